This design comes from an exercise in tuning for small area, a short achievable clock period and few clock cycles per item on the open sky130 flow, not from production work.
Where RTL was checked, it was by simulation tests only, not by an equivalence proof against the original.
Order is by start time. A run may have started before the one above it ended, and the first run may already hold edits.
Some runs may be left out. An edit can pass the tests and still lose a function that they never use.
Only the layout flow was run in runs 3 to 5 and 9; the RTL was not checked for function there.
No activity file was given, so power comes from the tool's default toggle rates.

==> design.v <==
module thoken_dec (
    input  wire        clk,
    input  wire        rst,
    input  wire        start_valid,
    output wire        start_ready,
    input  wire [1:0]  start_bpp,      
    input  wire [15:0] start_bytes,    
    input  wire        in_valid,
    output wire        in_ready,
    input  wire [7:0]  in_data,
    output reg         px_valid,
    output reg  [3:0]  px_data,
    output reg         done,
    output reg         ok
);
    localparam S_IDLE  = 4'd0,
               S_OP    = 4'd1,
               S_XREF  = 4'd2,
               S_VAL   = 4'd3,
               S_ZCNT  = 4'd4,
               S_LEN   = 4'd5,
               S_RUN   = 4'd6,
               S_ROW   = 4'd7,
               S_LIT   = 4'd8,
               S_PAD   = 4'd9,
               S_DRAIN = 4'd10,
               S_DONE  = 4'd11;
    reg [3:0]  state;
    reg [3:0]  bpp;           
    reg [15:0] nbytes;        
    reg [15:0] taken;         
    reg [7:0]  bbuf;          
    reg [3:0]  bcnt;          
    reg [8:0]  x;             
    reg [7:0]  y;             
    reg        first_row;
    reg        row_copy;      
    reg        xref;
    reg [3:0]  fld;           
    reg [3:0]  fcnt;          
    reg [3:0]  val;           
    reg [3:0]  z;             
    reg [9:0]  len;           
    reg        good;          
    reg [3:0]  up_buf [0:255];
    wire [3:0] up = first_row ? 4'd0 : up_buf[255];
    wire need_bit = (state == S_OP) || (state == S_XREF) || (state == S_VAL) ||
                    (state == S_ZCNT) || (state == S_LEN) || (state == S_LIT);
    wire have_bit = (bcnt != 4'd0);
    wire bit_in   = bbuf[0];
    wire more     = (taken != nbytes);
    assign start_ready = (state == S_IDLE);
    assign in_ready    = ((need_bit && !have_bit) || state == S_DRAIN) && more;
    wire take_byte = in_valid && in_ready;
    wire use_bit   = need_bit && have_bit;
    wire overrun   = need_bit && !have_bit && !more;
    reg        emit;
    reg [3:0]  emit_val;
    wire [3:0] lit_val = (fld << 1) | {3'd0, bit_in};
    always @(*) begin
        emit = 1'b0;
        emit_val = 4'd0;
        case (state)
            S_RUN: begin emit = 1'b1; emit_val = xref ? (val ^ up) : val; end
            S_ROW: begin emit = 1'b1; emit_val = row_copy ? up : 4'd0; end
            S_LIT: if (use_bit && fcnt == bpp - 4'd1) begin emit = 1'b1; emit_val = lit_val; end
            default: ;
        endcase
    end
    wire row_end = emit && (x == 9'd255);
    integer i;
    always @(posedge clk) begin
        if (emit) begin
            up_buf[0] <= emit_val;
            for (i = 1; i < 256; i = i + 1)
                up_buf[i] <= up_buf[i-1];
        end
    end
    always @(posedge clk) begin
        if (rst) begin
            state    <= S_IDLE;
            px_valid <= 1'b0;
            px_data  <= 4'd0;
            done     <= 1'b0;
            ok       <= 1'b0;
            bcnt     <= 4'd0;
            taken    <= 16'd0;
            nbytes   <= 16'd0;
        end else begin
            px_valid <= emit;
            if (emit)
                px_data <= emit_val;
            done <= 1'b0;
            if (take_byte) begin
                bbuf  <= in_data;
                bcnt  <= 4'd8;
                taken <= taken + 16'd1;
            end else if (use_bit) begin
                bbuf <= {1'b0, bbuf[7:1]};
                bcnt <= bcnt - 4'd1;
            end
            if (emit) begin
                x <= row_end ? 9'd0 : x + 9'd1;
                if (row_end) begin
                    y <= y + 8'd1;
                    first_row <= 1'b0;
                end
            end
            if (overrun) begin
                good  <= 1'b0;
                state <= S_DRAIN;
            end else begin
                case (state)
                    S_IDLE: if (start_valid) begin
                        bpp       <= (start_bpp == 2'd0) ? 4'd1 : (start_bpp == 2'd1) ? 4'd2 : 4'd4;
                        nbytes    <= start_bytes;
                        taken     <= 16'd0;
                        bcnt      <= 4'd0;
                        x         <= 9'd0;
                        y         <= 8'd0;
                        first_row <= 1'b1;
                        good      <= 1'b1;
                        fcnt      <= 4'd0;
                        state     <= S_OP;
                    end
                    S_OP: if (use_bit) begin
                        if (fcnt == 4'd0) begin
                            fld  <= {3'd0, bit_in};
                            fcnt <= 4'd1;
                        end else begin
                            fcnt <= 4'd0;
                            case ({fld[0], bit_in})
                                2'b00: begin row_copy <= 1'b0; state <= S_ROW; end
                                2'b01: begin row_copy <= 1'b1; state <= S_ROW; end
                                2'b10: state <= S_XREF;
                                2'b11: begin fld <= 4'd0; state <= S_LIT; end
                            endcase
                        end
                    end
                    S_XREF: if (use_bit) begin
                        xref  <= bit_in;
                        fld   <= 4'd0;
                        fcnt  <= 4'd0;
                        state <= S_VAL;
                    end
                    S_VAL: if (use_bit) begin
                        if (fcnt == bpp - 4'd1) begin
                            val   <= lit_val;
                            fcnt  <= 4'd0;
                            z     <= 4'd0;
                            state <= S_ZCNT;
                        end else begin
                            fld  <= lit_val;
                            fcnt <= fcnt + 4'd1;
                        end
                    end
                    S_ZCNT: if (use_bit) begin
                        if (!bit_in) begin
                            if (z == 4'd8) begin
                                good  <= 1'b0;
                                state <= S_DRAIN;
                            end else
                                z <= z + 4'd1;
                        end else if (z == 4'd0) begin
                            len   <= 10'd1;
                            state <= S_RUN;
                        end else begin
                            len   <= 10'd1;
                            fcnt  <= 4'd0;
                            state <= S_LEN;
                        end
                    end
                    S_LEN: if (use_bit) begin
                        if (fcnt == z - 4'd1) begin
                            if ({1'b0, x} + {len[8:0], bit_in} > 10'd256) begin
                                good  <= 1'b0;
                                state <= S_DRAIN;
                            end else begin
                                len   <= {len[8:0], bit_in};
                                state <= S_RUN;
                            end
                        end else begin
                            len  <= {len[8:0], bit_in};
                            fcnt <= fcnt + 4'd1;
                        end
                    end
                    S_RUN: begin
                        len <= len - 10'd1;
                        if (row_end) begin
                            fcnt  <= 4'd0;
                            state <= (y == 8'd255) ? S_PAD : S_OP;
                        end
                        else if (len == 10'd1) begin
                            fld   <= 4'd0;
                            fcnt  <= 4'd0;
                            state <= S_VAL;
                        end
                    end
                    S_ROW: if (row_end) begin
                        fcnt  <= 4'd0;
                        state <= (y == 8'd255) ? S_PAD : S_OP;
                    end
                    S_LIT: if (use_bit) begin
                        if (fcnt == bpp - 4'd1) begin
                            fld  <= 4'd0;
                            fcnt <= 4'd0;
                            if (row_end) state <= (y == 8'd255) ? S_PAD : S_OP;
                        end else begin
                            fld  <= lit_val;
                            fcnt <= fcnt + 4'd1;
                        end
                    end
                    S_PAD: begin
                        if (bbuf != 8'd0 || more) good <= 1'b0;
                        state <= S_DRAIN;
                    end
                    S_DRAIN: if (!more || (take_byte && taken == nbytes - 16'd1))
                        state <= S_DONE;
                    S_DONE: begin
                        done  <= 1'b1;
                        ok    <= good;
                        state <= S_IDLE;
                    end
                    default: state <= S_IDLE;
                endcase
            end
        end
    end
endmodule
==> run.sh <==
#!/bin/bash
# synth_recipe.tcl (not shown) runs the flow's synth.tcl, then flattens the netlist and writes it again
# the make line also repeats each setting of config.mk as NAME=value (left out here)
make -C /OpenROAD-flow-scripts/flow DESIGN_CONFIG=/design/flow/config.mk WORK_HOME=/design/flow/orfs CLKGATE_MAP_FILE= SYNTH_SCRIPT=/design/flow/synth_recipe.tcl finish
==> config.mk <==
export PLATFORM = sky130hd
export DESIGN_NAME = thoken_dec
export DESIGN_NICKNAME = thoken_dec
export VERILOG_FILES = /design/flow/design.v
export SDC_FILE = /design/flow/constraint.sdc
export NUM_CORES = 4
export LEC_CHECK = 0
export CAP_MARGIN = 20
export CORE_MARGIN = 2
export CORE_UTILIZATION = 40
export SLEW_MARGIN = 20
==> constraint.sdc <==
create_clock -name core_clock -period 7.0 [get_ports {clk}]
set_input_delay 1.4000 -clock core_clock [delete_from_list [all_inputs] [get_ports {clk}]]
set_output_delay 1.4000 -clock core_clock [all_outputs]
set_load 0.01 [all_outputs]
==> results of run 1 <==
-- power by group through the flow --
| stage | Sequential (W) | Clock (W) | Combinational [W] |
|---|---|---|---|
| final | 0.00783 | 0.00558 | 0.00120 |
| after global routing | 0.00785 | 0.00606 | 0.00133 |
| after CTS | 0.00783 | 0.00579 | 0.00120 |
| after detailed placement | 0.00796 | 0 | 0.00120 |
| after global placement | 0.00796 | 0 | 0.00118 |
| after floorplan | 0.00804 | 0 | 0.000885 |
-- sequential cells by signal, summed over array words and instances (netlist names), 3 cells and up --
signal and cells:
taken 16, x 9, px_data 4, bcnt 4, z 4, state 4, y 8, bbuf 8
fcnt 4, fld 3, bpp 3, up_buf 1024, nbytes 16, val 4, len 10
-- area by class of cell --
cell class	count	area (um^2)	area share (%)
clock buffers	136	2830	6.58
clock inverters	59	623	1.45
inverters	30	116	0.271
multi-input cells	591	3820	8.90
flip-flops and latches	1128	33400	77.8
well taps	1254	1570	3.65
repair buffers	57	581	1.35
-- layer usage --
layer / part of all wire, % / global-route usage [%]
met5: 0 / 0
met4: 3.0 / 4.66
met2: 41 / 15.6
met3: 4.4 / 2.51
met1: 51 / 17.5
-- cell usage in the layout (no fill, tap or decap), types with 25 or more instances in the layout --
cell / n
nor2_1: 92
xor2_1: 31
inv_1: 29
clkbuf_1: 25
dfxtp_1: 47
xnor2_1: 34
a21oi_1: 38
edfxtp_1: 1081
clkinv_1: 30
clkbuf_16: 107
o21ai_0: 36
nand2_1: 75
clkdlybuf4s50_1: 38
-- cell families (layout without fill, tap and decap cells) --
| kind of cell | Yosys count | after routing | share of synthesized area, % |
|---|---|---|---|
| multiplexers | 19 | 19 | 0.531 |
| AO/OA/AOI/OAI | 171 | 171 | 3.11 |
| XOR/XNOR | 66 | 66 | 1.54 |
| flip-flops | 1128 | 1128 | 89.2 |
| adder cells (fa/ha/maj) | 23 | 23 | 0.788 |
| buffers and inverters | 66 | 282 | 0.695 |
| AND/OR/NAND/NOR | 312 | 312 | 4.18 |
-- cells in the mapped netlist, types with 4 or more instances --
cell type	number
nand3_1	16
and2_1	10
o21ai_0	36
nand4_1	13
o21a_1	6
a31oi_1	4
a21o_1	7
o22ai_1	9
a22oi_1	5
ha_1	22
nor4b_1	5
dfxtp_1	47
a211oi_1	5
nor2b_1	12
xor2_1	31
nand2b_1	7
or2_2	6
mux2i_1	12
mux2_2	7
or3_1	9
nor4_1	12
a2111oi_0	5
nand2_1	75
nand3b_1	4
xnor2_1	35
inv_1	30
and3_1	10
clkbuf_1	31
o211ai_1	13
a21oi_1	38
nor2_1	93
nor3_1	22
a22o_1	13
edfxtp_1	1081
-- through the flow --
| step | std cells | utilization (%) | power, W |
|---|---|---|---|
| after CTS | 3255 | 46.1 | 0.0148 |
| after detailed placement | 3060 | 42.4 | 0.00916 |
| final | 3255 | 46.1 | 0.0146 |
| after floorplan | 1785 | - | 0.00892 |
| after global routing | 3255 | 46.1 | 0.0152 |
| after global placement | 3060 | 42.4 | 0.00914 |
-- worst max-delay path, cell delays in order, from the launching register on --
cell and delay, ns:
dfxtp_1 0.85, o21ai_0 0.40, a21oi_2 0.48, a21boi_4 0.21
clkinvlp_4 0.66, buf_12 0.78, buf_4 0.64
-- final timing paths --
| check | startpoint | to | slack (ns) | cells past startpoint |
|---|---|---|---|---|
| worst max-delay path | state[0] | up_buf[252][1] | 2.54 | 6 |
| worst min-delay path | up_buf[191][0] | up_buf[192][0] | 0.40 | 0 |
| worst max register to register | state[0] | up_buf[252][1] | 2.54 | 6 |
| worst min register to register | up_buf[191][0] | up_buf[192][0] | 0.40 | 0 |
==> summary.txt, run 1 <==
Outcome
  – Outcome: no timing/DRC/antenna violations

Yosys
  – Register area share after synthesis: 89.2%
  – Top_reg_cell synth: edfxtp_1
  – Seq cells post-synth: 1128
  – Avg Inst Size Synth: 21.0 um^2
  – Gate Count Post-Synth: 1785
  – Post-synth ARST share: 0%
  – Post-synthesis cell type count: 72
  – Synth top area share: 86.6%
  – Synth area leader: edfxtp_1
  – Synth top area cells: edfxtp_1 (87%), dfxtp_1 (2.5%), nor2_1 (0.93%)
  – Yosys warns: 2
  – Post-synth EDFFs: 1081
  – Mapped Nets: 1838
  – Mapped Area: 37500 um^2

Power
  – Net Sw Frac: 22.5%
  – Leakage dissipation: 13.5 nW
  – Reg power frac: 53.6%
  – Power Density: 340 nW/um^2
  – Power Internal: 0.0113 W
  – Combinational Power Share: 8.2%
  – Clock power frac: 38.2%
  – Maximum vdd ir drop: 0.198 mV
  – Psw: 0.00329 W

Cells and area
  – Layout area overhead: 14.6%
  – Fraction of layout cells with a size suffix above 1: 9.40%
  – Final instance area: 42900 um^2
  – Ant diodes: 0
  – Nets: 1967
  – Fillers: 7711

Setup path
  – Critical path peak fanout: 196
  – Worst EP arrival: 4.76 ns
  – Crit path kind: reg2reg
  – CP required: 7.30 ns
  – Critical Path End Type: register
  – Critical Path Source Type: register

Drt
  – Routed WL: 55000 um
  – Vias per std cell: 4.78
  – Avg WL per Cell: 16.9 um
  – Vias: 15600
  – DRT iter0 DRCs: 1442
  – DRC Markers: 0
  – Pre-antenna DRT Iters: 5
  – Final ANT Viol Nets: 0

Clock tree
  – CTS H-tree depth: 3
  – Post-CTS setup buffer count: 0
  – Max clock buf depth: 3
  – Clk sinks: 1128
  – Count of hold-fix buffers inserted at cts: 0
  – CTS tree: built
  – Post_cts resized: 0
  – Clk slew on worst S/H paths: 0.06 ns
  – CTS root buffer: clkbuf_16
  – Worst skew pair latency: 0.67 ns
  – Num CTS Buffers: 106

Placed design
  – Dpl cell area: 39500 um^2
  – Post-DP HPWL: 28500 um
  – Routability Congestion: 0.822
  – IO Port Bufs: 38
  – Dpl ws: 2.50 ns

Floorplanning
  – Die height: 310 um
  – Initial cell density of the core: 40.3%
  – Core area: 93000 um^2
  – FP Rows: 112
  – Total die area: 96100 um^2
  – Die width: 310 um
  – Top Ports: 39

Global route
  – First-pass GRT wire length: 86400 um
  – Initial antenna violation count: 0
  – Largest net degree at the start of global routing: 197
  – Vias in the first global route: 15200
  – Total GRT Usage: 11.4%
  – GRT overflow: 0

Timing
  – Worst Tran Pin Value: 0.981 ns
  – Hold slack: 0.400 ns
  – Fin crit period: 4.46 ns
  – Slack of the critical path: 2.54 ns
  – Count of final hold-check violations: 0
  – Max Fclk: 224 MHz
  – Setup TNS: 0 ns
  – Relative slew margins: 34.6%
  – Final setup vio count: 0
  – Slew Limit Fails: 0
  – RSZ-0062 raised after global routing: no
  – Period utilization: 63.7%
  – Final Skew: 0.0415 ns

Flow run
  – Max Cap Viol: 0

Hold path
  – Path type of the worst min-delay path: reg2reg
Testbench counts, summed over its fixed seeds: cycles 1,856,522, items 1,179,648.
==> run 2: changes to the inputs <==
==> design.v (replaced) <==
module thoken_dec (
    input  wire        clk,
    input  wire        rst,
    input  wire        start_valid,
    output wire        start_ready,
    input  wire [1:0]  start_bpp,      
    input  wire [15:0] start_bytes,    
    input  wire        in_valid,
    output wire        in_ready,
    input  wire [7:0]  in_data,
    output reg         px_valid,
    output reg  [3:0]  px_data,
    output reg         done,
    output reg         ok
);
    localparam S_IDLE  = 2'd0,
               S_DEC   = 2'd1,
               S_FIN   = 2'd2,
               S_DRAIN = 2'd3;
    localparam M_ROW = 2'd0,       
               M_LIT = 2'd1,       
               M_RUN = 2'd2;       
    reg [1:0]  state;
    reg [1:0]  mode;
    reg        b1, b2, b4;         
    reg [15:0] nleft;              
    reg        more;               
    reg [7:0]  ib;                 
    reg        ibv;
    reg [31:0] w;                  
    reg [5:0]  wcnt;               
    reg [8:0]  rem;                
    reg [7:0]  ydec;               
    reg        row0;               
    reg        rxr;                
    reg        bad;
    reg        pv;
    reg [3:0]  pval;
    reg        pxr;
    reg [3:0]  pz;
    reg        mv;
    reg [3:0]  mval;
    reg        mxr;
    reg [8:0]  mlen;
    reg        m1;
    reg        nv;
    reg [3:0]  nval;
    reg        nxr;
    reg [8:0]  nlen;
    reg        n1;                 
    reg        cv;
    reg [3:0]  cval;
    reg        cxr;
    reg [8:0]  ccnt;               
    reg        clast;              
    reg [255:0] d0, d1, d2, d3;
    reg [7:0]  lag;                
    reg        started;
    reg        sync;               
    wire exhausted = !more && !ibv;
    wire merge     = (state == S_DEC) && ibv && (wcnt <= 6'd24);
    assign start_ready = (state == S_IDLE);
    assign in_ready    = more && (((state == S_DEC) && (!ibv || (wcnt <= 6'd24))) ||
                                  (state == S_DRAIN));
    wire take = in_valid && in_ready;
    wire [3:0] up   = {d3[255], d2[255], d1[255], d0[255]};
    wire       emit = cv && sync;
    wire [3:0] px   = cxr ? (cval ^ up) : cval;
    wire       cfree = !cv || (emit && clast);
    wire       nfree = !mv || cfree;
    wire [31:0] st;                
    genvar gi;
    generate for (gi = 0; gi < 32; gi = gi + 1) begin : g_st
        assign st[gi] = w[31 - gi];
    end endgenerate
    wire is_row = (mode == M_ROW);
    wire is_lit = (mode == M_LIT);
    wire is_run = (mode == M_RUN);
    wire c_fill = is_row && !st[0];             
    wire c_rlit = is_row && st[0] && st[1];     
    wire c_rrun = is_row && st[0] && !st[1];    
    wire c_p1   = is_run && !pv;                
    wire c_p2   = is_run && pv;                 
    wire zapp   = c_rrun || c_p1;
    function [3:0] fld;
        input [6:0] s;             
        input       f1, f2;
        begin
            if (f1)      fld = {3'd0, s[0]};
            else if (f2) fld = {2'd0, s[0], s[1]};
            else         fld = {s[0], s[1], s[2], s[3]};
        end
    endfunction
    wire [3:0] v0 = fld(st[6:0], b1, b2);
    wire [3:0] v2 = fld(st[8:2], b1, b2);
    wire [3:0] v3 = fld(st[9:3], b1, b2);
    wire [3:0] dval = c_rrun ? v3 : c_rlit ? v2 : v0;
    wire [8:0] seg = is_row ? (b1 ? st[12:4] : b2 ? st[13:5] : st[15:7])
                            : (b1 ? st[9:1]  : b2 ? st[10:2] : st[12:4]);
    reg  [8:0] zh;                 
    reg  [3:0] z;
    integer k;
    always @(*) begin
        zh = 9'd0;
        z  = 4'd0;
        for (k = 8; k >= 0; k = k - 1)
            if (seg[k]) begin
                zh = 9'd1 << k;
                z  = k;
            end
    end
    wire znone = (seg == 9'd0);
    reg [3:0] pre;
    always @(*) begin
        if (c_fill)      pre = 4'd2;
        else if (c_rlit) pre = b1 ? 4'd3 : b2 ? 4'd4 : 4'd6;
        else if (c_rrun) pre = b1 ? 4'd5 : b2 ? 4'd6 : 4'd8;
        else if (is_lit) pre = b1 ? 4'd1 : b2 ? 4'd2 : 4'd4;
        else if (c_p1)   pre = b1 ? 4'd2 : b2 ? 4'd3 : 4'd5;
        else             pre = pz;
    end
    wire [4:0] cons = {1'b0, pre} + (zapp ? {1'b0, z} : 5'd0);
    wire bits_ok = exhausted ||
                   (is_row ? (wcnt >= 6'd16) :
                    is_lit ? (wcnt >= 6'd4)  :
                    pv     ? (wcnt >= 6'd8)  : (wcnt >= 6'd13));
    wire [7:0] lbits = w[31:24] >> (4'd8 - pz);
    wire [8:0] plen  = (9'd1 << pz) | {1'b0, lbits};
    wire complete = c_fill || c_rlit || is_lit || (zapp && seg[0]) || c_p2;
    wire to_p     = zapp && !seg[0] && !znone;
    wire dec      = (state == S_DEC) && bits_ok && (nfree || !complete);
    wire [6:0] wleft   = {1'b0, wcnt} + (merge ? 7'd8 : 7'd0) - {2'd0, cons};
    wire       overrun = wleft[6];
    wire       err_z   = zapp && znone;
    wire       err_len = c_p2 && (plen > rem);
    wire       err     = overrun || err_z || err_len;
    wire [3:0] tval = c_fill ? 4'd0 : c_p2 ? pval : dval;
    wire       txr  = c_fill ? (st[1] && !row0) :
                      c_p2   ? pxr :
                      c_rrun ? (st[2] && !row0) :
                      c_p1   ? rxr : 1'b0;
    wire [8:0] tlen = c_fill ? 9'd256 : c_p2 ? plen : 9'd1;
    wire       t1   = !c_fill && !c_p2;
    wire       row_end = c_fill || (c_p2 ? (plen == rem) : (rem == 9'd1));
    wire [7:0]  ibr = {ib[0], ib[1], ib[2], ib[3], ib[4], ib[5], ib[6], ib[7]};
    wire [31:0] wm  = merge ? (w | ({ibr, 24'd0} >> wcnt)) : w;
    wire [31:0] wa  = wm << pre;
    reg  [31:0] wz;
    always @(*) begin
        wz = 32'd0;
        for (k = 0; k < 9; k = k + 1)
            if (zh[k]) wz = wz | (wa << k);
    end
    wire [31:0] wn = zapp ? wz : wa;
    wire [7:0] lag_n = (started && !emit) ? lag + 8'd1 : lag;
    always @(posedge clk) begin
        d0 <= {d0[254:0], emit ? px[0] : d0[255]};
        d1 <= {d1[254:0], emit ? px[1] : d1[255]};
        d2 <= {d2[254:0], emit ? px[2] : d2[255]};
        d3 <= {d3[254:0], emit ? px[3] : d3[255]};
    end
    always @(posedge clk) begin
        if (rst) begin
            state    <= S_IDLE;
            px_valid <= 1'b0;
            px_data  <= 4'd0;
            done     <= 1'b0;
            ok       <= 1'b0;
            more     <= 1'b0;
            ibv      <= 1'b0;
            pv       <= 1'b0;
            nv       <= 1'b0;
            mv       <= 1'b0;
            cv       <= 1'b0;
        end else begin
            px_valid <= emit;
            px_data  <= px;
            done     <= 1'b0;
            lag     <= lag_n;
            sync    <= (lag_n == 8'd0);
            if (emit) started <= 1'b1;
            if (take) begin
                nleft <= nleft - 16'd1;
                more  <= (nleft != 16'd1);
            end
            if (take && state == S_DEC) begin
                ib  <= in_data;
                ibv <= 1'b1;
            end else if (merge || state != S_DEC)
                ibv <= 1'b0;
            if (cfree) begin
                cv    <= nv;
                cval  <= nval;
                cxr   <= nxr;
                ccnt  <= nlen;
                clast <= n1;
            end else if (emit) begin
                ccnt  <= ccnt - 9'd1;
                clast <= (ccnt == 9'd2);
            end
            if (cfree) begin
                nv   <= mv;
                nval <= mval;
                nxr  <= mxr;
                nlen <= mlen;
                n1   <= m1;
                mv   <= 1'b0;
            end
            case (state)
                S_IDLE: if (start_valid) begin
                    b1      <= (start_bpp == 2'd0);
                    b2      <= (start_bpp == 2'd1);
                    b4      <= (start_bpp == 2'd2);
                    nleft   <= start_bytes;
                    more    <= (start_bytes != 16'd0);
                    w       <= 32'd0;
                    wcnt    <= 6'd0;
                    mode    <= M_ROW;
                    rem     <= 9'd256;
                    ydec    <= 8'd0;
                    row0    <= 1'b1;
                    bad     <= 1'b0;
                    lag     <= 8'd0;
                    sync    <= 1'b1;
                    started <= 1'b0;
                    state   <= S_DEC;
                end
                S_DEC: begin
                    w    <= dec ? wn : wm;
                    wcnt <= dec ? wleft[5:0] : (wcnt + (merge ? 6'd8 : 6'd0));
                    if (dec) begin
                        if (err) begin
                            bad   <= 1'b1;
                            pv    <= 1'b0;
                            mv    <= 1'b0;
                            nv    <= 1'b0;
                            cv    <= 1'b0;
                            state <= S_DRAIN;
                        end else begin
                            if (complete) begin
                                if (nv && !cfree) begin
                                    mv   <= 1'b1;
                                    mval <= tval;
                                    mxr  <= txr;
                                    mlen <= tlen;
                                    m1   <= t1;
                                end else if (mv) begin
                                    mv   <= 1'b1;
                                    mval <= tval;
                                    mxr  <= txr;
                                    mlen <= tlen;
                                    m1   <= t1;
                                    nv   <= 1'b1;
                                    nval <= mval;
                                    nxr  <= mxr;
                                    nlen <= mlen;
                                    n1   <= m1;
                                end else begin
                                    nv   <= 1'b1;
                                    nval <= tval;
                                    nxr  <= txr;
                                    nlen <= tlen;
                                    n1   <= t1;
                                end
                            end
                            if (to_p) begin
                                pv   <= 1'b1;
                                pval <= dval;
                                pxr  <= c_rrun ? (st[2] && !row0) : rxr;
                                pz   <= z;
                            end
                            if (c_p2) pv <= 1'b0;
                            if (c_rrun) rxr <= st[2] && !row0;
                            if (complete && row_end) begin
                                mode <= M_ROW;
                                rem  <= 9'd256;
                                ydec <= ydec + 8'd1;
                                row0 <= 1'b0;
                                if (ydec == 8'd255) state <= S_FIN;
                            end else begin
                                if (c_rlit) mode <= M_LIT;
                                if (c_rrun) mode <= M_RUN;
                                if (complete) rem <= rem - (c_p2 ? plen : 9'd1);
                            end
                        end
                    end
                end
                S_FIN: begin
                    if (!exhausted || wcnt >= 6'd8 || w != 32'd0) bad <= 1'b1;
                    state <= S_DRAIN;
                end
                S_DRAIN: if (!more && (bad || (!cv && !nv))) begin
                    done  <= 1'b1;
                    ok    <= !bad;
                    cv    <= 1'b0;
                    nv    <= 1'b0;
                    mv    <= 1'b0;
                    state <= S_IDLE;
                end
            endcase
        end
    end
endmodule
==> run 2 against run 1 <==
  * Clock skew is 0.0081 ns higher
  * Count of clock-buffer cells in the layout is 15 higher
  * Via count is 29% higher
  * Cell count is 22% higher
  * Power is 18% higher
  * First-iteration DRC count is 30% higher
  * Cell area is 6.8% lower
  * Utilization is 0.79 points higher
  * Worst setup slack worse by 1.9 ns
==> summary.txt, run 2 <==
Outcome
  – Outcome: no timing/DRC/antenna violations

Floorplanning
  – Initial cell density of the core: 40.5%
  – Top Ports: 39
  – Die height: 298 um
  – Die width: 298 um
  – FP Rows: 107
  – Core area: 85300 um^2
  – Total die area: 88600 um^2

Global route
  – Largest net degree at the start of global routing: 42
  – Initial antenna violation count: 0
  – GRT overflow: 0
  – First-pass GRT wire length: 118000 um
  – Vias in the first global route: 20000
  – Total GRT Usage: 16.9%

Yosys
  – Synth top area share: 60.3%
  – Avg Inst Size Synth: 13.0 um^2
  – Register area share after synthesis: 73.4%
  – Mapped Area: 34500 um^2
  – Mapped Nets: 2728
  – Gate Count Post-Synth: 2649
  – Commonest cells post-synth: dfxtp_1 (1039), nand2_1 (181), nor2_1 (155)
  – Synth area leader: dfxtp_1
  – Post-synthesis cell type count: 98
  – Most common cell in the netlist: dfxtp_1
  – Top_reg_cell synth: dfxtp_1
  – Seq cells post-synth: 1189
  – Post-synth ARST share: 0%
  – Synth top area cells: dfxtp_1 (60%), edfxtp_1 (13%), nand2_1 (2.0%)
  – Yosys warns: 1
  – Post-synth EDFFs: 150

Setup path
  – Reg-to-Reg Start: b2
  – Cells on worst reg2reg path: 18
  – Worst EP arrival: 6.67 ns
  – Critical Path End Type: register
  – Crit-path cells: mux2i_1 -> o21ai_0 -> o31ai_1 -> nand3_1 -> nor2_1 -> nand2_1 -> nor2_1 -> fa_1 -> fa_1 -> inv_1 -> fa_1 -> a21o_1 -> a21oi_1 -> xnor2_1 -> nand2_1 -> or3_1 -> nor3_2 -> buf_4
  – CP required: 7.36 ns
  – Critical path's most frequent cell: fa_1
  – Critical Path Source Type: register
  – FF-to-FF setup slack: 0.69 ns
  – CP max-delay cell: o31ai_1
  – Worst r2r dst: mlen[7]
  – Crit path kind: reg2reg
  – Critical path peak fanout: 11
  – Crit path largest cell delay: 0.78 ns

Drt
  – Vias per std cell: 5.07
  – DRC Markers: 0
  – Vias: 20100
  – Pre-antenna DRT Iters: 5
  – Routed WL: 75500 um
  – Avg WL per Cell: 19.1 um
  – Final ANT Viol Nets: 0
  – DRT iter0 DRCs: 1868

Hold path
  – Path type of the worst min-delay path: reg2reg
  – Number of cells on the worst hold path: 0
  – Hold EP: d0[16]
  – Hold Startpoint: d0[15]

Timing
  – Fin crit period: 6.31 ns
  – Final setup vio count: 0
  – Slew Limit Fails: 0
  – Hold slack: 0.276 ns
  – Max Fclk: 158 MHz
  – Setup TNS: 0 ns
  – Relative slew margins: 28.0%
  – RSZ-0062 raised after global routing: no
  – Period utilization: 90.2%
  – Final Skew: 0.0496 ns
  – Worst Tran Pin Value: 1.07 ns
  – Count of final hold-check violations: 0

Clock tree
  – Num CTS Buffers: 106
  – Worst skew pair latency: 0.66 ns
  – CTS H-tree depth: 3
  – Count of hold-fix buffers inserted at cts: 0
  – Post-CTS setup buffer count: 0
  – Clk sinks: 1189
  – CTS root buffer: clkbuf_16
  – Post_cts resized: 0
  – Clk slew on worst S/H paths: 0.06 ns
  – CTS tree: built
  – Max clock buf depth: 3

Power
  – Leakage dissipation: 15.3 nW
  – Psw: 0.00530 W
  – Power Density: 433 nW/um^2
  – Clock power frac: 35.0%
  – Reg power frac: 43.7%
  – Power Internal: 0.0120 W
  – Maximum vdd ir drop: 0.226 mV
  – Net Sw Frac: 30.6%
  – Combinational Power Share: 21.4%

Cells and area
  – Commonest non-fill, non-tap cell in the layout: dfxtp_1
  – Ant diodes: 0
  – Fraction of layout cells with a size suffix above 1: 10.8%
  – Fillers: 7519
  – Commonest cells after routing, fill and taps aside: dfxtp_1 (1039), nand2_1 (181), nor2_1 (155)
  – Layout area overhead: 16.0%
  – Nets: 2802

Placed design
  – Post-DP HPWL: 49000 um
  – IO Port Bufs: 38
  – Routability Congestion: 0.924

Flow run
  – Max Cap Viol: 0
[run 2: cell count changes after synthesis, sizes merged, moves of 43 or more]
cell,change
nor2,+65
o21ai,+71
a21oi,+61
o22ai,+51
dfxtp,+992
edfxtp,-931
clkbuf,+43
nand2,+106
[run 2: kinds of logic (layout without fill, tap and decap cells)]
kind of cell	Yosys count	in the layout	synth area share, %
AO/OA/AOI/OAI	530	530	10.7
XOR/XNOR	49	49	1.24
adder cells (fa/ha/maj)	49	49	1.93
buffers and inverters	176	342	2.13
flip-flops	1189	1189	73.4
multiplexers	76	76	2.61
AND/OR/NAND/NOR	580	580	8.00
[run 2: cell type report]
cell class                 instances  area, um^2  share of cell area (%)
clock inverter                    49         683                    1.71
timing repair buffer              83         728                    1.82
tap                             1144        1430                    3.58
multi-input combinational       1284        8520                    21.3
sequential                      1189       25300                    63.2
clock buffer                     151        3140                    7.84
inverter                          59         221                   0.553
[run 2: power by group through the flow]
| stage | registers, W | logic, W | clock network, W |
|---|---|---|---|
| after floorplan | 0.00750 | 0.00250 | 0 |
| after global placement | 0.00769 | 0.00360 | 0 |
| after detailed placement | 0.00771 | 0.00361 | 0 |
| after CTS | 0.00756 | 0.00363 | 0.00624 |
| after global routing | 0.00759 | 0.00395 | 0.00652 |
| final | 0.00756 | 0.00370 | 0.00606 |
[run 2: critical path: cells and delay by family, from the launching register on]
kind	cells	cell delay [ns]
simple gates	7	1.89
fa+ha+maj	3	1.40
compound gates	4	1.31
flops	1	0.72
buf+inv	2	0.33
mux	1	0.24
xor+xnor	1	0.14
[run 2: worst max path at each step]
stage / startpoint / endpoint / slack [ns] / depth (start not counted)
finish: b2 / mlen[7] / 0.69 / 18
global route: b2 / mval[3] / 0.22 / 18
CTS: b2 / mlen[7] / 0.63 / 19
detailed placement: b2 / mlen[7] / 0.63 / 19
global placement: b2 / mlen[3] / 0.78 / 19
floorplan: b2 / m1 / 0.71 / 20
[run 2: per-layer routing]
metal	part of all wire, %	global-route usage (%)	up-vias	wire (um)
met5	0	0	-	0
li1	-	-	9480	-
met2	44	25.7	683	33000
met4	4.3	7.84	0	3280
met3	5.7	2.93	211	4320
met1	46	23.4	9693	34900
[run 2: through the flow]
| stage | area [um^2] | cells | total power (W) | setup WS (ns) | util (%) |
|---|---|---|---|---|---|
| finish | 40000 | 3959 | 0.0173 | 0.687 | 46.9 |
| global route | 40000 | 3959 | 0.0181 | 0.216 | 46.9 |
| detailed placement | 36200 | 3759 | 0.0113 | 0.631 | 42.5 |
| floorplan | 34500 | 2649 | 0.0100 | 0.713 | - |
| CTS | 40000 | 3959 | 0.0174 | 0.628 | 46.9 |
| global placement | 36200 | 3758 | 0.0113 | 0.777 | 42.4 |
Testbench counts for the RTL of run 2, summed over its fixed seeds: cycles 1,181,081, items 1,179,648.
==> run 3: changes to the inputs <==
--- a/design.v
+++ b/design.v
@@ -35,4 +35,5 @@
     reg        rxr;                
     reg        bad;
+    reg        errq;               
     reg        pv;
     reg [3:0]  pval;
@@ -120,5 +121,4 @@
         else             pre = pz;
     end
-    wire [4:0] cons = {1'b0, pre} + (zapp ? {1'b0, z} : 5'd0);
     wire bits_ok = exhausted ||
                    (is_row ? (wcnt >= 6'd16) :
@@ -130,5 +130,14 @@
     wire to_p     = zapp && !seg[0] && !znone;
     wire dec      = (state == S_DEC) && bits_ok && (nfree || !complete);
-    wire [6:0] wleft   = {1'b0, wcnt} + (merge ? 7'd8 : 7'd0) - {2'd0, cons};
+    wire [6:0] wbase = {1'b0, wcnt} + (merge ? 7'd8 : 7'd0) - {3'd0, pre};
+    reg  [6:0] wleft;
+    always @(*) begin
+        if (!zapp) wleft = wbase;
+        else begin
+            wleft = 7'd0;
+            for (k = 0; k < 9; k = k + 1)
+                if (zh[k]) wleft = wleft | (wbase - k);
+        end
+    end
     wire       overrun = wleft[6];
     wire       err_z   = zapp && znone;
@@ -170,4 +179,5 @@
             ibv      <= 1'b0;
             pv       <= 1'b0;
+            errq     <= 1'b0;
             nv       <= 1'b0;
             mv       <= 1'b0;
@@ -178,5 +188,5 @@
             done     <= 1'b0;
             lag     <= lag_n;
-            sync    <= (lag_n == 8'd0);
+            sync    <= (started || emit) ? (lag_n == 8'd0) : (mv || state != S_DEC);
             if (emit) started <= 1'b1;
             if (take) begin
@@ -207,4 +217,5 @@
                 mv   <= 1'b0;
             end
+            errq <= (state == S_DEC) && dec && err;
             case (state)
                 S_IDLE: if (start_valid) begin
@@ -222,5 +233,5 @@
                     bad     <= 1'b0;
                     lag     <= 8'd0;
-                    sync    <= 1'b1;
+                    sync    <= 1'b0;
                     started <= 1'b0;
                     state   <= S_DEC;
@@ -230,12 +241,5 @@
                     wcnt <= dec ? wleft[5:0] : (wcnt + (merge ? 6'd8 : 6'd0));
                     if (dec) begin
-                        if (err) begin
-                            bad   <= 1'b1;
-                            pv    <= 1'b0;
-                            mv    <= 1'b0;
-                            nv    <= 1'b0;
-                            cv    <= 1'b0;
-                            state <= S_DRAIN;
-                        end else begin
+                        begin
                             if (complete) begin
                                 if (nv && !cfree) begin
@@ -290,5 +294,5 @@
                     state <= S_DRAIN;
                 end
-                S_DRAIN: if (!more && (bad || (!cv && !nv))) begin
+                S_DRAIN: if (!more && (bad || (!cv && !nv)) && !errq) begin
                     done  <= 1'b1;
                     ok    <= !bad;
@@ -299,4 +303,12 @@
                 end
             endcase
+            if (errq) begin
+                bad   <= 1'b1;
+                pv    <= 1'b0;
+                mv    <= 1'b0;
+                nv    <= 1'b0;
+                cv    <= 1'b0;
+                state <= S_DRAIN;
+            end
         end
     end
--- a/config.mk
+++ b/config.mk
@@ -9,3 +9,5 @@
 export CORE_MARGIN = 2
 export CORE_UTILIZATION = 40
+export CTS_BUF_LIST = sky130_fd_sc_hd__clkbuf_4 sky130_fd_sc_hd__clkbuf_8
+export CTS_CLUSTER_SIZE = 30
 export SLEW_MARGIN = 20
==> run 3 against run 2 <==
  * Still clean
  * Clock power is 1% lower
  * Flip-flop and latch count increased by 1
  * Sequential power decreased by 1%
  * Worst hold slack improved by 0.034 ns
  * Non-clock buffer count increased by 18
  * First-iteration DRC count is 14% higher
  * Die area rose by 4.7%
  * Critical path depth is 7 lower
  * Critical path type unchanged
  * Largest power group unchanged
  * Highest routed layer unchanged
==> summary.txt, run 3 <==
Timing
  – Slew Limit Fails: 0
  – RSZ-0062 raised after global routing: no
  – Final Skew: 0.0518 ns
  – Setup TNS: 0 ns
  – Fin crit period: 5.86 ns
  – Max Fclk: 171 MHz
  – Final setup vio count: 0
  – Period utilization: 83.7%
  – Worst Tran Pin Value: 1.07 ns
  – Relative slew margins: 28.4%
  – Count of final hold-check violations: 0

Drt
  – DRT iter0 DRCs: 2138
  – Met3 Routed Length: 7180 um
  – Vias per std cell: 5.35
  – Top sig layer: met4
  – Met2 wire length: 41700 um
  – Pre-antenna DRT Iters: 6
  – Routed WL: 94500 um
  – DRC Markers: 0
  – Vias: 23400
  – Avg WL per Cell: 21.6 um
  – Final ANT Viol Nets: 0
  – Wl on met1: 41800 um

Clock tree
  – CTS H-tree depth: 4
  – Worst skew pair latency: 0.83 ns
  – Clk sinks: 1190
  – Count of hold-fix buffers inserted at cts: 0
  – Post-CTS setup buffer count: 0
  – Num CTS Buffers: 178
  – CTS root buffer: clkbuf_8
  – Post_cts resized: 0
  – Clk slew on worst S/H paths: 0.06 ns
  – Max clock buf depth: 3
  – CTS tree: built

Yosys
  – Top_reg_cell synth: dfxtp_1
  – Avg Inst Size Synth: 12.4 um^2
  – Synth top area share: 57.6%
  – Post-synth EDFFs: 150
  – Register area share after synthesis: 70.1%
  – Post-synthesis cell type count: 104
  – Most common cell in the netlist: dfxtp_1
  – Post-synth ARST share: 0%
  – Commonest cells post-synth: dfxtp_1 (1040), nand2_1 (190), nor2_1 (183)
  – Yosys warns: 1
  – Gate Count Post-Synth: 2910
  – Mapped Area: 36100 um^2
  – Seq cells post-synth: 1190
  – Mapped Nets: 3000
  – Synth top area cells: dfxtp_1 (58%), edfxtp_1 (12%), ha_1 (2.0%)
  – Synth area leader: dfxtp_1

Cells and area
  – Layout area overhead: 15.9%
  – Commonest non-fill, non-tap cell in the layout: dfxtp_1
  – Nets: 3142
  – Fraction of layout cells with a size suffix above 1: 15.3%
  – Fillers: 7936
  – Commonest cells after routing, fill and taps aside: dfxtp_1 (1040), clkbuf_8 (219), nand2_1 (190)

Placed design
  – Post-DP HPWL: 63600 um
  – Routability Congestion: 0.972
  – IO Port Bufs: 38

Floorplanning
  – Total die area: 92800 um^2
  – Die width: 305 um
  – FP Rows: 110
  – Core area: 89700 um^2
  – Initial cell density of the core: 40.3%
  – Top Ports: 39
  – Die height: 305 um

Setup path
  – Worst EP arrival: 6.35 ns
  – Crit path kind: reg2reg
  – Critical Path End Type: register
  – Critical path's most frequent cell: buf_4
  – CP required: 7.49 ns
  – Critical path buffers and inverters: 3
  – Delay-heaviest family, CP: compound AO/OA/AOI/OAI gates
  – Critical Path Source Type: register
  – Crit path largest cell delay: 0.92 ns
  – CP max-delay cell: or3_1
  – Crit-path cells: buf_4 -> clkinv_1 -> mux2_2 -> a2bb2oi_2 -> or3_1 -> buf_4 -> o211ai_1 -> a211oi_1 -> a21oi_1 -> a2111oi_1 -> o21ai_0
  – Critical path peak fanout: 22

Global route
  – First-pass GRT wire length: 144000 um
  – GRT overflow: 0
  – Total GRT Usage: 20.2%
  – Largest net degree at the start of global routing: 43
  – Initial antenna violation count: 6
  – Vias in the first global route: 23400

Hold path
  – Path type of the worst min-delay path: reg2reg

Power
  – Clock power frac: 34.9%
  – Psw: 0.00537 W
  – Reg power frac: 43.7%
  – Combinational Power Share: 21.4%
  – Design Power: 0.0171 W
  – Power Internal: 0.0117 W
  – Power Density: 408 nW/um^2
  – Net Sw Frac: 31.4%
  – Maximum vdd ir drop: 0.183 mV
  – Leakage dissipation: 16.0 nW

Outcome
  – Outcome: no timing/DRC/antenna violations

Flow run
  – Max Cap Viol: 0
run 3: power groups by stage:
stage / Clock [W] / Combinational [W] / Sequential, W
floorplan: 0 / 0.00237 / 0.00744
global placement: 0 / 0.00357 / 0.00759
detailed placement: 0 / 0.00355 / 0.00760
CTS: 0.00616 / 0.00357 / 0.00745
global route: 0.00646 / 0.00389 / 0.00748
finish: 0.00597 / 0.00366 / 0.00746
run 3: worst paths after layout:
kind | to | startpoint | slack (ns) | depth (start not counted)
worst min-delay path | d2[19] | d2[18] | 0.31 | 0
worst max register to register | wcnt[2] | b1 | 1.14 | 11
worst max-delay path | wcnt[2] | b1 | 1.14 | 11
worst min register to register | d2[19] | d2[18] | 0.31 | 0
run 3: per-stage QoR:
| stage | utilization, % | instance area, um^2 | std cells | hold slack [ns] | setup slack [ns] |
|---|---|---|---|---|---|
| after floorplan | - | 36100 | 2910 | 0.310 | 1.85 |
| after global placement | 42.3 | 37900 | 4047 | 0.311 | 0.901 |
| after detailed placement | 42.3 | 37900 | 4048 | 0.312 | 1.37 |
| after CTS | 46.7 | 41900 | 4369 | 0.303 | 1.34 |
| after global routing | 46.7 | 41900 | 4374 | 0.310 | 1.01 |
| final | 46.7 | 41900 | 4374 | 0.310 | 1.14 |
run 3: logic make-up after synthesis:
| family | count (synthesis) | share of synthesized area, % |
|---|---|---|
| xor gates and xnor gates | 53 | 1.28 |
| buffers and inverters | 203 | 2.30 |
| muxes | 80 | 2.71 |
| and+or+nand+nor | 675 | 8.98 |
| DFF | 1190 | 70.1 |
| AOI/OAI and AO/OA | 649 | 12.5 |
| adders and majority gates | 60 | 2.14 |
run 3: layout make-up:
type	instances	area (um^2)	share of cell area, %
Antenna cell	5	12.5	0.0299
Sequential cell	1190	25300	60.5
Clock buffer	266	3370	8.04
Tap cell	1176	1470	3.51
Timing Repair Buffer	101	853	2.04
Multi-Input combinational cell	1517	10100	24.0
Clock inverter	55	564	1.35
Inverter	64	240	0.574
run 3: routing by layer:
metal	global-route usage, %	vias to the layer above
met2	30.8	1017
met1	26.8	11400
met5	0	-
li1	-	10700
met4	9.38	0
met3	5.21	245
==> run 4: changes to the inputs <==
--- a/config.mk
+++ b/config.mk
@@ -6,4 +6,5 @@
 export NUM_CORES = 4
 export LEC_CHECK = 0
+export ABC_CLOCK_PERIOD_IN_PS = 3500
 export CAP_MARGIN = 20
 export CORE_MARGIN = 2
@@ -11,3 +12,4 @@
 export CTS_BUF_LIST = sky130_fd_sc_hd__clkbuf_4 sky130_fd_sc_hd__clkbuf_8
 export CTS_CLUSTER_SIZE = 30
+export SETUP_SLACK_MARGIN = 3.0
 export SLEW_MARGIN = 20
==> run 4 against run 3 <==
  * Synthesized cell count did not move
  * Wire length rose by 6.8%
  * Critical path type unchanged
  * Largest power group unchanged
  * Largest cell class unchanged
  * Via count rose by 3.1%
  * Critical endpoint is now w[22]
  * Still clean on timing, DRC and antenna
  * Clock skew rose by 0.020 ns
==> summary.txt, run 4 <==
Outcome
  – Outcome: no timing/DRC/antenna violations

Yosys
  – Post-synth EDFFs: 150
  – Synth top area cells: dfxtp_1 (58%), edfxtp_1 (12%), ha_1 (2.0%)
  – Post-synth ARST share: 0%
  – Most common cell in the netlist: dfxtp_1
  – Top_reg_cell synth: dfxtp_1
  – Yosys warns: 1
  – Commonest cells post-synth: dfxtp_1 (1040), nand2_1 (190), nor2_1 (183)
  – Avg Inst Size Synth: 12.4 um^2
  – Register area share after synthesis: 70.1%
  – Synth area leader: dfxtp_1
  – Post-synthesis cell type count: 104
  – Seq cells post-synth: 1190
  – Gate Count Post-Synth: 2910
  – Synth top area share: 57.6%
  – Mapped Area: 36100 um^2
  – Mapped Nets: 3000

Setup path
  – Critical Path End Type: register
  – Cells on worst reg2reg path: 15
  – Critical Path Source Type: register
  – Reg-to-Reg Start: b1
  – Worst r2r dst: w[22]
  – Critical path peak fanout: 28
  – Crit path kind: reg2reg
  – Worst EP arrival: 4.57 ns
  – CP required: 7.54 ns
  – FF-to-FF setup slack: 2.97 ns

Cells and area
  – Fillers: 7805
  – Nets: 3297
  – Commonest cells after routing, fill and taps aside: dfxtp_1 (1038), clkbuf_8 (205), buf_4 (188)
  – Layout area overhead: 24.0%
  – Reg area: 25300 um^2
  – Fraction of layout cells with a size suffix above 1: 25.1%
  – Multi-input logic area: 11500 um^2
  – Non-filler cells, final: 4524
  – Commonest non-fill, non-tap cell in the layout: dfxtp_1

Global route
  – First-pass GRT wire length: 152000 um
  – Vias in the first global route: 24200
  – Total GRT Usage: 21.4%
  – Largest net degree at the start of global routing: 44
  – Initial antenna violation count: 2
  – GRT overflow: 0

Timing
  – Setup TNS: 0 ns
  – Relative slew margins: 25.5%
  – Fin crit period: 4.03 ns
  – Period utilization: 57.6%
  – Final Skew: 0.0717 ns
  – Worst Tran Pin Value: 1.12 ns
  – Slack of the critical path: 2.97 ns
  – Count of final hold-check violations: 0
  – Max Fclk: 248 MHz
  – Slew Limit Fails: 0
  – RSZ-0062 raised after global routing: yes
  – Final setup vio count: 0

Power
  – Leakage dissipation: 17.1 nW
  – Power Density: 409 nW/um^2
  – Maximum vdd ir drop: 0.159 mV

Placed design
  – Cells after DPL: 4050
  – Routability Congestion: 0.921
  – IO Port Bufs: 38
  – Post-DP HPWL: 64400 um
  – Dpl ws: 1.85 ns

Drt
  – Top sig layer: met5
  – Vias: 24100
  – Final ANT Viol Nets: 0
  – Pre-antenna DRT Iters: 6
  – Wl on met1: 44300 um
  – Vias per std cell: 5.33
  – Met2 wire length: 43200 um
  – DRC Markers: 0
  – Avg WL per Cell: 22.3 um
  – Met3 Routed Length: 8000 um
  – Routed WL: 101000 um
  – DRT iter0 DRCs: 2463

Clock tree
  – Clk sinks: 1190
  – Max clock buf depth: 3
  – CTS root buffer: clkbuf_8
  – CTS H-tree depth: 4
  – Count of hold-fix buffers inserted at cts: 0
  – Worst skew pair latency: 0.83 ns
  – Clk slew on worst S/H paths: 0.06 ns
  – CTS tree: built
  – Num CTS Buffers: 171

Hold path
  – Path type of the worst min-delay path: reg2reg
  – Number of cells on the worst hold path: 0
  – Hold EP: d2[84]
  – Hold Startpoint: d2[83]

Floorplanning
  – Die height: 305 um
  – FP Rows: 110
  – Die width: 305 um
  – Top Ports: 39
  – Core area: 89700 um^2
  – Total die area: 92800 um^2
  – Initial cell density of the core: 40.3%

Flow run
  – Max Cap Viol: 0
==> run 4: changes by cell type in the layout (fill, tap and decap cells not counted), sizes merged, moves of 2 or more <==
cell and change:
clkinv -20, bufinv +5, buf +158, clkbuf +3
clkinvlp +4, diode -2
==> run 4: cell families after synthesis <==
family / count (synthesis) / synth area share [%]
xor gates and xnor gates: 53 / 1.28
adders and majority gates: 60 / 2.14
buffers and inverters: 203 / 2.30
and+or+nand+nor: 675 / 8.98
AOI/OAI and AO/OA: 649 / 12.5
muxes: 80 / 2.71
DFF: 1190 / 70.1
==> run 4: per-stage QoR <==
step | utilization, % | hold slack, ns | area [um^2] | total power, W
2_1_floorplan | - | 0.310 | 36400 | 0.00995
3_3_place_gp | 42.5 | 0.312 | 38100 | 0.0113
3_5_place_dp | 42.5 | 0.312 | 38100 | 0.0113
4_1_cts | 48.6 | 0.268 | 43600 | 0.0179
5_1_grt | 49.9 | 0.282 | 44800 | 0.0191
6_report | 49.9 | 0.269 | 44800 | 0.0184
==> run 4: cell type report <==
| cell class | instances | area share [%] |
|---|---|---|
| timing repair buffer | 259 | 5.17 |
| multi-input combinational | 1518 | 25.6 |
| sequential | 1190 | 56.5 |
| clock inverter | 42 | 1.34 |
| tap | 1176 | 3.28 |
| antenna | 3 | 0.0167 |
| inverter | 64 | 0.634 |
| clock buffer | 269 | 7.37 |
| timing repair inverter | 3 | 0.0447 |
==> run 4: timing repair <==
action                                  CTS  global route
endpoints found under the hold margin     0             0
pin swaps                                36            78
endpoints found under the setup margin  117            99
gates cloned                              4             1
gates resized for setup                 154           148
setup buffers                            94            61
==> run 4: where the power goes <==
part           switching [W]  internal [W]
Clock                0.00251       0.00347
Combinational        0.00309       0.00187
Sequential          0.000206       0.00720
Total                0.00581        0.0125
==> run 4: worst max-delay path, stage by stage, from the launching register on <==
cell and delay, ns:
edfxtp_1 0.45, buf_6 0.16, or4_4 0.51, nand3_1 0.10
nor2b_4 0.19, buf_4 0.14, buf_12 0.12, buf_6 0.31
nand2_1 0.23, o31ai_4 0.38, nor4_4 0.07, buf_4 0.18
nor2_2 0.31, o2111ai_1 0.19, nor4_2 0.30, o22ai_1 0.14
==> run 4: how the worst max path moves through the flow <==
stage	startpoint	to	slack, ns	cells after the start
floorplan	mode[1]	wcnt[5]	2.77	22
global placement	w[31]	w[9]	1.80	12
detailed placement	b1	wcnt[3]	1.85	17
CTS	wcnt[2]	in_ready	2.91	6
global route	wcnt[1]	w[18]	2.89	15
finish	b1	w[22]	2.97	15
==> run 4: layer usage <==
metal | track usage [%] | vias up
li1 | - | 11100
met2 | 31.3 | 1091
met1 | 29.3 | 11700
met3 | 4.70 | 294
met5 | 0 | -
met4 | 12.0 | 2
==> run 5: changes to the inputs <==
==> design.v (replaced) <==
module thoken_dec (
    input  wire        clk,
    input  wire        rst,
    input  wire        start_valid,
    output wire        start_ready,
    input  wire [1:0]  start_bpp,      
    input  wire [15:0] start_bytes,    
    input  wire        in_valid,
    output reg         in_ready,
    input  wire [7:0]  in_data,
    output reg         px_valid,
    output reg  [3:0]  px_data,
    output reg         done,
    output reg         ok
);
    localparam S_IDLE  = 2'd0,
               S_DEC   = 2'd1,
               S_FIN   = 2'd2,
               S_DRAIN = 2'd3;
    localparam M_ROW = 2'd0,       
               M_LIT = 2'd1,       
               M_RUN = 2'd2;       
    reg [1:0]  state;
    reg [1:0]  mode;
    reg        b1, b2, b4;         
    reg [15:0] nleft;              
    reg        more;               
    reg [31:0] w;                  
    reg [5:0]  wcnt;               
    reg [8:0]  rem;                
    reg [7:0]  ydec;               
    reg        row0;               
    reg        rxr;                
    reg        bad;
    reg        errq;               
    reg        pv;
    reg [3:0]  pval;
    reg        pxr;
    reg [3:0]  pz;
    reg        mv;
    reg [3:0]  mval;
    reg        mxr;
    reg [8:0]  mlen;
    reg        m1;
    reg        nv;
    reg [3:0]  nval;
    reg        nxr;
    reg [8:0]  nlen;
    reg        n1;                 
    reg        cv;
    reg [3:0]  cval;
    reg        cxr;
    reg [8:0]  ccnt;               
    reg        clast;              
    reg [255:0] d0, d1, d2, d3;
    reg [7:0]  lag;                
    reg        started;
    reg        sync;               
    integer k;
    assign start_ready = (state == S_IDLE);
    wire take = in_valid && in_ready;
    wire [3:0] up    = {d3[255], d2[255], d1[255], d0[255]};
    wire       emit  = cv && sync;
    wire [3:0] px    = cxr ? (cval ^ up) : cval;
    wire       cfree = !cv || (emit && clast);
    wire       nfree = !mv || cfree;
    wire [31:0] st;                
    genvar gi;
    generate for (gi = 0; gi < 32; gi = gi + 1) begin : g_st
        assign st[gi] = w[31 - gi];
    end endgenerate
    wire is_row = (mode == M_ROW);
    wire is_lit = (mode == M_LIT);
    wire is_run = (mode == M_RUN);
    wire c_fill = is_row && !st[0];             
    wire c_rlit = is_row && st[0] && st[1];     
    wire c_rrun = is_row && st[0] && !st[1];    
    wire c_p1   = is_run && !pv;                
    wire c_p2   = is_run && pv;                 
    wire zapp   = c_rrun || c_p1;
    function [3:0] fld;
        input [6:0] s;             
        input       f1, f2;
        begin
            if (f1)      fld = {3'd0, s[0]};
            else if (f2) fld = {2'd0, s[0], s[1]};
            else         fld = {s[0], s[1], s[2], s[3]};
        end
    endfunction
    wire [3:0] v0 = fld(st[6:0], b1, b2);
    wire [3:0] v2 = fld(st[8:2], b1, b2);
    wire [3:0] v3 = fld(st[9:3], b1, b2);
    wire [3:0] dval = c_rrun ? v3 : c_rlit ? v2 : v0;
    wire [8:0] seg = is_row ? (b1 ? st[12:4] : b2 ? st[13:5] : st[15:7])
                            : (b1 ? st[9:1]  : b2 ? st[10:2] : st[12:4]);
    reg  [8:0] zh;                 
    reg  [3:0] z;
    always @(*) begin
        zh = 9'd0;
        z  = 4'd0;
        for (k = 8; k >= 0; k = k - 1)
            if (seg[k]) begin
                zh = 9'd1 << k;
                z  = k;
            end
    end
    wire znone = (seg == 9'd0);
    wire [8:0] zs = zapp ? zh : 9'd1;
    reg [3:0] pre;
    always @(*) begin
        if (c_fill)      pre = 4'd2;
        else if (c_rlit) pre = b1 ? 4'd3 : b2 ? 4'd4 : 4'd6;
        else if (c_rrun) pre = b1 ? 4'd5 : b2 ? 4'd6 : 4'd8;
        else if (is_lit) pre = b1 ? 4'd1 : b2 ? 4'd2 : 4'd4;
        else if (c_p1)   pre = b1 ? 4'd2 : b2 ? 4'd3 : 4'd5;
        else             pre = pz;
    end
    wire bits_ok = !more ||
                   (is_row ? (wcnt >= 6'd16) :
                    is_lit ? (wcnt >= 6'd4)  :
                    pv     ? (wcnt >= 6'd8)  : (wcnt >= 6'd13));
    wire [7:0] lbits = w[31:24] >> (4'd8 - pz);
    wire [8:0] plen  = (9'd1 << pz) | {1'b0, lbits};
    wire complete = c_fill || c_rlit || is_lit || (zapp && seg[0]) || c_p2;
    wire to_p     = zapp && !seg[0] && !znone;
    wire dec      = (state == S_DEC) && bits_ok && (nfree || !complete);
    wire err_z   = zapp && znone;
    wire err_len = c_p2 && (plen > rem);
    wire row_end = c_fill || (c_p2 ? (plen == rem) : (rem == 9'd1));
    wire last_row_end = complete && row_end && (ydec == 8'd255);
    wire [6:0] wadd  = {1'b0, wcnt} + (take ? 7'd8 : 7'd0);
    wire [6:0] wbase = wadd - {3'd0, pre};
    reg  [6:0] wleft;
    reg        le24;               
    always @(*) begin
        wleft = 7'd0;
        le24  = 1'b0;
        for (k = 0; k < 9; k = k + 1)
            if (zs[k]) begin
                wleft = wleft | (wbase - k);
                le24  = le24 | ($signed(wbase - k) <= $signed(7'd24));
            end
    end
    wire overrun = wleft[6];
    wire err     = overrun || err_z || err_len;
    wire [7:0]  ibr = {in_data[0], in_data[1], in_data[2], in_data[3],
                       in_data[4], in_data[5], in_data[6], in_data[7]};
    wire [5:0]  wcp = wcnt - {2'd0, pre};      
    wire [39:0] bpre = {ibr, 32'd0} >> (6'd8 + wcp);
    wire [31:0] wa  = (w << pre) | (take ? bpre[31:0] : 32'd0);
    wire [31:0] wh  = w | (take ? ({ibr, 24'd0} >> wcnt) : 32'd0);
    reg  [31:0] wz;
    always @(*) begin
        wz = 32'd0;
        for (k = 0; k < 9; k = k + 1)
            if (zs[k]) wz = wz | (wa << k);
    end
    wire drain_done = !more && (bad || (!cv && !nv)) && !errq;
    reg [1:0] state_n;
    always @(*) begin
        state_n = state;
        case (state)
            S_IDLE:  if (start_valid) state_n = S_DEC;
            S_DEC:   if (dec && last_row_end) state_n = S_FIN;
            S_FIN:   state_n = S_DRAIN;
            S_DRAIN: if (drain_done) state_n = S_IDLE;
        endcase
        if (errq) state_n = S_DRAIN;
    end
    wire more_n = (state == S_IDLE) ? 1'b1 : take ? (nleft != 16'd1) : more;
    wire room_n = (state == S_IDLE) ? 1'b1 : dec ? le24 : (wadd <= 7'd24);
    wire in_ready_n = more_n && (((state_n == S_DEC) && room_n) || (state_n == S_DRAIN));
    wire [7:0] lag_n = (started && !emit) ? lag + 8'd1 : lag;
    always @(posedge clk) begin
        d0 <= {d0[254:0], emit ? px[0] : d0[255]};
        d1 <= {d1[254:0], emit ? px[1] : d1[255]};
        d2 <= {d2[254:0], emit ? px[2] : d2[255]};
        d3 <= {d3[254:0], emit ? px[3] : d3[255]};
    end
    always @(posedge clk) begin
        if (rst) begin
            state    <= S_IDLE;
            in_ready <= 1'b0;
            px_valid <= 1'b0;
            px_data  <= 4'd0;
            done     <= 1'b0;
            ok       <= 1'b0;
            more     <= 1'b0;
            pv       <= 1'b0;
            errq     <= 1'b0;
            nv       <= 1'b0;
            mv       <= 1'b0;
            cv       <= 1'b0;
        end else begin
            state    <= state_n;
            in_ready <= in_ready_n;
            px_valid <= emit;
            px_data  <= px;
            done     <= 1'b0;
            lag     <= lag_n;
            sync    <= (started || emit) ? (lag_n == 8'd0) : (mv || state != S_DEC);
            if (emit) started <= 1'b1;
            if (take) begin
                nleft <= nleft - 16'd1;
                more  <= (nleft != 16'd1);
            end
            if (cfree) begin
                cv    <= nv;
                cval  <= nval;
                cxr   <= nxr;
                ccnt  <= nlen;
                clast <= n1;
                nv    <= mv;
                nval  <= mval;
                nxr   <= mxr;
                nlen  <= mlen;
                n1    <= m1;
                mv    <= 1'b0;
            end else if (emit) begin
                ccnt  <= ccnt - 9'd1;
                clast <= (ccnt == 9'd2);
            end
            errq <= dec && err;
            case (state)
                S_IDLE: if (start_valid) begin
                    b1      <= (start_bpp == 2'd0);
                    b2      <= (start_bpp == 2'd1);
                    b4      <= (start_bpp == 2'd2);
                    nleft   <= start_bytes;
                    more    <= 1'b1;
                    w       <= 32'd0;
                    wcnt    <= 6'd0;
                    mode    <= M_ROW;
                    rem     <= 9'd256;
                    ydec    <= 8'd0;
                    row0    <= 1'b1;
                    bad     <= 1'b0;
                    lag     <= 8'd0;
                    sync    <= 1'b0;
                    started <= 1'b0;
                end
                S_DEC: begin
                    w    <= dec ? wz : wh;
                    wcnt <= dec ? wleft[5:0] : wadd[5:0];
                    if (dec) begin
                        if (complete) begin
                            if (nv && !cfree) begin
                                mv   <= 1'b1;
                                mval <= tval;
                                mxr  <= txr;
                                mlen <= tlen;
                                m1   <= t1;
                            end else if (mv) begin
                                mv   <= 1'b1;
                                mval <= tval;
                                mxr  <= txr;
                                mlen <= tlen;
                                m1   <= t1;
                                nv   <= 1'b1;
                                nval <= mval;
                                nxr  <= mxr;
                                nlen <= mlen;
                                n1   <= m1;
                            end else begin
                                nv   <= 1'b1;
                                nval <= tval;
                                nxr  <= txr;
                                nlen <= tlen;
                                n1   <= t1;
                            end
                        end
                        if (to_p) begin
                            pv   <= 1'b1;
                            pval <= dval;
                            pxr  <= c_rrun ? (st[2] && !row0) : rxr;
                            pz   <= z;
                        end
                        if (c_p2) pv <= 1'b0;
                        if (c_rrun) rxr <= st[2] && !row0;
                        if (complete && row_end) begin
                            mode <= M_ROW;
                            rem  <= 9'd256;
                            ydec <= ydec + 8'd1;
                            row0 <= 1'b0;
                        end else begin
                            if (c_rlit) mode <= M_LIT;
                            if (c_rrun) mode <= M_RUN;
                            if (complete) rem <= rem - (c_p2 ? plen : 9'd1);
                        end
                    end
                end
                S_FIN: begin
                    if (more || wcnt >= 6'd8 || w != 32'd0) bad <= 1'b1;
                end
                S_DRAIN: if (drain_done) begin
                    done  <= 1'b1;
                    ok    <= !bad;
                    cv    <= 1'b0;
                    nv    <= 1'b0;
                    mv    <= 1'b0;
                end
            endcase
            if (errq) begin
                bad <= 1'b1;
                pv  <= 1'b0;
                mv  <= 1'b0;
                nv  <= 1'b0;
                cv  <= 1'b0;
            end
        end
    end
    wire [3:0] tval = c_fill ? 4'd0 : c_p2 ? pval : dval;
    wire       txr  = c_fill ? (st[1] && !row0) :
                      c_p2   ? pxr :
                      c_rrun ? (st[2] && !row0) :
                      c_p1   ? rxr : 1'b0;
    wire [8:0] tlen = c_fill ? 9'd256 : c_p2 ? plen : 9'd1;
    wire       t1   = !c_fill && !c_p2;
endmodule
==> config.mk (replaced) <==
export PLATFORM = sky130hd
export DESIGN_NAME = thoken_dec
export DESIGN_NICKNAME = thoken_dec
export VERILOG_FILES = /design/flow/design.v
export SDC_FILE = /design/flow/constraint.sdc
export NUM_CORES = 4
export LEC_CHECK = 0
export CAP_MARGIN = 20
export CORE_MARGIN = 2
export CORE_UTILIZATION = 40
export SETUP_SLACK_MARGIN = 3.8
export SLEW_MARGIN = 20
==> run 5 against run 4 <==
  * Sequential power is 3.5% lower
  * First-iteration DRC count is 20% higher
  * Flip-flop and latch count fell by 8
  * Worst hold slack better by 0.0027 ns
  * Clock power about the same
  * Sequential share of layout area decreased by 2.6 points
  * Register-to-register slack got worse by 0.64 ns
  * Largest power group unchanged
  * Critical path type unchanged
  * Cell count is 1.5% higher
  * Highest routed layer unchanged
  * Die area rose by 2.4%
==> summary.txt, run 5 <==
Yosys
  – Largest family of logic cells by synthesized area: compound AO/OA/AOI/OAI gates
  – Top_reg_cell synth: dfxtp_1
  – Most common cell in the netlist: dfxtp_1
  – Post-synth EDFFs: 142
  – Post-synthesis simple-gate area fraction: 9.02%
  – Post-synthesis compound-gate area fraction: 14.2%
  – Commonest cells post-synth: dfxtp_1 (1040), nand2_1 (200), nor2_1 (169)
  – Synth area leader: dfxtp_1
  – Mapped Area: 37000 um^2
  – Synth top area share: 56.3%
  – Mapped Nets: 3141
  – Gate Count Post-Synth: 3047
  – Seq cells post-synth: 1182
  – Post-synthesis cell type count: 113
  – Register area share after synthesis: 67.8%
  – Yosys warns: 1
  – XOR/XNOR Fraction of Synth Area: 1.49%
  – Synth top area cells: dfxtp_1 (56%), edfxtp_1 (12%), a21oi_1 (2.1%)
  – Post-synth ARST share: 0%
  – Fraction of the mapped netlist area in adder cells: 2.24%
  – Avg Inst Size Synth: 12.1 um^2
  – Multiplexer area fraction after synthesis: 2.50%

Timing
  – Period utilization: 66.7%
  – Max Fclk: 214 MHz
  – Setup TNS: 0 ns
  – Slew Limit Fails: 0
  – Final Skew: 0.0716 ns
  – Fin crit period: 4.67 ns
  – Count of final hold-check violations: 0
  – RSZ-0062 raised after global routing: yes
  – Final setup vio count: 0
  – Slack of the critical path: 2.33 ns
  – Relative slew margins: 14.1%
  – Worst Tran Pin Value: 1.29 ns

Cells and area
  – Fillers: 7845
  – Nets: 3405
  – Multi-input logic area: 12900 um^2
  – Commonest cells after routing, fill and taps aside: dfxtp_1 (1037), buf_4 (194), nand2_1 (190)
  – Fraction of layout cells with a size suffix above 1: 23.8%
  – Reg area: 25100 um^2
  – Layout area overhead: 25.7%
  – Commonest non-fill, non-tap cell in the layout: dfxtp_1

Global route
  – Largest net degree at the start of global routing: 49
  – Met1 Track Usage GR: 27.5%
  – Global route hottest layer: met1
  – Routing usage on met3: 5.19%
  – First-pass GRT wire length: 144000 um
  – GRT overflow: 0
  – M2 GR Usage: 26.8%
  – Total GRT Usage: 19.3%
  – Initial antenna violation count: 3
  – Vias in the first global route: 24000

Flow run
  – Max Cap Viol: 0

Clock tree
  – Worst skew pair latency: 0.68 ns
  – Num CTS Buffers: 106
  – Clk sinks: 1182
  – CTS tree: built
  – Count of hold-fix buffers inserted at cts: 0
  – Clk slew on worst S/H paths: 0.06 ns
  – CTS root buffer: clkbuf_16
  – Max clock buf depth: 3
  – CTS H-tree depth: 3

Setup path
  – CP required: 7.50 ns
  – Crit path kind: reg2reg
  – Critical Path End Type: register
  – Critical Path Source Type: register
  – Worst EP arrival: 5.17 ns
  – Critical path peak fanout: 6

Floorplanning
  – Core area: 91700 um^2
  – Top Ports: 39
  – Die width: 308 um
  – FP Rows: 111
  – Total die area: 95000 um^2
  – Initial cell density of the core: 40.4%
  – Die height: 308 um

Power
  – Maximum vdd ir drop: 0.223 mV
  – Design Power: 0.0167 W
  – Leakage dissipation: 17.7 nW
  – Power Density: 359 nW/um^2

Placed design
  – Dpl ws: 1.46 ns
  – Post-DP HPWL: 56500 um
  – IO Port Bufs: 38
  – Routability Congestion: 0.944

Drt
  – DRT iter0 DRCs: 2958
  – Final ANT Viol Nets: 0
  – Vias per std cell: 5.46
  – DRC Markers: 0
  – Vias: 25100
  – Pre-antenna DRT Iters: 8
  – Routed WL: 94300 um
  – Avg WL per Cell: 20.5 um

Hold path
  – Path type of the worst min-delay path: reg2reg

Outcome
  – Outcome: no timing/DRC/antenna violations
[run 5: metrics by stage]
| step | instances | instance area [um^2] | utilization, % | hold WS [ns] |
|---|---|---|---|---|
| after floorplan | 3047 | 37500 | - | 0.310 |
| after global placement | 4164 | 39000 | 42.5 | 0.310 |
| after detailed placement | 4164 | 39000 | 42.5 | 0.312 |
| after CTS | 4513 | 45100 | 49.2 | 0.268 |
| after global routing | 4590 | 46500 | 50.8 | 0.276 |
| final | 4591 | 46500 | 50.8 | 0.272 |
[run 5: final cells by class]
| cell class | instances | share of cell area [%] |
|---|---|---|
| Sequential cell | 1182 | 53.9 |
| Multi-Input combinational cell | 1633 | 27.6 |
| Clock buffer | 162 | 6.86 |
| Timing Repair Buffer | 311 | 6.38 |
| Tap cell | 1186 | 3.19 |
| Clock inverter | 39 | 1.29 |
| Inverter | 76 | 0.737 |
| Timing Repair inverter | 1 | 0.0188 |
| Antenna cell | 1 | 0.00538 |
[run 5: per-layer routing]
layer,up-vias,wire (um)
li1,11500,-
met1,11800,41400
met2,1304,38000
met3,368,10100
met4,2,4790
met5,-,69
[run 5: final timing paths]
check,start,endpoint,slack (ns),cells after the start
setup / recovery,b1,w[22],2.33,17
hold / removal,d1[5],d1[6],0.27,0
setup reg to reg,b1,w[22],2.33,17
hold reg to reg,d1[5],d1[6],0.27,0
[run 5: critical path, cell delays in order (launching register included)]
cell      delay (ns)
edfxtp_1        0.44
or4_4           0.56
a21boi_2        0.19
a32o_2          0.30
inv_4           0.09
ha_4            0.15
fa_1            0.43
and3_4          0.18
or3_4           0.38
and2_4          0.22
nor3_4          0.26
buf_6           0.19
nand4_1         0.26
nand4_4         0.26
buf_6           0.13
a22oi_1         0.06
and3_1          0.20
a211oi_2        0.18
[run 5: report_power, final]
part	switching (W)	internal, W	total [W]	leakage (nW)
combinational	0.00210	0.00145	0.00355	6.10
clock	0.00249	0.00352	0.00601	1.86
sequential	0.000151	0.00699	0.00714	9.75
total	0.00474	0.0120	0.0167	17.7
[run 5: logic make-up after synthesis]
| group | after synthesis |
|---|---|
| flip-flops | 1182 |
| AO/OA/AOI/OAI | 741 |
| AND/OR/NAND/NOR | 678 |
| buffers and inverters | 237 |
| multiplexers | 82 |
| adder cells (fa/ha/maj) | 64 |
| XOR/XNOR | 63 |
[run 5: what timing repair did]
action | 4_1_cts | 5_1_grt
setup endpoints to repair | 119 | 118
gates cloned | 11 | 6
gates resized for setup | 243 | 154
pin swaps | 108 | 103
setup buffers | 137 | 71
==> run 6: changes to the inputs <==
--- a/design.v
+++ b/design.v
@@ -26,6 +26,8 @@
     reg [15:0] nleft;              
     reg        more;               
+    reg [7:0]  ib;                 
+    reg        ibv;
     reg [31:0] w;                  
-    reg [5:0]  wcnt;               
+    reg [6:0]  wcnt;               
     reg [8:0]  rem;                
     reg [7:0]  ydec;               
@@ -116,8 +118,8 @@
         else             pre = pz;
     end
-    wire bits_ok = !more ||
-                   (is_row ? (wcnt >= 6'd16) :
-                    is_lit ? (wcnt >= 6'd4)  :
-                    pv     ? (wcnt >= 6'd8)  : (wcnt >= 6'd13));
+    wire bits_ok = (!more && !ibv) ||
+                   (is_row ? (wcnt >= 7'd16) :
+                    is_lit ? (wcnt >= 7'd4)  :
+                    pv     ? (wcnt >= 7'd8)  : (wcnt >= 7'd13));
     wire [7:0] lbits = w[31:24] >> (4'd8 - pz);
     wire [8:0] plen  = (9'd1 << pz) | {1'b0, lbits};
@@ -129,25 +131,17 @@
     wire row_end = c_fill || (c_p2 ? (plen == rem) : (rem == 9'd1));
     wire last_row_end = complete && row_end && (ydec == 8'd255);
-    wire [6:0] wadd  = {1'b0, wcnt} + (take ? 7'd8 : 7'd0);
+    wire       merge = (state == S_DEC) && ibv && !wcnt[6] && (wcnt[5:0] <= 6'd24);
+    wire [6:0] wadd  = wcnt + (merge ? 7'd8 : 7'd0);
     wire [6:0] wbase = wadd - {3'd0, pre};
-    reg  [6:0] wleft;
-    reg        le24;               
+    wire [6:0] wleft = wbase - (zapp ? {3'd0, z} : 7'd0);
+    wire       ovq   = wcnt[6] && (state == S_DEC || state == S_FIN);
+    wire       err   = err_z || err_len;
+    wire [31:0] wm  = w | (merge ? ({ib, 24'd0} >> wcnt[4:0]) : 32'd0);
+    reg  [31:0] wa;
     always @(*) begin
-        wleft = 7'd0;
-        le24  = 1'b0;
-        for (k = 0; k < 9; k = k + 1)
-            if (zs[k]) begin
-                wleft = wleft | (wbase - k);
-                le24  = le24 | ($signed(wbase - k) <= $signed(7'd24));
-            end
+        wa = 32'd0;
+        for (k = 1; k < 9; k = k + 1)
+            if (pre == k) wa = wa | (wm << k);
     end
-    wire overrun = wleft[6];
-    wire err     = overrun || err_z || err_len;
-    wire [7:0]  ibr = {in_data[0], in_data[1], in_data[2], in_data[3],
-                       in_data[4], in_data[5], in_data[6], in_data[7]};
-    wire [5:0]  wcp = wcnt - {2'd0, pre};      
-    wire [39:0] bpre = {ibr, 32'd0} >> (6'd8 + wcp);
-    wire [31:0] wa  = (w << pre) | (take ? bpre[31:0] : 32'd0);
-    wire [31:0] wh  = w | (take ? ({ibr, 24'd0} >> wcnt) : 32'd0);
     reg  [31:0] wz;
     always @(*) begin
@@ -156,5 +150,5 @@
             if (zs[k]) wz = wz | (wa << k);
     end
-    wire drain_done = !more && (bad || (!cv && !nv)) && !errq;
+    wire drain_done = !more && (bad || (!cv && !nv)) && !errq && !ovq;
     reg [1:0] state_n;
     always @(*) begin
@@ -166,9 +160,11 @@
             S_DRAIN: if (drain_done) state_n = S_IDLE;
         endcase
-        if (errq) state_n = S_DRAIN;
+        if (errq || ovq) state_n = S_DRAIN;
     end
     wire more_n = (state == S_IDLE) ? 1'b1 : take ? (nleft != 16'd1) : more;
-    wire room_n = (state == S_IDLE) ? 1'b1 : dec ? le24 : (wadd <= 7'd24);
-    wire in_ready_n = more_n && (((state_n == S_DEC) && room_n) || (state_n == S_DRAIN));
+    wire room_n = (state == S_IDLE) ? 1'b1 :
+                  dec ? (!wbase[6] && wbase[5:0] <= 6'd24) : (!wadd[6] && wadd[5:0] <= 6'd24);
+    wire ibv_n = (state == S_DEC) && (take || (ibv && !merge));
+    wire in_ready_n = more_n && (((state_n == S_DEC) && (!ibv_n || room_n)) || (state_n == S_DRAIN));
     wire [7:0] lag_n = (started && !emit) ? lag + 8'd1 : lag;
     always @(posedge clk) begin
@@ -187,4 +183,5 @@
             ok       <= 1'b0;
             more     <= 1'b0;
+            ibv      <= 1'b0;
             pv       <= 1'b0;
             errq     <= 1'b0;
@@ -205,4 +202,10 @@
                 more  <= (nleft != 16'd1);
             end
+            ibv <= ibv_n;
+            w    <= (state == S_IDLE) ? 32'd0 : dec ? wz : wm;
+            wcnt <= (state == S_IDLE) ? 7'd0  : dec ? wleft : wadd;
+            if (take)
+                ib <= {in_data[0], in_data[1], in_data[2], in_data[3],
+                       in_data[4], in_data[5], in_data[6], in_data[7]};
             if (cfree) begin
                 cv    <= nv;
@@ -229,6 +232,4 @@
                     nleft   <= start_bytes;
                     more    <= 1'b1;
-                    w       <= 32'd0;
-                    wcnt    <= 6'd0;
                     mode    <= M_ROW;
                     rem     <= 9'd256;
@@ -241,6 +242,4 @@
                 end
                 S_DEC: begin
-                    w    <= dec ? wz : wh;
-                    wcnt <= dec ? wleft[5:0] : wadd[5:0];
                     if (dec) begin
                         if (complete) begin
@@ -291,5 +290,5 @@
                 end
                 S_FIN: begin
-                    if (more || wcnt >= 6'd8 || w != 32'd0) bad <= 1'b1;
+                    if (more || ibv || wcnt >= 7'd8 || w != 32'd0) bad <= 1'b1;
                 end
                 S_DRAIN: if (drain_done) begin
@@ -301,5 +300,5 @@
                 end
             endcase
-            if (errq) begin
+            if (errq || ovq) begin
                 bad <= 1'b1;
                 pv  <= 1'b0;
--- a/config.mk
+++ b/config.mk
@@ -8,5 +8,7 @@
 export CAP_MARGIN = 20
 export CORE_MARGIN = 2
-export CORE_UTILIZATION = 40
-export SETUP_SLACK_MARGIN = 3.8
+export CORE_UTILIZATION = 55
+export CTS_CLUSTER_DIAMETER = 60
+export CTS_CLUSTER_SIZE = 30
+export SETUP_SLACK_MARGIN = 3.3
 export SLEW_MARGIN = 20
==> run 6 against run 5 <==
  * Register-to-register slack better by 0.81 ns
  * Clock power shrank 37%
  * Clock skew is 0.0066 ns lower
  * Sequential power grew 3%
  * Largest cell class unchanged
==> summary.txt, run 6 <==
Setup path
  – Cells on worst reg2reg path: 17
  – Critical Path End Type: register
  – CP max-delay cell: edfxtp_1
  – Crit-path cells: mux2_2 -> mux2i_1 -> nand3_1 -> nand2_2 -> o21ai_2 -> nor4_4 -> nand2b_1 -> buf_8 -> ha_4 -> o21ai_1 -> nand2b_1 -> inv_1 -> nand3b_1 -> a21o_1 -> a21oi_2 -> xor2_1 -> nor2_1
  – Critical path's most frequent cell: nand2b_1
  – Delay-heaviest family, CP: simple AND/OR/NAND/NOR gates
  – Critical path buffers and inverters: 2
  – FF-to-FF setup slack: 3.14 ns
  – Critical path peak fanout: 23
  – CP required: 7.35 ns
  – Critical Path Source Type: register
  – Reg-to-Reg Start: w[24]
  – Crit path largest cell delay: 0.62 ns
  – Worst r2r dst: wcnt[6]
  – Worst EP arrival: 4.22 ns
  – Crit path kind: reg2reg

Timing
  – Period utilization: 55.2%
  – Max Fclk: 259 MHz
  – Final setup vio count: 0
  – Slew Limit Fails: 0
  – Worst Tran Pin Value: 1.07 ns
  – Final Skew: 0.0650 ns
  – Relative slew margins: 28.6%
  – Hold slack: 0.327 ns
  – RSZ-0062 raised after global routing: yes
  – Fin crit period: 3.86 ns
  – Setup TNS: 0 ns
  – Count of final hold-check violations: 0

Yosys
  – Fraction of the mapped netlist area in adder cells: 1.74%
  – Post-synthesis compound-gate area fraction: 11.3%
  – Seq cells post-synth: 1192
  – Gate Count Post-Synth: 2636
  – Post-synthesis simple-gate area fraction: 8.15%
  – Register area share after synthesis: 73.6%
  – Synth top area cells: dfxtp_1 (60%), edfxtp_1 (13%), o22ai_1 (2.6%)
  – Post-synth ARST share: 0%
  – Most common cell in the netlist: dfxtp_1
  – Commonest cells post-synth: dfxtp_1 (1041), nor2_1 (184), edfxtp_1 (151)
  – Post-synth EDFFs: 151
  – Top_reg_cell synth: dfxtp_1
  – Multiplexer area fraction after synthesis: 1.98%
  – Largest family of logic cells by synthesized area: compound AO/OA/AOI/OAI gates
  – Avg Inst Size Synth: 13.1 um^2
  – Synth area leader: dfxtp_1
  – Mapped Nets: 2712
  – XOR/XNOR Fraction of Synth Area: 1.42%
  – Post-synthesis cell type count: 100
  – Mapped Area: 34500 um^2
  – Synth top area share: 60.5%
  – Yosys warns: 1

Cells and area
  – Commonest cells after routing, fill and taps aside: dfxtp_1 (1041), nor2_1 (172), edfxtp_1 (151)
  – Final instance area: 39600 um^2
  – Fraction of layout cells with a size suffix above 1: 16.1%
  – Commonest non-fill, non-tap cell in the layout: dfxtp_1
  – Nets: 2857
  – Layout area overhead: 14.9%

Global route
  – Initial antenna violation count: 1
  – First-pass GRT wire length: 111000 um
  – GRT overflow: 0
  – Vias in the first global route: 19900
  – Total GRT Usage: 21.6%
  – Largest net degree at the start of global routing: 58

Placed design
  – Dpl cell area: 35700 um^2
  – Routability Congestion: 0.987
  – Post-DP HPWL: 43400 um
  – IO Port Bufs: 38

Floorplanning
  – Top Ports: 39
  – Die height: 254 um
  – Total die area: 64700 um^2
  – FP Rows: 91
  – Die width: 254 um
  – Core area: 61800 um^2
  – Initial cell density of the core: 55.7%

Drt
  – Final ANT Viol Nets: 0
  – Pre-antenna DRT Iters: 7
  – Vias per std cell: 5.59
  – DRT iter0 DRCs: 2025
  – DRC Markers: 0
  – Routed WL: 70900 um
  – Avg WL per Cell: 19.4 um
  – Vias: 20400

Power
  – Design Power: 0.0139 W
  – Maximum vdd ir drop: 0.283 mV
  – Leakage dissipation: 14.9 nW
  – Power Density: 351 nW/um^2

Hold path
  – Number of cells on the worst hold path: 0
  – Path type of the worst min-delay path: reg2reg
  – Hold EP: d3[79]
  – Hold Startpoint: d3[78]

Outcome
  – Outcome: no timing/DRC/antenna violations

Clock tree
  – CTS tree: built
  – Clk sinks: 1192
  – CTS root buffer: clkbuf_16
  – CTS H-tree depth: 2
  – Num CTS Buffers: 56
  – Max clock buf depth: 3
  – Clk slew on worst S/H paths: 0.10 ns
  – Worst skew pair latency: 0.67 ns
  – Count of hold-fix buffers inserted at cts: 0

Flow run
  – Max Cap Viol: 0
==> run 6: cell count changes after synthesis, sizes merged, moves of 26 or more <==
cell	before	now
o22ai	30	143
o21ai	143	96
a22oi	60	14
nand2	200	140
nand3	68	29
clkbuf	106	75
buf	55	29
a21oi	154	88
==> run 6: per-layer routing <==
metal / vias to the layer above / share of wire [%] / global-route usage (%)
met2: 837 / 42 / 31.3
met4: 0 / 3.6 / 8.40
met1: 9753 / 47 / 32.2
met5: - / 0 / 0
li1: 9606 / - / -
met3: 190 / 7.4 / 3.82
==> run 6: layout make-up <==
type	count	area [um^2]
flip-flops and latches	1192	25400
fillers	4688	22200
multi-input cells	1287	9500
repair buffers	189	1620
clock buffers	66	1500
well taps	837	1050
clock inverters	18	365
inverters	55	211
diodes	1	2.50
==> run 6: logic make-up (layout without fill, tap and decap cells) <==
group / after synthesis / count (layout)
multiplexers: 62 / 62
other: 0 / 1
flip-flops: 1192 / 1192
XOR/XNOR: 56 / 56
buffers and inverters: 159 / 328
AO/OA/AOI/OAI: 555 / 555
AND/OR/NAND/NOR: 566 / 568
adder cells (fa/ha/maj): 46 / 46
==> run 6: stage by stage <==
step	utilization [%]	setup slack, ns	instances
detailed placement	57.7	1.96	3427
global route	64.1	3.01	3644
global placement	57.7	2.06	3427
floorplan	-	3.31	2636
finish	64.1	3.14	3645
CTS	62.8	3.24	3599
==> run 6: report_power, final <==
group / internal (W) / switching (W) / total, W
Sequential: 0.00715 / 0.000183 / 0.00733
Clock: 0.00165 / 0.00212 / 0.00377
Combinational: 0.00112 / 0.00170 / 0.00282
Total: 0.00992 / 0.00401 / 0.0139
==> run 6: repair_timing <==
item,CTS,global route
pin swaps,42,47
setup endpoints to repair,99,60
setup buffers,88,43
gates resized for setup,124,102
cloned,0,2
==> run 6: worst max-delay path by stage <==
stage               startpoint  endpoint  cells after the start
finish                   w[24]   wcnt[6]                     17
floorplan                pz[0]    rem[8]                     21
detailed placement          b1     w[20]                     10
CTS                         b2      w[9]                     11
global placement            b1     w[29]                     10
global route             w[24]   wcnt[6]                     17
==> run 6: worst reg2reg max path: cells and delay by family, from the launching register on <==
family                     cells  cell delay [ns]
AOI/OAI and AO/OA              4             0.55
xor gates and xnor gates       1             0.16
adders and majority gates      1             0.28
buffers and inverters          2             0.27
DFF                            1             0.62
muxes                          2             0.68
and+or+nand+nor                7             0.98
Testbench counts for the RTL of run 6, summed over its fixed seeds: cycles 1,179,856, items 1,179,648.
==> run 7: changes to the inputs <==
--- a/config.mk
+++ b/config.mk
@@ -9,6 +9,4 @@
 export CORE_MARGIN = 2
 export CORE_UTILIZATION = 55
-export CTS_CLUSTER_DIAMETER = 60
-export CTS_CLUSTER_SIZE = 30
 export SETUP_SLACK_MARGIN = 3.3
 export SLEW_MARGIN = 20
==> run 7 against run 6 <==
  * Flip-flop and latch count is the same
  * Worst setup slack improved by 0.067 ns
  * Combinational power rose by 4%
  * Global-route usage increased by 1.1 points
  * Cell count grew 3.9%
  * Sequential power hardly changed
  * Clock power up 56%
  * Die area did not move
  * Utilization increased by 3.7 points
  * Largest cell class unchanged
  * Clock skew fell by 0.023 ns
  * Critical endpoint is now w[20]
  * Sequential share of layout area fell by 3.5 points
==> summary.txt, run 7 <==
Placed design
  – Post-DP HPWL: 43400 um
  – IO Port Bufs: 38
  – Cells after DPL: 3427
  – Routability Congestion: 0.987

Power
  – Maximum vdd ir drop: 0.311 mV
  – Leakage dissipation: 16.0 nW
  – Power Density: 386 nW/um^2
  – Design Power: 0.0162 W

Yosys
  – Yosys warns: 1
  – Top_reg_cell synth: dfxtp_1
  – Commonest cells post-synth: dfxtp_1 (1041), nor2_1 (184), edfxtp_1 (151)
  – Most common cell in the netlist: dfxtp_1
  – Gate Count Post-Synth: 2636
  – Mapped Area: 34500 um^2
  – Synth top area share: 60.5%
  – Seq cells post-synth: 1192
  – Synth top area cells: dfxtp_1 (60%), edfxtp_1 (13%), o22ai_1 (2.6%)
  – Post-synth ARST share: 0%
  – Post-synth EDFFs: 151
  – Register area share after synthesis: 73.6%
  – Mapped Nets: 2712
  – Synth area leader: dfxtp_1
  – Post-synthesis cell type count: 100
  – Avg Inst Size Synth: 13.1 um^2

Setup path
  – CP required: 7.40 ns
  – Worst r2r dst: w[20]
  – Reg-to-Reg Start: wcnt[0]
  – Worst EP arrival: 4.19 ns
  – Critical Path Source Type: register
  – Cells on worst reg2reg path: 13
  – Critical Path End Type: register
  – Crit path from: wcnt[0]
  – Crit path kind: reg2reg
  – Worst Setup EP: w[20]
  – FF-to-FF setup slack: 3.20 ns
  – Critical path peak fanout: 8

Clock tree
  – CTS H-tree depth: 3
  – Num CTS Buffers: 104
  – Max clock buf depth: 3
  – Clk slew on worst S/H paths: 0.08 ns
  – CTS tree: built
  – CTS root buffer: clkbuf_16
  – Worst skew pair latency: 0.68 ns
  – Clk sinks: 1192
  – Count of hold-fix buffers inserted at cts: 0

Cells and area
  – Non-filler cells, final: 3788
  – Ant diodes: 0
  – Fin util: 67.7%
  – Fraction of layout cells with a size suffix above 1: 20.6%
  – Commonest non-fill, non-tap cell in the layout: dfxtp_1
  – Nets: 2937
  – Commonest cells after routing, fill and taps aside: dfxtp_1 (1041), nor2_1 (173), buf_4 (161)
  – Layout area overhead: 21.5%
  – Fillers: 4421

Global route
  – First-pass GRT wire length: 116000 um
  – GRT overflow: 0
  – Vias in the first global route: 20700
  – Total GRT Usage: 22.7%
  – Largest net degree at the start of global routing: 58
  – Initial antenna violation count: 0

Drt
  – DRT iter0 DRCs: 2056
  – Met3 Routed Length: 5650 um
  – Final ANT Viol Nets: 0
  – Met2 wire length: 31700 um
  – DRC Markers: 0
  – Wl on met1: 34300 um
  – Avg WL per Cell: 19.7 um
  – Top sig layer: met4
  – Vias: 21200
  – Pre-antenna DRT Iters: 6
  – Vias per std cell: 5.58
  – Routed WL: 74400 um

Floorplanning
  – Top Ports: 39
  – FP Rows: 91
  – Initial cell density of the core: 55.7%
  – Die height: 254 um
  – Total die area: 64700 um^2
  – Core area: 61800 um^2
  – Die width: 254 um

Hold path
  – Hold Startpoint: d3[211]
  – Path type of the worst min-delay path: reg2reg

Timing
  – Count of final hold-check violations: 0
  – Max Fclk: 264 MHz
  – Final Skew: 0.0421 ns
  – Fin crit period: 3.80 ns
  – Worst Tran Pin Value: 1.05 ns
  – Slew Limit Fails: 0
  – Setup TNS: 0 ns
  – Relative slew margins: 30.2%
  – RSZ-0062 raised after global routing: yes
  – Period utilization: 54.2%
  – Final setup vio count: 0

Flow run
  – Max Cap Viol: 0

Outcome
  – Outcome: no timing/DRC/antenna violations
==> run 7: final cells by class <==
class | count | area, um^2 | share of cell area (%)
repair buffers | 218 | 1830 | 4.37
inverters | 55 | 213 | 0.508
clock inverters | 45 | 603 | 1.44
clock buffers | 151 | 3090 | 7.39
multi-input cells | 1290 | 9720 | 23.2
well taps | 837 | 1050 | 2.50
flip-flops and latches | 1192 | 25400 | 60.6
==> run 7: per-stage QoR <==
stage                     setup WS, ns  hold slack (ns)  cell area [um^2]
final                             3.20            0.300             41900
after CTS                         3.30            0.291             40900
after floorplan                   3.31            0.310             34500
after global placement            2.06            0.310             35700
after global routing              3.04            0.296             41900
after detailed placement          1.96            0.312             35700
==> run 7: how the worst min path moves through the flow <==
| stage | endpoint | slack (ns) | depth (start not counted) |
|---|---|---|---|
| 6_report | d3[212] | 0.30 | 0 |
| 5_1_grt | d0[161] | 0.30 | 0 |
| 4_1_cts | d1[143] | 0.29 | 0 |
| 3_5_place_dp | d0[133] | 0.31 | 0 |
| 3_3_place_gp | d3[208] | 0.31 | 0 |
| 2_1_floorplan | d0[100] | 0.31 | 0 |
==> run 7: repair_timing <==
action,4_1_cts,5_1_grt
setup endpoints to repair,99,47
pin swaps,47,57
setup buffers,105,55
cloned,1,4
gates resized for setup,145,122
==> run 7: logic make-up after synthesis <==
family / share of synthesized area, %
buffers and inverters: 1.83
XOR/XNOR: 1.42
AND/OR/NAND/NOR: 8.15
adder cells (fa/ha/maj): 1.74
AO/OA/AOI/OAI: 11.3
flip-flops: 73.6
multiplexers: 1.98
==> run 7: report_power, final <==
part | internal (W) | total, W | leakage [nW] | switching [W]
clock network | 0.00344 | 0.00590 | 1.82 | 0.00246
logic | 0.00118 | 0.00294 | 4.37 | 0.00175
registers | 0.00715 | 0.00734 | 9.83 | 0.000188
==> run 7: per-layer routing <==
metal	GRT usage, %	up-vias
li1	-	9838
met1	32.8	10100
met2	33.2	948
met3	5.07	233
met4	8.97	0
met5	0	-
==> run 7: worst max-delay path, cell delays in order (launching register included) <==
cell,delay (ns)
edfxtp_1,0.47
buf_4,0.18
buf_4,0.12
mux4_2,0.54
nand2_2,0.12
o21ai_2,0.08
a221oi_4,0.56
buf_4,0.21
o221ai_2,0.11
a2111oi_4,0.36
buf_4,0.24
o22ai_4,0.08
nor4_2,0.34
a21oi_1,0.12
==> run 8: changes to the inputs <==
--- a/config.mk
+++ b/config.mk
@@ -8,5 +8,7 @@
 export CAP_MARGIN = 20
 export CORE_MARGIN = 2
-export CORE_UTILIZATION = 55
+export CORE_UTILIZATION = 65
+export CTS_CLUSTER_DIAMETER = 60
+export CTS_CLUSTER_SIZE = 30
 export SETUP_SLACK_MARGIN = 3.3
 export SLEW_MARGIN = 20
==> run 8 against run 7 <==
  * Highest routed layer unchanged
  * Still clean
  * Wire length rose by 26%
  * Critical path depth rose by 4
  * Worst setup slack got worse by 0.29 ns
  * Synthesized cell count did not move
  * Combinational power rose by 12%
  * Register-to-register slack got worse by 0.29 ns
==> summary.txt, run 8 <==
Timing
  – Relative slew margins: 33.4%
  – Setup TNS: 0 ns
  – Slack of the critical path: 2.91 ns
  – Final setup vio count: 0
  – Count of final hold-check violations: 0
  – Worst Tran Pin Value: 0.997 ns
  – Slew Limit Fails: 0
  – Final Skew: 0.0398 ns
  – Period utilization: 58.4%
  – Fin crit period: 4.09 ns
  – RSZ-0062 raised after global routing: yes
  – Max Fclk: 245 MHz

Outcome
  – Outcome: no timing/DRC/antenna violations

Floorplanning
  – FP Rows: 84
  – Core area: 52400 um^2
  – Initial cell density of the core: 65.7%
  – Die width: 234 um
  – Top Ports: 39
  – Die height: 234 um
  – Total die area: 54900 um^2

Power
  – Power Density: 357 nW/um^2
  – Design Power: 0.0145 W
  – Leakage dissipation: 15.4 nW
  – Psw: 0.00444 W
  – Reg power frac: 50.8%
  – Combinational Power Share: 22.7%
  – Net Sw Frac: 30.7%
  – Maximum vdd ir drop: 0.325 mV
  – Power Internal: 0.0100 W
  – Clock power frac: 26.5%

Global route
  – Routing usage on met3: 6.27%
  – Largest net degree at the start of global routing: 52
  – Met1 Track Usage GR: 43.5%
  – Initial antenna violation count: 2
  – First-pass GRT wire length: 134000 um
  – Vias in the first global route: 22000
  – M2 GR Usage: 51.6%
  – Global route hottest layer: met2
  – Total GRT Usage: 32.2%
  – GRT overflow: 0

Hold path
  – Hold Startpoint: d2[240]
  – Path type of the worst min-delay path: reg2reg

Yosys
  – Seq cells post-synth: 1192
  – Avg Inst Size Synth: 13.1 um^2
  – Mapped Area: 34500 um^2
  – Post-synth ARST share: 0%
  – Synth top area share: 60.5%
  – Post-synth EDFFs: 151
  – Commonest cells post-synth: dfxtp_1 (1041), nor2_1 (184), edfxtp_1 (151)
  – Most common cell in the netlist: dfxtp_1
  – Synth area leader: dfxtp_1
  – Gate Count Post-Synth: 2636
  – Yosys warns: 1
  – Synth top area cells: dfxtp_1 (60%), edfxtp_1 (13%), o22ai_1 (2.6%)
  – Post-synthesis cell type count: 100
  – Register area share after synthesis: 73.6%
  – Top_reg_cell synth: dfxtp_1
  – Mapped Nets: 2712

Clock tree
  – Max clock buf depth: 3
  – Count of hold-fix buffers inserted at cts: 0
  – Worst skew pair latency: 0.67 ns
  – CTS tree: built
  – Clk sinks: 1192
  – CTS H-tree depth: 2
  – Clk slew on worst S/H paths: 0.10 ns
  – CTS root buffer: clkbuf_16
  – Num CTS Buffers: 53

Setup path
  – Delay-heaviest family, CP: simple AND/OR/NAND/NOR gates
  – Crit path largest cell delay: 0.41 ns
  – Critical path peak fanout: 23
  – Crit path kind: reg2reg
  – Reg-to-Reg Start: b2
  – Crit-path cells: buf_4 -> mux2_2 -> mux2i_4 -> and3_1 -> a31oi_4 -> nor4_4 -> nand2b_1 -> buf_8 -> ha_1 -> o21ai_1 -> nand2b_1 -> inv_2 -> nand3b_1 -> a21o_1 -> a21oi_2 -> xor2_1 -> nor2_1
  – Critical Path End Type: register
  – Crit path from: b2
  – Critical path's most frequent cell: nand2b_1
  – CP required: 7.40 ns
  – CP max-delay cell: nor4_4
  – Critical Path Source Type: register
  – Worst EP arrival: 4.49 ns
  – Critical path buffers and inverters: 3

Drt
  – Avg WL per Cell: 26.1 um
  – DRC Markers: 0
  – DRT iter0 DRCs: 2816
  – Vias: 22500
  – Routed WL: 93500 um
  – Pre-antenna DRT Iters: 10
  – Final ANT Viol Nets: 0
  – Vias per std cell: 6.27

Cells and area
  – Nets: 2952
  – Commonest non-fill, non-tap cell in the layout: dfxtp_1
  – Fillers: 2842
  – Multi-input logic area: 9740 um^2
  – Reg area: 25400 um^2
  – Commonest cells after routing, fill and taps aside: dfxtp_1 (1041), buf_4 (216), nor2_1 (167)
  – Fraction of layout cells with a size suffix above 1: 19.8%
  – Layout area overhead: 17.4%

Placed design
  – Post-DP HPWL: 49100 um
  – Dpl ws: 1.96 ns
  – Routability Congestion: 0.948
  – IO Port Bufs: 38

Flow run
  – Max Cap Viol: 0
run 8: cell counts after synthesis:
No cell type changed its count.
run 8: power groups by stage:
stage	Clock [W]	Sequential (W)	Combinational [W]
floorplan	0	0.00739	0.00155
finish	0.00383	0.00734	0.00329
global route	0.00406	0.00735	0.00341
global placement	0	0.00752	0.00208
CTS	0.00381	0.00732	0.00278
detailed placement	0	0.00753	0.00211
run 8: worst paths after layout:
path	end	slack (ns)	depth (start not counted)
max	wcnt[6]	2.91	17
min	d2[241]	0.32	0
max reg2reg	wcnt[6]	2.91	17
min reg2reg	d2[241]	0.32	0
run 8: what timing repair did:
item,CTS,global route
hold endpoints to repair,0,0
cloned,0,1
endpoints found under the setup margin,100,81
setup buffers,165,58
pin swaps,59,63
resized for setup,157,141
run 8: final cells by class:
type / count / area share, %
Sequential cell: 1192 / 62.7
Multi-Input combinational cell: 1286 / 24.1
Timing Repair Buffer: 288 / 6.15
Clock buffer: 61 / 3.35
Tap cell: 688 / 2.13
Clock inverter: 18 / 1.03
Inverter: 55 / 0.523
Antenna cell: 1 / 0.00619
run 8: stage by stage:
stage | hold slack (ns) | util [%] | instances | instance area, um^2
3_5_place_dp | 0.312 | 67.7 | 3285 | 35500
5_1_grt | 0.306 | 77.1 | 3589 | 40500
3_3_place_gp | 0.310 | 67.7 | 3285 | 35500
4_1_cts | 0.320 | 75.0 | 3529 | 39300
6_report | 0.323 | 77.1 | 3589 | 40500
2_1_floorplan | 0.310 | - | 2636 | 34500
run 8: metal layers:
metal  share of wire, %  routed length [um]
met1                 39               36100
met2                 46               42800
met3                9.9                9290
met4                5.7                5310
met5                  0                   0
run 8: kinds of logic after synthesis:
| logic type | after synthesis | synth area share [%] |
|---|---|---|
| DFF | 1192 | 73.6 |
| and+or+nand+nor | 566 | 8.15 |
| AOI/OAI and AO/OA | 555 | 11.3 |
| buffers and inverters | 159 | 1.83 |
| muxes | 62 | 1.98 |
| xor gates and xnor gates | 56 | 1.42 |
| adders and majority gates | 46 | 1.74 |
==> run 9: changes to the inputs <==
--- a/design.v
+++ b/design.v
@@ -134,19 +134,26 @@
     wire [6:0] wadd  = wcnt + (merge ? 7'd8 : 7'd0);
     wire [6:0] wbase = wadd - {3'd0, pre};
-    wire [6:0] wleft = wbase - (zapp ? {3'd0, z} : 7'd0);
+    reg  [6:0] wleft;
+    always @(*) begin
+        wleft = 7'd0;
+        for (k = 0; k < 9; k = k + 1)
+            if (zs[k]) wleft = wleft | (wbase - k);
+    end
     wire       ovq   = wcnt[6] && (state == S_DEC || state == S_FIN);
     wire       err   = err_z || err_len;
     wire [31:0] wm  = w | (merge ? ({ib, 24'd0} >> wcnt[4:0]) : 32'd0);
-    reg  [31:0] wa;
+    reg  [16:0] sh;
+    integer j;
     always @(*) begin
-        wa = 32'd0;
-        for (k = 1; k < 9; k = k + 1)
-            if (pre == k) wa = wa | (wm << k);
+        sh = 17'd0;
+        for (j = 1; j < 9; j = j + 1)
+            for (k = 0; k < 9; k = k + 1)
+                if (pre == j && zs[k]) sh[j + k] = 1'b1;
     end
     reg  [31:0] wz;
     always @(*) begin
         wz = 32'd0;
-        for (k = 0; k < 9; k = k + 1)
-            if (zs[k]) wz = wz | (wa << k);
+        for (k = 1; k < 17; k = k + 1)
+            if (sh[k]) wz = wz | (wm << k);
     end
     wire drain_done = !more && (bad || (!cv && !nv)) && !errq && !ovq;
--- a/config.mk
+++ b/config.mk
@@ -8,5 +8,5 @@
 export CAP_MARGIN = 20
 export CORE_MARGIN = 2
-export CORE_UTILIZATION = 65
+export CORE_UTILIZATION = 55
 export CTS_CLUSTER_DIAMETER = 60
 export CTS_CLUSTER_SIZE = 30
==> run 9 against run 8 <==
  * Still clean
  * Maximum frequency increased by 4.9%
  * Critical path type unchanged
  * Count of clock-buffer cells in the layout increased by 6
  * Flip-flop and latch count unchanged
  * Power increased by 6.5%
  * Die area increased by 23%
  * Combinational power increased by 25%
  * Critical path depth decreased by 4
  * Sequential power increased by 0.7%
  * Non-clock buffer count increased by 16
  * Sequential share of layout area decreased by 3.4 points
  * Via count increased by 5.5%
==> summary.txt, run 9 <==
Outcome
  – Outcome: no timing/DRC/antenna violations

Timing
  – Relative slew margins: 15.0%
  – Hold slack: 0.314 ns
  – Max Fclk: 257 MHz
  – Fin crit period: 3.90 ns
  – Final Skew: 0.0493 ns
  – Period utilization: 55.6%
  – Setup TNS: 0 ns
  – RSZ-0062 raised after global routing: yes
  – Count of final hold-check violations: 0
  – Worst Tran Pin Value: 1.28 ns
  – Final setup vio count: 0
  – Slew Limit Fails: 0

Setup path
  – Critical path buffers and inverters: 4
  – Critical Path Source Type: register
  – Delay-heaviest family, CP: compound AO/OA/AOI/OAI gates
  – Crit path largest cell delay: 0.75 ns
  – Crit-path cells: mux2i_1 -> o211ai_4 -> a21oi_4 -> buf_4 -> buf_4 -> nand2_2 -> o22ai_2 -> a22oi_2 -> buf_4 -> buf_4 -> nor2_1 -> a2111oi_1 -> a221oi_1
  – CP required: 7.31 ns
  – FF-to-FF setup slack: 3.10 ns
  – Crit path kind: reg2reg
  – Worst EP arrival: 4.21 ns
  – Critical Path End Type: register
  – CP max-delay cell: edfxtp_1
  – Critical path peak fanout: 13
  – Critical path's most frequent cell: buf_4

Drt
  – Vias: 23700
  – Vias per std cell: 6.00
  – Final ANT Viol Nets: 0
  – DRT iter0 DRCs: 3053
  – Routed WL: 96100 um
  – DRC Markers: 0
  – Avg WL per Cell: 24.3 um
  – Pre-antenna DRT Iters: 8

Yosys
  – Mapped Nets: 2924
  – Top_reg_cell synth: dfxtp_1
  – Post-synth EDFFs: 151
  – Avg Inst Size Synth: 12.7 um^2
  – Register area share after synthesis: 70.2%
  – Synth area leader: dfxtp_1
  – Yosys warns: 1
  – Synth top area share: 57.7%
  – Mapped Area: 36100 um^2
  – Seq cells post-synth: 1192
  – Synth top area cells: dfxtp_1 (58%), edfxtp_1 (13%), nor2_1 (1.8%)
  – Commonest cells post-synth: dfxtp_1 (1041), nor2_1 (177), edfxtp_1 (151)
  – Gate Count Post-Synth: 2840
  – Post-synth ARST share: 0%
  – Most common cell in the netlist: dfxtp_1
  – Post-synthesis cell type count: 122

Clock tree
  – Num CTS Buffers: 58
  – CTS H-tree depth: 2
  – Worst skew pair latency: 0.66 ns
  – Count of hold-fix buffers inserted at cts: 0
  – Clk sinks: 1192
  – CTS tree: built
  – Max clock buf depth: 3
  – Clk slew on worst S/H paths: 0.10 ns
  – CTS root buffer: clkbuf_16

Cells and area
  – Layout area overhead: 18.4%
  – Non-filler cells, final: 3951
  – Nets: 3149
  – Final instance area: 42800 um^2
  – Commonest cells after routing, fill and taps aside: dfxtp_1 (1041), buf_4 (213), nor2_1 (165)
  – Fraction of layout cells with a size suffix above 1: 21.4%
  – Commonest non-fill, non-tap cell in the layout: dfxtp_1
  – Fillers: 4640

Flow run
  – Max Cap Viol: 0

Power
  – Leakage dissipation: 16.1 nW
  – Design Power: 0.0154 W
  – Power Density: 360 nW/um^2
  – Maximum vdd ir drop: 0.287 mV

Placed design
  – Post-DP HPWL: 58700 um
  – Routability Congestion: 0.990
  – IO Port Bufs: 38
  – Cells after DPL: 3647
  – Dpl cell area: 37600 um^2

Floorplanning
  – Die height: 260 um
  – FP Rows: 93
  – Top Ports: 39
  – Die width: 260 um
  – Total die area: 67800 um^2
  – Initial cell density of the core: 55.9%
  – Core area: 64700 um^2

Hold path
  – Path type of the worst min-delay path: reg2reg

Global route
  – Total GRT Usage: 27.4%
  – Vias in the first global route: 22900
  – GRT overflow: 0
  – Largest net degree at the start of global routing: 56
  – Initial antenna violation count: 0
  – First-pass GRT wire length: 141000 um
run 9: routing by layer:
metal | global-route usage [%] | wire (um) | vias up
met5 | 0 | 0 | -
met4 | 10.7 | 4220 | 0
met3 | 6.43 | 9280 | 336
met2 | 41.2 | 41200 | 1315
met1 | 38.6 | 41400 | 11500
li1 | - | - | 10600
run 9: worst paths after layout:
| kind | startpoint | end | cells after the start |
|---|---|---|---|
| setup / recovery | w[27] | w[24] | 13 |
| hold / removal | d0[6] | d0[7] | 0 |
| setup reg to reg | w[27] | w[24] | 13 |
| hold reg to reg | d0[6] | d0[7] | 0 |
run 9: cell families (layout without fill, tap and decap cells):
kind of cell / Yosys count / count (layout) / share of synthesized area, %
AOI/OAI and AO/OA: 659 / 661 / 13.3
xor gates and xnor gates: 57 / 57 / 1.38
adders and majority gates: 54 / 54 / 1.91
buffers and inverters: 207 / 458 / 2.58
DFF: 1192 / 1192 / 70.2
muxes: 55 / 55 / 1.85
other: 0 / 1 / 0
and+or+nand+nor: 616 / 618 / 8.74
run 9: layout make-up:
cell class                      instances  area [um^2]  area share (%)
Sequential cell                      1192        25400            59.3
Multi-Input combinational cell       1445        11400            26.7
Timing Repair Buffer                  304         2730            6.38
Clock buffer                           67         1540            3.59
Tap cell                              855         1070            2.50
Clock inverter                         23          379           0.886
Inverter                               63          273           0.638
Timing Repair inverter                  1         8.76          0.0205
Antenna cell                            1         2.50         0.00585
run 9: per-stage QoR:
stage	setup slack, ns	util, %
4_1_cts	3.18	63.4
5_1_grt	3.00	66.1
3_5_place_dp	2.00	58.0
3_3_place_gp	2.14	58.0
6_report	3.10	66.1
2_1_floorplan	2.98	-
run 9: report_power, final:
group / internal [W] / leakage, nW / switching, W / total, W
clock: 0.00169 / 0.921 / 0.00219 / 0.00389
combinational: 0.00162 / 5.35 / 0.00251 / 0.00412
sequential: 0.00718 / 9.86 / 0.000212 / 0.00739
total: 0.0105 / 16.1 / 0.00491 / 0.0154
run 9: timing repair:
action	4_1_cts	5_1_grt
endpoints found under the hold margin	0	0
setup buffers	104	101
endpoints found under the setup margin	73	48
gates cloned	2	6
pin swaps	44	77
gates resized for setup	145	176
run 9: worst register-to-register path, cell delays in order (launching register included):
cell,delay [ns]
edfxtp_1,0.75
mux2i_1,0.28
o211ai_4,0.48
a21oi_4,0.13
buf_4,0.19
buf_4,0.16
nand2_2,0.20
o22ai_2,0.14
a22oi_2,0.25
buf_4,0.19
buf_4,0.25
nor2_1,0.07
a2111oi_1,0.37
a221oi_1,0.13
==> run 10: changes to the inputs <==
--- a/design.v
+++ b/design.v
@@ -108,20 +108,21 @@
     end
     wire znone = (seg == 9'd0);
-    wire [8:0] zs = zapp ? zh : 9'd1;
-    reg [3:0] pre;
+    reg [4:0] pre;
     always @(*) begin
-        if (c_fill)      pre = 4'd2;
-        else if (c_rlit) pre = b1 ? 4'd3 : b2 ? 4'd4 : 4'd6;
-        else if (c_rrun) pre = b1 ? 4'd5 : b2 ? 4'd6 : 4'd8;
-        else if (is_lit) pre = b1 ? 4'd1 : b2 ? 4'd2 : 4'd4;
-        else if (c_p1)   pre = b1 ? 4'd2 : b2 ? 4'd3 : 4'd5;
-        else             pre = pz;
+        if (c_fill)      pre = 5'd2;
+        else if (c_rlit) pre = b1 ? 5'd3 : b2 ? 5'd4 : 5'd6;
+        else if (c_rrun) pre = seg[0] ? (b1 ? 5'd5 : b2 ? 5'd6 : 5'd8)
+                                      : (b1 ? 5'd4 : b2 ? 5'd5 : 5'd7);
+        else if (is_lit) pre = b1 ? 5'd1 : b2 ? 5'd2 : 5'd4;
+        else if (c_p1)   pre = seg[0] ? (b1 ? 5'd2 : b2 ? 5'd3 : 5'd5)
+                                      : (b1 ? 5'd1 : b2 ? 5'd2 : 5'd4);
+        else             pre = {pz, 1'b1};
     end
     wire bits_ok = (!more && !ibv) ||
                    (is_row ? (wcnt >= 7'd16) :
                     is_lit ? (wcnt >= 7'd4)  :
-                    pv     ? (wcnt >= 7'd8)  : (wcnt >= 7'd13));
-    wire [7:0] lbits = w[31:24] >> (4'd8 - pz);
-    wire [8:0] plen  = (9'd1 << pz) | {1'b0, lbits};
+                    pv     ? (wcnt >= 7'd17) : (wcnt >= 7'd13));
+    wire [16:0] lfield = w[31:15] >> (5'd16 - {pz, 1'b0});
+    wire [8:0]  plen   = lfield[8:0];
     wire complete = c_fill || c_rlit || is_lit || (zapp && seg[0]) || c_p2;
     wire to_p     = zapp && !seg[0] && !znone;
@@ -133,27 +134,13 @@
     wire       merge = (state == S_DEC) && ibv && !wcnt[6] && (wcnt[5:0] <= 6'd24);
     wire [6:0] wadd  = wcnt + (merge ? 7'd8 : 7'd0);
-    wire [6:0] wbase = wadd - {3'd0, pre};
-    reg  [6:0] wleft;
-    always @(*) begin
-        wleft = 7'd0;
-        for (k = 0; k < 9; k = k + 1)
-            if (zs[k]) wleft = wleft | (wbase - k);
-    end
+    wire [6:0] wleft = wadd - {2'd0, pre};
     wire       ovq   = wcnt[6] && (state == S_DEC || state == S_FIN);
     wire       err   = err_z || err_len;
     wire [31:0] wm  = w | (merge ? ({ib, 24'd0} >> wcnt[4:0]) : 32'd0);
-    reg  [16:0] sh;
-    integer j;
-    always @(*) begin
-        sh = 17'd0;
-        for (j = 1; j < 9; j = j + 1)
-            for (k = 0; k < 9; k = k + 1)
-                if (pre == j && zs[k]) sh[j + k] = 1'b1;
-    end
     reg  [31:0] wz;
     always @(*) begin
         wz = 32'd0;
-        for (k = 1; k < 17; k = k + 1)
-            if (sh[k]) wz = wz | (wm << k);
+        for (k = 1; k < 18; k = k + 1)
+            if (pre == k) wz = wz | (wm << k);
     end
     wire drain_done = !more && (bad || (!cv && !nv)) && !errq && !ovq;
@@ -170,6 +157,5 @@
     end
     wire more_n = (state == S_IDLE) ? 1'b1 : take ? (nleft != 16'd1) : more;
-    wire room_n = (state == S_IDLE) ? 1'b1 :
-                  dec ? (!wbase[6] && wbase[5:0] <= 6'd24) : (!wadd[6] && wadd[5:0] <= 6'd24);
+    wire room_n = (state == S_IDLE) || (!wadd[6] && wadd[5:0] <= 6'd24);
     wire ibv_n = (state == S_DEC) && (take || (ibv && !merge));
     wire in_ready_n = more_n && (((state_n == S_DEC) && (!ibv_n || room_n)) || (state_n == S_DRAIN));
==> run 10 against run 9 <==
  * Highest routed layer is now met5
  * Worst hold slack better by 0.012 ns
  * Worst setup slack better by 0.28 ns
  * Area after synthesis down 7.6%
  * Largest cell class unchanged
  * Flip-flop and latch count unchanged
  * Utilization down 4.2 points
  * Wire length down 29%
  * Maximum frequency up 7.8%
  * Sequential power down 0.7%
  * Critical path depth down 5
==> summary.txt, run 10 <==
Setup path
  – Critical Path Source Type: register
  – CP required: 7.41 ns
  – Critical path peak fanout: 21
  – Worst EP arrival: 4.02 ns
  – Crit path kind: reg2reg
  – Critical Path End Type: register

Yosys
  – Commonest cells post-synth: dfxtp_1 (1041), nor2_1 (152), edfxtp_1 (151)
  – Most common cell in the netlist: dfxtp_1
  – Top_reg_cell synth: dfxtp_1
  – Post-synth EDFFs: 151
  – Mapped Nets: 2543
  – Mapped Area: 33400 um^2
  – Post-synthesis cell type count: 88
  – Register area share after synthesis: 76.0%
  – Synth top area share: 62.4%
  – Avg Inst Size Synth: 13.5 um^2
  – Synth top area cells: dfxtp_1 (62%), edfxtp_1 (14%), o22ai_1 (2.0%)
  – Seq cells post-synth: 1192
  – Yosys warns: 1
  – Synth area leader: dfxtp_1
  – Gate Count Post-Synth: 2476
  – Post-synth ARST share: 0%

Floorplanning
  – Initial cell density of the core: 55.4%
  – Total die area: 62700 um^2
  – FP Rows: 90
  – Die height: 250 um
  – Core area: 60200 um^2
  – Die width: 250 um
  – Top Ports: 39

Timing
  – Worst Tran Pin Value: 1.11 ns
  – RSZ-0062 raised after global routing: yes
  – Final setup vio count: 0
  – Slew Limit Fails: 0
  – Final Skew: 0.0340 ns
  – Period utilization: 51.6%
  – Fin crit period: 3.61 ns
  – Max Fclk: 277 MHz
  – Count of final hold-check violations: 0
  – Setup TNS: 0 ns
  – Relative slew margins: 25.6%

Power
  – Maximum vdd ir drop: 0.240 mV
  – Leakage dissipation: 14.0 nW
  – Power Density: 352 nW/um^2

Clock tree
  – CTS H-tree depth: 2
  – Count of hold-fix buffers inserted at cts: 0
  – Worst skew pair latency: 0.65 ns
  – Clk sinks: 1192
  – CTS root buffer: clkbuf_16
  – Num CTS Buffers: 56
  – Clk slew on worst S/H paths: 0.11 ns
  – CTS tree: built
  – Max clock buf depth: 3

Drt
  – Final ANT Viol Nets: 0
  – Routed WL: 68400 um
  – DRT iter0 DRCs: 1810
  – DRC Markers: 0
  – Pre-antenna DRT Iters: 6
  – Avg WL per Cell: 20.4 um
  – Vias: 18700
  – Vias per std cell: 5.59

Cells and area
  – Commonest cells after routing, fill and taps aside: dfxtp_1 (1041), edfxtp_1 (151), nor2_1 (148)
  – Non-filler cells, final: 3351
  – Layout area overhead: 11.7%
  – Commonest non-fill, non-tap cell in the layout: dfxtp_1
  – Fraction of layout cells with a size suffix above 1: 11.4%
  – Nets: 2610
  – Fillers: 4552

Placed design
  – Routability Congestion: 0.927
  – Cells after DPL: 3212
  – IO Port Bufs: 38
  – Post-DP HPWL: 40400 um

Global route
  – First-pass GRT wire length: 107000 um
  – Initial antenna violation count: 8
  – GRT overflow: 0
  – Total GRT Usage: 21.7%
  – Vias in the first global route: 18400
  – Largest net degree at the start of global routing: 53

Outcome
  – Outcome: no timing/DRC/antenna violations

Hold path
  – Path type of the worst min-delay path: reg2reg

Flow run
  – Max Cap Viol: 0
run 10: cell count changes after synthesis, moves of 17 or more:
cell / previous run / this run
o21ai_0: 106 / 70
nand2_1: 129 / 102
o22ai_1: 80 / 107
a21o_1: 36 / 11
nor2_1: 177 / 152
nor3_1: 53 / 32
a221oi_1: 45 / 26
a22oi_1: 22 / 3
ha_1: 52 / 35
run 10: critical path, cell delays in order, from the launching register on:
cell and delay (ns):
edfxtp_1 0.38, buf_4 0.24, or2_2 0.32, mux4_2 0.51, nand3_1 0.36, nand3_1 0.20
nor2_1 0.75, a21oi_1 0.14, a221oi_1 0.46
run 10: kinds of logic after synthesis:
| logic type | after synthesis | synth area share (%) |
|---|---|---|
| buffers and inverters | 185 | 2.28 |
| xor gates and xnor gates | 53 | 1.39 |
| muxes | 78 | 2.95 |
| adders and majority gates | 37 | 1.43 |
| AOI/OAI and AO/OA | 455 | 9.02 |
| and+or+nand+nor | 476 | 6.96 |
| DFF | 1192 | 76.0 |
run 10: repair_timing:
item | CTS | global route
resized for setup | 35 | 40
pin swaps | 9 | 21
gates cloned | 3 | 1
endpoints found under the setup margin | 115 | 85
setup buffers | 36 | 15
run 10: layout make-up:
class	instances	area [um^2]	area share [%]
Inverter	62	240	0.644
Clock inverter	20	444	1.19
Tap cell	782	978	2.62
Antenna cell	2	5.00	0.0134
Multi-Input combinational cell	1103	7730	20.7
Sequential cell	1192	25400	68.0
Timing Repair Buffer	128	1090	2.93
Clock buffer	62	1450	3.87
run 10: path summary, 6_finish.rpt:
check	from	slack, ns	to	cells past startpoint
worst max-delay path	w[31]	3.39	w[5]	8
worst min-delay path	d0[181]	0.33	d0[182]	0
worst max register to register	w[31]	3.39	w[5]	8
worst min register to register	d0[181]	0.33	d0[182]	0
run 10: metrics by stage:
step / hold slack [ns] / utilization (%) / power [W] / cell area (um^2) / setup WS (ns)
finish: 0.325 / 61.9 / 0.0131 / 37300 / 3.39
global route: 0.331 / 61.9 / 0.0136 / 37300 / 3.18
CTS: 0.319 / 61.4 / 0.0131 / 37000 / 3.30
detailed placement: 0.312 / 57.4 / 0.00921 / 34600 / 1.92
global placement: 0.310 / 57.4 / 0.00919 / 34600 / 2.10
floorplan: 0.310 / - / 0.00863 / 33400 / 3.25
run 10: routing by layer:
| metal | up-vias | global-route usage [%] | wire (um) |
|---|---|---|---|
| li1 | 8777 | - | - |
| met1 | 8991 | 31.7 | 31400 |
| met2 | 723 | 31.3 | 28300 |
| met3 | 218 | 5.43 | 6000 |
| met4 | 12 | 8.25 | 2650 |
| met5 | - | 0 | 72 |
run 10: report_power, final:
group / switching, W / internal, W
clock network: 0.00218 / 0.00164
logic: 0.00125 / 0.000712
registers: 0.000199 / 0.00714
total: 0.00362 / 0.00949
Testbench counts for the RTL of run 10, summed over its fixed seeds: cycles 1,179,857, items 1,179,648.
==> run 11: changes to the inputs <==
--- a/design.v
+++ b/design.v
@@ -168,19 +168,5 @@
     end
     always @(posedge clk) begin
-        if (rst) begin
-            state    <= S_IDLE;
-            in_ready <= 1'b0;
-            px_valid <= 1'b0;
-            px_data  <= 4'd0;
-            done     <= 1'b0;
-            ok       <= 1'b0;
-            more     <= 1'b0;
-            ibv      <= 1'b0;
-            pv       <= 1'b0;
-            errq     <= 1'b0;
-            nv       <= 1'b0;
-            mv       <= 1'b0;
-            cv       <= 1'b0;
-        end else begin
+        begin
             state    <= state_n;
             in_ready <= in_ready_n;
@@ -301,4 +287,17 @@
             end
         end
+        if (rst) begin
+            state    <= S_IDLE;
+            in_ready <= 1'b0;
+            px_valid <= 1'b0;
+            done     <= 1'b0;
+            more     <= 1'b0;
+            ibv      <= 1'b0;
+            pv       <= 1'b0;
+            errq     <= 1'b0;
+            nv       <= 1'b0;
+            mv       <= 1'b0;
+            cv       <= 1'b0;
+        end
     end
     wire [3:0] tval = c_fill ? 4'd0 : c_p2 ? pval : dval;
==> run 11 against run 10 <==
  * Critical path depth rose by 7
  * Count of clock-buffer cells in the layout increased by 1
  * First-iteration DRC count decreased by 4.9%
  * Die area fell by 1.1%
  * Flip-flop and latch count stayed put
  * Largest power group unchanged
==> summary.txt, run 11 <==
Setup path
  – FF-to-FF setup slack: 3.39 ns
  – Cells on worst reg2reg path: 15
  – Critical Path End Type: register
  – Crit path largest cell delay: 0.54 ns
  – Crit-path cells: buf_4 -> mux4_2 -> nand2_1 -> a21oi_1 -> a31oi_2 -> nand2_1 -> ha_1 -> fa_1 -> nor2b_1 -> o21ai_0 -> a21boi_1 -> o21ai_0 -> a21o_1 -> a21oi_1 -> o21bai_1
  – Worst EP arrival: 4.04 ns
  – Critical Path Source Type: register
  – Reg-to-Reg Start: pz[0]
  – Crit path kind: reg2reg
  – CP max-delay cell: mux4_2
  – Worst r2r dst: rem[8]
  – CP required: 7.43 ns
  – Critical path peak fanout: 17

Drt
  – Vias per std cell: 5.62
  – Final ANT Viol Nets: 0
  – DRT iter0 DRCs: 1722
  – Pre-antenna DRT Iters: 6
  – Routed WL: 67600 um
  – DRC Markers: 0
  – Vias: 18700
  – Avg WL per Cell: 20.3 um

Yosys
  – Gate Count Post-Synth: 2490
  – Mapped Area: 33000 um^2
  – Most common cell in the netlist: dfxtp_1
  – Post-synth EDFFs: 71
  – Synth top area share: 67.9%
  – Post-synth ARST share: 0%
  – Seq cells post-synth: 1192
  – Synth area leader: dfxtp_1
  – Synth top area cells: dfxtp_1 (68%), edfxtp_1 (6.5%), nand2_1 (1.5%)
  – Mapped Nets: 2557
  – Post-synthesis cell type count: 96
  – Yosys warns: 1
  – Top_reg_cell synth: dfxtp_1
  – Avg Inst Size Synth: 13.3 um^2
  – Commonest cells post-synth: dfxtp_1 (1121), nand2_1 (130), nor2_1 (104)
  – Register area share after synthesis: 74.4%

Outcome
  – Outcome: no timing/DRC/antenna violations

Timing
  – Relative slew margins: 24.2%
  – Fin crit period: 3.61 ns
  – Hold slack: 0.311 ns
  – Setup TNS: 0 ns
  – Worst Tran Pin Value: 1.14 ns
  – Slack of the critical path: 3.39 ns
  – RSZ-0062 raised after global routing: yes
  – Period utilization: 51.5%
  – Slew Limit Fails: 0
  – Max Fclk: 277 MHz
  – Final setup vio count: 0
  – Final Skew: 0.0473 ns
  – Count of final hold-check violations: 0

Hold path
  – Hold Startpoint: d0[239]
  – Path type of the worst min-delay path: reg2reg
  – Number of cells on the worst hold path: 0
  – Hold EP: d0[240]

Clock tree
  – CTS root buffer: clkbuf_16
  – Max clock buf depth: 3
  – CTS H-tree depth: 2
  – CTS tree: built
  – Count of hold-fix buffers inserted at cts: 0
  – Num CTS Buffers: 57
  – Clk sinks: 1192
  – Worst skew pair latency: 0.67 ns
  – Clk slew on worst S/H paths: 0.11 ns

Cells and area
  – Commonest cells after routing, fill and taps aside: dfxtp_1 (1114), nand2_1 (127), nor2_1 (101)
  – Ant diodes: 0
  – Fin util: 61.7%
  – Fraction of layout cells with a size suffix above 1: 10.2%
  – Fillers: 4538
  – Layout area overhead: 10.8%
  – Nets: 2598
  – Commonest non-fill, non-tap cell in the layout: dfxtp_1

Global route
  – GRT overflow: 0
  – Initial antenna violation count: 0
  – First-pass GRT wire length: 106000 um
  – Largest net degree at the start of global routing: 61
  – Total GRT Usage: 21.5%
  – Vias in the first global route: 18400

Floorplanning
  – Total die area: 62000 um^2
  – Core area: 59200 um^2
  – FP Rows: 89
  – Die width: 249 um
  – Die height: 249 um
  – Initial cell density of the core: 55.8%
  – Top Ports: 39

Placed design
  – Dpl ws: 2.30 ns
  – Post-DP HPWL: 41600 um
  – Routability Congestion: 0.938
  – IO Port Bufs: 38

Flow run
  – Max Cap Viol: 0

Power
  – Leakage dissipation: 14.0 nW
  – Power Density: 444 nW/um^2
  – Maximum vdd ir drop: 0.347 mV
## run 11: worst max path at each step
stage | cells past startpoint | start | slack, ns | to
floorplan | 18 | pz[0] | 3.42 | rem[8]
finish | 15 | pz[0] | 3.39 | rem[8]
detailed placement | 16 | pz[0] | 2.30 | rem[8]
global placement | 16 | pz[0] | 2.41 | rem[8]
CTS | 15 | pz[0] | 3.21 | rem[8]
global route | 15 | pz[0] | 3.14 | rem[8]
## run 11: power by group
part | switching [W] | internal, W | leakage (nW)
Combinational | 0.00288 | 0.00155 | 3.29
Clock | 0.00226 | 0.00171 | 0.959
Sequential | 0.000524 | 0.00734 | 9.75
Total | 0.00567 | 0.0106 | 14.0
## run 11: layer usage
| layer | wire length (um) | track usage [%] |
|---|---|---|
| met5 | 0 | 0 |
| met4 | 2680 | 8.88 |
| met3 | 4670 | 4.28 |
| met2 | 28200 | 31.6 |
| met1 | 32100 | 31.2 |
## run 11: logic make-up (layout without fill, tap and decap cells)
| kind of cell | after synthesis | count (layout) | synth area share [%] |
|---|---|---|---|
| adder cells (fa/ha/maj) | 37 | 37 | 1.45 |
| XOR/XNOR | 47 | 47 | 1.25 |
| flip-flops | 1192 | 1192 | 74.4 |
| AND/OR/NAND/NOR | 475 | 476 | 7.37 |
| AO/OA/AOI/OAI | 480 | 480 | 10.6 |
| buffers and inverters | 192 | 261 | 2.34 |
| multiplexers | 67 | 67 | 2.63 |
## run 11: worst max-delay path: cells and delay by family (launching register included)
kind	cells	cell delay [ns]
compound gates	8	1.17
fa+ha+maj	2	0.68
flops	1	0.37
mux	1	0.54
simple gates	3	0.37
buf+inv	1	0.27
## run 11: cell type report
type / instances / area, um^2 / share of cell area, %
Tap cell: 773 / 967 / 2.64
Sequential cell: 1192 / 24600 / 67.2
Clock inverter: 25 / 528 / 1.44
Clock buffer: 63 / 1490 / 4.07
Timing Repair Buffer: 95 / 828 / 2.26
Multi-Input combinational cell: 1107 / 7890 / 21.6
Inverter: 78 / 297 / 0.811
## run 11: stage by stage
stage	instance area (um^2)	power [W]	instances
final	36600	0.0163	3333
after global routing	36600	0.0169	3333
after CTS	36300	0.0160	3312
after detailed placement	34100	0.0120	3212
after global placement	34100	0.0120	3212
after floorplan	33000	0.0106	2490
## run 11: repair_timing
| item | CTS | global route |
|---|---|---|
| gates resized for setup | 15 | 28 |
| setup endpoints to repair | 85 | 79 |
| setup buffers | 12 | 20 |
| gates cloned | 0 | 1 |
| pin swaps | 1 | 6 |
| endpoints found under the hold margin | 0 | 0 |
Testbench counts for the RTL of run 11, summed over its fixed seeds: cycles 1,179,857, items 1,179,648.
==> run 12: changes to the inputs <==
--- a/config.mk
+++ b/config.mk
@@ -11,4 +11,4 @@
 export CTS_CLUSTER_DIAMETER = 60
 export CTS_CLUSTER_SIZE = 30
-export SETUP_SLACK_MARGIN = 3.3
+export SETUP_SLACK_MARGIN = 3.6
 export SLEW_MARGIN = 20
==> run 12 against run 11 <==
  * Still clean
  * Sequential share of layout area shrank 0.92 points
  * Power rose by 1.3%
  * Non-clock buffer count grew 33
  * Maximum frequency is 5.8% higher
  * Wire length shrank 2.3%
  * First-iteration DRC count increased by 25%
  * Critical path type unchanged
  * Largest power group unchanged
==> summary.txt, run 12 <==
Drt
  – Avg WL per Cell: 19.6 um
  – DRT iter0 DRCs: 2144
  – Vias per std cell: 5.64
  – Routed WL: 66000 um
  – Vias: 19000
  – Final ANT Viol Nets: 0
  – Pre-antenna DRT Iters: 9
  – DRC Markers: 0

Outcome
  – Outcome: no timing/DRC/antenna violations

Placed design
  – Dpl ws: 2.37 ns
  – Dpl cell area: 34100 um^2
  – Routability Congestion: 0.960
  – Post-DP HPWL: 39900 um
  – IO Port Bufs: 38
  – Cells after DPL: 3211

Yosys
  – Post-synth ARST share: 0%
  – Post-synth EDFFs: 71
  – Register area share after synthesis: 74.4%
  – Mapped Nets: 2557
  – Mapped Area: 33000 um^2
  – Post-synthesis cell type count: 96
  – Yosys warns: 1
  – Top_reg_cell synth: dfxtp_1
  – Commonest cells post-synth: dfxtp_1 (1121), nand2_1 (130), nor2_1 (104)
  – Avg Inst Size Synth: 13.3 um^2
  – Most common cell in the netlist: dfxtp_1
  – Synth top area cells: dfxtp_1 (68%), edfxtp_1 (6.5%), nand2_1 (1.5%)
  – Synth top area share: 67.9%
  – Synth area leader: dfxtp_1
  – Gate Count Post-Synth: 2490
  – Seq cells post-synth: 1192

Power
  – Clock power frac: 23.5%
  – Power Internal: 0.0107 W
  – Reg power frac: 47.6%
  – Power Density: 444 nW/um^2
  – Psw: 0.00573 W
  – Combinational Power Share: 28.9%
  – Leakage dissipation: 14.2 nW
  – Net Sw Frac: 34.8%
  – Maximum vdd ir drop: 0.286 mV

Timing
  – Worst Tran Pin Value: 1.22 ns
  – Count of final hold-check violations: 0
  – Slack of the critical path: 3.59 ns
  – RSZ-0062 raised after global routing: yes
  – Hold slack: 0.298 ns
  – Final setup vio count: 0
  – Period utilization: 48.7%
  – Final Skew: 0.0409 ns
  – Max Fclk: 293 MHz
  – Fin crit period: 3.41 ns
  – Setup TNS: 0 ns
  – Relative slew margins: 18.7%
  – Slew Limit Fails: 0

Cells and area
  – Fraction of layout cells with a size suffix above 1: 12.5%
  – Commonest non-fill, non-tap cell in the layout: dfxtp_1
  – Commonest cells after routing, fill and taps aside: dfxtp_1 (1111), nand2_1 (125), nor2_1 (101)
  – Nets: 2630
  – Ant diodes: 0
  – Layout area overhead: 12.3%
  – Non-filler cells, final: 3362
  – Final instance area: 37100 um^2

Hold path
  – Hold EP: d0[201]
  – Hold Startpoint: d0[200]
  – Number of cells on the worst hold path: 0
  – Path type of the worst min-delay path: reg2reg

Setup path
  – Critical path peak fanout: 11
  – Worst r2r dst: w[28]
  – Worst EP arrival: 4.00 ns
  – Reg-to-Reg Start: mode[0]
  – CP Depth: 11
  – CP max-delay cell: nor2_1
  – Crit path kind: reg2reg
  – Crit-path cells: buf_4 -> nor4b_4 -> buf_4 -> o311a_1 -> a211oi_4 -> buf_12 -> buf_4 -> nor2_1 -> a222oi_1 -> nand4_1 -> o31a_1
  – CP required: 7.59 ns
  – Critical path buffers and inverters: 4
  – Critical path's most frequent cell: buf_4
  – Crit path largest cell delay: 0.92 ns
  – FF-to-FF setup slack: 3.59 ns
  – Critical Path End Type: register
  – Cells on worst reg2reg path: 11
  – Delay-heaviest family, CP: simple AND/OR/NAND/NOR gates
  – Critical Path Source Type: register

Floorplanning
  – Total die area: 62000 um^2
  – Die height: 249 um
  – Core area: 59200 um^2
  – Top Ports: 39
  – Die width: 249 um
  – FP Rows: 89
  – Initial cell density of the core: 55.8%

Global route
  – First-pass GRT wire length: 104000 um
  – Total GRT Usage: 20.9%
  – Initial antenna violation count: 0
  – GRT overflow: 0
  – Vias in the first global route: 18500
  – Largest net degree at the start of global routing: 64

Clock tree
  – Worst skew pair latency: 0.66 ns
  – CTS H-tree depth: 2
  – Clk sinks: 1192
  – Clk slew on worst S/H paths: 0.10 ns
  – Count of hold-fix buffers inserted at cts: 0
  – CTS root buffer: clkbuf_16
  – Num CTS Buffers: 56
  – CTS tree: built
  – Max clock buf depth: 3

Flow run
  – Max Cap Viol: 0
[run 12: power groups by stage]
stage	clock network [W]	logic, W	registers, W
floorplan	0	0.00298	0.00768
global placement	0	0.00400	0.00798
detailed placement	0	0.00402	0.00799
CTS	0.00398	0.00440	0.00781
global route	0.00423	0.00504	0.00787
finish	0.00387	0.00476	0.00783
[run 12: layer usage]
layer / vias to the layer above / share of wire (%) / global-route usage (%)
li1: 8872 / - / -
met1: 9054 / 46 / 30.1
met2: 813 / 42 / 30.4
met3: 212 / 8.0 / 4.59
met4: 0 / 3.9 / 8.80
met5: - / 0 / 0
[run 12: timing repair]
| item | CTS | global route |
|---|---|---|
| gates resized for setup | 58 | 47 |
| pin swaps | 12 | 15 |
| cloned | 2 | 1 |
| endpoints found under the setup margin | 99 | 71 |
| setup buffers | 37 | 27 |
[run 12: cell families (layout without fill, tap and decap cells)]
family	after synthesis	in the layout	synth area share, %
mux	67	67	2.63
compound gates	480	480	10.6
buf+inv	192	290	2.34
fa+ha+maj	37	37	1.45
xor+xnor	47	47	1.25
flops	1192	1192	74.4
simple gates	475	476	7.37
[run 12: how the worst max path moves through the flow]
stage,start,endpoint,slack (ns)
finish,mode[0],w[28],3.59
global route,pz[0],in_ready,3.50
CTS,pz[2],rem[8],3.57
detailed placement,pz[0],ydec[4],2.37
global placement,pz[0],rem[8],2.53
floorplan,pz[0],rem[8],3.60
[run 12: cell type report]
class,instances,area (um^2)
Clock buffer,62,1460
Clock inverter,22,478
Fill cell,4478,22200
Inverter,78,304
Multi-Input combinational cell,1107,8150
Sequential cell,1192,24600
Tap cell,773,967
Timing Repair Buffer,128,1150
[run 12: stage by stage]
stage | total power [W] | utilization [%]
floorplan | 0.0107 | -
global placement | 0.0120 | 57.6
detailed placement | 0.0120 | 57.6
CTS | 0.0162 | 61.9
global route | 0.0171 | 62.6
finish | 0.0165 | 62.6
==> run 13: changes to the inputs <==
--- a/config.mk
+++ b/config.mk
@@ -11,4 +11,4 @@
 export CTS_CLUSTER_DIAMETER = 60
 export CTS_CLUSTER_SIZE = 30
-export SETUP_SLACK_MARGIN = 3.6
+export SETUP_SLACK_MARGIN = 3.9
 export SLEW_MARGIN = 20
==> run 13 against run 12 <==
  * Worst setup slack improved by 0.12 ns
  * Critical path type unchanged
  * Global-route usage is 1.5 points higher
  * Clock skew increased by 0.044 ns
  * Combinational power rose by 34%
  * Clock power rose by 2%
  * Highest routed layer unchanged
  * Still clean
==> summary.txt, run 13 <==
Yosys
  – Post-synthesis cell type count: 96
  – Most common cell in the netlist: dfxtp_1
  – Seq cells post-synth: 1192
  – Synth top area share: 67.9%
  – Mapped Nets: 2557
  – Synth top area cells: dfxtp_1 (68%), edfxtp_1 (6.5%), nand2_1 (1.5%)
  – Commonest cells post-synth: dfxtp_1 (1121), nand2_1 (130), nor2_1 (104)
  – Post-synth ARST share: 0%
  – Post-synth EDFFs: 71
  – Yosys warns: 1
  – Register area share after synthesis: 74.4%
  – Top_reg_cell synth: dfxtp_1
  – Mapped Area: 33000 um^2
  – Synth area leader: dfxtp_1
  – Avg Inst Size Synth: 13.3 um^2
  – Gate Count Post-Synth: 2490

Cells and area
  – Ant diodes: 0
  – Commonest non-fill, non-tap cell in the layout: dfxtp_1
  – Commonest cells after routing, fill and taps aside: dfxtp_1 (1110), buf_4 (120), nand2_1 (117)
  – Fillers: 4282
  – Fraction of layout cells with a size suffix above 1: 19.5%
  – Nets: 2727
  – Layout area overhead: 18.6%

Floorplanning
  – Total die area: 62000 um^2
  – Die height: 249 um
  – FP Rows: 89
  – Core area: 59200 um^2
  – Die width: 249 um
  – Initial cell density of the core: 55.8%
  – Top Ports: 39

Setup path
  – Crit path kind: reg2reg
  – Worst EP arrival: 3.71 ns
  – Critical Path End Type: register
  – Critical Path Source Type: register
  – Critical path peak fanout: 8
  – CP required: 7.43 ns

Drt
  – DRT iter0 DRCs: 1888
  – Final ANT Viol Nets: 0
  – Avg WL per Cell: 21.2 um
  – DRC Markers: 0
  – Pre-antenna DRT Iters: 6
  – Routed WL: 73400 um
  – Vias per std cell: 5.68
  – Vias: 19700

Power
  – Maximum vdd ir drop: 0.374 mV
  – Net Sw Frac: 36.2%
  – Combinational Power Share: 35.0%
  – Leakage dissipation: 15.0 nW
  – Power Density: 464 nW/um^2
  – Clock power frac: 21.7%
  – Psw: 0.00658 W
  – Reg power frac: 43.3%
  – Power Internal: 0.0116 W

Clock tree
  – CTS tree: built
  – Clk sinks: 1192
  – Num CTS Buffers: 58
  – Worst skew pair latency: 0.69 ns
  – Count of hold-fix buffers inserted at cts: 0
  – CTS root buffer: clkbuf_16
  – Max clock buf depth: 3
  – CTS H-tree depth: 2
  – Clk slew on worst S/H paths: 0.10 ns

Placed design
  – Post-DP HPWL: 41800 um
  – Dpl ws: 2.62 ns
  – IO Port Bufs: 38
  – Routability Congestion: 0.918

Global route
  – Vias in the first global route: 19000
  – Global route hottest layer: met2
  – Largest net degree at the start of global routing: 63
  – Total GRT Usage: 22.4%
  – First-pass GRT wire length: 110000 um
  – GRT overflow: 0
  – Routing usage on met3: 4.51%
  – Met1 Track Usage GR: 32.2%
  – M2 GR Usage: 33.1%
  – Initial antenna violation count: 0

Timing
  – Slack of the critical path: 3.71 ns
  – Worst Tran Pin Value: 1.13 ns
  – Final setup vio count: 0
  – Relative slew margins: 24.2%
  – Period utilization: 46.9%
  – RSZ-0062 raised after global routing: yes
  – Fin crit period: 3.29 ns
  – Max Fclk: 304 MHz
  – Final Skew: 0.0848 ns
  – Slew Limit Fails: 0
  – Count of final hold-check violations: 0
  – Setup TNS: 0 ns

Flow run
  – Max Cap Viol: 0

Hold path
  – Path type of the worst min-delay path: reg2reg

Outcome
  – Outcome: no timing/DRC/antenna violations
[run 13: cell counts after synthesis]
Identical to the previous run, type by type.
[run 13: critical path, cell delays in order (launching register included)]
cell,delay [ns]
edfxtp_1,0.43
inv_2,0.08
ha_4,0.32
mux4_2,0.35
nand2_2,0.10
a21oi_2,0.07
a31oi_4,0.19
nand2_2,0.12
ha_4,0.19
fa_2,0.38
nor2b_4,0.14
o21ai_2,0.08
a21boi_2,0.18
o21ai_2,0.08
a21o_1,0.16
a21oi_1,0.13
o21bai_1,0.08
[run 13: cells by family (layout without fill, tap and decap cells)]
family | after synthesis | after routing | synth area share (%)
simple gates | 475 | 488 | 7.37
buf+inv | 192 | 373 | 2.34
mux | 67 | 67 | 2.63
fa+ha+maj | 37 | 37 | 1.45
compound gates | 480 | 481 | 10.6
xor+xnor | 47 | 47 | 1.25
flops | 1192 | 1192 | 74.4
[run 13: timing repair]
item                                    4_1_cts  5_1_grt
gates resized for setup                     110      190
setup buffers                                62       74
pin swaps                                    25      100
endpoints found under the setup margin      113       82
cloned                                        6       18
[run 13: per-layer routing]
layer,share of wire (%),vias up
met5,0,-
met3,8.1,266
met1,45,9442
li1,-,9109
met2,42,839
met4,4.7,0
[run 13: cell type report]
type / instances / area [um^2] / share of cell area [%]
multi-input cells: 1120 / 9120 / 23.3
well taps: 773 / 967 / 2.47
clock buffers: 62 / 1510 / 3.85
clock inverters: 23 / 508 / 1.30
repair buffers: 210 / 2170 / 5.53
inverters: 78 / 313 / 0.798
flip-flops and latches: 1192 / 24600 / 62.8
[run 13: worst paths after layout]
check                             from      to  slack, ns  depth (start not counted)
worst max register to register   pz[0]  rem[8]       3.71                         16
worst min-delay path            d3[95]  d3[96]       0.29                          0
worst max-delay path             pz[0]  rem[8]       3.71                         16
worst min register to register  d3[95]  d3[96]       0.29                          0
[run 13: through the flow]
step	hold WS, ns	cell area, um^2	total power, W	cells	util (%)
after floorplan	0.310	33200	0.0107	2490	-
after global placement	0.310	34200	0.0121	3213	57.7
after detailed placement	0.312	34200	0.0121	3213	57.7
after CTS	0.291	37300	0.0167	3366	63.0
after global routing	0.311	39200	0.0189	3458	66.1
final	0.288	39200	0.0182	3458	66.1
[run 13: power by group through the flow]
stage               logic, W  clock network, W  registers [W]
finish               0.00636           0.00396        0.00788
global route         0.00664           0.00431        0.00792
CTS                  0.00482           0.00406        0.00785
detailed placement   0.00408                 0        0.00803
global placement     0.00405                 0        0.00802
floorplan            0.00303                 0        0.00769
==> run 14: changes to the inputs <==
--- a/config.mk
+++ b/config.mk
@@ -11,4 +11,4 @@
 export CTS_CLUSTER_DIAMETER = 60
 export CTS_CLUSTER_SIZE = 30
-export SETUP_SLACK_MARGIN = 3.9
+export SETUP_SLACK_MARGIN = 4.3
 export SLEW_MARGIN = 20
==> run 14 against run 13 <==
  * Still clean
  * Global-route usage rose by 1.7 points
  * Maximum frequency down 3.7%
  * Largest cell class unchanged
  * Sequential power is 0.6% lower
  * Area after synthesis unchanged
  * Sequential share of layout area decreased by 1.5 points
  * Largest power group unchanged
  * Critical path depth is 2 lower
  * Clock power shrank 1%
  * Register-to-register slack got worse by 0.13 ns
  * Via count increased by 2.7%
  * Worst hold slack better by 0.019 ns
  * Critical path type unchanged
  * Cell count grew 1.9%
==> summary.txt, run 14 <==
Yosys
  – Mapped Nets: 2557
  – Gate Count Post-Synth: 2490
  – Synth area leader: dfxtp_1
  – Post-synthesis compound-gate area fraction: 10.6%
  – Largest family of logic cells by synthesized area: compound AO/OA/AOI/OAI gates
  – Yosys warns: 1
  – Multiplexer area fraction after synthesis: 2.63%
  – Fraction of the mapped netlist area in adder cells: 1.45%
  – Top_reg_cell synth: dfxtp_1
  – Post-synth EDFFs: 71
  – Avg Inst Size Synth: 13.3 um^2
  – Post-synthesis simple-gate area fraction: 7.37%
  – Commonest cells post-synth: dfxtp_1 (1121), nand2_1 (130), nor2_1 (104)
  – Mapped Area: 33000 um^2
  – Post-synthesis cell type count: 96
  – Synth top area share: 67.9%
  – XOR/XNOR Fraction of Synth Area: 1.25%
  – Register area share after synthesis: 74.4%
  – Most common cell in the netlist: dfxtp_1
  – Seq cells post-synth: 1192
  – Post-synth ARST share: 0%
  – Synth top area cells: dfxtp_1 (68%), edfxtp_1 (6.5%), nand2_1 (1.5%)

Timing
  – Fin crit period: 3.41 ns
  – Max Fclk: 293 MHz
  – Worst Tran Pin Value: 1.10 ns
  – Count of final hold-check violations: 0
  – RSZ-0062 raised after global routing: yes
  – Final setup vio count: 0
  – Hold slack: 0.308 ns
  – Slew Limit Fails: 0
  – Relative slew margins: 26.8%
  – Setup TNS: 0 ns
  – Final Skew: 0.0485 ns
  – Period utilization: 48.8%

Cells and area
  – Layout area overhead: 21.5%
  – Ant diodes: 0
  – Fraction of layout cells with a size suffix above 1: 23.1%
  – Multi-input logic area: 9350 um^2
  – Commonest cells after routing, fill and taps aside: dfxtp_1 (1111), buf_4 (152), nand2_1 (110)
  – Fillers: 4162
  – Fin util: 67.8%
  – Nets: 2792
  – Commonest non-fill, non-tap cell in the layout: dfxtp_1
  – Reg area: 24600 um^2

Floorplanning
  – Initial cell density of the core: 55.8%
  – Die width: 249 um
  – Die height: 249 um
  – FP Rows: 89
  – Total die area: 62000 um^2
  – Core area: 59200 um^2
  – Top Ports: 39

Drt
  – Pre-antenna DRT Iters: 9
  – Met3 Routed Length: 6760 um
  – DRC Markers: 0
  – Wl on met1: 34000 um
  – Avg WL per Cell: 21.9 um
  – Vias: 20200
  – Final ANT Viol Nets: 0
  – Routed WL: 77100 um
  – Vias per std cell: 5.73
  – Met2 wire length: 32400 um
  – DRT iter0 DRCs: 1862
  – Top sig layer: met5

Setup path
  – Crit path largest cell delay: 0.49 ns
  – Critical Path Source Type: register
  – Crit-path cells: inv_2 -> ha_4 -> buf_6 -> mux4_2 -> nor2_2 -> nor3_2 -> ha_1 -> nand4_1 -> nor4_4 -> a311o_1 -> o21ai_4 -> o311ai_2 -> a31oi_1 -> a21boi_2
  – Critical path peak fanout: 6
  – CP max-delay cell: mux4_2
  – Crit path kind: reg2reg
  – CP required: 7.51 ns
  – Critical Path End Type: register
  – Worst EP arrival: 3.92 ns

Clock tree
  – Max clock buf depth: 3
  – Worst skew pair latency: 0.68 ns
  – Clk sinks: 1192
  – Clk slew on worst S/H paths: 0.10 ns
  – CTS H-tree depth: 2
  – CTS root buffer: clkbuf_16
  – Count of hold-fix buffers inserted at cts: 0
  – CTS tree: built
  – Num CTS Buffers: 57

Global route
  – GRT overflow: 0
  – Largest net degree at the start of global routing: 62
  – Vias in the first global route: 20000
  – Initial antenna violation count: 1
  – Total GRT Usage: 24.1%
  – First-pass GRT wire length: 117000 um

Power
  – Psw: 0.00692 W
  – Design Power: 0.0190 W
  – Net Sw Frac: 36.4%
  – Maximum vdd ir drop: 0.354 mV
  – Power Density: 473 nW/um^2
  – Power Internal: 0.0121 W
  – Combinational Power Share: 38.2%
  – Clock power frac: 20.6%
  – Reg power frac: 41.2%
  – Leakage dissipation: 15.5 nW

Flow run
  – Max Cap Viol: 0

Placed design
  – Routability Congestion: 0.930
  – IO Port Bufs: 38
  – Post-DP HPWL: 43000 um

Outcome
  – Outcome: no timing/DRC/antenna violations

Hold path
  – Path type of the worst min-delay path: reg2reg
## run 14: cell count changes in the layout (fill, tap and decap cells not counted), moves of 5 or more
cell | previous run | this run
inv_16 | 7 | 2
buf_6 | 23 | 45
clkdlybuf4s50_1 | 35 | 28
a22oi_2 | 4 | 10
buf_16 | 2 | 7
nand2_2 | 8 | 14
inv_1 | 71 | 66
buf_4 | 120 | 152
buf_12 | 16 | 21
nand2_1 | 117 | 110
buf_8 | 2 | 8
a22oi_1 | 15 | 9
## run 14: power by group through the flow
stage	combinational (W)	clock, W	sequential (W)
2_1_floorplan	0.00307	0	0.00769
5_1_grt	0.00752	0.00425	0.00787
3_5_place_dp	0.00417	0	0.00800
4_1_cts	0.00630	0.00401	0.00780
6_report	0.00726	0.00391	0.00783
3_3_place_gp	0.00415	0	0.00799
## run 14: timing repair
| action | 4_1_cts | 5_1_grt |
|---|---|---|
| cloned | 24 | 3 |
| setup endpoints to repair | 148 | 120 |
| setup buffers | 143 | 52 |
| pin swaps | 111 | 61 |
| resized for setup | 300 | 109 |
## run 14: layout make-up
type                       instances  area share [%]
sequential                      1192            61.3
multi-input combinational       1118            23.3
timing repair buffer             277            7.26
clock buffer                      60            3.69
tap                              773            2.41
clock inverter                    23            1.28
inverter                          78           0.782
timing repair inverter             1          0.0218
## run 14: kinds of logic (layout without fill, tap and decap cells)
group,Yosys count,in the layout
adders and majority gates,37,37
muxes,67,67
AOI/OAI and AO/OA,480,480
and+or+nand+nor,475,487
buffers and inverters,192,439
xor gates and xnor gates,47,47
DFF,1192,1192
## run 14: final timing paths
check              start       end  slack (ns)  cells after the start
setup reg to reg   pz[0]  in_ready        3.59                     14
hold reg to reg   d3[64]    d3[65]        0.31                      0
setup / recovery   pz[0]  in_ready        3.59                     14
hold / removal    d3[64]    d3[65]        0.31                      0
## run 14: per-stage QoR
| stage | area [um^2] | worst slack (ns) | cells |
|---|---|---|---|
| floorplan | 33200 | 3.74 | 2490 |
| global placement | 34300 | 2.62 | 3216 |
| detailed placement | 34300 | 2.59 | 3217 |
| CTS | 39200 | 3.65 | 3467 |
| global route | 40100 | 3.48 | 3522 |
| finish | 40100 | 3.59 | 3522 |
## run 14: per-layer routing
| metal | vias up | global-route usage, % |
|---|---|---|
| met1 | 9714 | 33.4 |
| met2 | 929 | 35.4 |
| met5 | - | 0 |
| met4 | 2 | 11.3 |
| met3 | 289 | 6.46 |
| li1 | 9244 | - |
## run 14: worst max-delay path, delay by kind of cell (launching register included)
family | cells | cell delay (ns)
and+or+nand+nor | 4 | 0.58
adders and majority gates | 2 | 0.61
muxes | 1 | 0.49
DFF | 1 | 0.44
AOI/OAI and AO/OA | 5 | 0.98
buffers and inverters | 2 | 0.18
==> run 15: changes to the inputs <==
--- a/design.v
+++ b/design.v
@@ -140,7 +140,7 @@
     reg  [31:0] wz;
     always @(*) begin
-        wz = 32'd0;
+        wz = dec ? 32'd0 : wm;
         for (k = 1; k < 18; k = k + 1)
-            if (pre == k) wz = wz | (wm << k);
+            if (dec && pre == k) wz = wz | (wm << k);
     end
     wire drain_done = !more && (bad || (!cv && !nv)) && !errq && !ovq;
@@ -182,5 +182,5 @@
             end
             ibv <= ibv_n;
-            w    <= (state == S_IDLE) ? 32'd0 : dec ? wz : wm;
+            w    <= (state == S_IDLE) ? 32'd0 : wz;
             wcnt <= (state == S_IDLE) ? 7'd0  : dec ? wleft : wadd;
             if (take)
--- a/config.mk
+++ b/config.mk
@@ -11,4 +11,4 @@
 export CTS_CLUSTER_DIAMETER = 60
 export CTS_CLUSTER_SIZE = 30
-export SETUP_SLACK_MARGIN = 4.3
+export SETUP_SLACK_MARGIN = 3.6
 export SLEW_MARGIN = 20
==> run 15 against run 14 <==
  * Die area decreased by 0.62%
  * Area after synthesis decreased by 0.63%
  * Still clean
  * Maximum frequency increased by 1.1%
  * Flip-flop and latch count unchanged
  * Worst setup slack improved by 0.038 ns
==> summary.txt, run 15 <==
Outcome
  – Outcome: no timing/DRC/antenna violations

Setup path
  – CP Depth: 15
  – Crit path kind: reg2reg
  – Critical path peak fanout: 5
  – Worst r2r dst: in_ready
  – FF-to-FF setup slack: 3.62 ns
  – Reg-to-Reg Start: pz[0]
  – CP required: 7.53 ns
  – Crit-path cells: buf_6 -> buf_12 -> buf_6 -> mux4_2 -> a21oi_4 -> nor2_2 -> ha_1 -> nand4_1 -> nor4_2 -> a41o_1 -> o22a_2 -> and3_4 -> o21ai_2 -> a21oi_2 -> a211oi_2
  – CP max-delay cell: mux4_2
  – Critical Path End Type: register
  – Crit path largest cell delay: 0.47 ns
  – Worst EP arrival: 3.90 ns
  – Critical path's most frequent cell: buf_6
  – Cells on worst reg2reg path: 15
  – Crit path from: pz[0]
  – Delay-heaviest family, CP: compound AO/OA/AOI/OAI gates
  – Worst Setup EP: in_ready
  – Critical Path Source Type: register
  – Critical path buffers and inverters: 3

Global route
  – GRT overflow: 0
  – First-pass GRT wire length: 102000 um
  – Vias in the first global route: 18100
  – Largest net degree at the start of global routing: 36
  – Total GRT Usage: 21.0%
  – Initial antenna violation count: 0

Placed design
  – Dpl cell area: 33900 um^2
  – Routability Congestion: 0.916
  – Post-DP HPWL: 38600 um
  – Dpl ws: 2.06 ns
  – IO Port Bufs: 38
  – Cells after DPL: 3229

Drt
  – Avg WL per Cell: 19.4 um
  – DRC Markers: 0
  – DRT iter0 DRCs: 1614
  – Pre-antenna DRT Iters: 7
  – Routed WL: 66100 um
  – Vias: 18700
  – Vias per std cell: 5.50
  – Final ANT Viol Nets: 0

Yosys
  – Yosys warns: 1
  – Avg Inst Size Synth: 13.1 um^2
  – Post-synth EDFFs: 71
  – Top_reg_cell synth: dfxtp_1
  – Post-synthesis cell type count: 98
  – Synth area leader: dfxtp_1
  – Synth top area cells: dfxtp_1 (68%), edfxtp_1 (6.5%), nor2_1 (2.1%)
  – Mapped Area: 32800 um^2
  – Most common cell in the netlist: dfxtp_1
  – Commonest cells post-synth: dfxtp_1 (1121), nor2_1 (181), nand2_1 (124)
  – Register area share after synthesis: 74.9%
  – Gate Count Post-Synth: 2501
  – Seq cells post-synth: 1192
  – Mapped Nets: 2568
  – Synth top area share: 68.4%
  – Post-synth ARST share: 0%

Timing
  – Count of final hold-check violations: 0
  – Final setup vio count: 0
  – Slack of the critical path: 3.62 ns
  – Period utilization: 48.2%
  – Max Fclk: 296 MHz
  – Fin crit period: 3.38 ns
  – Worst Tran Pin Value: 1.06 ns
  – Slew Limit Fails: 0
  – Final Skew: 0.0277 ns
  – RSZ-0062 raised after global routing: yes
  – Setup TNS: 0 ns
  – Relative slew margins: 29.3%

Floorplanning
  – FP Rows: 89
  – Total die area: 61600 um^2
  – Top Ports: 39
  – Die height: 248 um
  – Initial cell density of the core: 55.6%
  – Die width: 248 um
  – Core area: 59000 um^2

Clock tree
  – Clk slew on worst S/H paths: 0.10 ns
  – Worst skew pair latency: 0.66 ns
  – Clk sinks: 1192
  – CTS root buffer: clkbuf_16
  – CTS H-tree depth: 2
  – Max clock buf depth: 3
  – Num CTS Buffers: 57
  – CTS tree: built

Power
  – Power Density: 390 nW/um^2
  – Leakage dissipation: 14.2 nW
  – Maximum vdd ir drop: 0.349 mV

Cells and area
  – Commonest cells after routing, fill and taps aside: dfxtp_1 (1115), nor2_1 (172), nand2_1 (117)
  – Commonest non-fill, non-tap cell in the layout: dfxtp_1
  – Non-filler cells, final: 3405
  – Fillers: 4497
  – Final instance area: 37400 um^2
  – Nets: 2674
  – Ant diodes: 0
  – Layout area overhead: 13.9%
  – Fraction of layout cells with a size suffix above 1: 14.0%

Flow run
  – Max Cap Viol: 0

Hold path
  – Path type of the worst min-delay path: reg2reg
[run 15: cell count changes in the layout (fill, tap and decap cells not counted), moves of 18 or more]
cell	previous run	this run
o31a_1	26	0
o22ai_1	35	76
nor2_1	90	172
buf_4	152	88
a211oi_1	8	30
buf_6	45	4
a31oi_1	11	30
a221oi_2	21	3
[run 15: cells by family after synthesis]
logic type / synth area share [%]
adders and majority gates: 1.46
DFF: 74.9
AOI/OAI and AO/OA: 9.53
xor gates and xnor gates: 1.25
buffers and inverters: 2.17
and+or+nand+nor: 7.91
muxes: 2.81
[run 15: what timing repair did]
item	CTS	global route
cloned	2	6
hold endpoints to repair	0	0
setup buffers	52	32
pin swaps	19	37
hold buffers	0	0
gates resized for setup	78	79
setup endpoints to repair	117	87
[run 15: per-layer routing]
metal,vias up,global-route usage (%),wire length (um)
li1,8862,-,-
met1,9024,30.8,31300
met2,681,31.1,28200
met3,176,3.90,4500
met4,0,7.76,2040
met5,-,0,0
[run 15: worst register-to-register path: stages (launching register included)]
cell and delay, ns:
edfxtp_1 0.44, buf_6 0.16, buf_12 0.13, buf_6 0.11, mux4_2 0.47, a21oi_4 0.23, nor2_2 0.06, ha_1 0.29
nand4_1 0.12, nor4_2 0.26, a41o_1 0.18, o22a_2 0.22, and3_4 0.23, o21ai_2 0.08, a21oi_2 0.22, a211oi_2 0.06
[run 15: how the worst min path moves through the flow]
stage | startpoint | to | slack (ns) | cells after the start
global route | d1[97] | d1[98] | 0.32 | 0
floorplan | d0[99] | d0[100] | 0.31 | 0
CTS | d2[203] | d2[204] | 0.32 | 0
global placement | d2[148] | d2[149] | 0.31 | 0
finish | d2[203] | d2[204] | 0.32 | 0
detailed placement | d0[35] | d0[36] | 0.31 | 0
[run 15: through the flow]
| step | hold slack, ns | util (%) | power [W] |
|---|---|---|---|
| finish | 0.318 | 63.3 | 0.0146 |
| global route | 0.316 | 63.3 | 0.0152 |
| CTS | 0.320 | 62.2 | 0.0143 |
| detailed placement | 0.312 | 57.5 | 0.0101 |
| global placement | 0.310 | 57.4 | 0.0101 |
| floorplan | 0.310 | - | 0.00944 |
[run 15: final cells by class]
type	instances	area [um^2]	area share, %
clock buffer	60	1460	3.90
clock inverter	24	503	1.35
multi-input combinational	1142	8110	21.7
sequential	1192	24600	65.8
tap	773	967	2.59
timing repair buffer	150	1480	3.96
timing repair inverter	1	8.76	0.0234
inverter	63	267	0.713
[run 15: power by group]
part           switching [W]  total (W)  internal, W
clock                0.00223    0.00387      0.00164
sequential          0.000299    0.00754      0.00724
combinational        0.00192    0.00316      0.00124
total                0.00444     0.0146       0.0101
Testbench counts for the RTL of run 15, summed over its fixed seeds: cycles 1,179,857, items 1,179,648.
==> run 16: changes to the inputs <==
--- a/design.v
+++ b/design.v
@@ -37,12 +37,9 @@
     reg        errq;               
     reg        pv;
+    reg        pc;                 
+    reg        pfill;
     reg [3:0]  pval;
     reg        pxr;
     reg [3:0]  pz;
-    reg        mv;
-    reg [3:0]  mval;
-    reg        mxr;
-    reg [8:0]  mlen;
-    reg        m1;
     reg        nv;
     reg [3:0]  nval;
@@ -66,5 +63,8 @@
     wire [3:0] px    = cxr ? (cval ^ up) : cval;
     wire       cfree = !cv || (emit && clast);
-    wire       nfree = !mv || cfree;
+    wire       nfree = !nv || cfree;
+    wire       ppart = pv && !pc;
+    wire       pmove = pv && pc && nfree;      
+    wire       pfree = !pv || pmove;
     wire [31:0] st;                
     genvar gi;
@@ -78,6 +78,6 @@
     wire c_rlit = is_row && st[0] && st[1];     
     wire c_rrun = is_row && st[0] && !st[1];    
-    wire c_p1   = is_run && !pv;                
-    wire c_p2   = is_run && pv;                 
+    wire c_p1   = is_run && !ppart;             
+    wire c_p2   = is_run && ppart;              
     wire zapp   = c_rrun || c_p1;
     function [3:0] fld;
@@ -122,10 +122,10 @@
                    (is_row ? (wcnt >= 7'd16) :
                     is_lit ? (wcnt >= 7'd4)  :
-                    pv     ? (wcnt >= 7'd17) : (wcnt >= 7'd13));
+                    ppart  ? (wcnt >= 7'd17) : (wcnt >= 7'd13));
     wire [16:0] lfield = w[31:15] >> (5'd16 - {pz, 1'b0});
     wire [8:0]  plen   = lfield[8:0];
     wire complete = c_fill || c_rlit || is_lit || (zapp && seg[0]) || c_p2;
     wire to_p     = zapp && !seg[0] && !znone;
-    wire dec      = (state == S_DEC) && bits_ok && (nfree || !complete);
+    wire dec      = (state == S_DEC) && bits_ok && (c_p2 ? nfree : pfree);
     wire err_z   = zapp && znone;
     wire err_len = c_p2 && (plen > rem);
@@ -144,5 +144,5 @@
             if (dec && pre == k) wz = wz | (wm << k);
     end
-    wire drain_done = !more && (bad || (!cv && !nv)) && !errq && !ovq;
+    wire drain_done = !more && (bad || (!cv && !nv && !pv)) && !errq && !ovq;
     reg [1:0] state_n;
     always @(*) begin
@@ -175,5 +175,5 @@
             done     <= 1'b0;
             lag     <= lag_n;
-            sync    <= (started || emit) ? (lag_n == 8'd0) : (mv || state != S_DEC);
+            sync    <= (started || emit) ? (lag_n == 8'd0) : ((nv && pv) || state != S_DEC);
             if (emit) started <= 1'b1;
             if (take) begin
@@ -193,14 +193,17 @@
                 ccnt  <= nlen;
                 clast <= n1;
-                nv    <= mv;
-                nval  <= mval;
-                nxr   <= mxr;
-                nlen  <= mlen;
-                n1    <= m1;
-                mv    <= 1'b0;
+                nv    <= 1'b0;
             end else if (emit) begin
                 ccnt  <= ccnt - 9'd1;
                 clast <= (ccnt == 9'd2);
             end
+            if (pmove) begin
+                nv    <= 1'b1;
+                nval  <= pval;
+                nxr   <= pxr;
+                nlen  <= pfill ? 9'd256 : 9'd1;
+                n1    <= !pfill;
+                pv    <= 1'b0;
+            end
             errq <= dec && err;
             case (state)
@@ -222,37 +225,19 @@
                 S_DEC: begin
                     if (dec) begin
-                        if (complete) begin
-                            if (nv && !cfree) begin
-                                mv   <= 1'b1;
-                                mval <= tval;
-                                mxr  <= txr;
-                                mlen <= tlen;
-                                m1   <= t1;
-                            end else if (mv) begin
-                                mv   <= 1'b1;
-                                mval <= tval;
-                                mxr  <= txr;
-                                mlen <= tlen;
-                                m1   <= t1;
-                                nv   <= 1'b1;
-                                nval <= mval;
-                                nxr  <= mxr;
-                                nlen <= mlen;
-                                n1   <= m1;
-                            end else begin
-                                nv   <= 1'b1;
-                                nval <= tval;
-                                nxr  <= txr;
-                                nlen <= tlen;
-                                n1   <= t1;
-                            end
-                        end
-                        if (to_p) begin
-                            pv   <= 1'b1;
-                            pval <= dval;
-                            pxr  <= c_rrun ? (st[2] && !row0) : rxr;
-                            pz   <= z;
+                        if (c_p2) begin
+                            nv   <= 1'b1;
+                            nval <= pval;
+                            nxr  <= pxr;
+                            nlen <= plen;
+                            n1   <= 1'b0;
+                            pv   <= 1'b0;
+                        end else if (complete || to_p) begin
+                            pv    <= 1'b1;
+                            pc    <= complete;
+                            pfill <= c_fill;
+                            pval  <= tval;
+                            pxr   <= txr;
+                            pz    <= z;
                         end
-                        if (c_p2) pv <= 1'b0;
                         if (c_rrun) rxr <= st[2] && !row0;
                         if (complete && row_end) begin
@@ -276,5 +261,5 @@
                     cv    <= 1'b0;
                     nv    <= 1'b0;
-                    mv    <= 1'b0;
+                    pv    <= 1'b0;
                 end
             endcase
@@ -282,5 +267,4 @@
                 bad <= 1'b1;
                 pv  <= 1'b0;
-                mv  <= 1'b0;
                 nv  <= 1'b0;
                 cv  <= 1'b0;
@@ -297,14 +281,10 @@
             errq     <= 1'b0;
             nv       <= 1'b0;
-            mv       <= 1'b0;
             cv       <= 1'b0;
         end
     end
-    wire [3:0] tval = c_fill ? 4'd0 : c_p2 ? pval : dval;
+    wire [3:0] tval = c_fill ? 4'd0 : dval;
     wire       txr  = c_fill ? (st[1] && !row0) :
-                      c_p2   ? pxr :
                       c_rrun ? (st[2] && !row0) :
                       c_p1   ? rxr : 1'b0;
-    wire [8:0] tlen = c_fill ? 9'd256 : c_p2 ? plen : 9'd1;
-    wire       t1   = !c_fill && !c_p2;
 endmodule
==> run 16 against run 15 <==
  * Worst setup slack worse by 0.16 ns
  * Clock skew is 0.033 ns higher
  * Cell area is 3.3% lower
  * Combinational power is 56% lower
  * Register-to-register slack worse by 0.16 ns
  * Maximum frequency is 4.6% lower
  * Sequential power is 6.4% lower
  * Critical endpoint is now rem[2]
  * Largest cell class unchanged
==> summary.txt, run 16 <==
Clock tree
  – Num CTS Buffers: 56
  – CTS tree: built
  – CTS root buffer: clkbuf_16
  – CTS H-tree depth: 2
  – Max clock buf depth: 3
  – Clk slew on worst S/H paths: 0.10 ns
  – Count of hold-fix buffers inserted at cts: 0
  – Clk sinks: 1178
  – Worst skew pair latency: 0.66 ns

Placed design
  – IO Port Bufs: 38
  – Post-DP HPWL: 37500 um
  – Routability Congestion: 0.924
  – Dpl ws: 2.38 ns
  – Dpl cell area: 33000 um^2

Yosys
  – Seq cells post-synth: 1178
  – Post-synth EDFFs: 58
  – Synth top area cells: dfxtp_1 (71%), edfxtp_1 (5.5%), o22ai_1 (2.4%)
  – Mapped Nets: 2492
  – Post-synthesis cell type count: 76
  – Top_reg_cell synth: dfxtp_1
  – Synth top area share: 70.6%
  – Synth area leader: dfxtp_1
  – Yosys warns: 1
  – Avg Inst Size Synth: 13.1 um^2
  – Commonest cells post-synth: dfxtp_1 (1120), nor2_1 (162), nand2_1 (124)
  – Most common cell in the netlist: dfxtp_1
  – Register area share after synthesis: 76.1%
  – Gate Count Post-Synth: 2425
  – Post-synth ARST share: 0%
  – Mapped Area: 31700 um^2

Timing
  – Final Skew: 0.0605 ns
  – Count of final hold-check violations: 0
  – Fin crit period: 3.54 ns
  – Hold slack: 0.316 ns
  – Worst Tran Pin Value: 1.26 ns
  – Slack of the critical path: 3.46 ns
  – Slew Limit Fails: 0
  – RSZ-0062 raised after global routing: yes
  – Final setup vio count: 0
  – Period utilization: 50.6%
  – Max Fclk: 283 MHz
  – Setup TNS: 0 ns
  – Relative slew margins: 16.0%

Floorplanning
  – Top Ports: 39
  – Die height: 244 um
  – Initial cell density of the core: 55.3%
  – Die width: 244 um
  – Core area: 57400 um^2
  – FP Rows: 88
  – Total die area: 59700 um^2

Drt
  – Vias per std cell: 5.42
  – Avg WL per Cell: 19.4 um
  – DRT iter0 DRCs: 1403
  – DRC Markers: 0
  – Vias: 18000
  – Pre-antenna DRT Iters: 5
  – Routed WL: 64100 um
  – Final ANT Viol Nets: 0

Setup path
  – Crit-path cells: inv_4 -> ha_4 -> buf_4 -> mux4_2 -> nand2_1 -> a21oi_4 -> a31oi_4 -> nand2_1 -> ha_2 -> fa_2 -> nor2b_4 -> buf_6 -> buf_6 -> buf_6 -> buf_6 -> buf_6 -> buf_6 -> buf_6 -> buf_6 -> buf_6 -> buf_6 -> nor3_2
  – CP required: 7.42 ns
  – Reg-to-Reg Start: pz[0]
  – Cells on worst reg2reg path: 22
  – Critical path peak fanout: 5
  – CP max-delay cell: edfxtp_1
  – Delay-heaviest family, CP: buffers and inverters
  – Critical Path End Type: register
  – Critical Path Source Type: register
  – Critical path buffers and inverters: 12
  – Crit path kind: reg2reg
  – Crit path largest cell delay: 0.48 ns
  – Critical path's most frequent cell: buf_6
  – FF-to-FF setup slack: 3.46 ns
  – Worst r2r dst: rem[2]
  – Worst EP arrival: 3.96 ns

Power
  – Power Density: 335 nW/um^2
  – Leakage dissipation: 13.6 nW
  – Reg power frac: 58.4%
  – Maximum vdd ir drop: 0.291 mV
  – Psw: 0.00303 W
  – Clock power frac: 30.0%
  – Combinational Power Share: 11.6%
  – Power Internal: 0.00905 W
  – Net Sw Frac: 25.1%

Hold path
  – Path type of the worst min-delay path: reg2reg
  – Hold EP: d0[80]
  – Number of cells on the worst hold path: 0
  – Hold Startpoint: d0[79]

Global route
  – Total GRT Usage: 21.4%
  – Largest net degree at the start of global routing: 46
  – Vias in the first global route: 17800
  – GRT overflow: 0
  – Initial antenna violation count: 0
  – First-pass GRT wire length: 101000 um

Outcome
  – Outcome: no timing/DRC/antenna violations

Cells and area
  – Layout area overhead: 13.8%
  – Commonest non-fill, non-tap cell in the layout: dfxtp_1
  – Commonest cells after routing, fill and taps aside: dfxtp_1 (1112), nor2_1 (154), o22ai_1 (120)
  – Ant diodes: 0
  – Final instance area: 36100 um^2
  – Nets: 2594
  – Fraction of layout cells with a size suffix above 1: 13.9%

Flow run
  – Max Cap Viol: 0
[run 16: worst max path at each step]
stage	cells past startpoint	endpoint	startpoint
after floorplan	19	rem[8]	pz[0]
after global placement	17	rem[8]	pz[0]
after detailed placement	16	in_ready	pz[0]
after CTS	17	rem[8]	pz[0]
after global routing	17	rem[7]	pz[0]
final	22	rem[2]	pz[0]
[run 16: cell type report]
cell class,count,area [um^2]
Tap cell,765,957
Clock buffer,60,1440
Clock inverter,19,308
Fill cell,4337,21200
Sequential cell,1178,24200
Timing Repair Buffer,146,1360
Inverter,52,209
Multi-Input combinational cell,1093,7680
[run 16: timing repair]
item,in CTS,in global routing
gates cloned,2,2
hold endpoints to repair,0,0
setup endpoints to repair,77,76
setup buffers,62,20
pin swaps,32,24
gates resized for setup,100,62
[run 16: cell families (layout without fill, tap and decap cells)]
group	after synthesis	after routing	synth area share (%)
AO/OA/AOI/OAI	422	422	8.58
XOR/XNOR	45	45	1.24
adder cells (fa/ha/maj)	37	37	1.51
buffers and inverters	156	277	1.92
flip-flops	1178	1178	76.1
multiplexers	70	70	2.76
AND/OR/NAND/NOR	517	519	7.89
[run 16: routing by layer]
metal / part of all wire (%) / GRT usage, % / wire [um]
met1: 47 / 31.3 / 30200
met2: 43 / 31.7 / 27400
met3: 6.5 / 3.68 / 4150
met4: 3.8 / 8.32 / 2430
met5: 0 / 0 / 0
[run 16: through the flow]
stage | util, % | cells | total power [W]
after floorplan | - | 2425 | 0.00791
after global placement | 57.4 | 3148 | 0.00823
after detailed placement | 57.4 | 3148 | 0.00825
after CTS | 62.2 | 3291 | 0.0121
after global routing | 63.0 | 3313 | 0.0126
final | 63.0 | 3313 | 0.0121
[run 16: power by group through the flow]
| stage | Sequential, W | Combinational, W | Clock, W |
|---|---|---|---|
| after floorplan | 0.00714 | 0.000772 | 0 |
| after global placement | 0.00723 | 0.00100 | 0 |
| after detailed placement | 0.00723 | 0.00101 | 0 |
| after CTS | 0.00706 | 0.00126 | 0.00373 |
| after global routing | 0.00709 | 0.00150 | 0.00397 |
| final | 0.00706 | 0.00140 | 0.00362 |
Testbench counts for the RTL of run 16, summed over its fixed seeds: cycles 1,179,834, items 1,179,648.
==> run 17: changes to the inputs <==
--- a/config.mk
+++ b/config.mk
@@ -11,4 +11,4 @@
 export CTS_CLUSTER_DIAMETER = 60
 export CTS_CLUSTER_SIZE = 30
-export SETUP_SLACK_MARGIN = 3.6
+export SETUP_SLACK_MARGIN = 3.75
 export SLEW_MARGIN = 20
==> run 17 against run 16 <==
  * Global-route usage about the same
  * Still clean on timing, DRC and antenna
  * Utilization fell by 0.22 points
  * Critical endpoint unchanged
  * Critical path type unchanged
  * Count of clock-buffer cells in the layout up 4
  * Clock skew shrank 0.016 ns
  * Highest routed layer unchanged
==> summary.txt, run 17 <==
Outcome
  – Outcome: no timing/DRC/antenna violations

Drt
  – Pre-antenna DRT Iters: 7
  – Vias: 17900
  – Vias per std cell: 5.38
  – Routed WL: 63700 um
  – Avg WL per Cell: 19.2 um
  – DRC Markers: 0
  – Final ANT Viol Nets: 0
  – DRT iter0 DRCs: 1150

Yosys
  – Post-synth ARST share: 0%
  – Top_reg_cell synth: dfxtp_1
  – Register area share after synthesis: 76.1%
  – Synth top area cells: dfxtp_1 (71%), edfxtp_1 (5.5%), o22ai_1 (2.4%)
  – Commonest cells post-synth: dfxtp_1 (1120), nor2_1 (162), nand2_1 (124)
  – Synth area leader: dfxtp_1
  – Seq cells post-synth: 1178
  – Synth top area share: 70.6%
  – Mapped Area: 31700 um^2
  – Mapped Nets: 2492
  – Yosys warns: 1
  – Gate Count Post-Synth: 2425
  – Post-synthesis cell type count: 76
  – Most common cell in the netlist: dfxtp_1
  – Post-synth EDFFs: 58
  – Avg Inst Size Synth: 13.1 um^2

Power
  – Leakage dissipation: 13.6 nW
  – Power Density: 333 nW/um^2
  – Maximum vdd ir drop: 0.265 mV

Setup path
  – Critical Path Source Type: register
  – CP max-delay cell: mux4_2
  – FF-to-FF setup slack: 3.46 ns
  – Delay-heaviest family, CP: buffers and inverters
  – Crit path kind: reg2reg
  – Critical Path End Type: register
  – Crit path largest cell delay: 0.55 ns
  – Worst EP arrival: 4.05 ns
  – CP Depth: 20
  – Reg-to-Reg Start: pz[0]
  – Crit-path cells: inv_4 -> ha_4 -> xnor2_4 -> mux4_2 -> buf_6 -> a21oi_4 -> nor2_4 -> buf_4 -> nand2_1 -> ha_4 -> nor2b_4 -> buf_4 -> buf_4 -> buf_4 -> buf_4 -> buf_4 -> buf_4 -> buf_4 -> buf_4 -> nor3_2
  – Cells on worst reg2reg path: 20
  – Critical path buffers and inverters: 11
  – Critical path's most frequent cell: buf_4
  – Worst r2r dst: rem[2]
  – CP required: 7.51 ns
  – Critical path peak fanout: 3

Global route
  – Largest net degree at the start of global routing: 42
  – Vias in the first global route: 17600
  – GRT overflow: 0
  – Total GRT Usage: 21.4%
  – First-pass GRT wire length: 100000 um
  – Initial antenna violation count: 1

Timing
  – RSZ-0062 raised after global routing: yes
  – Worst Tran Pin Value: 0.823 ns
  – Setup TNS: 0 ns
  – Count of final hold-check violations: 0
  – Fin crit period: 3.54 ns
  – Relative slew margins: 45.1%
  – Hold slack: 0.302 ns
  – Slew Limit Fails: 0
  – Final setup vio count: 0
  – Slack of the critical path: 3.46 ns
  – Final Skew: 0.0447 ns
  – Period utilization: 50.6%
  – Max Fclk: 282 MHz

Floorplanning
  – FP Rows: 88
  – Initial cell density of the core: 55.3%
  – Top Ports: 39
  – Total die area: 59700 um^2
  – Die height: 244 um
  – Core area: 57400 um^2
  – Die width: 244 um

Clock tree
  – CTS H-tree depth: 2
  – Num CTS Buffers: 56
  – CTS root buffer: clkbuf_16
  – Clk slew on worst S/H paths: 0.10 ns
  – CTS tree: built
  – Max clock buf depth: 3
  – Clk sinks: 1178
  – Worst skew pair latency: 0.66 ns
  – Count of hold-fix buffers inserted at cts: 0

Placed design
  – Dpl ws: 2.38 ns
  – Post-DP HPWL: 38300 um
  – Dpl cell area: 33000 um^2
  – Routability Congestion: 0.928
  – IO Port Bufs: 38

Flow run
  – Max Cap Viol: 0

Cells and area
  – Layout area overhead: 13.4%
  – Final instance area: 36000 um^2
  – Commonest cells after routing, fill and taps aside: dfxtp_1 (1110), nor2_1 (154), o22ai_1 (120)
  – Fraction of layout cells with a size suffix above 1: 13.9%
  – Nets: 2595
  – Commonest non-fill, non-tap cell in the layout: dfxtp_1

Hold path
  – Hold EP: d2[157]
  – Number of cells on the worst hold path: 0
  – Path type of the worst min-delay path: reg2reg
  – Hold Startpoint: d2[156]
[run 17: layout make-up]
cell class              count  area, um^2
flip-flops and latches   1178       24200
fillers                  4367       21400
multi-input cells        1091        7620
clock buffers              64        1460
repair buffers            149        1290
well taps                 765         957
clock inverters            17         264
inverters                  52         216
diodes                      1        2.50
[run 17: per-layer routing]
metal	wire [um]	share of wire, %	GRT usage, %	vias up
met2	26900	42	31.7	660
li1	-	-	-	8548
met1	30000	47	31.0	8474
met3	4390	6.9	3.72	175
met5	0	0	0	-
met4	2480	3.9	9.24	0
[run 17: kinds of logic (layout without fill, tap and decap cells)]
group	Yosys count	after routing	synth area share (%)
DFF	1178	1178	76.1
and+or+nand+nor	517	517	7.89
AOI/OAI and AO/OA	422	422	8.58
buffers and inverters	156	282	1.92
muxes	70	70	2.76
xor gates and xnor gates	45	45	1.24
adders and majority gates	37	37	1.51
other	0	1	0
[run 17: how the worst max path moves through the flow]
stage / from / endpoint
final: pz[0] / rem[2]
after global routing: pz[0] / in_ready
after CTS: pz[0] / in_ready
after detailed placement: pz[0] / in_ready
after global placement: pz[0] / in_ready
after floorplan: pz[0] / rem[8]
[run 17: metrics by stage]
step                      total power (W)  util (%)  std cells
after CTS                          0.0120      62.1       3292
final                              0.0120      62.8       3317
after floorplan                   0.00792         -       2425
after detailed placement          0.00825      57.5       3155
after global routing               0.0124      62.8       3316
after global placement            0.00823      57.5       3154
[run 17: worst reg2reg max path, cell delays in order, from the launching register on]
cell	delay [ns]
edfxtp_1	0.45
inv_4	0.09
ha_4	0.17
xnor2_4	0.14
mux4_2	0.55
buf_6	0.14
a21oi_4	0.13
nor2_4	0.06
buf_4	0.13
nand2_1	0.10
ha_4	0.22
nor2b_4	0.13
buf_4	0.12
buf_4	0.12
buf_4	0.12
buf_4	0.12
buf_4	0.12
buf_4	0.12
buf_4	0.12
buf_4	0.12
nor3_2	0.14
[run 17: timing repair]
action                                  CTS  global route
endpoints found under the setup margin   94            87
pin swaps                                26            23
resized for setup                        96            49
cloned                                    1             0
setup buffers                            55            24
[run 17: power by group]
part           total [W]  switching, W  leakage [nW]  internal (W)
sequential       0.00706      0.000150          9.61       0.00691
combinational    0.00131      0.000769          3.15      0.000545
clock            0.00361       0.00205         0.831       0.00156
==> run 18: changes to the inputs <==
--- a/design.v
+++ b/design.v
@@ -123,6 +123,18 @@
                     is_lit ? (wcnt >= 7'd4)  :
                     ppart  ? (wcnt >= 7'd17) : (wcnt >= 7'd13));
-    wire [16:0] lfield = w[31:15] >> (5'd16 - {pz, 1'b0});
-    wire [8:0]  plen   = lfield[8:0];
+    reg  [8:0]  plen;
+    always @(*) begin
+        case (pz)
+            4'd1:    plen = {6'd0, w[31:29]};
+            4'd2:    plen = {4'd0, w[31:27]};
+            4'd3:    plen = {2'd0, w[31:25]};
+            4'd4:    plen = w[31:23];
+            4'd5:    plen = w[29:21];
+            4'd6:    plen = w[27:19];
+            4'd7:    plen = w[25:17];
+            4'd8:    plen = w[23:15];
+            default: plen = 9'd1;
+        endcase
+    end
     wire complete = c_fill || c_rlit || is_lit || (zapp && seg[0]) || c_p2;
     wire to_p     = zapp && !seg[0] && !znone;
==> run 18 against run 17 <==
  * Still clean
  * Worst setup slack improved by 0.068 ns
  * Cell count increased by 1.1%
  * Cell area increased by 1.7%
  * Flip-flop and latch count unchanged
  * Clock power increased by 3%
  * Critical endpoint is now ydec[1]
==> summary.txt, run 18 <==
Timing
  – Max Fclk: 288 MHz
  – Relative slew margins: 45.2%
  – Final setup vio count: 0
  – Count of final hold-check violations: 0
  – Period utilization: 49.6%
  – Worst Tran Pin Value: 0.820 ns
  – Hold slack: 0.312 ns
  – Fin crit period: 3.47 ns
  – RSZ-0062 raised after global routing: yes
  – Slew Limit Fails: 0
  – Slack of the critical path: 3.53 ns
  – Setup TNS: 0 ns
  – Final Skew: 0.0632 ns

Clock tree
  – Clk slew on worst S/H paths: 0.10 ns
  – Max clock buf depth: 3
  – Clk sinks: 1178
  – CTS H-tree depth: 2
  – CTS tree: built
  – Worst skew pair latency: 0.67 ns
  – CTS root buffer: clkbuf_16
  – Count of hold-fix buffers inserted at cts: 0
  – Num CTS Buffers: 55

Cells and area
  – Fraction of layout cells with a size suffix above 1: 14.6%
  – Commonest non-fill, non-tap cell in the layout: dfxtp_1
  – Reg area: 24200 um^2
  – Fillers: 4289
  – Layout area overhead: 13.7%
  – Commonest cells after routing, fill and taps aside: dfxtp_1 (1105), nor2_1 (154), nand2_1 (133)
  – Multi-input logic area: 7930 um^2
  – Ant diodes: 0
  – Nets: 2637

Global route
  – Vias in the first global route: 18100
  – Initial antenna violation count: 0
  – GRT overflow: 0
  – Largest net degree at the start of global routing: 46
  – Total GRT Usage: 22.7%
  – First-pass GRT wire length: 106000 um

Setup path
  – Crit path largest cell delay: 0.48 ns
  – CP max-delay cell: edfxtp_1
  – CP required: 7.34 ns
  – Crit-path cells: buf_6 -> buf_16 -> mux2_4 -> a221oi_4 -> o32ai_4 -> buf_6 -> ha_4 -> nand4_1 -> or3_4 -> nand2_4 -> a21oi_4 -> nor2_2 -> nand2_2 -> a21oi_4 -> buf_6 -> buf_12
  – FF-to-FF setup slack: 3.53 ns
  – Crit path from: pz[1]
  – Critical path's most frequent cell: buf_6
  – Worst Setup EP: ydec[1]
  – Critical Path Source Type: register
  – Reg-to-Reg Start: pz[1]
  – Cells on worst reg2reg path: 16
  – Crit path kind: reg2reg
  – Worst r2r dst: ydec[1]
  – Critical path peak fanout: 5
  – Critical Path End Type: register
  – Worst EP arrival: 3.82 ns

Yosys
  – Synth top area share: 69.7%
  – Register area share after synthesis: 75.1%
  – Post-synth ARST share: 0%
  – Mapped Nets: 2537
  – Avg Inst Size Synth: 13.0 um^2
  – Yosys warns: 1
  – Mapped Area: 32200 um^2
  – Post-synthesis cell type count: 101
  – Most common cell in the netlist: dfxtp_1
  – Synth area leader: dfxtp_1
  – Gate Count Post-Synth: 2471
  – Top_reg_cell synth: dfxtp_1
  – Seq cells post-synth: 1178
  – Synth top area cells: dfxtp_1 (70%), edfxtp_1 (5.4%), o22ai_1 (2.1%)
  – Post-synth EDFFs: 58
  – Commonest cells post-synth: dfxtp_1 (1120), nor2_1 (158), nand2_1 (137)

Floorplanning
  – FP Rows: 88
  – Die width: 246 um
  – Die height: 246 um
  – Core area: 57800 um^2
  – Top Ports: 39
  – Initial cell density of the core: 55.7%
  – Total die area: 60500 um^2

Drt
  – Pre-antenna DRT Iters: 5
  – Routed WL: 69300 um
  – DRC Markers: 0
  – Avg WL per Cell: 20.7 um
  – DRT iter0 DRCs: 1475
  – Final ANT Viol Nets: 0
  – Vias: 18500
  – Vias per std cell: 5.51

Placed design
  – Post-DP HPWL: 40200 um
  – Routability Congestion: 0.940
  – Dpl ws: 2.85 ns
  – IO Port Bufs: 38

Flow run
  – Max Cap Viol: 0

Power
  – Leakage dissipation: 13.8 nW
  – Maximum vdd ir drop: 0.283 mV
  – Power Density: 382 nW/um^2
  – Design Power: 0.0140 W

Hold path
  – Path type of the worst min-delay path: reg2reg

Outcome
  – Outcome: no timing/DRC/antenna violations
-- run 18: how the worst min path moves through the flow --
stage | startpoint | to | slack (ns) | depth (start not counted)
2_1_floorplan | d0[99] | d0[100] | 0.31 | 0
3_5_place_dp | d0[246] | d0[247] | 0.31 | 0
4_1_cts | d2[12] | d2[13] | 0.31 | 0
5_1_grt | d0[68] | d0[69] | 0.31 | 0
3_3_place_gp | d1[117] | d1[118] | 0.31 | 0
6_report | d2[12] | d2[13] | 0.31 | 0
-- run 18: metrics by stage --
stage	utilization [%]	std cells	area, um^2
finish	63.3	3355	36600
global route	63.3	3355	36600
CTS	62.5	3338	36100
detailed placement	57.5	3190	33300
global placement	57.5	3190	33300
floorplan	-	2471	32300
-- run 18: metal layers --
metal	up-vias	part of all wire, %	GRT usage [%]
met4	0	3.6	9.50
met1	8889	46	32.2
li1	8711	-	-
met5	-	0	0
met2	718	44	34.4
met3	175	6.8	4.04
-- run 18: cells by family after synthesis --
family	synth area share [%]
muxes	2.57
DFF	75.1
buffers and inverters	2.27
AOI/OAI and AO/OA	9.15
xor gates and xnor gates	1.20
adders and majority gates	1.45
and+or+nand+nor	8.30
-- run 18: layout make-up --
type                    count  share of cell area [%]
multi-input cells        1130                    21.7
well taps                 765                    2.62
repair buffers            147                    4.11
clock buffers              58                    3.91
flip-flops and latches   1178                    66.1
clock inverters            18                   0.968
repair inverters            1                  0.0137
inverters                  58                   0.629
-- run 18: where the power goes --
part           total, W  internal [W]  switching [W]
clock network   0.00371       0.00162        0.00209
registers       0.00729       0.00702       0.000264
logic           0.00299       0.00122        0.00177
-- run 18: repair_timing --
item	in CTS	in global routing
setup endpoints to repair	75	71
setup buffers	64	16
cloned	8	1
pin swaps	24	29
gates resized for setup	108	66
-- run 18: critical path, delay by kind of cell, from the launching register on --
family          cells  cell delay, ns
simple gates        5            0.80
fa+ha+maj           1            0.26
flops               1            0.48
compound gates      4            0.64
buf+inv             5            0.71
mux                 1            0.30
Testbench counts for the RTL of run 18, summed over its fixed seeds: cycles 1,179,834, items 1,179,648.
==> run 19: changes to the inputs <==
--- a/config.mk
+++ b/config.mk
@@ -11,4 +11,4 @@
 export CTS_CLUSTER_DIAMETER = 60
 export CTS_CLUSTER_SIZE = 30
-export SETUP_SLACK_MARGIN = 3.75
+export SETUP_SLACK_MARGIN = 3.9
 export SLEW_MARGIN = 20
==> run 19 against run 18 <==
  * Synthesized cell count did not move
  * Sequential share of layout area rose by 0.66 points
  * Still clean
  * Count of clock-buffer cells in the layout rose by 4
  * Maximum frequency rose by 0.10%
  * Critical path type unchanged
  * Via count fell by 0.59%
  * Non-clock buffer count fell by 16
  * Power fell by 2.4%
  * Largest cell class unchanged
  * First-iteration DRC count fell by 3.2%
==> summary.txt, run 19 <==
Setup path
  – Critical Path End Type: register
  – Crit path kind: reg2reg
  – Critical Path Source Type: register
  – Worst EP arrival: 3.80 ns
  – Critical path peak fanout: 13
  – CP required: 7.33 ns

Power
  – Leakage dissipation: 13.7 nW
  – Clock power frac: 26.9%
  – Power Internal: 0.00966 W
  – Psw: 0.00399 W
  – Net Sw Frac: 29.2%
  – Power Density: 377 nW/um^2
  – Maximum vdd ir drop: 0.305 mV
  – Combinational Power Share: 19.6%
  – Reg power frac: 53.5%

Outcome
  – Outcome: no timing/DRC/antenna violations

Yosys
  – Avg Inst Size Synth: 13.0 um^2
  – Synth top area share: 69.7%
  – Gate Count Post-Synth: 2471
  – Mapped Nets: 2537
  – Synth top area cells: dfxtp_1 (70%), edfxtp_1 (5.4%), o22ai_1 (2.1%)
  – Post-synthesis cell type count: 101
  – Synth area leader: dfxtp_1
  – Register area share after synthesis: 75.1%
  – Top_reg_cell synth: dfxtp_1
  – Most common cell in the netlist: dfxtp_1
  – Mapped Area: 32200 um^2
  – Yosys warns: 1
  – Commonest cells post-synth: dfxtp_1 (1120), nor2_1 (158), nand2_1 (137)
  – Seq cells post-synth: 1178
  – Post-synth EDFFs: 58
  – Post-synth ARST share: 0%

Timing
  – Final Skew: 0.0551 ns
  – Worst Tran Pin Value: 0.952 ns
  – Setup TNS: 0 ns
  – Max Fclk: 288 MHz
  – Period utilization: 49.6%
  – Count of final hold-check violations: 0
  – Fin crit period: 3.47 ns
  – Relative slew margins: 36.5%
  – Slew Limit Fails: 0
  – Slack of the critical path: 3.53 ns
  – RSZ-0062 raised after global routing: yes
  – Hold slack: 0.319 ns
  – Final setup vio count: 0

Drt
  – Vias per std cell: 5.50
  – DRC Markers: 0
  – Routed WL: 67100 um
  – Final ANT Viol Nets: 0
  – DRT iter0 DRCs: 1428
  – Vias: 18400
  – Pre-antenna DRT Iters: 9
  – Avg WL per Cell: 20.1 um

Floorplanning
  – Core area: 57800 um^2
  – Total die area: 60500 um^2
  – Top Ports: 39
  – FP Rows: 88
  – Initial cell density of the core: 55.7%
  – Die width: 246 um
  – Die height: 246 um

Clock tree
  – Clk slew on worst S/H paths: 0.10 ns
  – Max clock buf depth: 3
  – Worst skew pair latency: 0.65 ns
  – CTS H-tree depth: 2
  – CTS tree: built
  – Clk sinks: 1178
  – CTS root buffer: clkbuf_16
  – Num CTS Buffers: 56

Hold path
  – Path type of the worst min-delay path: reg2reg

Cells and area
  – Nets: 2621
  – Multi-input logic area: 7840 um^2
  – Commonest cells after routing, fill and taps aside: dfxtp_1 (1104), nor2_1 (154), nand2_1 (135)
  – Layout area overhead: 12.6%
  – Fillers: 4319
  – Reg area: 24200 um^2
  – Commonest non-fill, non-tap cell in the layout: dfxtp_1
  – Ant diodes: 0
  – Fraction of layout cells with a size suffix above 1: 13.9%

Global route
  – First-pass GRT wire length: 106000 um
  – Total GRT Usage: 22.4%
  – Largest net degree at the start of global routing: 51
  – Vias in the first global route: 18400
  – GRT overflow: 0
  – Initial antenna violation count: 0

Placed design
  – Routability Congestion: 0.945
  – Dpl ws: 2.74 ns
  – IO Port Bufs: 38
  – Post-DP HPWL: 39100 um

Flow run
  – Max Cap Viol: 0
## run 19: cell count changes in the layout (fill, tap and decap cells not counted), sizes merged, moves of 5 or more
cell    change
clkbuf      +5
clkinv      +8
inv         -7
buf        -16
## run 19: path summary, 6_finish.rpt
path                            slack (ns)  startpoint  cells after the start      end
worst min register to register        0.32      d0[50]                      0   d0[51]
worst max-delay path                  3.53       pz[1]                     19  ydec[4]
worst max register to register        3.53       pz[1]                     19  ydec[4]
worst min-delay path                  0.32      d0[50]                      0   d0[51]
## run 19: kinds of logic after synthesis
group           Yosys count  synth area share (%)
buf+inv                 166                  2.27
mux                      66                  2.57
xor+xnor                 44                  1.20
compound gates          445                  9.15
flops                  1178                  75.1
fa+ha+maj                36                  1.45
simple gates            536                  8.30
## run 19: layout make-up
cell class | instances | share of cell area (%)
Multi-Input combinational cell | 1129 | 21.6
Sequential cell | 1178 | 66.8
Timing Repair Buffer | 131 | 3.41
Tap cell | 765 | 2.64
Clock buffer | 62 | 3.98
Inverter | 58 | 0.635
Timing Repair inverter | 1 | 0.0138
Clock inverter | 17 | 0.922
## run 19: power groups by stage
stage | clock [W] | combinational, W | sequential [W]
after floorplan | 0 | 0.00168 | 0.00729
after global placement | 0 | 0.00203 | 0.00748
after detailed placement | 0 | 0.00206 | 0.00749
after CTS | 0.00378 | 0.00251 | 0.00729
after global routing | 0.00401 | 0.00286 | 0.00734
final | 0.00367 | 0.00268 | 0.00730
## run 19: metal layers
layer	GRT usage (%)	routed length (um)	vias up
li1	-	-	8651
met1	31.6	30600	8780
met4	10.5	3100	0
met5	0	0	-
met3	4.69	4950	208
met2	33.0	28400	744
## run 19: worst max-delay path, cell delays in order, from the launching register on
cell      delay [ns]
edfxtp_1        0.50
buf_6           0.14
buf_6           0.11
buf_6           0.18
nand3_1         0.10
nand2_1         0.10
nand3b_1        0.11
o221ai_2        0.10
inv_1           0.09
buf_4           0.13
buf_4           0.12
ha_1            0.26
nand4_1         0.10
or3_4           0.35
nand2_1         0.09
a21oi_2         0.09
nor2_2          0.17
nand2_1         0.11
a21oi_4         0.17
buf_12          0.15
## run 19: timing repair
item                       CTS  global route
setup endpoints to repair   86            74
pin swaps                   18            19
gates resized for setup     91            58
setup buffers               55            14
cloned                       5             1
hold buffers                 0             0
## run 19: through the flow
step / std cells / utilization [%] / area (um^2) / total power (W)
2_1_floorplan: 2471 / - / 32300 / 0.00898
3_3_place_gp: 3186 / 57.5 / 33200 / 0.00951
3_5_place_dp: 3187 / 57.5 / 33300 / 0.00955
4_1_cts: 3326 / 62.2 / 35900 / 0.0136
5_1_grt: 3341 / 62.7 / 36200 / 0.0142
6_report: 3341 / 62.7 / 36200 / 0.0137
==> run 20: changes to the inputs <==
--- a/config.mk
+++ b/config.mk
@@ -8,7 +8,7 @@
 export CAP_MARGIN = 20
 export CORE_MARGIN = 2
-export CORE_UTILIZATION = 55
+export CORE_UTILIZATION = 48
 export CTS_CLUSTER_DIAMETER = 60
 export CTS_CLUSTER_SIZE = 30
-export SETUP_SLACK_MARGIN = 3.9
+export SETUP_SLACK_MARGIN = 3.75
 export SLEW_MARGIN = 20
==> run 20 against run 19 <==
  * Critical path depth decreased by 4
  * Still clean
  * Global-route usage decreased by 3.3 points
  * Cell area rose by 0.53%
  * Die area is 14% higher
  * Maximum frequency is 3.8% higher
  * Via count fell by 0.42%
  * Worst hold slack better by 0.0013 ns
  * Flip-flop and latch count is the same
  * First-iteration DRC count is 9.3% higher
  * Sequential share of layout area fell by 0.36 points
  * Worst setup slack better by 0.13 ns
==> summary.txt, run 20 <==
Placed design
  – Cells after DPL: 3291
  – Post-DP HPWL: 40300 um
  – Routability Congestion: 0.898
  – IO Port Bufs: 38

Timing
  – Relative slew margins: 26.0%
  – Worst Tran Pin Value: 1.10 ns
  – Slew Limit Fails: 0
  – Final Skew: 0.0584 ns
  – Final setup vio count: 0
  – Count of final hold-check violations: 0
  – Setup TNS: 0 ns
  – Period utilization: 47.7%
  – RSZ-0062 raised after global routing: yes
  – Fin crit period: 3.34 ns
  – Max Fclk: 299 MHz

Hold path
  – Hold EP: d3[48]
  – Number of cells on the worst hold path: 0
  – Path type of the worst min-delay path: reg2reg
  – Hold Startpoint: d3[47]

Clock tree
  – CTS H-tree depth: 2
  – Worst skew pair latency: 0.66 ns
  – CTS root buffer: clkbuf_16
  – Count of hold-fix buffers inserted at cts: 0
  – Clk sinks: 1178
  – Num CTS Buffers: 57
  – CTS tree: built
  – Max clock buf depth: 3
  – Clk slew on worst S/H paths: 0.10 ns

Setup path
  – Critical path peak fanout: 6
  – Reg-to-Reg Start: pz[1]
  – Worst r2r dst: ydec[6]
  – Crit path kind: reg2reg
  – Cells on worst reg2reg path: 15
  – CP required: 7.34 ns
  – Critical Path End Type: register
  – Critical path buffers and inverters: 4
  – Worst EP arrival: 3.68 ns
  – Crit path from: pz[1]
  – Critical Path Source Type: register
  – Crit path largest cell delay: 0.48 ns
  – FF-to-FF setup slack: 3.66 ns
  – Delay-heaviest family, CP: simple AND/OR/NAND/NOR gates
  – CP max-delay cell: mux4_2
  – Crit-path cells: buf_6 -> buf_4 -> mux4_2 -> a22oi_1 -> o21ai_2 -> ha_1 -> nand2_1 -> or3_4 -> nand2_4 -> a21oi_4 -> nor2_4 -> nand2_2 -> a21oi_4 -> buf_6 -> buf_12

Yosys
  – Synth area leader: dfxtp_1
  – Synth top area share: 69.7%
  – Synth top area cells: dfxtp_1 (70%), edfxtp_1 (5.4%), o22ai_1 (2.1%)
  – Post-synthesis cell type count: 101
  – Register area share after synthesis: 75.1%
  – Seq cells post-synth: 1178
  – Avg Inst Size Synth: 13.0 um^2
  – Top_reg_cell synth: dfxtp_1
  – Commonest cells post-synth: dfxtp_1 (1120), nor2_1 (158), nand2_1 (137)
  – Most common cell in the netlist: dfxtp_1
  – Mapped Area: 32200 um^2
  – Post-synth ARST share: 0%
  – Post-synth EDFFs: 58
  – Gate Count Post-Synth: 2471
  – Mapped Nets: 2537
  – Yosys warns: 1

Cells and area
  – Commonest non-fill, non-tap cell in the layout: dfxtp_1
  – Non-filler cells, final: 3442
  – Ant diodes: 0
  – Fraction of layout cells with a size suffix above 1: 13.8%
  – Layout area overhead: 13.2%
  – Nets: 2614
  – Commonest cells after routing, fill and taps aside: dfxtp_1 (1105), nor2_1 (155), nand2_1 (134)

Power
  – Maximum vdd ir drop: 0.227 mV
  – Leakage dissipation: 13.7 nW
  – Power Density: 379 nW/um^2

Drt
  – Pre-antenna DRT Iters: 6
  – DRT iter0 DRCs: 1561
  – Avg WL per Cell: 19.5 um
  – Routed WL: 67000 um
  – Vias per std cell: 5.32
  – DRC Markers: 0
  – Vias: 18300
  – Final ANT Viol Nets: 0

Outcome
  – Outcome: no timing/DRC/antenna violations

Global route
  – GRT overflow: 0
  – Total GRT Usage: 19.0%
  – Vias in the first global route: 18300
  – Largest net degree at the start of global routing: 39
  – Initial antenna violation count: 1
  – First-pass GRT wire length: 104000 um

Flow run
  – Max Cap Viol: 0

Floorplanning
  – Top Ports: 39
  – Initial cell density of the core: 48.7%
  – Die height: 263 um
  – Total die area: 69200 um^2
  – Core area: 66100 um^2
  – Die width: 263 um
  – FP Rows: 94
run 20: cell count changes in the layout (fill, tap and decap cells not counted), sizes merged:
cell	change
buf	-8
clkinvlp	+2
clkbuf	-1
bufinv	-1
clkdlybuf4s15	+1
inv	+9
run 20: worst max-delay path by stage:
stage	depth (start not counted)	end	slack, ns
final	15	ydec[6]	3.66
after global routing	15	ydec[6]	3.51
after CTS	17	rem[8]	3.64
after detailed placement	16	rem[8]	2.76
after global placement	16	rem[8]	2.80
after floorplan	17	rem[8]	3.75
run 20: routing by layer:
| metal | vias to the layer above | wire, um | track usage, % |
|---|---|---|---|
| li1 | 8670 | - | - |
| met1 | 8808 | 32200 | 27.6 |
| met2 | 624 | 27900 | 27.8 |
| met3 | 202 | 3990 | 3.45 |
| met4 | 2 | 2910 | 8.37 |
| met5 | - | 15 | 0 |
run 20: per-stage QoR:
step / setup WS [ns] / hold slack (ns) / area (um^2) / util, % / power, W
2_1_floorplan: 3.75 / 0.310 / 32300 / - / 0.00896
3_3_place_gp: 2.80 / 0.310 / 33400 / 50.5 / 0.00955
3_5_place_dp: 2.76 / 0.312 / 33400 / 50.5 / 0.00958
4_1_cts: 3.64 / 0.313 / 36100 / 54.7 / 0.0137
5_1_grt: 3.51 / 0.318 / 36400 / 55.1 / 0.0144
6_report: 3.66 / 0.320 / 36400 / 55.1 / 0.0138
run 20: layout make-up:
type / instances / area [um^2]
Fill cell: 5447 / 29700
Sequential cell: 1178 / 24200
Multi-Input combinational cell: 1129 / 7840
Clock buffer: 62 / 1510
Timing Repair Buffer: 123 / 1220
Tap cell: 864 / 1080
Clock inverter: 27 / 365
Inverter: 58 / 233
Timing Repair inverter: 1 / 5.00
run 20: worst register-to-register path, stage by stage (launching register included):
cell and delay, ns:
edfxtp_1 0.44, buf_6 0.16, buf_4 0.11, mux4_2 0.48, a22oi_1 0.23, o21ai_2 0.13, ha_1 0.30, nand2_1 0.06
or3_4 0.39, nand2_4 0.07, a21oi_4 0.07, nor2_4 0.14, nand2_2 0.08, a21oi_4 0.19, buf_6 0.13, buf_12 0.11
run 20: cells by family (layout without fill, tap and decap cells):
family | count (synthesis) | in the layout | share of synthesized area (%)
multiplexers | 66 | 66 | 2.57
buffers and inverters | 166 | 271 | 2.27
flip-flops | 1178 | 1178 | 75.1
AO/OA/AOI/OAI | 445 | 445 | 9.15
adder cells (fa/ha/maj) | 36 | 36 | 1.45
AND/OR/NAND/NOR | 536 | 538 | 8.30
XOR/XNOR | 44 | 44 | 1.20
run 20: report_power, final:
group	switching [W]	internal (W)
combinational	0.00170	0.00105
clock	0.00212	0.00164
sequential	0.000265	0.00702
run 20: timing repair:
action                                  4_1_cts  5_1_grt
endpoints found under the setup margin       74       51
gates cloned                                  4        2
gates resized for setup                     105       44
setup buffers                                45       11
pin swaps                                    22       29
==> run 21: changes to the inputs <==
--- a/config.mk
+++ b/config.mk
@@ -8,7 +8,7 @@
 export CAP_MARGIN = 20
 export CORE_MARGIN = 2
-export CORE_UTILIZATION = 48
-export CTS_CLUSTER_DIAMETER = 60
-export CTS_CLUSTER_SIZE = 30
-export SETUP_SLACK_MARGIN = 3.75
+export CORE_UTILIZATION = 55
+export CTS_CLUSTER_DIAMETER = 70
+export CTS_CLUSTER_SIZE = 36
+export SETUP_SLACK_MARGIN = 3.9
 export SLEW_MARGIN = 20
==> run 21 against run 20 <==
  * Flip-flop and latch count unchanged
  * Critical path depth decreased by 1
  * Cell count decreased by 2.6%
  * Synthesized cell count unchanged
==> summary.txt, run 21 <==
Power
  – Leakage dissipation: 13.7 nW
  – Clock power frac: 25.4%
  – Reg power frac: 54.0%
  – Maximum vdd ir drop: 0.311 mV
  – Power Density: 372 nW/um^2
  – Psw: 0.00403 W
  – Net Sw Frac: 29.8%
  – Power Internal: 0.00950 W
  – Combinational Power Share: 20.6%

Clock tree
  – Clk sinks: 1178
  – Clk slew on worst S/H paths: 0.11 ns
  – Num CTS Buffers: 48
  – Max clock buf depth: 3
  – CTS root buffer: clkbuf_16
  – CTS tree: built
  – Count of hold-fix buffers inserted at cts: 0
  – Worst skew pair latency: 0.65 ns
  – CTS H-tree depth: 2

Cells and area
  – Reg area: 24200 um^2
  – Final instance area: 36300 um^2
  – Commonest cells after routing, fill and taps aside: dfxtp_1 (1104), nor2_1 (153), nand2_1 (136)
  – Multi-input logic area: 7960 um^2
  – Nets: 2635
  – Ant diodes: 0
  – Fillers: 4306
  – Non-filler cells, final: 3353
  – Layout area overhead: 12.9%
  – Fraction of layout cells with a size suffix above 1: 14.6%
  – Commonest non-fill, non-tap cell in the layout: dfxtp_1

Global route
  – Routing usage on met3: 4.74%
  – Total GRT Usage: 22.3%
  – Met1 Track Usage GR: 31.6%
  – GRT overflow: 0
  – Largest net degree at the start of global routing: 51
  – Vias in the first global route: 18300
  – First-pass GRT wire length: 105000 um
  – Global route hottest layer: met2
  – M2 GR Usage: 33.3%
  – Initial antenna violation count: 1

Timing
  – Max Fclk: 298 MHz
  – RSZ-0062 raised after global routing: yes
  – Hold slack: 0.316 ns
  – Final setup vio count: 0
  – Relative slew margins: 47.2%
  – Period utilization: 47.9%
  – Setup TNS: 0 ns
  – Slew Limit Fails: 0
  – Count of final hold-check violations: 0
  – Fin crit period: 3.35 ns
  – Final Skew: 0.0533 ns
  – Worst Tran Pin Value: 0.792 ns

Yosys
  – Synth area leader: dfxtp_1
  – Commonest cells post-synth: dfxtp_1 (1120), nor2_1 (158), nand2_1 (137)
  – Most common cell in the netlist: dfxtp_1
  – Register area share after synthesis: 75.1%
  – Top_reg_cell synth: dfxtp_1
  – Yosys warns: 1
  – Avg Inst Size Synth: 13.0 um^2
  – Synth top area cells: dfxtp_1 (70%), edfxtp_1 (5.4%), o22ai_1 (2.1%)
  – Post-synthesis cell type count: 101
  – Gate Count Post-Synth: 2471
  – Seq cells post-synth: 1178
  – Mapped Nets: 2537
  – Synth top area share: 69.7%
  – Post-synth EDFFs: 58
  – Post-synth ARST share: 0%
  – Mapped Area: 32200 um^2

Floorplanning
  – Die height: 246 um
  – Core area: 57800 um^2
  – FP Rows: 88
  – Total die area: 60500 um^2
  – Top Ports: 39
  – Die width: 246 um
  – Initial cell density of the core: 55.7%

Hold path
  – Hold Startpoint: d3[65]
  – Path type of the worst min-delay path: reg2reg

Placed design
  – Cells after DPL: 3187
  – IO Port Bufs: 38
  – Routability Congestion: 0.945
  – Dpl cell area: 33300 um^2
  – Post-DP HPWL: 39100 um

Drt
  – Pre-antenna DRT Iters: 5
  – Routed WL: 67100 um
  – DRT iter0 DRCs: 1487
  – Final ANT Viol Nets: 0
  – DRC Markers: 0
  – Avg WL per Cell: 20.0 um
  – Vias per std cell: 5.50
  – Vias: 18400

Setup path
  – Reg-to-Reg Start: pz[1]
  – Worst EP arrival: 3.68 ns
  – CP required: 7.33 ns
  – Critical path peak fanout: 9
  – Critical Path Source Type: register
  – Critical Path End Type: register
  – Crit path kind: reg2reg
  – Crit path from: pz[1]

Flow run
  – Max Cap Viol: 0

Outcome
  – Outcome: no timing/DRC/antenna violations
[run 21: cell counts after synthesis]
No cell type changed its count.
[run 21: cell type report]
| cell class | count | area share [%] |
|---|---|---|
| timing repair inverter | 1 | 0.0138 |
| sequential | 1178 | 66.6 |
| timing repair buffer | 153 | 3.96 |
| clock inverter | 20 | 0.895 |
| multi-input combinational | 1129 | 21.9 |
| inverter | 58 | 0.634 |
| clock buffer | 49 | 3.37 |
| tap | 765 | 2.63 |
[run 21: final timing paths]
path              endpoint  slack (ns)  cells past startpoint
setup / recovery   ydec[5]        3.65                     14
hold reg to reg     d3[66]        0.32                      0
hold / removal      d3[66]        0.32                      0
setup reg to reg   ydec[5]        3.65                     14
[run 21: logic make-up (layout without fill, tap and decap cells)]
logic type / count (synthesis) / count (layout) / share of synthesized area [%]
buf+inv: 166 / 281 / 2.27
simple gates: 536 / 538 / 8.30
mux: 66 / 66 / 2.57
flops: 1178 / 1178 / 75.1
xor+xnor: 44 / 44 / 1.20
fa+ha+maj: 36 / 36 / 1.45
compound gates: 445 / 445 / 9.15
[run 21: timing repair]
action                                  CTS  global route
hold endpoints to repair                  0             0
pin swaps                                22            17
endpoints found under the setup margin   88            66
gates resized for setup                 110            53
setup buffers                            64            27
cloned                                    6             0
[run 21: worst max-delay path: stages (launching register included)]
cell and delay [ns]:
edfxtp_1 0.47, buf_6 0.14, mux2_2 0.35, a221oi_4 0.28, o32ai_4 0.16, buf_6 0.16, ha_1 0.28, nand4_1 0.11
or3_1 0.35, nand2_1 0.10, a21oi_2 0.09, nor2_2 0.14, nand2_1 0.11, a21oi_4 0.19, buf_12 0.14
[run 21: power by group through the flow]
stage                     combinational (W)  clock [W]  sequential (W)
after floorplan                     0.00168          0         0.00729
after global placement              0.00203          0         0.00748
after detailed placement            0.00206          0         0.00749
after CTS                           0.00255    0.00353         0.00730
after global routing                0.00298    0.00376         0.00734
final                               0.00279    0.00343         0.00731
[run 21: per-layer routing]
layer	part of all wire (%)	wire length [um]
met1	45	30300
met2	42	28400
met3	8.1	5430
met4	4.4	2970
met5	0.018	12
[run 21: metrics by stage]
stage | setup slack (ns) | util (%) | total power, W
after global placement | 2.84 | 57.5 | 0.00951
after global routing | 3.52 | 62.9 | 0.0141
final | 3.65 | 62.9 | 0.0135
after CTS | 3.67 | 62.0 | 0.0134
after detailed placement | 2.74 | 57.5 | 0.00955
after floorplan | 3.86 | - | 0.00898
==> run 22: changes to the inputs <==
--- a/config.mk
+++ b/config.mk
@@ -8,7 +8,7 @@
 export CAP_MARGIN = 20
 export CORE_MARGIN = 2
-export CORE_UTILIZATION = 55
-export CTS_CLUSTER_DIAMETER = 70
-export CTS_CLUSTER_SIZE = 36
+export CORE_UTILIZATION = 42
+export CTS_CLUSTER_DIAMETER = 60
+export CTS_CLUSTER_SIZE = 30
 export SETUP_SLACK_MARGIN = 3.9
 export SLEW_MARGIN = 20
==> run 22 against run 21 <==
  * Still clean on timing, DRC and antenna
  * Cell area grew 4.6%
  * Critical path depth grew 4
  * Cell count grew 10%
  * Combinational power grew 13%
  * Utilization shrank 13 points
  * Area after synthesis is the same
  * Power grew 9.9%
  * First-iteration DRC count shrank 1.2%
  * Global-route usage shrank 4.7 points
  * Non-clock buffer count grew 35
  * Clock skew shrank 0.023 ns
  * Flip-flop and latch count is the same
  * Critical endpoint is now rem[8]
  * Highest routed layer is now met4
==> summary.txt, run 22 <==
Global route
  – GRT overflow: 0
  – First-pass GRT wire length: 109000 um
  – Total GRT Usage: 17.7%
  – Largest net degree at the start of global routing: 48
  – Initial antenna violation count: 0
  – Vias in the first global route: 18700

Cells and area
  – Layout area overhead: 18.1%
  – Commonest non-fill, non-tap cell in the layout: dfxtp_1
  – Non-filler cells, final: 3699
  – Fraction of layout cells with a size suffix above 1: 18.1%
  – Ant diodes: 0
  – Nets: 2692
  – Fin util: 50.1%
  – Commonest cells after routing, fill and taps aside: dfxtp_1 (1107), nor2_1 (152), nand2_1 (132)

Setup path
  – Critical Path End Type: register
  – CP required: 7.38 ns
  – Crit path kind: reg2reg
  – Worst EP arrival: 3.88 ns
  – Critical path peak fanout: 4
  – Critical Path Source Type: register
  – Crit path largest cell delay: 0.42 ns
  – Crit-path cells: buf_6 -> buf_6 -> buf_6 -> a211oi_2 -> a311oi_1 -> o221ai_2 -> inv_1 -> nand2_1 -> ha_2 -> fa_2 -> nor2b_4 -> o21ai_4 -> a21boi_2 -> o21ai_2 -> a21oi_2 -> o21a_1 -> or3_1 -> a21o_1
  – CP max-delay cell: edfxtp_1
  – Critical path's most frequent cell: buf_6

Drt
  – Vias per std cell: 5.05
  – Routed WL: 69800 um
  – Vias: 18700
  – DRT iter0 DRCs: 1469
  – DRC Markers: 0
  – Pre-antenna DRT Iters: 6
  – Final ANT Viol Nets: 0
  – Avg WL per Cell: 18.9 um

Yosys
  – Synth area leader: dfxtp_1
  – Avg Inst Size Synth: 13.0 um^2
  – Gate Count Post-Synth: 2471
  – Top_reg_cell synth: dfxtp_1
  – Synth top area cells: dfxtp_1 (70%), edfxtp_1 (5.4%), o22ai_1 (2.1%)
  – Most common cell in the netlist: dfxtp_1
  – Post-synthesis cell type count: 101
  – Post-synth ARST share: 0%
  – Mapped Nets: 2537
  – Synth top area share: 69.7%
  – Post-synth EDFFs: 58
  – Mapped Area: 32200 um^2
  – Register area share after synthesis: 75.1%
  – Seq cells post-synth: 1178
  – Yosys warns: 1
  – Commonest cells post-synth: dfxtp_1 (1120), nor2_1 (158), nand2_1 (137)

Clock tree
  – Clk sinks: 1178
  – CTS tree: built
  – CTS root buffer: clkbuf_16
  – Clk slew on worst S/H paths: 0.10 ns
  – Max clock buf depth: 3
  – Worst skew pair latency: 0.64 ns
  – Num CTS Buffers: 68
  – CTS H-tree depth: 3
  – Count of hold-fix buffers inserted at cts: 0

Power
  – Power Density: 391 nW/um^2
  – Leakage dissipation: 14.4 nW
  – Maximum vdd ir drop: 0.358 mV

Timing
  – Worst Tran Pin Value: 0.880 ns
  – Period utilization: 50.1%
  – Max Fclk: 285 MHz
  – Setup TNS: 0 ns
  – Fin crit period: 3.51 ns
  – Count of final hold-check violations: 0
  – RSZ-0062 raised after global routing: yes
  – Final setup vio count: 0
  – Relative slew margins: 41.4%
  – Slew Limit Fails: 0
  – Final Skew: 0.0305 ns

Floorplanning
  – Core area: 75900 um^2
  – Total die area: 78900 um^2
  – Top Ports: 39
  – Die height: 281 um
  – Die width: 281 um
  – FP Rows: 101
  – Initial cell density of the core: 42.4%

Placed design
  – Routability Congestion: 0.878
  – Cells after DPL: 3455
  – IO Port Bufs: 38
  – Post-DP HPWL: 41300 um

Flow run
  – Max Cap Viol: 0

Hold path
  – Path type of the worst min-delay path: reg2reg

Outcome
  – Outcome: no timing/DRC/antenna violations
-- run 22: cell counts after synthesis --
No cell type changed its count.
-- run 22: kinds of logic (layout without fill, tap and decap cells) --
group / count (synthesis) / count (layout) / synth area share, %
mux: 66 / 66 / 2.57
compound gates: 445 / 445 / 9.15
xor+xnor: 44 / 44 / 1.20
simple gates: 536 / 540 / 8.30
fa+ha+maj: 36 / 36 / 1.45
buf+inv: 166 / 360 / 2.27
flops: 1178 / 1178 / 75.1
-- run 22: report_power, final --
part | switching (W) | internal [W] | total (W)
clock network | 0.00236 | 0.00208 | 0.00444
logic | 0.00189 | 0.00127 | 0.00315
registers | 0.000247 | 0.00702 | 0.00727
total | 0.00449 | 0.0104 | 0.0149
-- run 22: timing repair --
action | in CTS | in global routing
gates resized for setup | 132 | 69
endpoints found under the setup margin | 102 | 82
gates cloned | 4 | 2
setup buffers | 102 | 23
pin swaps | 45 | 34
-- run 22: routing by layer --
| layer | up-vias | routed length (um) | global-route usage, % |
|---|---|---|---|
| met3 | 207 | 4550 | 3.87 |
| li1 | 8845 | - | - |
| met2 | 679 | 29700 | 26.3 |
| met5 | - | 0 | 0 |
| met4 | 0 | 3050 | 7.86 |
| met1 | 8961 | 32500 | 24.6 |
-- run 22: worst max-delay path: cells and delay by family, from the launching register on --
kind                     cells  cell delay [ns]
buffers and inverters        4             0.47
flip-flops                   1             0.42
AO/OA/AOI/OAI                9             1.44
adder cells (fa/ha/maj)      2             0.43
AND/OR/NAND/NOR              3             0.50
-- run 22: final timing paths --
check             startpoint     end  slack, ns  depth (start not counted)
hold reg to reg       d2[87]  d2[88]       0.31                          0
hold / removal        d2[87]  d2[88]       0.31                          0
setup / recovery       pz[1]  rem[8]       3.49                         18
setup reg to reg       pz[1]  rem[8]       3.49                         18
-- run 22: cell type report --
| cell class | count | area, um^2 |
|---|---|---|
| repair inverters | 1 | 5.00 |
| inverters | 58 | 236 |
| clock buffers | 75 | 1790 |
| flip-flops and latches | 1178 | 24200 |
| multi-input cells | 1131 | 8140 |
| well taps | 1030 | 1290 |
| clock inverters | 38 | 637 |
| fillers | 6503 | 37900 |
| repair buffers | 188 | 1730 |
-- run 22: stage by stage --
step | instance area (um^2) | setup slack (ns) | hold slack (ns) | total power (W)
after detailed placement | 33600 | 2.70 | 0.312 | 0.00962
after CTS | 37500 | 3.59 | 0.309 | 0.0147
after global routing | 38000 | 3.38 | 0.308 | 0.0155
final | 38000 | 3.49 | 0.306 | 0.0149
after floorplan | 32300 | 3.86 | 0.310 | 0.00898
after global placement | 33600 | 2.44 | 0.312 | 0.00959
==> run 23: changes to the inputs <==
--- a/config.mk
+++ b/config.mk
@@ -8,5 +8,5 @@
 export CAP_MARGIN = 20
 export CORE_MARGIN = 2
-export CORE_UTILIZATION = 42
+export CORE_UTILIZATION = 48
 export CTS_CLUSTER_DIAMETER = 60
 export CTS_CLUSTER_SIZE = 30
==> run 23 against run 22 <==
  * Cell count decreased by 6.0%
  * Wire length is 3.8% lower
  * Still clean
  * Maximum frequency up 7.9%
  * Global-route usage rose by 1.5 points
  * Clock skew rose by 0.051 ns
==> summary.txt, run 23 <==
Outcome
  – Outcome: no timing/DRC/antenna violations

Global route
  – GRT overflow: 0
  – Largest net degree at the start of global routing: 46
  – Vias in the first global route: 18300
  – First-pass GRT wire length: 106000 um
  – Initial antenna violation count: 0
  – Total GRT Usage: 19.2%

Timing
  – Setup TNS: 0 ns
  – Final Skew: 0.0820 ns
  – Slack of the critical path: 3.75 ns
  – Period utilization: 46.4%
  – Count of final hold-check violations: 0
  – Final setup vio count: 0
  – Max Fclk: 308 MHz
  – RSZ-0062 raised after global routing: yes
  – Fin crit period: 3.25 ns
  – Worst Tran Pin Value: 0.778 ns
  – Slew Limit Fails: 0
  – Relative slew margins: 48.1%

Setup path
  – Crit path from: pz[3]
  – Crit-path cells: nor3b_4 -> nor2b_4 -> buf_4 -> buf_4 -> a22o_4 -> ha_1 -> nand3_1 -> or3_4 -> nand2_4 -> a21oi_4 -> nor2_4 -> nand2_2 -> a21oi_4 -> buf_12 -> buf_16
  – Critical Path End Type: register
  – Critical Path Source Type: register
  – CP required: 7.33 ns
  – Crit path largest cell delay: 0.51 ns
  – Critical path peak fanout: 5
  – Crit path kind: reg2reg
  – Worst EP arrival: 3.58 ns
  – CP max-delay cell: edfxtp_1
  – Worst r2r dst: ydec[6]
  – Cells on worst reg2reg path: 15
  – FF-to-FF setup slack: 3.75 ns
  – Reg-to-Reg Start: pz[3]

Cells and area
  – Fillers: 5488
  – Ant diodes: 0
  – Fraction of layout cells with a size suffix above 1: 15.8%
  – Final instance area: 36900 um^2
  – Nets: 2649
  – Commonest cells after routing, fill and taps aside: dfxtp_1 (1102), nor2_1 (153), nand2_1 (133)
  – Layout area overhead: 14.7%
  – Non-filler cells, final: 3476
  – Commonest non-fill, non-tap cell in the layout: dfxtp_1

Hold path
  – Hold EP: d0[24]
  – Number of cells on the worst hold path: 0
  – Path type of the worst min-delay path: reg2reg
  – Hold Startpoint: d0[23]

Clock tree
  – CTS tree: built
  – Worst skew pair latency: 0.67 ns
  – Clk sinks: 1178
  – Max clock buf depth: 3
  – CTS root buffer: clkbuf_16
  – Count of hold-fix buffers inserted at cts: 0
  – Clk slew on worst S/H paths: 0.10 ns
  – CTS H-tree depth: 2
  – Num CTS Buffers: 58

Yosys
  – Register area share after synthesis: 75.1%
  – Most common cell in the netlist: dfxtp_1
  – Seq cells post-synth: 1178
  – Post-synth EDFFs: 58
  – Post-synthesis cell type count: 101
  – Gate Count Post-Synth: 2471
  – Mapped Area: 32200 um^2
  – Top_reg_cell synth: dfxtp_1
  – Synth top area share: 69.7%
  – Yosys warns: 1
  – Synth area leader: dfxtp_1
  – Synth top area cells: dfxtp_1 (70%), edfxtp_1 (5.4%), o22ai_1 (2.1%)
  – Avg Inst Size Synth: 13.0 um^2
  – Post-synth ARST share: 0%
  – Mapped Nets: 2537
  – Commonest cells post-synth: dfxtp_1 (1120), nor2_1 (158), nand2_1 (137)

Drt
  – Vias per std cell: 5.33
  – Final ANT Viol Nets: 0
  – Pre-antenna DRT Iters: 6
  – Routed WL: 67200 um
  – DRC Markers: 0
  – Avg WL per Cell: 19.3 um
  – Vias: 18500
  – DRT iter0 DRCs: 1447

Power
  – Maximum vdd ir drop: 0.240 mV
  – Leakage dissipation: 13.9 nW
  – Design Power: 0.0140 W
  – Power Density: 379 nW/um^2

Placed design
  – Post-DP HPWL: 39600 um
  – IO Port Bufs: 38
  – Cells after DPL: 3289
  – Routability Congestion: 0.916
  – Dpl ws: 2.71 ns
  – Dpl cell area: 33400 um^2

Floorplanning
  – Core area: 66100 um^2
  – Initial cell density of the core: 48.7%
  – Total die area: 69200 um^2
  – Top Ports: 39
  – Die width: 263 um
  – FP Rows: 94
  – Die height: 263 um

Flow run
  – Max Cap Viol: 0
[run 23: cell count changes in the layout (fill, tap and decap cells not counted), sizes merged]
cell,change
buf,-33
bufbuf,+2
bufinv,-2
clkbuf,-9
clkinv,-1
dlygate4sd2,+1
inv,-13
nand4,-1
nor2,-1
[run 23: worst max path at each step]
stage,end,slack (ns),cells past startpoint
global placement,errq,2.68,14
CTS,row0,3.73,15
floorplan,rem[8],3.86,17
finish,ydec[6],3.75,15
global route,rem[8],3.62,17
detailed placement,rem[8],2.71,16
[run 23: stage by stage]
step / hold slack (ns) / util (%)
final: 0.319 / 55.9
after global routing: 0.314 / 55.9
after CTS: 0.321 / 55.1
after detailed placement: 0.312 / 50.6
after global placement: 0.310 / 50.5
after floorplan: 0.310 / -
[run 23: final cells by class]
| type | instances | area, um^2 | area share [%] |
|---|---|---|---|
| sequential | 1178 | 24200 | 65.5 |
| multi-input combinational | 1129 | 7970 | 21.6 |
| clock buffer | 67 | 1550 | 4.19 |
| timing repair buffer | 157 | 1530 | 4.15 |
| tap | 864 | 1080 | 2.93 |
| clock inverter | 22 | 362 | 0.979 |
| inverter | 58 | 236 | 0.640 |
| timing repair inverter | 1 | 5.00 | 0.0136 |
[run 23: cells by family (layout without fill, tap and decap cells)]
| logic type | Yosys count | in the layout | synth area share, % |
|---|---|---|---|
| xor+xnor | 44 | 44 | 1.20 |
| simple gates | 536 | 538 | 8.30 |
| flops | 1178 | 1178 | 75.1 |
| mux | 66 | 66 | 2.57 |
| fa+ha+maj | 36 | 36 | 1.45 |
| buf+inv | 166 | 305 | 2.27 |
| compound gates | 445 | 445 | 9.15 |
[run 23: report_power, final]
group          internal, W  switching (W)
logic              0.00115        0.00175
clock network      0.00166        0.00213
registers          0.00702       0.000271
[run 23: critical path: cells and delay by family, from the launching register on]
kind                       cells  cell delay (ns)
adders and majority gates      1             0.29
DFF                            1             0.51
and+or+nand+nor                7             1.13
AOI/OAI and AO/OA              3             0.50
buffers and inverters          4             0.53
[run 23: repair_timing]
| item | in CTS | in global routing |
|---|---|---|
| setup buffers | 60 | 32 |
| setup endpoints to repair | 82 | 76 |
| gates resized for setup | 126 | 56 |
| cloned | 5 | 1 |
| pin swaps | 45 | 37 |
[run 23: routing by layer]
metal  track usage (%)  wire, um  vias up
met5                 0         0        -
li1                  -         -     8734
met3              3.46      4110      205
met4              8.82      3000        0
met2              28.0     28100      665
met1              27.7     31900     8909
==> run 24: changes to the inputs <==
--- a/config.mk
+++ b/config.mk
@@ -11,4 +11,4 @@
 export CTS_CLUSTER_DIAMETER = 60
 export CTS_CLUSTER_SIZE = 30
-export SETUP_SLACK_MARGIN = 3.9
+export SETUP_SLACK_MARGIN = 4.1
 export SLEW_MARGIN = 20
==> run 24 against run 23 <==
  * Sequential share of layout area shrank 1.9 points
  * Worst hold slack gained 0.00083 ns
  * Worst setup slack worse by 0.070 ns
  * Sequential power about the same
  * Cell count grew 1.7%
  * Clock power grew 2%
  * Maximum frequency decreased by 2.1%
  * Wire length rose by 4.5%
  * Flip-flop and latch count did not move
  * Global-route usage increased by 0.21 points
  * Clock skew decreased by 0.026 ns
  * Largest power group unchanged
==> summary.txt, run 24 <==
Outcome
  – Outcome: no timing/DRC/antenna violations

Clock tree
  – CTS root buffer: clkbuf_16
  – Clk slew on worst S/H paths: 0.10 ns
  – Num CTS Buffers: 59
  – Worst skew pair latency: 0.67 ns
  – Max clock buf depth: 3
  – CTS tree: built
  – Clk sinks: 1178
  – CTS H-tree depth: 2
  – Count of hold-fix buffers inserted at cts: 0

Cells and area
  – Multi-input logic area: 8460 um^2
  – Reg area: 24200 um^2
  – Nets: 2707
  – Commonest non-fill, non-tap cell in the layout: dfxtp_1
  – Commonest cells after routing, fill and taps aside: dfxtp_1 (1102), nor2_1 (151), nand2_1 (132)
  – Ant diodes: 0
  – Fillers: 5360
  – Layout area overhead: 18.1%
  – Fraction of layout cells with a size suffix above 1: 19.3%
  – Fin util: 57.5%

Timing
  – Slew Limit Fails: 0
  – Max Fclk: 301 MHz
  – Period utilization: 47.4%
  – Setup TNS: 0 ns
  – Count of final hold-check violations: 0
  – Fin crit period: 3.32 ns
  – Hold slack: 0.320 ns
  – Final Skew: 0.0558 ns
  – RSZ-0062 raised after global routing: yes
  – Final setup vio count: 0
  – Worst Tran Pin Value: 0.878 ns
  – Relative slew margins: 41.4%

Global route
  – Vias in the first global route: 18500
  – M2 GR Usage: 29.1%
  – Largest net degree at the start of global routing: 34
  – Initial antenna violation count: 1
  – First-pass GRT wire length: 107000 um
  – Met1 Track Usage GR: 27.5%
  – Routing usage on met3: 3.58%
  – Total GRT Usage: 19.4%
  – Global route hottest layer: met2
  – GRT overflow: 0

Hold path
  – Path type of the worst min-delay path: reg2reg

Setup path
  – CP required: 7.44 ns
  – Crit-path cells: buf_12 -> nor3b_4 -> nor2b_4 -> nor2b_2 -> o221ai_2 -> inv_1 -> nand2_1 -> ha_2 -> fa_2 -> nor2b_4 -> o21ai_2 -> a21boi_2 -> o21ai_1 -> a21oi_1 -> o21a_1 -> o21ai_1 -> a21o_1
  – Critical path peak fanout: 9
  – Critical Path Source Type: register
  – CP max-delay cell: edfxtp_1
  – Crit path largest cell delay: 0.44 ns
  – Critical Path End Type: register
  – Crit path kind: reg2reg
  – Worst EP arrival: 3.76 ns

Drt
  – DRT iter0 DRCs: 1635
  – DRC Markers: 0
  – Vias: 19100
  – Routed WL: 70200 um
  – Vias per std cell: 5.39
  – Final ANT Viol Nets: 0
  – Avg WL per Cell: 19.8 um
  – Pre-antenna DRT Iters: 9

Power
  – Reg power frac: 49.7%
  – Maximum vdd ir drop: 0.252 mV
  – Clock power frac: 26.3%
  – Power Density: 385 nW/um^2
  – Power Internal: 0.0102 W
  – Net Sw Frac: 30.7%
  – Combinational Power Share: 23.9%
  – Psw: 0.00449 W
  – Leakage dissipation: 14.3 nW

Yosys
  – Gate Count Post-Synth: 2471
  – Most common cell in the netlist: dfxtp_1
  – Post-synth ARST share: 0%
  – Synth area leader: dfxtp_1
  – Top_reg_cell synth: dfxtp_1
  – Mapped Area: 32200 um^2
  – Seq cells post-synth: 1178
  – Avg Inst Size Synth: 13.0 um^2
  – Synth top area cells: dfxtp_1 (70%), edfxtp_1 (5.4%), o22ai_1 (2.1%)
  – Yosys warns: 1
  – Register area share after synthesis: 75.1%
  – Mapped Nets: 2537
  – Post-synthesis cell type count: 101
  – Commonest cells post-synth: dfxtp_1 (1120), nor2_1 (158), nand2_1 (137)
  – Synth top area share: 69.7%
  – Post-synth EDFFs: 58

Floorplanning
  – Total die area: 69200 um^2
  – Initial cell density of the core: 48.7%
  – Top Ports: 39
  – Die width: 263 um
  – FP Rows: 94
  – Die height: 263 um
  – Core area: 66100 um^2

Flow run
  – Max Cap Viol: 0

Placed design
  – Post-DP HPWL: 40300 um
  – Routability Congestion: 0.955
  – IO Port Bufs: 38
run 24: cell count changes in the layout (fill, tap and decap cells not counted), moves of 5 or more:
| cell | delta |
|---|---|
| o22ai_1 | -13 |
| buf_4 | +29 |
| o22ai_2 | +10 |
| buf_12 | +9 |
| clkdlybuf4s50_1 | -7 |
| a21oi_2 | -5 |
| buf_6 | +8 |
| a21oi_4 | +5 |
| inv_6 | +5 |
| dlygate4sd2_1 | +6 |
run 24: final cells by class:
type | instances | area share, %
clock buffer | 66 | 4.00
clock inverter | 26 | 1.15
multi-input combinational | 1136 | 22.3
inverter | 58 | 0.632
timing repair inverter | 1 | 0.0132
tap | 864 | 2.84
sequential | 1178 | 63.6
timing repair buffer | 207 | 5.47
run 24: repair_timing:
item,in CTS,in global routing
gates resized for setup,158,106
pin swaps,24,65
gates cloned,6,9
setup buffers,81,60
setup endpoints to repair,109,92
run 24: per-stage QoR:
step	power [W]	cell area, um^2	setup WS, ns	cells
2_1_floorplan	0.00903	32400	3.88	2471
3_3_place_gp	0.00959	33400	2.69	3287
3_5_place_dp	0.00963	33400	2.60	3288
4_1_cts	0.0141	36800	3.71	3467
5_1_grt	0.0152	38000	3.52	3536
6_report	0.0146	38000	3.68	3536
run 24: kinds of logic after synthesis:
group / after synthesis / synth area share, %
muxes: 66 / 2.57
and+or+nand+nor: 536 / 8.30
adders and majority gates: 36 / 1.45
buffers and inverters: 166 / 2.27
xor gates and xnor gates: 44 / 1.20
DFF: 1178 / 75.1
AOI/OAI and AO/OA: 445 / 9.15
run 24: critical path, delay by kind of cell, from the launching register on:
family                     cells  cell delay [ns]
AOI/OAI and AO/OA              8             1.07
and+or+nand+nor                5             0.76
adders and majority gates      2             0.59
DFF                            1             0.44
buffers and inverters          2             0.28
run 24: worst paths after layout:
path                             start  depth (start not counted)     end  slack, ns
worst max register to register   pz[0]                         17  rem[8]       3.68
worst min-delay path            d2[13]                          0  d2[14]       0.32
worst min register to register  d2[13]                          0  d2[14]       0.32
worst max-delay path             pz[0]                         17  rem[8]       3.68
run 24: metal layers:
metal  part of all wire (%)  up-vias  routed length [um]
li1                       -     8886                   -
met1                     45     9129               31800
met2                     42      800               29600
met3                    7.7      249                5420
met4                    4.7        2                3290
met5                  0.017        -                  12
run 24: power by group through the flow:
stage | sequential (W) | clock (W) | combinational, W
after floorplan | 0.00730 | 0 | 0.00173
after global placement | 0.00749 | 0 | 0.00210
after detailed placement | 0.00750 | 0 | 0.00213
after CTS | 0.00730 | 0.00398 | 0.00280
after global routing | 0.00732 | 0.00422 | 0.00369
final | 0.00728 | 0.00386 | 0.00351
==> run 25: changes to the inputs <==
--- a/config.mk
+++ b/config.mk
@@ -8,7 +8,7 @@
 export CAP_MARGIN = 20
 export CORE_MARGIN = 2
-export CORE_UTILIZATION = 48
+export CORE_UTILIZATION = 51
 export CTS_CLUSTER_DIAMETER = 60
 export CTS_CLUSTER_SIZE = 30
-export SETUP_SLACK_MARGIN = 4.1
+export SETUP_SLACK_MARGIN = 3.9
 export SLEW_MARGIN = 20
==> run 25 against run 24 <==
  * Sequential power hardly changed
  * Utilization is 1.9 points higher
  * Global-route usage is 1.4 points higher
  * Cell count is 1.6% lower
  * Flip-flop and latch count stayed put
  * Maximum frequency is 0.19% lower
  * Clock power hardly changed
  * Synthesized cell count stayed put
  * Worst setup slack worse by 0.0063 ns
  * Non-clock buffer count is 32 lower
  * Critical path type unchanged
==> summary.txt, run 25 <==
Clock tree
  – CTS tree: built
  – Count of hold-fix buffers inserted at cts: 0
  – CTS root buffer: clkbuf_16
  – Worst skew pair latency: 0.66 ns
  – Num CTS Buffers: 58
  – Clk sinks: 1178
  – CTS H-tree depth: 2
  – Max clock buf depth: 3
  – Clk slew on worst S/H paths: 0.10 ns

Yosys
  – Post-synth ARST share: 0%
  – Mapped Area: 32200 um^2
  – Gate Count Post-Synth: 2471
  – Mapped Nets: 2537
  – Most common cell in the netlist: dfxtp_1
  – Synth top area cells: dfxtp_1 (70%), edfxtp_1 (5.4%), o22ai_1 (2.1%)
  – Yosys warns: 1
  – Commonest cells post-synth: dfxtp_1 (1120), nor2_1 (158), nand2_1 (137)
  – Register area share after synthesis: 75.1%
  – Avg Inst Size Synth: 13.0 um^2
  – Synth top area share: 69.7%
  – Synth area leader: dfxtp_1
  – Top_reg_cell synth: dfxtp_1
  – Post-synth EDFFs: 58
  – Post-synthesis cell type count: 101
  – Seq cells post-synth: 1178

Setup path
  – Critical Path End Type: register
  – CP max-delay cell: edfxtp_1
  – Worst EP arrival: 3.74 ns
  – Delay-heaviest family, CP: compound AO/OA/AOI/OAI gates
  – Crit path kind: reg2reg
  – Critical path buffers and inverters: 3
  – FF-to-FF setup slack: 3.68 ns
  – Crit path largest cell delay: 0.51 ns
  – Crit-path cells: buf_12 -> buf_6 -> mux2_4 -> a22oi_2 -> o221ai_2 -> inv_2 -> nand2_1 -> ha_2 -> fa_2 -> nor2b_4 -> o21ai_2 -> a21boi_2 -> o21ai_2 -> a21oi_2 -> o21a_1 -> or3_1 -> a21o_1
  – CP required: 7.41 ns
  – Critical path peak fanout: 5
  – Critical path's most frequent cell: o21ai_2
  – Critical Path Source Type: register

Floorplanning
  – Core area: 62700 um^2
  – Initial cell density of the core: 51.3%
  – Total die area: 65100 um^2
  – FP Rows: 92
  – Top Ports: 39
  – Die width: 255 um
  – Die height: 255 um

Drt
  – Vias per std cell: 5.34
  – Final ANT Viol Nets: 0
  – DRT iter0 DRCs: 1625
  – DRC Markers: 0
  – Routed WL: 68400 um
  – Avg WL per Cell: 19.7 um
  – Vias: 18600
  – Pre-antenna DRT Iters: 5

Global route
  – Total GRT Usage: 20.8%
  – GRT overflow: 0
  – Vias in the first global route: 18200
  – Initial antenna violation count: 0
  – First-pass GRT wire length: 105000 um
  – Largest net degree at the start of global routing: 44

Placed design
  – Dpl ws: 2.78 ns
  – IO Port Bufs: 38
  – Routability Congestion: 0.930
  – Post-DP HPWL: 40100 um
  – Dpl cell area: 33400 um^2

Timing
  – Count of final hold-check violations: 0
  – RSZ-0062 raised after global routing: yes
  – Relative slew margins: 36.0%
  – Period utilization: 47.5%
  – Max Fclk: 301 MHz
  – Hold slack: 0.313 ns
  – Fin crit period: 3.32 ns
  – Slack of the critical path: 3.68 ns
  – Slew Limit Fails: 0
  – Setup TNS: 0 ns
  – Final Skew: 0.0515 ns
  – Final setup vio count: 0
  – Worst Tran Pin Value: 0.960 ns

Flow run
  – Max Cap Viol: 0

Outcome
  – Outcome: no timing/DRC/antenna violations

Hold path
  – Path type of the worst min-delay path: reg2reg

Cells and area
  – Commonest non-fill, non-tap cell in the layout: dfxtp_1
  – Nets: 2668
  – Final instance area: 37300 um^2
  – Layout area overhead: 15.9%
  – Fraction of layout cells with a size suffix above 1: 16.8%
  – Fin util: 59.5%
  – Ant diodes: 0
  – Commonest cells after routing, fill and taps aside: dfxtp_1 (1103), nor2_1 (154), nand2_1 (132)

Power
  – Leakage dissipation: 14.1 nW
  – Maximum vdd ir drop: 0.242 mV
  – Power Density: 383 nW/um^2
run 25: cell count changes in the layout (fill, tap and decap cells not counted), moves of 6 or more:
cell / change
buf_4: -20
clkdlybuf4s50_1: +7
dlygate4sd2_1: -6
inv_6: -6
o22ai_1: +13
o22ai_2: -10
run 25: metal layers:
metal  part of all wire [%]  vias up  GRT usage [%]
met5                      0        -              0
met4                    4.5        0           9.79
met3                    6.8      215           3.57
met2                     42      711           30.7
met1                     47     8858           29.9
li1                       -     8781              -
run 25: stage by stage:
step,power (W),instances
after floorplan,0.00898,2471
after global placement,0.00955,3271
after detailed placement,0.00959,3271
after CTS,0.0139,3428
after global routing,0.0149,3478
final,0.0143,3478
run 25: final timing paths:
check	start	to	cells past startpoint
worst max-delay path	pz[1]	rem[8]	17
worst max register to register	pz[1]	rem[8]	17
worst min register to register	d1[7]	d1[8]	0
worst min-delay path	d1[7]	d1[8]	0
run 25: cell type report:
| type | count | area [um^2] |
|---|---|---|
| fill | 4929 | 25400 |
| sequential | 1178 | 24200 |
| multi-input combinational | 1130 | 8120 |
| timing repair buffer | 175 | 1730 |
| clock buffer | 66 | 1520 |
| tap | 846 | 1060 |
| clock inverter | 24 | 425 |
| inverter | 58 | 239 |
| timing repair inverter | 1 | 5.00 |
run 25: worst reg2reg max path: stages (launching register included):
cell	delay [ns]
edfxtp_1	0.51
buf_12	0.19
buf_6	0.13
mux2_4	0.20
a22oi_2	0.06
o221ai_2	0.24
inv_2	0.07
nand2_1	0.07
ha_2	0.18
fa_2	0.23
nor2b_4	0.05
o21ai_2	0.15
a21boi_2	0.09
o21ai_2	0.16
a21oi_2	0.08
o21a_1	0.19
or3_1	0.34
a21o_1	0.18
run 25: cell families (layout without fill, tap and decap cells):
group / after synthesis / in the layout / share of synthesized area, %
flops: 1178 / 1178 / 75.1
simple gates: 536 / 539 / 8.30
compound gates: 445 / 445 / 9.15
buf+inv: 166 / 324 / 2.27
mux: 66 / 66 / 2.57
xor+xnor: 44 / 44 / 1.20
fa+ha+maj: 36 / 36 / 1.45
run 25: power breakdown:
group / internal (W) / switching [W] / leakage (nW)
Sequential: 0.00702 / 0.000258 / 9.62
Clock: 0.00169 / 0.00215 / 0.930
Combinational: 0.00131 / 0.00186 / 3.53
Total: 0.0100 / 0.00427 / 14.1
run 25: timing repair:
item,4_1_cts,5_1_grt
endpoints found under the setup margin,99,74
pin swaps,31,39
resized for setup,117,95
gates cloned,4,4
setup buffers,63,46

==> afterwards: timing with drivers on the ports <==
The results above use ideal ports. As a check the final layouts listed here were re-extracted and re-timed, cells and wires unchanged. Step 1 assumes that a clkbuf_16 drives the clock port and a buf_2 every other input. Step 2, shift: input delay + t, output delay - t, t = (earliest + latest rising clock arrival at the registers) / 2. This alone moves slack from input paths to output paths. a / b / c = no drivers / after step 1 / after step 2; a / b = the first two.
run	shift t [ns]	slack for setup (ns)	worst setup path after step 2	cell pins on the clock port's net
run 1	0.711	2.539 / 2.537 / 2.539	register to register	1
run 2	0.707	0.687 / 0.687 / 0.687	register to register	1
run 3	0.878	1.143 / 1.143 / 1.143	register to register	1
run 4	0.855	2.968 / 2.968 / 2.582	input to register	1
run 5	0.715	2.328 / 2.328 / 2.058	input to register	1
run 6	0.694	3.138 / 3.138 / 3.138	register to register	1
run 7	0.714	3.205 / 3.205 / 3.205	register to register	1
run 8	0.716	2.912 / 2.912 / 2.912	register to register	1
run 9	0.706	3.105 / 3.105 / 3.068	input to register	1
run 10	0.696	3.388 / 3.388 / 3.133	input to register	1
run 11	0.705	3.392 / 3.392 / 3.315	input to register	1
run 12	0.701	3.590 / 3.590 / 3.414	input to register	1
run 13	0.713	3.714 / 3.714 / 3.470	input to register	1
run 14	0.717	3.586 / 3.586 / 3.586	register to register	1
run 15	0.707	3.624 / 3.624 / 3.566	input to register	1
run 16	0.693	3.461 / 3.461 / 3.160	input to register	1
run 17	0.699	3.459 / 3.459 / 3.429	input to register	1
run 18	0.702	3.528 / 3.528 / 3.528	register to register	1
run 19	0.691	3.531 / 3.531 / 3.531	register to register	1
run 20	0.693	3.658 / 3.658 / 3.658	register to register	1
run 21	0.683	3.649 / 3.649 / 3.649	register to register	1
run 22	0.691	3.494 / 3.494 / 3.494	register to register	1
run 23	0.699	3.751 / 3.751 / 3.550	input to register	1
run 24	0.701	3.681 / 3.681 / 3.638	input to register	1
run 25	0.702	3.675 / 3.675 / 3.622	input to register	1
After both steps setup and hold are still met in every run listed. For run 4, which loses most, drivers alone change the setup slack by 0.000 ns; drivers and shift together by -0.386 ns.
